What follows belongs to an exercise in optimizing a design on an open flow for a short achievable clock period and few clock cycles per item; a production flow would make more cautious choices.
Only simulation tests tie the RTL to the original design; equivalence was not proved.
The runs stand in the order in which they began. Some may have run side by side, so a run need not build on the results above it, and the first need not be the original design.
Not every run is shown, and edits may drop behaviour that the tests do not exercise.
Power and IR drop assume default switching activity.

--- design/flow/run.sh ---
#!/bin/bash
# synth_recipe.tcl (not shown) runs the flow's synth.tcl, then flattens the netlist and writes it again
# the make line also repeats each setting of config.mk as NAME=value (left out here)
make -C /OpenROAD-flow-scripts/flow DESIGN_CONFIG=/design/flow/config.mk WORK_HOME=/design/flow/orfs CLKGATE_MAP_FILE= SYNTH_SCRIPT=/design/flow/synth_recipe.tcl finish
--- design/flow/config.mk ---
export PLATFORM = sky130hd
export DESIGN_NAME = shx_engine
export DESIGN_NICKNAME = shx_engine
export VERILOG_FILES = /design/flow/design.v
export SDC_FILE = /design/flow/constraint.sdc
export NUM_CORES = 4
export LEC_CHECK = 0
export CAP_MARGIN = 20
export CORE_MARGIN = 2
export CORE_UTILIZATION = 40
export PLACE_DENSITY = 0.6
export SLEW_MARGIN = 20
--- design/flow/constraint.sdc ---
create_clock -name core_clock -period 10.0 [get_ports {clk}]
set_input_delay 2.0000 -clock core_clock [delete_from_list [all_inputs] [get_ports {clk}]]
set_output_delay 2.0000 -clock core_clock [all_outputs]
set_load 0.01 [all_outputs]
--- design/flow/design.v ---
module shx_engine (
    input  wire        clk,
    input  wire        rst,
    input  wire        start,
    input  wire [16:0] held_len,
    output wire        ready,
    output wire        blk_rd_en,
    output wire [14:0] blk_rd_addr,
    input  wire [31:0] blk_rd_data,
    output wire        out_we,
    output wire [13:0] out_waddr,
    output wire [3:0]  out_wstrb,
    output wire [31:0] out_wdata,
    output wire        out_re,
    output wire [13:0] out_raddr,
    input  wire [31:0] out_rdata,
    output reg         done,
    output reg  [1:0]  verdict
);
    localparam [1:0] V_OK = 2'd0, V_MAL = 2'd1, V_CRC = 2'd2;
    localparam [3:0] S_IDLE = 4'd0,  S_HDR  = 4'd1,  S_HCHK = 4'd2,  S_TOK  = 4'd3,
                     S_EXT1 = 4'd4,  S_EXT2 = 4'd5,  S_LEN  = 4'd6,  S_LIT  = 4'd7,
                     S_REP0 = 4'd8,  S_FILL = 4'd9,  S_UPRD = 4'd10, S_UPWR = 4'd11,
                     S_RAW  = 4'd12, S_FIN  = 4'd13;
    reg [3:0]  state;
    reg [16:0] held;           
    reg [16:0] q;              
    reg [16:0] p;              
    reg [16:0] cnt;            
    reg [16:0] n;              
    reg [1:0]  op;
    reg [5:0]  lc;
    reg [7:0]  x0;
    reg [7:0]  repb;
    reg [1:0]  src_lane;
    reg [7:0]  hdr [0:31];
    reg [15:0] crc16;
    reg [31:0] crc32;
    reg [15:0] w;              
    reg [16:0] orig_len;
    reg [16:0] comp_len;
    reg [31:0] crc_exp;
    reg [31:0] wbuf;
    reg [14:0] wbuf_addr;
    reg        wbuf_ok;
    reg        rd_pend;
    reg [14:0] pend_addr;
    wire want = (state == S_HDR) || (state == S_TOK) || (state == S_EXT1) ||
                (state == S_EXT2) || (state == S_LIT) || (state == S_REP0) ||
                (state == S_RAW);
    wire        hit_pend = rd_pend && (pend_addr == q[16:2]);
    wire        hit_buf  = !rd_pend && wbuf_ok && (wbuf_addr == q[16:2]);
    wire        hit      = hit_pend || hit_buf;
    wire [31:0] cur_word = rd_pend ? blk_rd_data : wbuf;
    reg  [7:0]  b;
    always @* begin
        case (q[1:0])
            2'd0: b = cur_word[7:0];
            2'd1: b = cur_word[15:8];
            2'd2: b = cur_word[23:16];
            default: b = cur_word[31:24];
        endcase
    end
    assign blk_rd_en   = want && !hit && !rd_pend;
    assign blk_rd_addr = q[16:2];
    assign ready       = (state == S_IDLE);
    wire [15:0] f_magic   = {hdr[1], hdr[0]};
    wire [7:0]  f_version = hdr[2];
    wire [7:0]  f_flags   = hdr[3];
    wire [15:0] f_dots    = {hdr[5], hdr[4]};
    wire [7:0]  f_lines   = hdr[6];
    wire [7:0]  f_bpd     = hdr[7];
    wire [31:0] f_orig    = {hdr[11], hdr[10], hdr[9], hdr[8]};
    wire [31:0] f_comp    = {hdr[15], hdr[14], hdr[13], hdr[12]};
    wire [31:0] f_crc     = {hdr[19], hdr[18], hdr[17], hdr[16]};
    wire [15:0] f_hchk    = {hdr[31], hdr[30]};
    reg  [18:0] wbits;
    reg         bpd_ok;
    always @* begin
        bpd_ok = 1'b1;
        case (f_bpd)
            8'd1: wbits = {3'd0, f_dots};
            8'd2: wbits = {2'd0, f_dots, 1'b0};
            8'd4: wbits = {1'd0, f_dots, 2'b0};
            8'd6: wbits = {1'd0, f_dots, 2'b0} + {2'd0, f_dots, 1'b0};
            8'd8: wbits = {f_dots, 3'b0};
            default: begin
                wbits  = 19'd0;
                bpd_ok = 1'b0;
            end
        endcase
    end
    wire [15:0] hw        = wbits[18:3];
    wire [21:0] lines_x_w = f_lines[5:0] * hw;
    wire [32:0] orig_p32  = {1'b0, f_orig} + 33'd32;
    wire hdr_good =
        (crc16 == f_hchk) && (f_magic == 16'h5853) && (f_version == 8'h01) &&
        (f_flags[7:2] == 6'd0) &&
        (f_dots != 16'd0) && (f_lines >= 8'd1) && (f_lines <= 8'd32) && bpd_ok &&
        (wbits[2:0] == 3'd0) &&
        (f_orig == {10'd0, lines_x_w}) && (f_orig <= 32'd65536) &&
        (f_comp >= 32'd33) && (f_comp <= {15'd0, held}) &&
        (f_flags[0] ? ({1'b0, f_comp} == orig_p32) : ({1'b0, f_comp} <= orig_p32));
    reg [7:0]  wr_byte;        
    reg [15:0] crc16_nx;
    reg [31:0] crc32_nx;
    integer i;
    always @* begin
        crc16_nx = crc16 ^ {b, 8'd0};
        for (i = 0; i < 8; i = i + 1)
            crc16_nx = crc16_nx[15] ? ((crc16_nx << 1) ^ 16'h1021) : (crc16_nx << 1);
    end
    always @* begin
        crc32_nx = crc32 ^ {24'd0, wr_byte};
        for (i = 0; i < 8; i = i + 1)
            crc32_nx = crc32_nx[0] ? ((crc32_nx >> 1) ^ 32'h82F63B78) : (crc32_nx >> 1);
    end
    reg [7:0] up_byte;
    always @* begin
        case (src_lane)
            2'd0: up_byte = out_rdata[7:0];
            2'd1: up_byte = out_rdata[15:8];
            2'd2: up_byte = out_rdata[23:16];
            default: up_byte = out_rdata[31:24];
        endcase
    end
    always @* begin
        case (state)
            S_FILL:  wr_byte = repb;
            S_UPWR:  wr_byte = up_byte;
            default: wr_byte = b;
        endcase
    end
    wire [17:0] q_p1   = {1'b0, q} + 18'd1;
    wire [17:0] p_n    = {1'b0, p} + {1'b0, n};
    wire [17:0] q_n    = {1'b0, q} + {1'b0, n};
    wire [16:0] d      = (op == 2'd3) ? {w, 1'b0} : {1'b0, w};
    wire [16:0] src    = p - d;
    wire wr_now = ((state == S_RAW) && hit) || ((state == S_LIT) && hit) ||
                  (state == S_FILL) || (state == S_UPWR);
    assign out_we    = wr_now;
    assign out_waddr = p[15:2];
    assign out_wstrb = 4'b0001 << p[1:0];
    assign out_wdata = {4{wr_byte}};
    assign out_re    = (state == S_UPRD);
    assign out_raddr = src[15:2];
    always @(posedge clk) begin
        if (rst) begin
            state    <= S_IDLE;
            done     <= 1'b0;
            verdict  <= V_OK;
            rd_pend  <= 1'b0;
            wbuf_ok  <= 1'b0;
        end else begin
            done   <= 1'b0;
            if (rd_pend) begin
                wbuf      <= blk_rd_data;
                wbuf_addr <= pend_addr;
                wbuf_ok   <= 1'b1;
                rd_pend   <= 1'b0;
            end else if (blk_rd_en) begin
                rd_pend   <= 1'b1;
                pend_addr <= q[16:2];
            end
            case (state)
                S_IDLE: begin
                    if (start) begin
                        held    <= held_len;
                        q       <= 17'd0;
                        p       <= 17'd0;
                        crc16   <= 16'hFFFF;
                        crc32   <= 32'hFFFFFFFF;
                        wbuf_ok <= 1'b0;
                        state   <= S_HDR;
                    end
                end
                S_HDR: if (hit) begin
                    hdr[q[4:0]] <= b;
                    if (q < 17'd30)
                        crc16 <= crc16_nx;
                    q <= q + 17'd1;
                    if (q == 17'd31)
                        state <= S_HCHK;
                end
                S_HCHK: begin
                    w        <= hw;
                    orig_len <= f_orig[16:0];
                    comp_len <= f_comp[16:0];
                    crc_exp  <= f_crc;
                    if (!hdr_good) begin
                        verdict <= V_MAL;
                        done    <= 1'b1;
                        state   <= S_IDLE;
                    end else if (f_flags[0]) begin
                        state <= S_RAW;
                    end else begin
                        state <= S_TOK;
                    end
                end
                S_RAW: if (hit) begin
                    crc32     <= crc32_nx;
                    p         <= p + 17'd1;
                    q         <= q + 17'd1;
                    if (p + 17'd1 == orig_len)
                        state <= S_FIN;
                end
                S_TOK: begin
                    if (p >= orig_len) begin
                        if (q != comp_len) begin
                            verdict <= V_MAL;             
                            done    <= 1'b1;
                            state   <= S_IDLE;
                        end else begin
                            state <= S_FIN;
                        end
                    end else if (q >= comp_len) begin
                        verdict <= V_MAL;                 
                        done    <= 1'b1;
                        state   <= S_IDLE;
                    end else if (hit) begin
                        op <= b[7:6];
                        lc <= b[5:0];
                        q  <= q + 17'd1;
                        if (b[5:0] < 6'd62) begin
                            n     <= {11'd0, b[5:0]} + 17'd1;
                            state <= S_LEN;
                        end else if (q_p1 + ((b[5:0] == 6'd62) ? 18'd1 : 18'd2) > {1'b0, comp_len}) begin
                            verdict <= V_MAL;             
                            done    <= 1'b1;
                            state   <= S_IDLE;
                        end else begin
                            state <= S_EXT1;
                        end
                    end
                end
                S_EXT1: if (hit) begin
                    q <= q + 17'd1;
                    if (lc == 6'd62) begin
                        n     <= 17'd63 + {9'd0, b};
                        state <= S_LEN;
                    end else begin
                        x0    <= b;
                        state <= S_EXT2;
                    end
                end
                S_EXT2: if (hit) begin
                    q     <= q + 17'd1;
                    n     <= 17'd319 + {9'd0, x0} + {1'b0, b, 8'd0};
                    state <= S_LEN;
                end
                S_LEN: begin
                    cnt <= n;
                    if (p_n > {1'b0, orig_len}) begin
                        verdict <= V_MAL;                 
                        done    <= 1'b1;
                        state   <= S_IDLE;
                    end else begin
                        case (op)
                            2'd0: if (q_n > {1'b0, comp_len}) begin
                                      verdict <= V_MAL;   
                                      done    <= 1'b1;
                                      state   <= S_IDLE;
                                  end else begin
                                      state <= S_LIT;
                                  end
                            2'd1: if (q_p1 > {1'b0, comp_len}) begin
                                      verdict <= V_MAL;   
                                      done    <= 1'b1;
                                      state   <= S_IDLE;
                                  end else begin
                                      state <= S_REP0;
                                  end
                            default: if (p < d) begin
                                      verdict <= V_MAL;   
                                      done    <= 1'b1;
                                      state   <= S_IDLE;
                                  end else begin
                                      state <= S_UPRD;
                                  end
                        endcase
                    end
                end
                S_LIT: if (hit) begin
                    crc32     <= crc32_nx;
                    p         <= p + 17'd1;
                    q         <= q + 17'd1;
                    cnt       <= cnt - 17'd1;
                    if (cnt == 17'd1)
                        state <= S_TOK;
                end
                S_REP0: if (hit) begin
                    repb  <= b;
                    q     <= q + 17'd1;
                    state <= S_FILL;
                end
                S_FILL: begin
                    crc32     <= crc32_nx;
                    p         <= p + 17'd1;
                    cnt       <= cnt - 17'd1;
                    if (cnt == 17'd1)
                        state <= S_TOK;
                end
                S_UPRD: begin
                    src_lane  <= src[1:0];
                    state     <= S_UPWR;
                end
                S_UPWR: begin
                    crc32     <= crc32_nx;
                    p         <= p + 17'd1;
                    cnt       <= cnt - 17'd1;
                    state     <= (cnt == 17'd1) ? S_TOK : S_UPRD;
                end
                S_FIN: begin
                    verdict <= ((crc32 ^ 32'hFFFFFFFF) == crc_exp) ? V_OK : V_CRC;
                    done    <= 1'b1;
                    state   <= S_IDLE;
                end
                default: state <= S_IDLE;
            endcase
        end
    end
endmodule
==> results of run 1 <==
-- per-stage QoR --
| step | hold WS, ns | instances |
|---|---|---|
| after CTS | 0.4138 | 4295 |
| final | 0.4162 | 4295 |
| after global placement | 0.4002 | 4196 |
| after detailed placement | 0.4052 | 4196 |
| after floorplan | 0.4003 | 3066 |
| after global routing | 0.4130 | 4295 |
-- worst paths after layout --
path	endpoint	slack, ns	cells past startpoint
hold reg to reg	crc_exp[5]$_DFFE_PP_	0.42	0
setup / recovery	state[1]$_SDFFE_PP0P_	1.66	27
setup reg to reg	state[1]$_SDFFE_PP0P_	1.66	27
hold / removal	crc_exp[5]$_DFFE_PP_	0.42	0
-- area by class of cell --
| class | instances | area [um^2] | area share, % |
|---|---|---|---|
| Clock buffer | 68 | 1466 | 3.879 |
| Clock inverter | 31 | 329.1 | 0.8705 |
| Inverter | 191 | 716.9 | 1.897 |
| Multi-Input combinational cell | 2235 | 17390 | 46.01 |
| Sequential cell | 487 | 14540 | 38.45 |
| Tap cell | 1070 | 1339 | 3.542 |
| Timing Repair Buffer | 213 | 2022 | 5.349 |
-- worst register-to-register path: stages (launching register included) --
cell and delay [ns]:
edfxtp_1 0.49, ha_1 0.26, fa_1 0.41, a21o_1 0.20, a21oi_1 0.22, o21bai_1 0.13
o311a_1 0.33, nor3_1 0.29, o31ai_1 0.17, xor2_1 0.17, mux2i_1 0.09, o21ai_1 0.56
nand2_1 0.17, fa_1 0.59, fa_1 0.44, fa_1 0.55, inv_1 0.04, ha_1 0.37
xnor2_1 0.34, nor2_1 0.12, a2111oi_0 0.51, nand4_1 0.20, nor4_1 0.37, o2111ai_1 0.18
nor4_1 0.21, nand4_1 0.43, o211ai_1 0.34, a22o_1 0.15
-- cell usage after synthesis (10+ instances only) --
master,number,share of area [%]
a21o_1,56,1.3
mux2i_1,36,1.1
a211oi_1,15,0.34
and4_1,15,0.39
nand4_1,77,1.4
nor3_1,46,0.69
clkbuf_1,75,0.84
fa_1,62,3.7
edfxtp_1,478,43
xnor2_1,225,5.9
mux2_2,25,0.84
and3_1,24,0.45
and2_1,39,0.73
inv_1,190,2.1
nor2b_1,23,0.43
o22ai_1,11,0.21
a21oi_1,139,2.1
o21a_1,21,0.47
or2_2,10,0.19
nor2_1,197,2.2
nand2b_1,41,0.77
nor4_1,52,0.97
buf_4,67,1.5
nand3_1,53,0.79
o211ai_1,16,0.36
or3_1,13,0.24
o21bai_1,11,0.25
o21ai_1,14,0.21
ha_1,273,10
o21ai_0,104,1.6
a31oi_1,12,0.22
a22o_1,13,0.34
xor2_1,140,3.7
nand2_1,288,3.2
-- kinds of logic (layout without fill, tap and decap cells) --
group | after synthesis | after routing | synth area share, %
simple gates | 909 | 909 | 13.30
compound gates | 519 | 519 | 10.23
flops | 487 | 487 | 43.53
xor+xnor | 390 | 390 | 11.19
buf+inv | 344 | 503 | 4.801
fa+ha+maj | 337 | 337 | 14.01
mux | 80 | 80 | 2.927
-- metal layers --
metal,GRT usage [%],share of wire [%]
met5,0,0
met4,6.917,3.2
met3,4.115,7.4
met2,34.73,45
met1,31.89,45
-- state kept, by name, summed over array words and instances, names as in the netlist, 6 cells and up --
signal     cells
held          17
wbuf          32
repb           8
hdr          175
cnt           17
w             16
pend_addr     15
crc32         32
comp_len      17
wbuf_addr     15
x0             8
q             17
n             17
crc16         16
lc             6
orig_len      17
crc_exp       32
p             17
-- power breakdown --
group	switching, mW	internal, mW
Combinational	1.89	1.40
Sequential	0.183	2.56
Clock	0.858	1.17
Total	2.93	5.14
==> flow_metrics.env, run 1 <==
export IMPL_outcome="no timing/DRC/antenna violations"
export IMPL_arrival_ns=8.91
export IMPL_grt_overflow=0
export IMPL_min_from="hdr[16][5]$_DFFE_PP_"
export IMPL_irDropWorstVdd_mv=0.1634
export IMPL_fin_crit_sh_pct=83.45
export IMPL_clkTransAtPathRegs_ns=0.06
export IMPL_drv_slew=0
export IMPL_path_class="register to register"
export IMPL_synth_nets=3485
export IMPL_synth_distinct_cells=95
export IMPL_start_util_pct=40.53
export IMPL_synth_main_ff_cell="edfxtp_1"
export IMPL_drv_cap=0
export IMPL_cts_tree="done"
export IMPL_place_area_um2=35980
export IMPL_cp_startpoint="hdr[4][1]$_DFFE_PP_"
export IMPL_hold_violations=0
export IMPL_place_gp_congestion=0.9425
export IMPL_rsz0062_at_grt="no"
export IMPL_io_buffers=169
export IMPL_seq_area_frac_synth_pct=43.53
export IMPL_ctsResizeCount=0
export IMPL_cts_max_level=2
export IMPL_critPathMaxFanout=7
export IMPL_critPathTopFamily="compound AO/OA/AOI/OAI gates"
export IMPL_die_width_um=292.9
export IMPL_maxSlewHeadroom_pct=29.47
export IMPL_leakage_nw=13.87
export IMPL_num_nets_final=3602
export IMPL_critPathBufInv=1
export IMPL_synth_edff_count=478
export IMPL_clockBufferDepth=3
export IMPL_critPathLaunchType="register"
export IMPL_route_vias_total=23857
export IMPL_fmax_ghz=0.1198
export IMPL_pre_cts_slack_ns=1.370
export IMPL_ios=170
export IMPL_dp_hpwl_um=73120
export IMPL_cts_buffers_inserted=55
export IMPL_powerDensity_nw_per_um2=213.4
export IMPL_syn_area_per_cell_um2=10.89
export IMPL_insertion_delay_ns=0.63
export IMPL_final_util_pct=45.89
export IMPL_synthesis_area_um2=33380
export IMPL_period_needed_ns=8.345
export IMPL_slowest_stage="fa_1"
export IMPL_grt_pass1_vias=22938
export IMPL_n_antenna_cell=0
export IMPL_post_cts_buffers=0
export IMPL_ys_warn_count=1
export IMPL_rows=105
export IMPL_critical_path_endpoint_type="register"
export IMPL_core_um2=82370
export IMPL_hp_class="register to register"
export IMPL_grt_pass1_wl_um=145400
export IMPL_drt_initial_drc_count=2207
export IMPL_postCtsHoldBufs=0
export IMPL_setup_viol_count_final=0
export IMPL_routedWlPerCell_um=22.76
export IMPL_r2r_start="hdr[4][1]$_DFFE_PP_"
export IMPL_drt_pass1_iter_count=6
export IMPL_antenna_found_initial=0
export IMPL_final_cell_mix="edfxtp_1 (478), nand2_1 (288), ha_1 (273)"
export IMPL_setup_ws_ns=1.655
export IMPL_grt_start_max_net_pins=72
export IMPL_antenna_left=0
export IMPL_wl_um=97760
export IMPL_dieArea_um2=85790
export IMPL_required_ns=10.57
export IMPL_power_total_mw=8.067
export IMPL_layout_commonest_cell="edfxtp_1"
export IMPL_cts_sinks=487
export IMPL_finalSetupTns_ns=0
export IMPL_async_reset_ff_share_pct=0
export IMPL_finClkSkew_ns=0.01474
export IMPL_design_area_um2=37800
export IMPL_track_usage_pct=22.44
export IMPL_drc=0
export IMPL_crit_path_max_incr_delay_ns=0.59
export IMPL_worst_path_most_repeated_cell="fa_1"
export IMPL_worst_pin_slew_ns=1.057
export IMPL_fill_cells=7638
export IMPL_synthCells=3066
export IMPL_layout_drive_gt1_share_pct=6.791
export IMPL_area_delta_synth_final_pct=13.23
export IMPL_cts_root_buf="clkbuf_16"
export IMPL_die_h_um=292.9
export IMPL_ys_ff_latch=487
export IMPL_vias_per_cell=5.555
Testbench counts, summed over its fixed seeds: cycles 3,539,018, out bytes 2,053,632.
==> inputs of run 2 (changes only) <==
==> design/flow/design.v (replaced) <==
module shx_engine (
    input  wire        clk,
    input  wire        rst,
    input  wire        start,
    input  wire [16:0] held_len,
    output wire        ready,
    output wire        blk_rd_en,
    output wire [14:0] blk_rd_addr,
    input  wire [31:0] blk_rd_data,
    output wire        out_we,
    output wire [13:0] out_waddr,
    output wire [3:0]  out_wstrb,
    output wire [31:0] out_wdata,
    output wire        out_re,
    output wire [13:0] out_raddr,
    input  wire [31:0] out_rdata,
    output reg         done,
    output reg  [1:0]  verdict
);
    localparam [1:0] V_OK = 2'd0, V_MAL = 2'd1, V_CRC = 2'd2;
    localparam [3:0] S_IDLE = 4'd0,  S_HDR  = 4'd1,  S_H1   = 4'd2,  S_H2  = 4'd3,
                     S_MUL  = 4'd4,  S_H3   = 4'd5,  S_P1   = 4'd6,  S_P2  = 4'd7,
                     S_P3   = 4'd8,  S_LITW = 4'd9,  S_END  = 4'd10, S_FIN = 4'd11,
                     S_FIN2 = 4'd12, S_MAL  = 4'd13;
    localparam [1:0] K_LIT = 2'd0, K_REP = 2'd1, K_UPF = 2'd2, K_UPS = 2'd3;
    integer i;
    function [31:0] c32b(input [31:0] c, input [7:0] b);
        integer j;
        begin
            c = c ^ {24'd0, b};
            for (j = 0; j < 8; j = j + 1)
                c = c[0] ? ((c >> 1) ^ 32'h82F63B78) : (c >> 1);
            c32b = c;
        end
    endfunction
    function [15:0] c16b(input [15:0] c, input [7:0] b);
        integer j;
        begin
            c = c ^ {b, 8'd0};
            for (j = 0; j < 8; j = j + 1)
                c = c[15] ? ((c << 1) ^ 16'h1021) : (c << 1);
            c16b = c;
        end
    endfunction
    reg [3:0] state;
    reg       ready_r;
    assign ready = ready_r;
    reg         a_req;
    reg  [14:0] a_addr;
    reg         a_v1, a_dv;
    reg  [31:0] a_din;
    reg  [255:0] a_f;
    reg  [3:0]  a_cnt;
    reg  [14:0] a_ra;
    reg         a_on;
    reg  [1:0]  q_l;           
    assign blk_rd_en   = a_req;
    assign blk_rd_addr = a_addr;
    wire [3:0] a_infl  = {3'd0, a_req} + {3'd0, a_v1} + {3'd0, a_dv};
    wire       a_issue = a_on && ((a_cnt + a_infl) < 4'd8);
    reg         b_req;
    reg  [13:0] b_addr;
    reg         b_v1, b_dv;
    reg  [31:0] b_din;
    reg  [255:0] b_f;
    reg  [3:0]  b_cnt;
    reg  [14:0] b_ra;
    reg         b_on;
    assign out_re    = b_req;
    assign out_raddr = b_addr;
    wire [3:0] b_infl  = {3'd0, b_req} + {3'd0, b_v1} + {3'd0, b_dv};
    wire       b_issue = b_on && ((b_cnt + b_infl) < 4'd8);
    reg  [31:0] h0, h1, h2, h3, h4;
    reg  [15:0] h_chk;
    reg  [2:0]  hk;
    reg  [15:0] crc16;
    reg  [16:0] held;
    reg         bad;
    reg  [15:0] hw;
    reg  [32:0] orig_p32;
    reg  [21:0] acc;
    reg  [2:0]  mi;
    reg  [16:0] d1;            
    reg  [17:0] d2;            
    reg         f1, f2;        
    reg  [31:0] crc_exp;
    reg  [17:0] rq0;           
    reg  [16:0] orig_m1;
    wire [15:0] f_dots  = h1[15:0];
    wire [7:0]  f_lines = h1[23:16];
    wire [7:0]  f_bpd   = h1[31:24];
    wire [7:0]  f_flags = h0[31:24];
    reg  [18:0] wbits;
    reg         bpd_ok;
    always @* begin
        bpd_ok = 1'b1;
        case (f_bpd)
            8'd1: wbits = {3'd0, f_dots};
            8'd2: wbits = {2'd0, f_dots, 1'b0};
            8'd4: wbits = {1'd0, f_dots, 2'b0};
            8'd6: wbits = {1'd0, f_dots, 2'b0} + {2'd0, f_dots, 1'b0};
            8'd8: wbits = {f_dots, 3'b0};
            default: begin
                wbits  = 19'd0;
                bpd_ok = 1'b0;
            end
        endcase
    end
    reg  [16:0] pp;            
    reg  [17:0] rem_p;         
    reg  [17:0] rem_q;         
    reg  [1:0]  t_op;
    reg  [5:0]  t_lc;
    reg  [7:0]  t_b1, t_b2, t_b3;
    reg  [1:0]  t_hl;
    reg  [16:0] t_nm1;         
    reg  [7:0]  t_rep;
    reg  [17:0] rq_h;          
    reg  [17:0] rq_h1;         
    reg  [17:0] t_d;
    reg         t_fast;
    reg         c_v;
    reg  [1:0]  c_k;
    reg  [16:0] c_e;
    reg  [16:0] c_el;
    reg  [7:0]  c_rep;
    reg  [16:0] c_s;
    reg         e_act;
    reg  [1:0]  e_k;
    reg  [16:0] p;
    reg  [16:0] e_e;
    reg  [14:0] e_lw;
    reg  [1:0]  e_ll;
    reg  [7:0]  e_rep;
    reg  [16:0] s;
    reg  [1:0]  ph;
    reg         we_r;
    reg  [13:0] wa_r;
    reg  [3:0]  ws_r;
    reg  [31:0] wd_r;
    assign out_we    = we_r;
    assign out_waddr = wa_r;
    assign out_wstrb = ws_r;
    assign out_wdata = wd_r;
    reg         k_v;           
    reg  [2:0]  k_n;
    reg  [31:0] k_d;
    reg         t1_v;
    reg  [2:0]  t1_n;
    reg  [31:0] t1_d;
    reg  [31:0] crc32;
    reg         crc_eq;
    wire [63:0] a_win = a_f[63:0];
    wire [63:0] b_win = b_f[63:0];
    reg  [31:0] a_sh;          
    always @* begin
        case (q_l)
            2'd0: a_sh = a_win[31:0];
            2'd1: a_sh = a_win[39:8];
            2'd2: a_sh = a_win[47:16];
            default: a_sh = a_win[55:24];
        endcase
    end
    wire        src_b = (e_k == K_UPF);
    wire [1:0]  sl    = src_b ? s[1:0] : q_l;
    wire [3:0]  avail = src_b ? b_cnt : a_cnt;
    wire [63:0] win   = src_b ? b_win : a_win;
    wire [1:0]  pl    = p[1:0];
    wire        lastw = (p[16:2] == e_lw);
    wire [1:0]  hi    = lastw ? e_ll : 2'd3;
    wire [1:0]  span  = hi - pl;
    wire [2:0]  send  = {1'b0, sl} + {1'b0, span};
    wire        has   = send[2] ? (avail >= 4'd2) : (avail != 4'd0);
    wire        slow_last = lastw && (pl == e_ll);
    wire step_cp = e_act && ((e_k == K_REP) || (((e_k == K_LIT) || (e_k == K_UPF)) && has));
    wire step_sl = e_act && (e_k == K_UPS) && (ph == 2'd3);
    wire fin_now = (step_cp && lastw) || (step_sl && slow_last);
    wire e_free  = !e_act || fin_now;
    wire load    = c_v && e_free;
    wire pop_e   = step_cp && (e_k != K_REP) && (send >= 3'd3);
    wire [1:0] sl_nx = send[1:0] + 2'd1;
    reg  [31:0] src_sh;
    always @* begin
        case (sl)
            2'd0: src_sh = win[31:0];
            2'd1: src_sh = win[39:8];
            2'd2: src_sh = win[47:16];
            default: src_sh = win[55:24];
        endcase
    end
    wire [2:0]  rot = 3'd4 + {1'b0, sl} - {1'b0, pl};
    wire [95:0] rv  = {win, 32'd0};
    reg  [31:0] rot_w;
    always @* begin
        case (rot)
            3'd1: rot_w = rv[39:8];
            3'd2: rot_w = rv[47:16];
            3'd3: rot_w = rv[55:24];
            3'd4: rot_w = rv[63:32];
            3'd5: rot_w = rv[71:40];
            3'd6: rot_w = rv[79:48];
            default: rot_w = rv[87:56];
        endcase
    end
    reg [7:0] slow_b;
    always @* begin
        case (s[1:0])
            2'd0: slow_b = b_din[7:0];
            2'd1: slow_b = b_din[15:8];
            2'd2: slow_b = b_din[23:16];
            default: slow_b = b_din[31:24];
        endcase
    end
    wire [3:0] smask = (4'b1111 << pl) & (4'b1111 >> (2'd3 - hi));
    wire [7:0] tb    = a_sh[7:0];
    wire [1:0] tb_hl = (tb[5:0] < 6'd62) ? 2'd1 : (tb[5:0] == 6'd62) ? 2'd2 : 2'd3;
    wire [2:0] tb_k  = {1'b0, tb_hl} + ((tb[7:6] == 2'd1) ? 3'd1 : 3'd0);
    wire [2:0] tb_e  = {1'b0, q_l} + tb_k;
    wire p1_go  = (state == S_P1) && (rem_p != 18'd0) && (rem_q != 18'd0) && (a_cnt >= 4'd2);
    wire pop_p  = p1_go && tb_e[2];
    wire pop_h  = (state == S_HDR) && (a_cnt != 4'd0);
    wire a_pop  = pop_p || pop_h || (pop_e && (e_k == K_LIT));
    wire b_pop  = pop_e && (e_k == K_UPF);
    wire [17:0] p3_el  = {1'b0, pp} + {1'b0, t_nm1};
    wire [17:0] p3_e   = {1'b0, pp} + {1'b0, t_nm1} + 18'd1;
    wire [17:0] p3_s   = {1'b0, pp} - t_d;
    wire [17:0] p3_rp  = rem_p + {1'b1, ~t_nm1};
    wire [17:0] p3_rql = rq_h + {1'b1, ~t_nm1};
    wire p3_bad = rq_h[17] || p3_rp[17] ||
                  ((t_op == 2'd0) && p3_rql[17]) ||
                  ((t_op == 2'd1) && rq_h1[17]) ||
                  (t_op[1] && p3_s[17]);
    wire [31:0] t_1 = c32b(32'd0, t1_d[7:0]);
    wire [31:0] t_2 = c32b(t_1, t1_d[15:8]);
    wire [31:0] t_3 = c32b(t_2, t1_d[23:16]);
    wire [31:0] t_4 = c32b(t_3, t1_d[31:24]);
    reg  [31:0] dterm;
    reg  [2:0]  dn;
    reg         dv;
    wire [31:0] l_1 = c32b(crc32, 8'd0);
    wire [31:0] l_2 = c32b(l_1, 8'd0);
    wire [31:0] l_3 = c32b(l_2, 8'd0);
    wire [31:0] l_4 = c32b(l_3, 8'd0);
    wire [15:0] h16_1 = c16b(crc16, a_win[7:0]);
    wire [15:0] h16_2 = c16b(h16_1, a_win[15:8]);
    wire [15:0] h16_3 = c16b(h16_2, a_win[23:16]);
    wire [15:0] h16_4 = c16b(h16_3, a_win[31:24]);
    always @(posedge clk) begin
        a_din <= blk_rd_data;
        b_din <= out_rdata;
        if (rst) begin
            state   <= S_IDLE;
            ready_r <= 1'b1;
            done    <= 1'b0;
            verdict <= V_OK;
            a_req   <= 1'b0;
            a_v1    <= 1'b0;
            a_dv    <= 1'b0;
            a_cnt   <= 4'd0;
            a_on    <= 1'b0;
            b_req   <= 1'b0;
            b_v1    <= 1'b0;
            b_dv    <= 1'b0;
            b_cnt   <= 4'd0;
            b_on    <= 1'b0;
            c_v     <= 1'b0;
            e_act   <= 1'b0;
            we_r    <= 1'b0;
            k_v     <= 1'b0;
            t1_v    <= 1'b0;
            dv      <= 1'b0;
        end else begin
            done <= 1'b0;
            a_v1 <= a_req;
            a_dv <= a_v1;
            if (a_issue) begin
                a_req  <= 1'b1;
                a_addr <= a_ra;
                a_ra   <= a_ra + 15'd1;
            end else begin
                a_req  <= 1'b0;
            end
            for (i = 0; i < 8; i = i + 1) begin
                if (a_dv && (a_cnt - {3'd0, a_pop}) == i)
                    a_f[32*i +: 32] <= a_din;
                else if (a_pop && i < 7)
                    a_f[32*i +: 32] <= a_f[32*(i+1) +: 32];
            end
            a_cnt <= a_cnt - {3'd0, a_pop} + {3'd0, a_dv};
            b_v1 <= b_req;
            b_dv <= b_v1;
            if (b_issue) begin
                b_req  <= 1'b1;
                b_addr <= b_ra[13:0];
                b_ra   <= b_ra + 15'd1;
            end else if (e_act && e_k == K_UPS && ph == 2'd0) begin
                b_req  <= 1'b1;
                b_addr <= s[15:2];
            end else begin
                b_req  <= 1'b0;
            end
            for (i = 0; i < 8; i = i + 1) begin
                if (b_dv && (b_cnt - {3'd0, b_pop}) == i)
                    b_f[32*i +: 32] <= b_din;
                else if (b_pop && i < 7)
                    b_f[32*i +: 32] <= b_f[32*(i+1) +: 32];
            end
            b_cnt <= b_cnt - {3'd0, b_pop} + {3'd0, b_dv};
            we_r <= step_cp || step_sl;
            k_v  <= step_cp || step_sl;
            wa_r <= p[15:2];
            if (e_k == K_UPS) begin
                ws_r <= 4'b0001 << pl;
                wd_r <= {4{slow_b}};
                k_d  <= {24'd0, slow_b};
                k_n  <= 3'd1;
            end else begin
                ws_r <= smask;
                wd_r <= (e_k == K_REP) ? {4{e_rep}} : rot_w;
                k_d  <= (e_k == K_REP) ? {4{e_rep}} : src_sh;
                k_n  <= {1'b0, span} + 3'd1;
            end
            if (step_cp) begin
                p <= lastw ? e_e : {p[16:2] + 15'd1, 2'b00};
                if (e_k == K_LIT)
                    q_l <= sl_nx;
                else
                    s[1:0] <= sl_nx;
            end
            if (e_act && e_k == K_UPS) begin
                ph <= ph + 2'd1;
                if (step_sl) begin
                    p <= p + 17'd1;
                    s <= s + 17'd1;
                end
            end
            if (fin_now)
                e_act <= 1'b0;
            if (fin_now && e_k == K_UPF)
                b_on <= 1'b0;
            if (load) begin
                c_v   <= 1'b0;
                e_act <= 1'b1;
                e_k   <= c_k;
                e_e   <= c_e;
                e_lw  <= c_el[16:2];
                e_ll  <= c_el[1:0];
                e_rep <= c_rep;
                s     <= c_s;
                ph    <= 2'd0;
                if (c_k == K_UPF) begin
                    b_on  <= 1'b1;
                    b_ra  <= c_s[16:2];
                    b_cnt <= 4'd0;
                    b_v1  <= 1'b0;
                    b_dv  <= 1'b0;
                    b_req <= 1'b0;
                end
            end
            t1_v <= k_v;
            t1_n <= k_n;
            t1_d <= k_d;
            dv   <= t1_v;
            dn   <= t1_n;
            case (t1_n)
                3'd1: dterm <= t_1;
                3'd2: dterm <= t_2;
                3'd3: dterm <= t_3;
                default: dterm <= t_4;
            endcase
            if (dv) begin
                case (dn)
                    3'd1: crc32 <= l_1 ^ dterm;
                    3'd2: crc32 <= l_2 ^ dterm;
                    3'd3: crc32 <= l_3 ^ dterm;
                    default: crc32 <= l_4 ^ dterm;
                endcase
            end
            case (state)
                S_IDLE: begin
                    if (start) begin
                        ready_r <= 1'b0;
                        held    <= held_len;
                        a_on    <= 1'b1;
                        a_ra    <= 15'd1;
                        a_cnt   <= 4'd0;
                        a_req   <= 1'b1;
                        a_addr  <= 15'd0;
                        a_v1    <= 1'b0;
                        a_dv    <= 1'b0;
                        q_l     <= 2'd0;
                        hk      <= 3'd0;
                        crc16   <= 16'hFFFF;
                        crc32   <= 32'hFFFFFFFF;
                        p       <= 17'd0;
                        pp      <= 17'd0;
                        state   <= S_HDR;
                    end
                end
                S_HDR: if (pop_h) begin
                    hk <= hk + 3'd1;
                    case (hk)
                        3'd0: h0 <= a_win[31:0];
                        3'd1: h1 <= a_win[31:0];
                        3'd2: h2 <= a_win[31:0];
                        3'd3: h3 <= a_win[31:0];
                        3'd4: h4 <= a_win[31:0];
                        3'd7: h_chk <= a_win[31:16];
                        default: ;
                    endcase
                    if (hk == 3'd7) begin
                        crc16 <= h16_2;
                        state <= S_H1;
                    end else begin
                        crc16 <= h16_4;
                    end
                end
                S_H1: begin
                    bad <= (crc16 != h_chk) || (h0[15:0] != 16'h5853) || (h0[23:16] != 8'h01) ||
                           (f_flags[7:2] != 6'd0) || (f_dots == 16'd0) ||
                           (f_lines == 8'd0) || (f_lines > 8'd32) || !bpd_ok ||
                           (wbits[2:0] != 3'd0) || (h2 > 32'd65536) ||
                           (h3 < 32'd33) || (h3 > {15'd0, held});
                    hw       <= wbits[18:3];
                    orig_p32 <= {1'b0, h2} + 33'd32;
                    acc      <= 22'd0;
                    mi       <= 3'd0;
                    state    <= S_H2;
                end
                S_H2: begin
                    if (f_flags[0] ? ({1'b0, h3} != orig_p32) : ({1'b0, h3} > orig_p32))
                        bad <= 1'b1;
                    d1      <= {1'b0, hw};
                    d2      <= {1'b0, hw, 1'b0};
                    f1      <= (hw >= 16'd64);
                    f2      <= (hw >= 16'd32);
                    rq0     <= {1'b0, h3[16:0]} - 18'd32;
                    orig_m1 <= h2[16:0] - 17'd1;
                    crc_exp <= h4;
                    state   <= S_MUL;
                end
                S_MUL: begin
                    if (f_lines[mi])
                        acc <= acc + ({6'd0, hw} << mi);
                    mi <= mi + 3'd1;
                    if (mi == 3'd5)
                        state <= S_H3;
                end
                S_H3: begin
                    rem_p <= {1'b0, h2[16:0]};
                    rem_q <= rq0;
                    if (bad || (h2[31:22] != 10'd0) || (acc != h2[21:0])) begin
                        state <= S_MAL;
                    end else if (f_flags[0]) begin
                        c_v   <= 1'b1;
                        c_k   <= K_LIT;
                        c_e   <= h2[16:0];
                        c_el  <= orig_m1;
                        state <= S_END;
                    end else begin
                        state <= S_P1;
                    end
                end
                S_P1: begin
                    if (rem_p == 18'd0) begin
                        state <= (rem_q == 18'd0) ? S_END : S_MAL;
                    end else if (rem_q == 18'd0) begin
                        state <= S_MAL;
                    end else if (p1_go) begin
                        t_op  <= tb[7:6];
                        t_lc  <= tb[5:0];
                        t_b1  <= a_sh[15:8];
                        t_b2  <= a_sh[23:16];
                        t_b3  <= a_sh[31:24];
                        t_hl  <= tb_hl;
                        q_l   <= tb_e[1:0];
                        state <= S_P2;
                    end
                end
                S_P2: begin
                    if (t_lc < 6'd62)
                        t_nm1 <= {11'd0, t_lc};
                    else if (t_lc == 6'd62)
                        t_nm1 <= 17'd62 + {9'd0, t_b1};
                    else
                        t_nm1 <= 17'd318 + {1'b0, t_b2, t_b1};
                    t_rep  <= (t_hl == 2'd1) ? t_b1 : (t_hl == 2'd2) ? t_b2 : t_b3;
                    rq_h   <= rem_q - {16'd0, t_hl};
                    rq_h1  <= rem_q - {16'd0, t_hl} - 18'd1;
                    t_d    <= (t_op == 2'd2) ? {1'b0, d1} : d2;
                    t_fast <= (t_op == 2'd2) ? f1 : f2;
                    state  <= S_P3;
                end
                S_P3: begin
                    if (p3_bad) begin
                        state <= S_MAL;
                    end else if (!c_v) begin
                        c_v   <= 1'b1;
                        c_k   <= (t_op == 2'd0) ? K_LIT : (t_op == 2'd1) ? K_REP :
                                 t_fast ? K_UPF : K_UPS;
                        c_e   <= p3_e[16:0];
                        c_el  <= p3_el[16:0];
                        c_rep <= t_rep;
                        c_s   <= p3_s[16:0];
                        pp    <= p3_e[16:0];
                        rem_p <= p3_rp;
                        rem_q <= (t_op == 2'd0) ? p3_rql : (t_op == 2'd1) ? rq_h1 : rq_h;
                        state <= (t_op == 2'd0) ? S_LITW : S_P1;
                    end
                end
                S_LITW: begin
                    if (!c_v && !(e_act && e_k == K_LIT))
                        state <= S_P1;
                end
                S_END: begin
                    if (!c_v && !e_act && !we_r && !k_v && !t1_v && !dv)
                        state <= S_FIN;
                end
                S_FIN: begin
                    crc_eq <= ((crc32 ^ crc_exp) == 32'hFFFFFFFF);
                    state  <= S_FIN2;
                end
                S_FIN2: begin
                    done    <= 1'b1;
                    verdict <= crc_eq ? V_OK : V_CRC;
                    ready_r <= 1'b1;
                    a_on    <= 1'b0;
                    state   <= S_IDLE;
                end
                S_MAL: begin
                    done    <= 1'b1;
                    verdict <= V_MAL;
                    ready_r <= 1'b1;
                    a_on    <= 1'b0;
                    b_on    <= 1'b0;
                    c_v     <= 1'b0;
                    e_act   <= 1'b0;
                    we_r    <= 1'b0;
                    k_v     <= 1'b0;
                    t1_v    <= 1'b0;
                    dv      <= 1'b0;
                    state   <= S_IDLE;
                end
                default: state <= S_IDLE;
            endcase
        end
    end
endmodule
==> run 2 against run 1 <==
Compared with the run above:
- sequential share of layout area up 10 points
- fmax is 8.7% higher
- still clean
- sequential cell count increased by 1042
- first-iteration DRC count increased by 140%
- via count grew 120%
- core utilization down 0.55 points
- setup slack improved by 0.67 ns
- register-to-register slack gained 0.67 ns
==> flow_metrics.env, run 2 <==
export IMPL_arrival_ns=8.10
export IMPL_rows=166
export IMPL_place_area_um2=87310
export IMPL_place_gp_congestion=0.9362
export IMPL_clockBufferDepth=3
export IMPL_layout_commonest_cell="edfxtp_1"
export IMPL_route_vias_total=52683
export IMPL_die_width_um=456.9
export IMPL_core_um2=204200
export IMPL_critPathLaunchType="register"
export IMPL_r2r_start="p[10]$_DFFE_PN_"
export IMPL_layout_drive_gt1_share_pct=14.88
export IMPL_synthesis_area_um2=82060
export IMPL_routedWlPerCell_um=24.27
export IMPL_critPathMaxFanout=33
export IMPL_synth_edff_count=1436
export IMPL_drc=0
export IMPL_min_from="k_d[24]$_SDFFCE_PP0N_"
export IMPL_track_usage_pct=22.06
export IMPL_pre_cts_slack_ns=2.345
export IMPL_insertion_delay_ns=0.83
export IMPL_maxSlewHeadroom_pct=19.90
export IMPL_required_ns=10.43
export IMPL_dieArea_um2=208800
export IMPL_drv_cap=0
export IMPL_grt_pass1_vias=51519
export IMPL_design_area_um2=92580
export IMPL_cts_tree="done"
export IMPL_ctsResizeCount=0
export IMPL_cts_buffers_inserted=166
export IMPL_synthCells=6615
export IMPL_seq_area_frac_synth_pct=54.82
export IMPL_synth_main_ff_cell="edfxtp_1"
export IMPL_num_nets_final=7111
export IMPL_regToRegEndpoint="b_f[189]$_DFFE_PP_"
export IMPL_cts_sinks=1529
export IMPL_synth_most_common_cell="edfxtp_1"
export IMPL_drt_initial_drc_count=5388
export IMPL_syn_area_per_cell_um2=12.41
export IMPL_ys_warn_count=3
export IMPL_ys_ff_latch=1529
export IMPL_antenna_found_initial=20
export IMPL_hp_class="register to register"
export IMPL_final_util_pct=45.35
export IMPL_finalSetupTns_ns=0
export IMPL_synth_commonest_cells="edfxtp_1 (1436), xnor2_1 (702), nand2_1 (578), mux2_2 (498), nor2_1 (386)"
export IMPL_dp_hpwl_um=170700
export IMPL_vias_per_cell=5.470
export IMPL_start_util_pct=40.19
export IMPL_async_reset_ff_share_pct=0
export IMPL_cts_root_buf="clkbuf_16"
export IMPL_drt_pass1_iter_count=6
export IMPL_wl_um=233800
export IMPL_fmax_ghz=0.1302
export IMPL_synth_area_leader_cell="edfxtp_1"
export IMPL_reg2reg_depth=21
export IMPL_fin_crit_sh_pct=76.79
export IMPL_reg_top3="a_f: 256 flops, b_f: 256 flops, orig_p32: 33 flops"
export IMPL_die_h_um=456.9
export IMPL_area_delta_synth_final_pct=12.82
export IMPL_worst_pin_slew_ns=1.195
export IMPL_path_class="register to register"
export IMPL_ff2ff_setup_slack_ns=2.32
export IMPL_synth_area_leaders="edfxtp_1 (53%), xnor2_1 (7.5%), mux2_2 (6.8%)"
export IMPL_post_cts_buffers=0
export IMPL_finClkSkew_ns=0.04470
export IMPL_grt_start_max_net_pins=175
export IMPL_whs_path_depth=0
export IMPL_synth_distinct_cells=80
export IMPL_io_buffers=169
export IMPL_grt_pass1_wl_um=345800
export IMPL_outcome="no timing/DRC/antenna violations"
export IMPL_synth_top_area_share_pct=52.55
export IMPL_worstHoldEndpoint="t1_d[24]$_DFFE_PN_"
export IMPL_antenna_left=0
export IMPL_clkTransAtPathRegs_ns=0.06
export IMPL_period_needed_ns=7.679
export IMPL_synth_nets=6928
export IMPL_postCtsHoldBufs=0
export IMPL_critical_path_endpoint_type="register"
export IMPL_grt_overflow=0
export IMPL_final_cell_mix="edfxtp_1 (1436), xnor2_1 (702), nand2_1 (577)"
export IMPL_hold_violations=0
export IMPL_setup_ws_ns=2.321
export IMPL_setup_viol_count_final=0
export IMPL_ios=170
export IMPL_cts_max_level=4
export IMPL_drv_slew=0
export IMPL_rsz0062_at_grt="no"
[run 2: changes by cell type in the layout (fill, tap and decap cells not counted), sizes merged, moves of 59 or more]
cell / before / now
edfxtp: 478 / 1436
xnor2: 230 / 742
mux2: 34 / 498
nand2: 288 / 578
o21ai: 119 / 328
xor2: 151 / 342
nor2: 197 / 386
a21oi: 142 / 325
clkbuf: 68 / 227
buf: 44 / 140
dfxtp: 9 / 93
mux2i: 38 / 117
inv: 194 / 272
ha: 273 / 214
[run 2: how the worst max path moves through the flow]
| stage | startpoint | endpoint | slack, ns | cells past startpoint |
|---|---|---|---|---|
| after floorplan | rst | crc_exp[0]$_DFFE_PP_ | 1.20 | 4 |
| after global placement | p[10]$_DFFE_PN_ | a_f[164]$_DFFE_PP_ | 2.66 | 22 |
| after detailed placement | p[10]$_DFFE_PN_ | b_f[186]$_DFFE_PP_ | 2.34 | 21 |
| after CTS | p[10]$_DFFE_PN_ | b_f[189]$_DFFE_PP_ | 2.34 | 21 |
| after global routing | p[10]$_DFFE_PN_ | b_f[189]$_DFFE_PP_ | 1.76 | 20 |
| final | p[10]$_DFFE_PN_ | b_f[189]$_DFFE_PP_ | 2.32 | 21 |
[run 2: layer usage]
layer / vias to the layer above / track usage (%) / routed length [um]
met5: - / 0 / 98
met3: 437 / 3.881 / 16130
met1: 25786 / 30.70 / 102300
li1: 24423 / - / -
met2: 2021 / 33.34 / 103100
met4: 16 / 10.62 / 12180
[run 2: cell families (layout without fill, tap and decap cells)]
logic type / after synthesis / after routing / synth area share, %
compound gates: 1099 / 1099 / 8.167
xor+xnor: 1135 / 1135 / 13.88
fa+ha+maj: 229 / 229 / 3.629
buf+inv: 558 / 878 / 2.624
flops: 1529 / 1529 / 54.82
mux: 649 / 649 / 9.194
other cells: 0 / 9 / 0
simple gates: 1416 / 1416 / 7.694
[run 2: final cells by class]
class,count,area (um^2)
fillers,18399,111600
clock buffers,227,4601
multi-input cells,4528,35210
repair buffers,308,2745
inverters,265,1002
clock inverters,78,653.1
flip-flops and latches,1529,44980
well taps,2688,3363
diodes,9,22.52
[run 2: worst max-delay path, cell delays in order (launching register included)]
cell and delay, ns:
edfxtp_1 0.50, xor2_1 0.18, nor4_1 0.35, nand4_1 0.47, buf_4 0.38, nor2_1 0.14
xnor2_1 0.25, ha_1 0.23, inv_1 0.05, fa_1 0.39, nand2_1 0.07, o21ai_0 0.15
o21ai_0 0.38, a21oi_1 0.19, nand2_1 0.45, inv_1 0.19, ha_1 0.28, inv_1 0.11
ha_1 0.28, nor2b_1 0.34, nand3_2 0.77, a21oi_4 1.11
[run 2: per-stage QoR]
stage | instances | hold slack (ns)
2_1_floorplan | 6615 | 0.4003
3_3_place_gp | 9318 | 0.4011
3_5_place_dp | 9318 | 0.4045
4_1_cts | 9623 | 0.4159
5_1_grt | 9625 | 0.4205
6_report | 9632 | 0.4134
Testbench counts for the RTL of run 2, summed over its fixed seeds: cycles 520,686, out bytes 2,053,632.
Power of run 2 is left out: the tool's default activity adds up to more than one toggle a clock period on the data nets, which glitch-free logic cannot reach.
==> inputs of run 3 (changes only) <==
--- a/design/flow/design.v
+++ b/design/flow/design.v
@@ -49,7 +49,7 @@
     reg  [14:0] a_addr;
     reg         a_v1, a_dv;
     reg  [31:0] a_din;
-    reg  [255:0] a_f;
+    reg  [191:0] a_f;
     reg  [3:0]  a_cnt;
     reg  [14:0] a_ra;
     reg         a_on;
@@ -57,20 +57,22 @@
     assign blk_rd_en   = a_req;
     assign blk_rd_addr = a_addr;
     wire [3:0] a_infl  = {3'd0, a_req} + {3'd0, a_v1} + {3'd0, a_dv};
-    wire       a_issue = a_on && ((a_cnt + a_infl) < 4'd8);
+    wire       a_issue = a_on && ((a_cnt + a_infl) < 4'd6);
     reg         b_req;
     reg  [13:0] b_addr;
     reg         b_v1, b_dv;
     reg  [31:0] b_din;
-    reg  [255:0] b_f;
+    reg  [191:0] b_f;
     reg  [3:0]  b_cnt;
     reg  [14:0] b_ra;
     reg         b_on;
     assign out_re    = b_req;
     assign out_raddr = b_addr;
     wire [3:0] b_infl  = {3'd0, b_req} + {3'd0, b_v1} + {3'd0, b_dv};
-    wire       b_issue = b_on && ((b_cnt + b_infl) < 4'd8);
-    reg  [31:0] h0, h1, h2, h3, h4;
+    wire       b_issue = b_on && ((b_cnt + b_infl) < 4'd6);
+    reg         h0_ok;         
+    reg         h_raw;
+    reg  [31:0] h1, h2, h3;
     reg  [15:0] h_chk;
     reg  [2:0]  hk;
     reg  [15:0] crc16;
@@ -79,9 +81,12 @@
     reg  [15:0] hw;
     reg  [32:0] orig_p32;
     reg  [21:0] acc;
+    reg  [21:0] hw_sh;
+    reg  [5:0]  ln_sh;
     reg  [2:0]  mi;
     reg  [16:0] d1;            
     reg  [17:0] d2;            
+    reg  [17:0] d1m4, d2m4;    
     reg         f1, f2;        
     reg  [31:0] crc_exp;
     reg  [17:0] rq0;           
@@ -89,7 +94,6 @@
     wire [15:0] f_dots  = h1[15:0];
     wire [7:0]  f_lines = h1[23:16];
     wire [7:0]  f_bpd   = h1[31:24];
-    wire [7:0]  f_flags = h0[31:24];
     reg  [18:0] wbits;
     reg         bpd_ok;
     always @* begin
@@ -109,6 +113,7 @@
     reg  [16:0] pp;            
     reg  [17:0] rem_p;         
     reg  [17:0] rem_q;         
+    reg         bad_r;         
     reg  [1:0]  t_op;
     reg  [5:0]  t_lc;
     reg  [7:0]  t_b1, t_b2, t_b3;
@@ -117,20 +122,27 @@
     reg  [7:0]  t_rep;
     reg  [17:0] rq_h;          
     reg  [17:0] rq_h1;         
-    reg  [17:0] t_d;
+    reg  [17:0] t_d, t_dm4;
     reg         t_fast;
+    reg  [1:0]  prev_up;       
     reg         c_v;
     reg  [1:0]  c_k;
-    reg  [16:0] c_e;
-    reg  [16:0] c_el;
+    reg         c_cont;        
+    reg  [14:0] c_pw;
+    reg  [1:0]  c_pl;
+    reg  [14:0] c_wrem;
+    reg         c_lw;
+    reg  [1:0]  c_ll;
     reg  [7:0]  c_rep;
     reg  [16:0] c_s;
+    reg  [14:0] c_sw1;
     reg         e_act;
     reg  [1:0]  e_k;
-    reg  [16:0] p;
-    reg  [16:0] e_e;
-    reg  [14:0] e_lw;
-    reg  [1:0]  e_ll;
+    reg  [14:0] pw;            
+    reg  [1:0]  pl;            
+    reg  [14:0] wrem;          
+    reg         lw_r;          
+    reg  [1:0]  e_ll;          
     reg  [7:0]  e_rep;
     reg  [16:0] s;
     reg  [1:0]  ph;
@@ -150,6 +162,9 @@
     reg  [31:0] t1_d;
     reg  [31:0] crc32;
     reg         crc_eq;
+    reg  [31:0] dterm;
+    reg  [2:0]  dn;
+    reg         dv;
     wire [63:0] a_win = a_f[63:0];
     wire [63:0] b_win = b_f[63:0];
     reg  [31:0] a_sh;          
@@ -165,18 +180,16 @@
     wire [1:0]  sl    = src_b ? s[1:0] : q_l;
     wire [3:0]  avail = src_b ? b_cnt : a_cnt;
     wire [63:0] win   = src_b ? b_win : a_win;
-    wire [1:0]  pl    = p[1:0];
-    wire        lastw = (p[16:2] == e_lw);
-    wire [1:0]  hi    = lastw ? e_ll : 2'd3;
+    wire [1:0]  hi    = lw_r ? e_ll : 2'd3;
     wire [1:0]  span  = hi - pl;
     wire [2:0]  send  = {1'b0, sl} + {1'b0, span};
     wire        has   = send[2] ? (avail >= 4'd2) : (avail != 4'd0);
-    wire        slow_last = lastw && (pl == e_ll);
     wire step_cp = e_act && ((e_k == K_REP) || (((e_k == K_LIT) || (e_k == K_UPF)) && has));
     wire step_sl = e_act && (e_k == K_UPS) && (ph == 2'd3);
-    wire fin_now = (step_cp && lastw) || (step_sl && slow_last);
+    wire fin_now = (step_cp && lw_r) || (step_sl && lw_r && (pl == e_ll));
     wire e_free  = !e_act || fin_now;
     wire load    = c_v && e_free;
+    wire nxt_w   = (step_cp && !lw_r) || (step_sl && !lw_r && (pl == 2'd3));
     wire pop_e   = step_cp && (e_k != K_REP) && (send >= 3'd3);
     wire [1:0] sl_nx = send[1:0] + 2'd1;
     reg  [31:0] src_sh;
@@ -216,14 +229,16 @@
     wire [1:0] tb_hl = (tb[5:0] < 6'd62) ? 2'd1 : (tb[5:0] == 6'd62) ? 2'd2 : 2'd3;
     wire [2:0] tb_k  = {1'b0, tb_hl} + ((tb[7:6] == 2'd1) ? 3'd1 : 3'd0);
     wire [2:0] tb_e  = {1'b0, q_l} + tb_k;
-    wire p1_go  = (state == S_P1) && (rem_p != 18'd0) && (rem_q != 18'd0) && (a_cnt >= 4'd2);
+    wire p1_go  = (state == S_P1) && !bad_r && (rem_p != 18'd0) && (rem_q != 18'd0) &&
+                  (a_cnt >= 4'd2);
     wire pop_p  = p1_go && tb_e[2];
     wire pop_h  = (state == S_HDR) && (a_cnt != 4'd0);
     wire a_pop  = pop_p || pop_h || (pop_e && (e_k == K_LIT));
     wire b_pop  = pop_e && (e_k == K_UPF);
-    wire [17:0] p3_el  = {1'b0, pp} + {1'b0, t_nm1};
+    wire [16:0] p3_x   = {15'd0, pp[1:0]} + t_nm1;
     wire [17:0] p3_e   = {1'b0, pp} + {1'b0, t_nm1} + 18'd1;
     wire [17:0] p3_s   = {1'b0, pp} - t_d;
+    wire [17:0] p3_s4  = {1'b0, pp} - t_dm4;
     wire [17:0] p3_rp  = rem_p + {1'b1, ~t_nm1};
     wire [17:0] p3_rql = rq_h + {1'b1, ~t_nm1};
     wire p3_bad = rq_h[17] || p3_rp[17] ||
@@ -234,9 +249,6 @@
     wire [31:0] t_2 = c32b(t_1, t1_d[15:8]);
     wire [31:0] t_3 = c32b(t_2, t1_d[23:16]);
     wire [31:0] t_4 = c32b(t_3, t1_d[31:24]);
-    reg  [31:0] dterm;
-    reg  [2:0]  dn;
-    reg         dv;
     wire [31:0] l_1 = c32b(crc32, 8'd0);
     wire [31:0] l_2 = c32b(l_1, 8'd0);
     wire [31:0] l_3 = c32b(l_2, 8'd0);
@@ -280,10 +292,10 @@
             end else begin
                 a_req  <= 1'b0;
             end
-            for (i = 0; i < 8; i = i + 1) begin
+            for (i = 0; i < 6; i = i + 1) begin
                 if (a_dv && (a_cnt - {3'd0, a_pop}) == i)
                     a_f[32*i +: 32] <= a_din;
-                else if (a_pop && i < 7)
+                else if (a_pop && i < 5)
                     a_f[32*i +: 32] <= a_f[32*(i+1) +: 32];
             end
             a_cnt <= a_cnt - {3'd0, a_pop} + {3'd0, a_dv};
@@ -299,16 +311,16 @@
             end else begin
                 b_req  <= 1'b0;
             end
-            for (i = 0; i < 8; i = i + 1) begin
+            for (i = 0; i < 6; i = i + 1) begin
                 if (b_dv && (b_cnt - {3'd0, b_pop}) == i)
                     b_f[32*i +: 32] <= b_din;
-                else if (b_pop && i < 7)
+                else if (b_pop && i < 5)
                     b_f[32*i +: 32] <= b_f[32*(i+1) +: 32];
             end
             b_cnt <= b_cnt - {3'd0, b_pop} + {3'd0, b_dv};
             we_r <= step_cp || step_sl;
             k_v  <= step_cp || step_sl;
-            wa_r <= p[15:2];
+            wa_r <= pw[13:0];
             if (e_k == K_UPS) begin
                 ws_r <= 4'b0001 << pl;
                 wd_r <= {4{slow_b}};
@@ -320,8 +332,15 @@
                 k_d  <= (e_k == K_REP) ? {4{e_rep}} : src_sh;
                 k_n  <= {1'b0, span} + 3'd1;
             end
+            if (nxt_w) begin
+                pw   <= pw + 15'd1;
+                pl   <= 2'd0;
+                wrem <= wrem - 15'd1;
+                lw_r <= (wrem == 15'd1);
+            end else if (step_sl) begin
+                pl   <= pl + 2'd1;
+            end
             if (step_cp) begin
-                p <= lastw ? e_e : {p[16:2] + 15'd1, 2'b00};
                 if (e_k == K_LIT)
                     q_l <= sl_nx;
                 else
@@ -329,10 +348,8 @@
             end
             if (e_act && e_k == K_UPS) begin
                 ph <= ph + 2'd1;
-                if (step_sl) begin
-                    p <= p + 17'd1;
+                if (step_sl)
                     s <= s + 17'd1;
-                end
             end
             if (fin_now)
                 e_act <= 1'b0;
@@ -342,19 +359,24 @@
                 c_v   <= 1'b0;
                 e_act <= 1'b1;
                 e_k   <= c_k;
-                e_e   <= c_e;
-                e_lw  <= c_el[16:2];
-                e_ll  <= c_el[1:0];
+                pw    <= c_pw;
+                pl    <= c_pl;
+                wrem  <= c_wrem;
+                lw_r  <= c_lw;
+                e_ll  <= c_ll;
                 e_rep <= c_rep;
                 s     <= c_s;
                 ph    <= 2'd0;
                 if (c_k == K_UPF) begin
                     b_on  <= 1'b1;
-                    b_ra  <= c_s[16:2];
-                    b_cnt <= 4'd0;
-                    b_v1  <= 1'b0;
-                    b_dv  <= 1'b0;
-                    b_req <= 1'b0;
+                    if (!c_cont) begin
+                        b_req  <= 1'b1;
+                        b_addr <= c_s[15:2];
+                        b_ra   <= c_sw1;
+                        b_cnt  <= 4'd0;
+                        b_v1   <= 1'b0;
+                        b_dv   <= 1'b0;
+                    end
                 end
             end
             t1_v <= k_v;
@@ -382,29 +404,34 @@
                         ready_r <= 1'b0;
                         held    <= held_len;
                         a_on    <= 1'b1;
-                        a_ra    <= 15'd1;
-                        a_cnt   <= 4'd0;
                         a_req   <= 1'b1;
                         a_addr  <= 15'd0;
+                        a_ra    <= 15'd1;
+                        a_cnt   <= 4'd0;
                         a_v1    <= 1'b0;
                         a_dv    <= 1'b0;
                         q_l     <= 2'd0;
                         hk      <= 3'd0;
                         crc16   <= 16'hFFFF;
                         crc32   <= 32'hFFFFFFFF;
-                        p       <= 17'd0;
                         pp      <= 17'd0;
+                        bad_r   <= 1'b0;
+                        prev_up <= 2'd0;
                         state   <= S_HDR;
                     end
                 end
                 S_HDR: if (pop_h) begin
                     hk <= hk + 3'd1;
                     case (hk)
-                        3'd0: h0 <= a_win[31:0];
+                        3'd0: begin
+                            h0_ok <= (a_win[15:0] == 16'h5853) && (a_win[23:16] == 8'h01) &&
+                                     (a_win[31:26] == 6'd0);
+                            h_raw <= a_win[24];
+                        end
                         3'd1: h1 <= a_win[31:0];
                         3'd2: h2 <= a_win[31:0];
                         3'd3: h3 <= a_win[31:0];
-                        3'd4: h4 <= a_win[31:0];
+                        3'd4: crc_exp <= a_win[31:0];
                         3'd7: h_chk <= a_win[31:16];
                         default: ;
                     endcase
@@ -416,33 +443,37 @@
                     end
                 end
                 S_H1: begin
-                    bad <= (crc16 != h_chk) || (h0[15:0] != 16'h5853) || (h0[23:16] != 8'h01) ||
-                           (f_flags[7:2] != 6'd0) || (f_dots == 16'd0) ||
+                    bad <= (crc16 != h_chk) || !h0_ok || (f_dots == 16'd0) ||
                            (f_lines == 8'd0) || (f_lines > 8'd32) || !bpd_ok ||
                            (wbits[2:0] != 3'd0) || (h2 > 32'd65536) ||
                            (h3 < 32'd33) || (h3 > {15'd0, held});
                     hw       <= wbits[18:3];
+                    hw_sh    <= {3'd0, wbits[18:0]} >> 3;
+                    ln_sh    <= f_lines[5:0];
                     orig_p32 <= {1'b0, h2} + 33'd32;
                     acc      <= 22'd0;
                     mi       <= 3'd0;
                     state    <= S_H2;
                 end
                 S_H2: begin
-                    if (f_flags[0] ? ({1'b0, h3} != orig_p32) : ({1'b0, h3} > orig_p32))
+                    if (h_raw ? ({1'b0, h3} != orig_p32) : ({1'b0, h3} > orig_p32))
                         bad <= 1'b1;
                     d1      <= {1'b0, hw};
                     d2      <= {1'b0, hw, 1'b0};
+                    d1m4    <= {2'd0, hw} - 18'd4;
+                    d2m4    <= {1'b0, hw, 1'b0} - 18'd4;
                     f1      <= (hw >= 16'd64);
                     f2      <= (hw >= 16'd32);
                     rq0     <= {1'b0, h3[16:0]} - 18'd32;
                     orig_m1 <= h2[16:0] - 17'd1;
-                    crc_exp <= h4;
                     state   <= S_MUL;
                 end
                 S_MUL: begin
-                    if (f_lines[mi])
-                        acc <= acc + ({6'd0, hw} << mi);
-                    mi <= mi + 3'd1;
+                    if (ln_sh[0])
+                        acc <= acc + hw_sh;
+                    hw_sh <= hw_sh << 1;
+                    ln_sh <= ln_sh >> 1;
+                    mi    <= mi + 3'd1;
                     if (mi == 3'd5)
                         state <= S_H3;
                 end
@@ -451,18 +482,24 @@
                     rem_q <= rq0;
                     if (bad || (h2[31:22] != 10'd0) || (acc != h2[21:0])) begin
                         state <= S_MAL;
-                    end else if (f_flags[0]) begin
-                        c_v   <= 1'b1;
-                        c_k   <= K_LIT;
-                        c_e   <= h2[16:0];
-                        c_el  <= orig_m1;
-                        state <= S_END;
+                    end else if (h_raw) begin
+                        c_v    <= 1'b1;
+                        c_k    <= K_LIT;
+                        c_cont <= 1'b0;
+                        c_pw   <= 15'd0;
+                        c_pl   <= 2'd0;
+                        c_wrem <= orig_m1[16:2];
+                        c_lw   <= (orig_m1[16:2] == 15'd0);
+                        c_ll   <= orig_m1[1:0];
+                        state  <= S_END;
                     end else begin
                         state <= S_P1;
                     end
                 end
                 S_P1: begin
-                    if (rem_p == 18'd0) begin
+                    if (bad_r) begin
+                        state <= S_MAL;
+                    end else if (rem_p == 18'd0) begin
                         state <= (rem_q == 18'd0) ? S_END : S_MAL;
                     end else if (rem_q == 18'd0) begin
                         state <= S_MAL;
@@ -488,28 +525,36 @@
                     rq_h   <= rem_q - {16'd0, t_hl};
                     rq_h1  <= rem_q - {16'd0, t_hl} - 18'd1;
                     t_d    <= (t_op == 2'd2) ? {1'b0, d1} : d2;
+                    t_dm4  <= (t_op == 2'd2) ? d1m4 : d2m4;
                     t_fast <= (t_op == 2'd2) ? f1 : f2;
                     state  <= S_P3;
                 end
                 S_P3: begin
-                    if (p3_bad) begin
-                        state <= S_MAL;
-                    end else if (!c_v) begin
-                        c_v   <= 1'b1;
-                        c_k   <= (t_op == 2'd0) ? K_LIT : (t_op == 2'd1) ? K_REP :
-                                 t_fast ? K_UPF : K_UPS;
-                        c_e   <= p3_e[16:0];
-                        c_el  <= p3_el[16:0];
-                        c_rep <= t_rep;
-                        c_s   <= p3_s[16:0];
-                        pp    <= p3_e[16:0];
-                        rem_p <= p3_rp;
-                        rem_q <= (t_op == 2'd0) ? p3_rql : (t_op == 2'd1) ? rq_h1 : rq_h;
-                        state <= (t_op == 2'd0) ? S_LITW : S_P1;
+                    if (!c_v) begin
+                        c_v    <= 1'b1;
+                        c_k    <= (t_op == 2'd0) ? K_LIT : (t_op == 2'd1) ? K_REP :
+                                  t_fast ? K_UPF : K_UPS;
+                        c_cont <= t_op[1] && t_fast && (prev_up == t_op);
+                        c_pw   <= pp[16:2];
+                        c_pl   <= pp[1:0];
+                        c_wrem <= p3_x[16:2];
+                        c_lw   <= (p3_x[16:2] == 15'd0);
+                        c_ll   <= p3_x[1:0];
+                        c_rep  <= t_rep;
+                        c_s    <= p3_s[16:0];
+                        c_sw1  <= p3_s4[16:2];
+                        prev_up <= (t_op[1] && t_fast) ? t_op : 2'd0;
+                        bad_r  <= p3_bad;
+                        pp     <= p3_e[16:0];
+                        rem_p  <= p3_rp;
+                        rem_q  <= (t_op == 2'd0) ? p3_rql : (t_op == 2'd1) ? rq_h1 : rq_h;
+                        state  <= (t_op == 2'd0) ? S_LITW : S_P1;
                     end
                 end
                 S_LITW: begin
-                    if (!c_v && !(e_act && e_k == K_LIT))
+                    if (bad_r)
+                        state <= S_MAL;
+                    else if (!c_v && !(e_act && e_k == K_LIT))
                         state <= S_P1;
                 end
                 S_END: begin
==> run 3 against run 2 <==
Compared with the run above:
- core utilization up 0.19 points
- fmax up 3.2%
- critical path depth unchanged
- cell area down 4.1%
- worst hold slack better by 0.0036 ns
- final cell count down 2.0%
- sequential cell count down 118
- non-clock buffer count down 16
- clock skew down 0.0036 ns
- highest routed layer is now met4
==> flow_metrics.env, run 3 <==
export IMPL_outcome="no timing/DRC/antenna violations"
export IMPL_critPathBufInv=5
export IMPL_insertion_delay_ns=0.82
export IMPL_drt_pass1_iter_count=8
export IMPL_finClkSkew_ns=0.04106
export IMPL_maxSlewHeadroom_pct=16.17
export IMPL_path_class="register to register"
export IMPL_cp_num_cells=21
export IMPL_dp_hpwl_um=165400
export IMPL_dieArea_um2=199700
export IMPL_fill_cells=17744
export IMPL_arrival_ns=7.86
export IMPL_ff2ff_setup_slack_ns=2.56
export IMPL_cts_buffers_inserted=155
export IMPL_die_h_um=446.9
export IMPL_critPathMaxFanout=65
export IMPL_synth_main_ff_cell="edfxtp_1"
export IMPL_synth_compound_area_share_pct=8.549
export IMPL_layout_drive_gt1_share_pct=12.95
export IMPL_synth_most_common_cell="edfxtp_1"
export IMPL_synth_area_leader_cell="edfxtp_1"
export IMPL_seq_area_frac_synth_pct=52.82
export IMPL_post_cts_buffers=0
export IMPL_multi_input_area_um2=35010
export IMPL_rsz0062_at_grt="no"
export IMPL_syn_area_per_cell_um2=12.03
export IMPL_synth_xor_area_share_pct=15.17
export IMPL_synthAdderAreaFrac_pct=4.220
export IMPL_grt_pass1_vias=50790
export IMPL_path_cells="buf_4 -> nor2b_4 -> buf_4 -> nor2_1 -> a21oi_2 -> buf_4 -> fa_1 -> a21oi_1 -> nand4_1 -> nand3_1 -> a41oi_1 -> nand3_1 -> inv_1 -> ha_1 -> ha_1 -> nand2b_1 -> mux2i_1 -> nand3_1 -> inv_1 -> nand3_2 -> a21oi_4"
export IMPL_required_ns=10.42
export IMPL_synth_distinct_cells=83
export IMPL_muxShareOfSynthArea_pct=7.801
export IMPL_synth_area_leaders="edfxtp_1 (50%), xnor2_1 (7.8%), mux2_2 (5.4%)"
export IMPL_area_delta_synth_final_pct=13.17
export IMPL_antenna_left=0
export IMPL_ys_warn_count=3
export IMPL_postCtsHoldBufs=0
export IMPL_core_um2=195000
export IMPL_layout_commonest_cell="edfxtp_1"
export IMPL_ctsResizeCount=0
export IMPL_drv_cap=0
export IMPL_r2r_start="e_k[1]$_DFFE_PP_"
export IMPL_route_vias_total=51729
export IMPL_ys_ff_latch=1411
export IMPL_async_reset_ff_share_pct=0
export IMPL_period_needed_ns=7.441
export IMPL_io_buffers=169
export IMPL_critical_path_endpoint_type="register"
export IMPL_critPathLaunchType="register"
export IMPL_crit_path_max_incr_delay_ns=1.08
export IMPL_track_usage_pct=22.67
export IMPL_clkTransAtPathRegs_ns=0.06
export IMPL_routedWlPerCell_um=24.18
export IMPL_final_cells=9444
export IMPL_num_nets_final=7020
export IMPL_min_from="k_d[0]$_DFFE_PN_"
export IMPL_start_util_pct=40.24
export IMPL_cts_tree="done"
export IMPL_vias_per_cell=5.477
export IMPL_synth_commonest_cells="edfxtp_1 (1318), xnor2_1 (702), nand2_1 (507), nor2_1 (441), mux2_2 (376)"
export IMPL_worst_pin_slew_ns=1.248
export IMPL_design_area_um2=88790
export IMPL_ios=170
export IMPL_critPathTopFamily="buffers and inverters"
export IMPL_drc=0
export IMPL_slowest_stage="a21oi_4"
export IMPL_cp_startpoint="e_k[1]$_DFFE_PP_"
export IMPL_die_width_um=446.9
export IMPL_reg2reg_depth=21
export IMPL_cts_root_buf="clkbuf_16"
export IMPL_synth_simple_area_share_pct=8.597
export IMPL_rows=162
export IMPL_cts_max_level=4
export IMPL_drt_initial_drc_count=5455
export IMPL_synth_edff_count=1318
export IMPL_ff_latch_area_um2=41440
export IMPL_final_cell_mix="edfxtp_1 (1318), xnor2_1 (702), nand2_1 (506)"
export IMPL_clockBufferDepth=3
export IMPL_cts_sinks=1411
export IMPL_dpl_cell_count=9147
export IMPL_regToRegEndpoint="b_f[76]$_DFFE_PP_"
export IMPL_endpoint="b_f[76]$_DFFE_PP_"
export IMPL_drv_slew=0
export IMPL_synth_comb_area_leader="XOR/XNOR gates"
export IMPL_place_area_um2=83430
export IMPL_place_gp_congestion=0.9586
export IMPL_reg_top3="a_f: 192 flops, b_f: 192 flops, orig_p32: 33 flops"
export IMPL_hold_violations=0
export IMPL_setup_viol_count_final=0
export IMPL_synth_top_area_share_pct=50.44
export IMPL_grt_start_max_net_pins=187
export IMPL_finalSetupTns_ns=0
export IMPL_whs_path_depth=0
export IMPL_fin_crit_sh_pct=74.41
export IMPL_antenna_found_initial=15
export IMPL_wl_um=228300
export IMPL_grt_pass1_wl_um=337800
export IMPL_fmax_ghz=0.1344
export IMPL_grt_overflow=0
export IMPL_hp_class="register to register"
export IMPL_synth_nets=6861
export IMPL_synthesis_area_um2=78460
export IMPL_synthCells=6524
==> run 3: worst min path at each step <==
stage | to | slack, ns
after CTS | t1_d[0]$_DFFE_PN_ | 0.42
after global routing | c_rep[7]$_DFFE_PP_ | 0.42
after floorplan | c_rep[0]$_DFFE_PP_ | 0.40
after global placement | t1_d[12]$_DFFE_PN_ | 0.40
after detailed placement | c_rep[0]$_DFFE_PP_ | 0.40
final | t1_d[0]$_DFFE_PN_ | 0.42
==> run 3: per-stage QoR <==
stage / hold WS, ns / setup WS (ns) / utilization, %
floorplan: 0.4003 / 1.298 / -
global placement: 0.4007 / 2.783 / 42.78
detailed placement: 0.4045 / 2.645 / 42.79
CTS: 0.4177 / 2.633 / 45.50
global route: 0.4198 / 1.936 / 45.53
finish: 0.4171 / 2.559 / 45.54
==> run 3: cell families after synthesis <==
group | count (synthesis)
XOR/XNOR | 1167
flip-flops | 1411
adder cells (fa/ha/maj) | 254
buffers and inverters | 579
AND/OR/NAND/NOR | 1481
multiplexers | 532
AO/OA/AOI/OAI | 1100
==> run 3: final cells by class <==
class	instances	area share, %
antenna	9	0.02536
timing repair buffer	292	2.987
sequential	1411	46.67
multi-input combinational	4534	39.43
clock inverter	81	1.123
inverter	289	1.230
clock buffer	204	4.830
tap	2624	3.698
==> run 3: worst register-to-register path, stage by stage, from the launching register on <==
cell      delay, ns
edfxtp_1       0.33
buf_4          0.49
nor2b_4        0.28
buf_4          0.74
nor2_1         0.14
a21oi_2        0.14
buf_4          0.34
fa_1           0.29
a21oi_1        0.08
nand4_1        0.12
nand3_1        0.11
a41oi_1        0.54
nand3_1        0.40
inv_1          0.29
ha_1           0.24
ha_1           0.20
nand2b_1       0.08
mux2i_1        0.15
nand3_1        0.18
inv_1          0.14
nand3_2        0.67
a21oi_4        1.09
==> run 3: metal layers <==
layer	global-route usage, %	vias up	wire (um)
li1	-	23882	-
met4	10.47	0	11240
met2	35.59	1939	104200
met3	3.411	449	15590
met1	30.90	25459	97320
met5	0	-	0
Testbench counts for the RTL of run 3, summed over its fixed seeds: cycles 519,427, out bytes 2,053,632.
Power of run 3 is left out for the same reason.
==> inputs of run 4 (changes only) <==
==> design/flow/config.mk (replaced) <==
export PLATFORM = sky130hd
export DESIGN_NAME = shx_engine
export DESIGN_NICKNAME = shx_engine
export VERILOG_FILES = /design/flow/design.v
export SDC_FILE = /design/flow/constraint.sdc
export NUM_CORES = 4
export LEC_CHECK = 0
export ABC_CLOCK_PERIOD_IN_PS = 2500
export CAP_MARGIN = 20
export CORE_MARGIN = 2
export CORE_UTILIZATION = 55
export PLACE_DENSITY = 0.7
export SETUP_SLACK_MARGIN = 5
export SLEW_MARGIN = 20
==> run 4 against run 3 <==
Compared with the run above:
- worst hold slack worse by 0.00074 ns
- critical path depth down 2
- core utilization grew 20 points
- register-to-register slack gained 2.2 ns
- sequential cell count did not move
- final cell count is 4.8% lower
- cell area grew 4.6%
- critical path type unchanged
- highest routed layer is now met5
==> flow_metrics.env, run 4 <==
export IMPL_outcome="no timing/DRC/antenna violations"
export IMPL_drv_cap=0
export IMPL_syn_area_per_cell_um2=12.03
export IMPL_grt_start_max_net_pins=114
export IMPL_drc=0
export IMPL_dp_hpwl_um=159000
export IMPL_maxSlewHeadroom_pct=24.53
export IMPL_layout_drive_gt1_share_pct=19.41
export IMPL_crit_path_max_incr_delay_ns=0.51
export IMPL_period_needed_ns=5.216
export IMPL_setup_ws_ns=4.784
export IMPL_async_reset_ff_share_pct=0
export IMPL_rsz0062_at_grt="yes"
export IMPL_synth_main_ff_cell="edfxtp_1"
export IMPL_slowest_stage="xnor3_2"
export IMPL_cts_buffers_inserted=152
export IMPL_start_util_pct=55.41
export IMPL_synthesis_area_um2=78460
export IMPL_drt_pass1_iter_count=10
export IMPL_critPathLaunchType="register"
export IMPL_num_nets_final=7305
export IMPL_area_delta_synth_final_pct=18.33
export IMPL_reg_top3="a_f: 192 flops, b_f: 192 flops, orig_p32: 33 flops"
export IMPL_pre_cts_slack_ns=2.681
export IMPL_fin_crit_sh_pct=52.16
export IMPL_setup_viol_count_final=0
export IMPL_cts_max_level=4
export IMPL_layout_commonest_cell="edfxtp_1"
export IMPL_wl_um=232000
export IMPL_ios=170
export IMPL_fmax_ghz=0.1917
export IMPL_ys_warn_count=3
export IMPL_cts_sinks=1411
export IMPL_synth_edff_count=1318
export IMPL_synthCells=6524
export IMPL_busiest_layer="met2"
export IMPL_cts_tree="done"
export IMPL_io_buffers=169
export IMPL_route_vias_total=54387
export IMPL_grt_overflow=0
export IMPL_worst_path_most_repeated_cell="buf_4"
export IMPL_grt_pass1_vias=52202
export IMPL_synth_most_common_cell="edfxtp_1"
export IMPL_critPathMaxFanout=5
export IMPL_place_area_um2=82560
export IMPL_finClkSkew_ns=0.04204
export IMPL_finalSetupTns_ns=0
export IMPL_synth_distinct_cells=83
export IMPL_synth_area_leaders="edfxtp_1 (50%), xnor2_1 (7.8%), mux2_2 (5.4%)"
export IMPL_worst_pin_slew_ns=1.129
export IMPL_die_width_um=381.7
export IMPL_arrival_ns=5.71
export IMPL_path_class="register to register"
export IMPL_synth_commonest_cells="edfxtp_1 (1318), xnor2_1 (702), nand2_1 (507), nor2_1 (441), mux2_2 (376)"
export IMPL_routedWlPerCell_um=25.80
export IMPL_rows=138
export IMPL_hold_violations=0
export IMPL_required_ns=10.50
export IMPL_critical_path_endpoint_type="register"
export IMPL_antenna_found_initial=18
export IMPL_drt_initial_drc_count=6258
export IMPL_insertion_delay_ns=0.81
export IMPL_met1_usage_pct=41.75
export IMPL_clockBufferDepth=3
export IMPL_synth_area_leader_cell="edfxtp_1"
export IMPL_final_util_pct=65.57
export IMPL_critPathTopFamily="XOR/XNOR gates"
export IMPL_design_area_um2=92840
export IMPL_track_usage_pct=30.98
export IMPL_cts_root_buf="clkbuf_16"
export IMPL_core_um2=141600
export IMPL_place_gp_congestion=0.9701
export IMPL_clkTransAtPathRegs_ns=0.06
export IMPL_path_cells="buf_4 -> buf_12 -> xnor2_4 -> xor3_2 -> buf_4 -> xnor3_1 -> xnor3_2 -> xnor2_4 -> xor3_2 -> xnor3_2 -> buf_4 -> buf_4 -> xnor2_4 -> xor2_1 -> o22ai_2 -> xor2_1 -> nand2_1 -> o21ai_0 -> nand2_1"
export IMPL_hp_class="register to register"
export IMPL_vias_per_cell=6.048
export IMPL_postCtsHoldBufs=0
export IMPL_final_cell_mix="edfxtp_1 (1318), xnor2_1 (608), nand2_1 (504)"
export IMPL_seq_area_frac_synth_pct=52.82
export IMPL_synth_top_area_share_pct=50.44
export IMPL_synth_nets=6861
export IMPL_critPathBufInv=5
export IMPL_die_h_um=381.7
export IMPL_gr_usage_met2_pct=48.06
export IMPL_drv_slew=0
export IMPL_grt_pass1_wl_um=337000
export IMPL_grt_util_met3_pct=5.770
export IMPL_dieArea_um2=145700
export IMPL_antenna_left=0
export IMPL_ys_ff_latch=1411
-- run 4: cell count changes in the layout (fill, tap and decap cells not counted), moves of 12 or more --
| cell | delta |
|---|---|
| buf_4 | +207 |
| xnor2_2 | +39 |
| xnor2_4 | +55 |
| xor2_2 | +19 |
| o21ai_0 | -12 |
| buf_6 | +27 |
| buf_12 | +33 |
| xor2_4 | +24 |
| xor2_1 | -43 |
| clkinv_2 | +13 |
| xnor3_2 | +24 |
| xnor3_1 | -23 |
| xnor2_1 | -94 |
-- run 4: worst paths after layout --
check	start	to	slack [ns]	cells past startpoint
worst min-delay path	k_d[10]$_SDFFCE_PP0N_	t1_d[10]$_DFFE_PN_	0.42	0
worst min register to register	k_d[10]$_SDFFCE_PP0N_	t1_d[10]$_DFFE_PN_	0.42	0
worst max-delay path	crc32[3]$_DFFE_PN_	crc32[15]$_DFFE_PN_	4.78	19
worst max register to register	crc32[3]$_DFFE_PN_	crc32[15]$_DFFE_PN_	4.78	19
-- run 4: cells by family (layout without fill, tap and decap cells) --
| logic type | Yosys count | in the layout | synth area share [%] |
|---|---|---|---|
| AND/OR/NAND/NOR | 1481 | 1483 | 8.597 |
| flip-flops | 1411 | 1411 | 52.82 |
| multiplexers | 532 | 532 | 7.801 |
| XOR/XNOR | 1167 | 1168 | 15.17 |
| other | 0 | 10 | 0 |
| AO/OA/AOI/OAI | 1100 | 1102 | 8.549 |
| buffers and inverters | 579 | 1143 | 2.840 |
| adder cells (fa/ha/maj) | 254 | 254 | 4.220 |
-- run 4: area by class of cell --
cell class | count | area [um^2]
fill | 10398 | 48750
sequential | 1411 | 41440
multi-input combinational | 4539 | 37350
timing repair buffer | 575 | 5559
clock buffer | 198 | 4182
tap | 1890 | 2365
inverter | 289 | 1097
clock inverter | 81 | 815.8
antenna | 10 | 25.02
-- run 4: timing repair --
item | CTS | global route
pin swaps | 82 | 97
resized for setup | 224 | 160
cloned | 9 | 9
setup buffers | 172 | 101
endpoints found under the hold margin | 0 | 0
endpoints found under the setup margin | 942 | 660
-- run 4: layer usage --
layer / up-vias / part of all wire, %
li1: 24437 / -
met1: 26574 / 39
met2: 2705 / 46
met3: 659 / 8.9
met4: 12 / 5.7
met5: - / 0.036
-- run 4: stage by stage --
step                      instances  hold slack, ns
after global routing           8983          0.4222
after floorplan                6524          0.4003
after detailed placement       8412          0.4045
final                          8993          0.4163
after global placement         8410          0.4010
after CTS                      8872          0.4184
Power of run 4 is left out for the same reason.
==> inputs of run 5 (changes only) <==
==> design/flow/design.v (replaced) <==
module shx_fifo (
    input  wire        clk,
    input  wire        clr,
    input  wire        push,
    input  wire [31:0] din,
    input  wire        pop,
    output wire [63:0] win,
    output wire        ge1,
    output wire        ge2
);
    reg [159:0] f;
    reg [5:0]   lvl;           
    assign win = f[63:0];
    assign ge1 = !lvl[0];
    assign ge2 = !lvl[0] && !lvl[1];
    wire [191:0] fx = {32'd0, f};
    integer i;
    always @(posedge clk) begin
        for (i = 0; i < 5; i = i + 1) begin
            if (pop)
                f[32*i +: 32] <= (push && lvl[i+1]) ? din : fx[32*(i+1) +: 32];
            else if (push && lvl[i])
                f[32*i +: 32] <= din;
        end
        if (clr)
            lvl <= 6'b000001;
        else if (push && !pop)
            lvl <= {lvl[4:0], 1'b0};
        else if (pop && !push)
            lvl <= {1'b0, lvl[5:1]};
    end
endmodule
module shx_engine (
    input  wire        clk,
    input  wire        rst,
    input  wire        start,
    input  wire [16:0] held_len,
    output wire        ready,
    output wire        blk_rd_en,
    output wire [14:0] blk_rd_addr,
    input  wire [31:0] blk_rd_data,
    output wire        out_we,
    output wire [13:0] out_waddr,
    output wire [3:0]  out_wstrb,
    output wire [31:0] out_wdata,
    output wire        out_re,
    output wire [13:0] out_raddr,
    input  wire [31:0] out_rdata,
    output reg         done,
    output reg  [1:0]  verdict
);
    localparam [1:0] V_OK = 2'd0, V_MAL = 2'd1, V_CRC = 2'd2;
    localparam [3:0] S_IDLE = 4'd0,  S_HDR  = 4'd1,  S_H1   = 4'd2,  S_H2  = 4'd3,
                     S_MUL  = 4'd4,  S_H3   = 4'd5,  S_P1   = 4'd6,  S_P2  = 4'd7,
                     S_P3   = 4'd8,  S_LITW = 4'd9,  S_END  = 4'd10, S_FIN = 4'd11,
                     S_FIN2 = 4'd12, S_MAL  = 4'd13;
    localparam [1:0] K_LIT = 2'd0, K_REP = 2'd1, K_UPF = 2'd2, K_UPS = 2'd3;
    function [31:0] crc32_l1(input [31:0] x);
        begin
            crc32_l1[0] = ^(x & 32'h0000011F);
            crc32_l1[1] = ^(x & 32'h0000023F);
            crc32_l1[2] = ^(x & 32'h0000047E);
            crc32_l1[3] = ^(x & 32'h000008FC);
            crc32_l1[4] = ^(x & 32'h000010E6);
            crc32_l1[5] = ^(x & 32'h000020D2);
            crc32_l1[6] = ^(x & 32'h000040BA);
            crc32_l1[7] = ^(x & 32'h0000806A);
            crc32_l1[8] = ^(x & 32'h000100D5);
            crc32_l1[9] = ^(x & 32'h000200B5);
            crc32_l1[10] = ^(x & 32'h00040074);
            crc32_l1[11] = ^(x & 32'h000800E8);
            crc32_l1[12] = ^(x & 32'h001000CE);
            crc32_l1[13] = ^(x & 32'h00200082);
            crc32_l1[14] = ^(x & 32'h0040001A);
            crc32_l1[15] = ^(x & 32'h00800035);
            crc32_l1[16] = ^(x & 32'h0100006B);
            crc32_l1[17] = ^(x & 32'h020000D7);
            crc32_l1[18] = ^(x & 32'h040000B0);
            crc32_l1[19] = ^(x & 32'h0800007F);
            crc32_l1[20] = ^(x & 32'h100000FE);
            crc32_l1[21] = ^(x & 32'h200000E3);
            crc32_l1[22] = ^(x & 32'h400000D9);
            crc32_l1[23] = ^(x & 32'h800000AC);
            crc32_l1[24] = ^(x & 32'h00000046);
            crc32_l1[25] = ^(x & 32'h0000008D);
            crc32_l1[26] = ^(x & 32'h00000004);
            crc32_l1[27] = ^(x & 32'h00000008);
            crc32_l1[28] = ^(x & 32'h00000011);
            crc32_l1[29] = ^(x & 32'h00000023);
            crc32_l1[30] = ^(x & 32'h00000047);
            crc32_l1[31] = ^(x & 32'h0000008F);
        end
    endfunction
    function [31:0] crc32_l2(input [31:0] x);
        begin
            crc32_l2[0] = ^(x & 32'h00011F91);
            crc32_l2[1] = ^(x & 32'h00023F23);
            crc32_l2[2] = ^(x & 32'h00047E47);
            crc32_l2[3] = ^(x & 32'h0008FC8E);
            crc32_l2[4] = ^(x & 32'h0010E68D);
            crc32_l2[5] = ^(x & 32'h0020D28B);
            crc32_l2[6] = ^(x & 32'h0040BA87);
            crc32_l2[7] = ^(x & 32'h00806A9E);
            crc32_l2[8] = ^(x & 32'h0100D53C);
            crc32_l2[9] = ^(x & 32'h0200B5E8);
            crc32_l2[10] = ^(x & 32'h04007440);
            crc32_l2[11] = ^(x & 32'h0800E881);
            crc32_l2[12] = ^(x & 32'h1000CE93);
            crc32_l2[13] = ^(x & 32'h200082B6);
            crc32_l2[14] = ^(x & 32'h40001AFC);
            crc32_l2[15] = ^(x & 32'h800035F9);
            crc32_l2[16] = ^(x & 32'h00006BF2);
            crc32_l2[17] = ^(x & 32'h0000D7E5);
            crc32_l2[18] = ^(x & 32'h0000B05A);
            crc32_l2[19] = ^(x & 32'h00007F24);
            crc32_l2[20] = ^(x & 32'h0000FE48);
            crc32_l2[21] = ^(x & 32'h0000E301);
            crc32_l2[22] = ^(x & 32'h0000D992);
            crc32_l2[23] = ^(x & 32'h0000ACB5);
            crc32_l2[24] = ^(x & 32'h000046FB);
            crc32_l2[25] = ^(x & 32'h00008DF7);
            crc32_l2[26] = ^(x & 32'h0000047E);
            crc32_l2[27] = ^(x & 32'h000008FC);
            crc32_l2[28] = ^(x & 32'h000011F9);
            crc32_l2[29] = ^(x & 32'h000023F2);
            crc32_l2[30] = ^(x & 32'h000047E4);
            crc32_l2[31] = ^(x & 32'h00008FC8);
        end
    endfunction
    function [31:0] crc32_l3(input [31:0] x);
        begin
            crc32_l3[0] = ^(x & 32'h011F91CA);
            crc32_l3[1] = ^(x & 32'h023F2395);
            crc32_l3[2] = ^(x & 32'h047E472B);
            crc32_l3[3] = ^(x & 32'h08FC8E57);
            crc32_l3[4] = ^(x & 32'h10E68D65);
            crc32_l3[5] = ^(x & 32'h20D28B01);
            crc32_l3[6] = ^(x & 32'h40BA87C9);
            crc32_l3[7] = ^(x & 32'h806A9E58);
            crc32_l3[8] = ^(x & 32'h00D53CB0);
            crc32_l3[9] = ^(x & 32'h00B5E8AB);
            crc32_l3[10] = ^(x & 32'h0074409C);
            crc32_l3[11] = ^(x & 32'h00E88138);
            crc32_l3[12] = ^(x & 32'h00CE93BB);
            crc32_l3[13] = ^(x & 32'h0082B6BC);
            crc32_l3[14] = ^(x & 32'h001AFCB2);
            crc32_l3[15] = ^(x & 32'h0035F965);
            crc32_l3[16] = ^(x & 32'h006BF2CB);
            crc32_l3[17] = ^(x & 32'h00D7E596);
            crc32_l3[18] = ^(x & 32'h00B05AE6);
            crc32_l3[19] = ^(x & 32'h007F2406);
            crc32_l3[20] = ^(x & 32'h00FE480C);
            crc32_l3[21] = ^(x & 32'h00E301D2);
            crc32_l3[22] = ^(x & 32'h00D9926F);
            crc32_l3[23] = ^(x & 32'h00ACB514);
            crc32_l3[24] = ^(x & 32'h0046FBE3);
            crc32_l3[25] = ^(x & 32'h008DF7C6);
            crc32_l3[26] = ^(x & 32'h00047E47);
            crc32_l3[27] = ^(x & 32'h0008FC8E);
            crc32_l3[28] = ^(x & 32'h0011F91C);
            crc32_l3[29] = ^(x & 32'h0023F239);
            crc32_l3[30] = ^(x & 32'h0047E472);
            crc32_l3[31] = ^(x & 32'h008FC8E5);
        end
    endfunction
    function [31:0] crc32_l4(input [31:0] x);
        begin
            crc32_l4[0] = ^(x & 32'h1F91CAF6);
            crc32_l4[1] = ^(x & 32'h3F2395EC);
            crc32_l4[2] = ^(x & 32'h7E472BD8);
            crc32_l4[3] = ^(x & 32'hFC8E57B1);
            crc32_l4[4] = ^(x & 32'hE68D6595);
            crc32_l4[5] = ^(x & 32'hD28B01DD);
            crc32_l4[6] = ^(x & 32'hBA87C94C);
            crc32_l4[7] = ^(x & 32'h6A9E586F);
            crc32_l4[8] = ^(x & 32'hD53CB0DE);
            crc32_l4[9] = ^(x & 32'hB5E8AB4B);
            crc32_l4[10] = ^(x & 32'h74409C60);
            crc32_l4[11] = ^(x & 32'hE88138C1);
            crc32_l4[12] = ^(x & 32'hCE93BB74);
            crc32_l4[13] = ^(x & 32'h82B6BC1F);
            crc32_l4[14] = ^(x & 32'h1AFCB2C8);
            crc32_l4[15] = ^(x & 32'h35F96591);
            crc32_l4[16] = ^(x & 32'h6BF2CB23);
            crc32_l4[17] = ^(x & 32'hD7E59646);
            crc32_l4[18] = ^(x & 32'hB05AE67B);
            crc32_l4[19] = ^(x & 32'h7F240600);
            crc32_l4[20] = ^(x & 32'hFE480C00);
            crc32_l4[21] = ^(x & 32'hE301D2F6);
            crc32_l4[22] = ^(x & 32'hD9926F1B);
            crc32_l4[23] = ^(x & 32'hACB514C0);
            crc32_l4[24] = ^(x & 32'h46FBE377);
            crc32_l4[25] = ^(x & 32'h8DF7C6EE);
            crc32_l4[26] = ^(x & 32'h047E472B);
            crc32_l4[27] = ^(x & 32'h08FC8E57);
            crc32_l4[28] = ^(x & 32'h11F91CAF);
            crc32_l4[29] = ^(x & 32'h23F2395E);
            crc32_l4[30] = ^(x & 32'h47E472BD);
            crc32_l4[31] = ^(x & 32'h8FC8E57B);
        end
    endfunction
    function [31:0] crc32_t1(input [7:0] x);
        begin
            crc32_t1[0] = ^(x & 8'h1F);
            crc32_t1[1] = ^(x & 8'h3F);
            crc32_t1[2] = ^(x & 8'h7E);
            crc32_t1[3] = ^(x & 8'hFC);
            crc32_t1[4] = ^(x & 8'hE6);
            crc32_t1[5] = ^(x & 8'hD2);
            crc32_t1[6] = ^(x & 8'hBA);
            crc32_t1[7] = ^(x & 8'h6A);
            crc32_t1[8] = ^(x & 8'hD5);
            crc32_t1[9] = ^(x & 8'hB5);
            crc32_t1[10] = ^(x & 8'h74);
            crc32_t1[11] = ^(x & 8'hE8);
            crc32_t1[12] = ^(x & 8'hCE);
            crc32_t1[13] = ^(x & 8'h82);
            crc32_t1[14] = ^(x & 8'h1A);
            crc32_t1[15] = ^(x & 8'h35);
            crc32_t1[16] = ^(x & 8'h6B);
            crc32_t1[17] = ^(x & 8'hD7);
            crc32_t1[18] = ^(x & 8'hB0);
            crc32_t1[19] = ^(x & 8'h7F);
            crc32_t1[20] = ^(x & 8'hFE);
            crc32_t1[21] = ^(x & 8'hE3);
            crc32_t1[22] = ^(x & 8'hD9);
            crc32_t1[23] = ^(x & 8'hAC);
            crc32_t1[24] = ^(x & 8'h46);
            crc32_t1[25] = ^(x & 8'h8D);
            crc32_t1[26] = ^(x & 8'h04);
            crc32_t1[27] = ^(x & 8'h08);
            crc32_t1[28] = ^(x & 8'h11);
            crc32_t1[29] = ^(x & 8'h23);
            crc32_t1[30] = ^(x & 8'h47);
            crc32_t1[31] = ^(x & 8'h8F);
        end
    endfunction
    function [31:0] crc32_t2(input [15:0] x);
        begin
            crc32_t2[0] = ^(x & 16'h1F91);
            crc32_t2[1] = ^(x & 16'h3F23);
            crc32_t2[2] = ^(x & 16'h7E47);
            crc32_t2[3] = ^(x & 16'hFC8E);
            crc32_t2[4] = ^(x & 16'hE68D);
            crc32_t2[5] = ^(x & 16'hD28B);
            crc32_t2[6] = ^(x & 16'hBA87);
            crc32_t2[7] = ^(x & 16'h6A9E);
            crc32_t2[8] = ^(x & 16'hD53C);
            crc32_t2[9] = ^(x & 16'hB5E8);
            crc32_t2[10] = ^(x & 16'h7440);
            crc32_t2[11] = ^(x & 16'hE881);
            crc32_t2[12] = ^(x & 16'hCE93);
            crc32_t2[13] = ^(x & 16'h82B6);
            crc32_t2[14] = ^(x & 16'h1AFC);
            crc32_t2[15] = ^(x & 16'h35F9);
            crc32_t2[16] = ^(x & 16'h6BF2);
            crc32_t2[17] = ^(x & 16'hD7E5);
            crc32_t2[18] = ^(x & 16'hB05A);
            crc32_t2[19] = ^(x & 16'h7F24);
            crc32_t2[20] = ^(x & 16'hFE48);
            crc32_t2[21] = ^(x & 16'hE301);
            crc32_t2[22] = ^(x & 16'hD992);
            crc32_t2[23] = ^(x & 16'hACB5);
            crc32_t2[24] = ^(x & 16'h46FB);
            crc32_t2[25] = ^(x & 16'h8DF7);
            crc32_t2[26] = ^(x & 16'h047E);
            crc32_t2[27] = ^(x & 16'h08FC);
            crc32_t2[28] = ^(x & 16'h11F9);
            crc32_t2[29] = ^(x & 16'h23F2);
            crc32_t2[30] = ^(x & 16'h47E4);
            crc32_t2[31] = ^(x & 16'h8FC8);
        end
    endfunction
    function [31:0] crc32_t3(input [23:0] x);
        begin
            crc32_t3[0] = ^(x & 24'h1F91CA);
            crc32_t3[1] = ^(x & 24'h3F2395);
            crc32_t3[2] = ^(x & 24'h7E472B);
            crc32_t3[3] = ^(x & 24'hFC8E57);
            crc32_t3[4] = ^(x & 24'hE68D65);
            crc32_t3[5] = ^(x & 24'hD28B01);
            crc32_t3[6] = ^(x & 24'hBA87C9);
            crc32_t3[7] = ^(x & 24'h6A9E58);
            crc32_t3[8] = ^(x & 24'hD53CB0);
            crc32_t3[9] = ^(x & 24'hB5E8AB);
            crc32_t3[10] = ^(x & 24'h74409C);
            crc32_t3[11] = ^(x & 24'hE88138);
            crc32_t3[12] = ^(x & 24'hCE93BB);
            crc32_t3[13] = ^(x & 24'h82B6BC);
            crc32_t3[14] = ^(x & 24'h1AFCB2);
            crc32_t3[15] = ^(x & 24'h35F965);
            crc32_t3[16] = ^(x & 24'h6BF2CB);
            crc32_t3[17] = ^(x & 24'hD7E596);
            crc32_t3[18] = ^(x & 24'hB05AE6);
            crc32_t3[19] = ^(x & 24'h7F2406);
            crc32_t3[20] = ^(x & 24'hFE480C);
            crc32_t3[21] = ^(x & 24'hE301D2);
            crc32_t3[22] = ^(x & 24'hD9926F);
            crc32_t3[23] = ^(x & 24'hACB514);
            crc32_t3[24] = ^(x & 24'h46FBE3);
            crc32_t3[25] = ^(x & 24'h8DF7C6);
            crc32_t3[26] = ^(x & 24'h047E47);
            crc32_t3[27] = ^(x & 24'h08FC8E);
            crc32_t3[28] = ^(x & 24'h11F91C);
            crc32_t3[29] = ^(x & 24'h23F239);
            crc32_t3[30] = ^(x & 24'h47E472);
            crc32_t3[31] = ^(x & 24'h8FC8E5);
        end
    endfunction
    function [31:0] crc32_t4(input [31:0] x);
        begin
            crc32_t4[0] = ^(x & 32'h1F91CAF6);
            crc32_t4[1] = ^(x & 32'h3F2395EC);
            crc32_t4[2] = ^(x & 32'h7E472BD8);
            crc32_t4[3] = ^(x & 32'hFC8E57B1);
            crc32_t4[4] = ^(x & 32'hE68D6595);
            crc32_t4[5] = ^(x & 32'hD28B01DD);
            crc32_t4[6] = ^(x & 32'hBA87C94C);
            crc32_t4[7] = ^(x & 32'h6A9E586F);
            crc32_t4[8] = ^(x & 32'hD53CB0DE);
            crc32_t4[9] = ^(x & 32'hB5E8AB4B);
            crc32_t4[10] = ^(x & 32'h74409C60);
            crc32_t4[11] = ^(x & 32'hE88138C1);
            crc32_t4[12] = ^(x & 32'hCE93BB74);
            crc32_t4[13] = ^(x & 32'h82B6BC1F);
            crc32_t4[14] = ^(x & 32'h1AFCB2C8);
            crc32_t4[15] = ^(x & 32'h35F96591);
            crc32_t4[16] = ^(x & 32'h6BF2CB23);
            crc32_t4[17] = ^(x & 32'hD7E59646);
            crc32_t4[18] = ^(x & 32'hB05AE67B);
            crc32_t4[19] = ^(x & 32'h7F240600);
            crc32_t4[20] = ^(x & 32'hFE480C00);
            crc32_t4[21] = ^(x & 32'hE301D2F6);
            crc32_t4[22] = ^(x & 32'hD9926F1B);
            crc32_t4[23] = ^(x & 32'hACB514C0);
            crc32_t4[24] = ^(x & 32'h46FBE377);
            crc32_t4[25] = ^(x & 32'h8DF7C6EE);
            crc32_t4[26] = ^(x & 32'h047E472B);
            crc32_t4[27] = ^(x & 32'h08FC8E57);
            crc32_t4[28] = ^(x & 32'h11F91CAF);
            crc32_t4[29] = ^(x & 32'h23F2395E);
            crc32_t4[30] = ^(x & 32'h47E472BD);
            crc32_t4[31] = ^(x & 32'h8FC8E57B);
        end
    endfunction
    function [15:0] crc16_h2(input [31:0] x);
        begin
            crc16_h2[0] = ^(x & 32'h11191911);
            crc16_h2[1] = ^(x & 32'h22323222);
            crc16_h2[2] = ^(x & 32'h44646444);
            crc16_h2[3] = ^(x & 32'h88C8C888);
            crc16_h2[4] = ^(x & 32'h10919110);
            crc16_h2[5] = ^(x & 32'h313B3B31);
            crc16_h2[6] = ^(x & 32'h62767662);
            crc16_h2[7] = ^(x & 32'hC4ECECC4);
            crc16_h2[8] = ^(x & 32'h88D9D988);
            crc16_h2[9] = ^(x & 32'h10B3B310);
            crc16_h2[10] = ^(x & 32'h20666620);
            crc16_h2[11] = ^(x & 32'h40CCCC40);
            crc16_h2[12] = ^(x & 32'h91818191);
            crc16_h2[13] = ^(x & 32'h22030322);
            crc16_h2[14] = ^(x & 32'h44060644);
            crc16_h2[15] = ^(x & 32'h880C0C88);
        end
    endfunction
    function [15:0] crc16_h4(input [47:0] x);
        begin
            crc16_h4[0] = ^(x & 48'h1119581C1C58);
            crc16_h4[1] = ^(x & 48'h2232B03838B0);
            crc16_h4[2] = ^(x & 48'h446460717160);
            crc16_h4[3] = ^(x & 48'h88C8C0E2E2C0);
            crc16_h4[4] = ^(x & 48'h109181C5C581);
            crc16_h4[5] = ^(x & 48'h313B5B97975B);
            crc16_h4[6] = ^(x & 48'h6276B62E2EB6);
            crc16_h4[7] = ^(x & 48'hC4EC6C5D5D6C);
            crc16_h4[8] = ^(x & 48'h88D9D9BABAD9);
            crc16_h4[9] = ^(x & 48'h10B3B37575B3);
            crc16_h4[10] = ^(x & 48'h206667EBEB67);
            crc16_h4[11] = ^(x & 48'h40CCCED6D6CE);
            crc16_h4[12] = ^(x & 48'h9181C5B1B1C5);
            crc16_h4[13] = ^(x & 48'h22038B63638B);
            crc16_h4[14] = ^(x & 48'h440616C7C716);
            crc16_h4[15] = ^(x & 48'h880C2C8E8E2C);
        end
    endfunction
    reg [3:0] state;
    reg       ready_r;
    assign ready = ready_r;
    wire idle = (state == S_IDLE);
    reg         a_req;
    reg  [14:0] a_addr;
    reg         a_v1;
    reg  [2:0]  a_tot;         
    reg         a_on;
    reg  [1:0]  q_l;           
    wire [63:0] a_win;
    wire        a_ge1, a_ge2;
    wire        a_pop;
    assign blk_rd_en   = a_req;
    assign blk_rd_addr = a_addr;
    wire a_issue = a_on && (a_tot < 3'd5);
    shx_fifo fa (.clk(clk), .clr(idle), .push(a_v1), .din(blk_rd_data), .pop(a_pop),
                 .win(a_win), .ge1(a_ge1), .ge2(a_ge2));
    reg         b_req;
    reg  [13:0] b_addr;
    reg  [13:0] b_ra;
    reg         b_v1;
    reg  [2:0]  b_tot;
    reg         b_on;
    wire [63:0] b_win;
    wire        b_ge1, b_ge2;
    wire        b_pop;
    wire        b_clr;
    assign out_re    = b_req;
    assign out_raddr = b_addr;
    wire b_issue = b_on && (b_tot < 3'd5);
    shx_fifo fb (.clk(clk), .clr(b_clr), .push(b_v1), .din(out_rdata), .pop(b_pop),
                 .win(b_win), .ge1(b_ge1), .ge2(b_ge2));
    reg         h0_ok;         
    reg         h_raw;
    reg  [31:0] h1, h2, h3;
    reg  [15:0] h_chk;
    reg  [2:0]  hk;
    reg  [15:0] crc16;
    reg  [16:0] held;
    reg         bad;
    reg  [15:0] hw;
    reg  [32:0] orig_p32;
    reg  [21:0] acc;
    reg  [21:0] hw_sh;
    reg  [5:0]  ln_sh;
    reg  [2:0]  mi;
    reg  [16:0] d1;            
    reg  [17:0] d2;            
    reg  [17:0] d1m4, d2m4;    
    reg         f1, f2;        
    reg  [31:0] crc_exp;
    reg  [17:0] rq0;           
    reg  [16:0] orig_m1;
    wire [15:0] f_dots  = h1[15:0];
    wire [7:0]  f_lines = h1[23:16];
    wire [7:0]  f_bpd   = h1[31:24];
    reg  [18:0] wbits;
    reg         bpd_ok;
    always @* begin
        bpd_ok = 1'b1;
        case (f_bpd)
            8'd1: wbits = {3'd0, f_dots};
            8'd2: wbits = {2'd0, f_dots, 1'b0};
            8'd4: wbits = {1'd0, f_dots, 2'b0};
            8'd6: wbits = {1'd0, f_dots, 2'b0} + {2'd0, f_dots, 1'b0};
            8'd8: wbits = {f_dots, 3'b0};
            default: begin
                wbits  = 19'd0;
                bpd_ok = 1'b0;
            end
        endcase
    end
    reg  [16:0] pp;            
    reg  [17:0] rem_p;         
    reg  [17:0] rem_q;         
    reg         bad_r;         
    reg  [1:0]  t_op;
    reg  [5:0]  t_lc;
    reg  [7:0]  t_b1, t_b2, t_b3;
    reg  [1:0]  t_hl;
    reg  [1:0]  t_ql;          
    reg         t_cross;       
    reg  [16:0] t_nm1;         
    reg  [7:0]  t_rep;
    reg  [17:0] rq_h;          
    reg  [17:0] rq_h1;         
    reg  [17:0] t_d, t_dm4;
    reg         t_fast;
    reg  [1:0]  prev_up;       
    reg         c_v;
    reg  [1:0]  c_k;
    reg         c_cont;        
    reg  [14:0] c_pw;
    reg  [1:0]  c_pl;
    reg  [14:0] c_wrem;
    reg         c_lw;
    reg         c_w1;
    reg  [1:0]  c_ll;
    reg  [7:0]  c_rep;
    reg  [16:0] c_s;
    reg  [13:0] c_sw1;
    reg         e_act;
    reg         e_lit, e_rep, e_upf, e_ups;    
    reg  [14:0] pw;            
    reg  [1:0]  pl;            
    reg  [14:0] wrem;          
    reg         lw_r;          
    reg         w1_r;          
    reg  [1:0]  e_ll;          
    reg  [7:0]  e_rb;
    reg  [1:0]  e_sl;          
    reg         need2;         
    reg         xw;         
    reg  [16:0] s;
    reg  [1:0]  ph;
    reg         we_r;
    reg  [13:0] wa_r;
    reg  [3:0]  ws_r;
    reg  [31:0] wd_r;
    assign out_we    = we_r;
    assign out_waddr = wa_r;
    assign out_wstrb = ws_r;
    assign out_wdata = wd_r;
    reg         k_v;           
    reg  [2:0]  k_n;
    reg  [31:0] k_d;
    reg  [31:0] crc32;
    reg         crc_eq;
    reg  [31:0] dterm;
    reg  [2:0]  dn;
    reg         dv;
    wire [63:0] win   = e_upf ? b_win : a_win;
    wire [1:0]  hi    = lw_r ? e_ll : 2'd3;
    wire [1:0]  span  = hi - pl;
    wire [2:0]  send  = {1'b0, e_sl} + {1'b0, span};
    wire        a_has = need2 ? a_ge2 : a_ge1;
    wire        b_has = need2 ? b_ge2 : b_ge1;
    wire step_cp = e_rep || (e_lit && a_has) || (e_upf && b_has);
    wire step_sl = e_ups && (ph == 2'd2);
    wire fin_now = (step_cp && lw_r) || (step_sl && lw_r && (pl == e_ll));
    wire load    = c_v && (!e_act || fin_now);
    wire nxt_w   = (step_cp && !lw_r) || (step_sl && !lw_r && (pl == 2'd3));
    wire [1:0] sl_nx = send[1:0] + 2'd1;
    wire [1:0] hi_n    = w1_r ? e_ll : 2'd3;
    wire [2:0] send_n  = {1'b0, sl_nx} + {1'b0, hi_n};
    wire [1:0] sl_c    = (c_k == K_LIT) ? q_l : c_s[1:0];
    wire [1:0] hi_c    = c_lw ? c_ll : 2'd3;
    wire [1:0] span_c  = hi_c - c_pl;
    wire [2:0] send_c  = {1'b0, sl_c} + {1'b0, span_c};
    reg  [31:0] src_sh;
    always @* begin
        case (e_sl)
            2'd0: src_sh = win[31:0];
            2'd1: src_sh = win[39:8];
            2'd2: src_sh = win[47:16];
            default: src_sh = win[55:24];
        endcase
    end
    wire [2:0]  rot = 3'd4 + {1'b0, e_sl} - {1'b0, pl};
    wire [95:0] rv  = {win, 32'd0};
    reg  [31:0] rot_w;
    always @* begin
        case (rot)
            3'd1: rot_w = rv[39:8];
            3'd2: rot_w = rv[47:16];
            3'd3: rot_w = rv[55:24];
            3'd4: rot_w = rv[63:32];
            3'd5: rot_w = rv[71:40];
            3'd6: rot_w = rv[79:48];
            default: rot_w = rv[87:56];
        endcase
    end
    reg [7:0] slow_b;
    always @* begin
        case (s[1:0])
            2'd0: slow_b = out_rdata[7:0];
            2'd1: slow_b = out_rdata[15:8];
            2'd2: slow_b = out_rdata[23:16];
            default: slow_b = out_rdata[31:24];
        endcase
    end
    wire [3:0] smask = (4'b1111 << pl) & (4'b1111 >> (2'd3 - hi));
    reg  [31:0] a_sh;          
    always @* begin
        case (q_l)
            2'd0: a_sh = a_win[31:0];
            2'd1: a_sh = a_win[39:8];
            2'd2: a_sh = a_win[47:16];
            default: a_sh = a_win[55:24];
        endcase
    end
    wire [7:0] tb    = a_sh[7:0];
    wire [1:0] tb_hl = (tb[5:0] < 6'd62) ? 2'd1 : (tb[5:0] == 6'd62) ? 2'd2 : 2'd3;
    wire [2:0] tb_k  = {1'b0, tb_hl} + ((tb[7:6] == 2'd1) ? 3'd1 : 3'd0);
    wire [2:0] tb_e  = {1'b0, q_l} + tb_k;
    assign a_pop = ((state == S_P2) && t_cross) || ((state == S_HDR) && a_ge1) ||
                   (e_lit && a_has && xw);
    assign b_pop = e_upf && b_has && xw;
    assign b_clr = load && (c_k == K_UPF) && !c_cont;
    wire [16:0] p3_x   = {15'd0, pp[1:0]} + t_nm1;
    wire [17:0] p3_e   = {1'b0, pp} + {1'b0, t_nm1} + 18'd1;
    wire [17:0] p3_s   = {1'b0, pp} - t_d;
    wire [17:0] p3_s4  = {1'b0, pp} - t_dm4;
    wire [17:0] p3_rp  = rem_p + {1'b1, ~t_nm1};
    wire [17:0] p3_rql = rq_h + {1'b1, ~t_nm1};
    wire p3_bad = rq_h[17] || p3_rp[17] ||
                  ((t_op == 2'd0) && p3_rql[17]) ||
                  ((t_op == 2'd1) && rq_h1[17]) ||
                  (t_op[1] && p3_s[17]);
    wire [31:0] t_1 = crc32_t1(k_d[7:0]);
    wire [31:0] t_2 = crc32_t2(k_d[15:0]);
    wire [31:0] t_3 = crc32_t3(k_d[23:0]);
    wire [31:0] t_4 = crc32_t4(k_d);
    wire [31:0] l_1 = crc32_l1(crc32);
    wire [31:0] l_2 = crc32_l2(crc32);
    wire [31:0] l_3 = crc32_l3(crc32);
    wire [31:0] l_4 = crc32_l4(crc32);
    wire [15:0] h16_2 = crc16_h2({a_win[15:0], crc16});
    wire [15:0] h16_4 = crc16_h4({a_win[31:0], crc16});
    always @(posedge clk) begin
        if (idle)
            held <= held_len;
        wa_r <= pw[13:0];
        if (e_ups) begin
            ws_r <= 4'b0001 << pl;
            wd_r <= {4{slow_b}};
            k_d  <= {24'd0, slow_b};
            k_n  <= 3'd1;
        end else begin
            ws_r <= smask;
            wd_r <= e_rep ? {4{e_rb}} : rot_w;
            k_d  <= e_rep ? {4{e_rb}} : src_sh;
            k_n  <= {1'b0, span} + 3'd1;
        end
        dn   <= k_n;
        case (k_n)
            3'd1: dterm <= t_1;
            3'd2: dterm <= t_2;
            3'd3: dterm <= t_3;
            default: dterm <= t_4;
        endcase
        if (idle) begin
            crc32 <= 32'hFFFFFFFF;
        end else if (dv) begin
            case (dn)
                3'd1: crc32 <= l_1 ^ dterm;
                3'd2: crc32 <= l_2 ^ dterm;
                3'd3: crc32 <= l_3 ^ dterm;
                default: crc32 <= l_4 ^ dterm;
            endcase
        end
        crc_eq <= ((crc32 ^ crc_exp) == 32'hFFFFFFFF);
        if (load) begin
            pw    <= c_pw;
            pl    <= c_pl;
            wrem  <= c_wrem;
            w1_r  <= c_w1;
            e_ll  <= c_ll;
            e_rb  <= c_rep;
            s     <= c_s;
            e_sl  <= sl_c;
            need2 <= send_c[2];
            xw <= (send_c >= 3'd3);
        end else if (nxt_w) begin
            pw    <= pw + 15'd1;
            pl    <= 2'd0;
            wrem  <= wrem - 15'd1;
            w1_r  <= (wrem == 15'd2);
            e_sl  <= sl_nx;
            need2 <= send_n[2];
            xw <= (send_n >= 3'd3);
            if (step_sl)
                s <= s + 17'd1;
        end else if (step_sl) begin
            pl    <= pl + 2'd1;
            s     <= s + 17'd1;
        end else if (step_cp) begin
            e_sl  <= sl_nx;
        end
        if (state == S_HDR && a_ge1) begin
            case (hk)
                3'd0: begin
                    h0_ok <= (a_win[15:0] == 16'h5853) && (a_win[23:16] == 8'h01) &&
                             (a_win[31:26] == 6'd0);
                    h_raw <= a_win[24];
                end
                3'd1: h1 <= a_win[31:0];
                3'd2: h2 <= a_win[31:0];
                3'd3: h3 <= a_win[31:0];
                3'd4: crc_exp <= a_win[31:0];
                3'd7: h_chk <= a_win[31:16];
                default: ;
            endcase
        end
        if (state == S_H1) begin
            hw       <= wbits[18:3];
            hw_sh    <= {3'd0, wbits[18:0]} >> 3;
            ln_sh    <= f_lines[5:0];
            orig_p32 <= {1'b0, h2} + 33'd32;
        end
        if (state == S_H2) begin
            d1      <= {1'b0, hw};
            d2      <= {1'b0, hw, 1'b0};
            d1m4    <= {2'd0, hw} - 18'd4;
            d2m4    <= {1'b0, hw, 1'b0} - 18'd4;
            f1      <= (hw >= 16'd64);
            f2      <= (hw >= 16'd32);
            rq0     <= {1'b0, h3[16:0]} - 18'd32;
            orig_m1 <= h2[16:0] - 17'd1;
        end
        if (state == S_MUL) begin
            hw_sh <= hw_sh << 1;
            ln_sh <= ln_sh >> 1;
        end
        if (state == S_P1) begin
            t_op    <= tb[7:6];
            t_lc    <= tb[5:0];
            t_b1    <= a_sh[15:8];
            t_b2    <= a_sh[23:16];
            t_b3    <= a_sh[31:24];
            t_hl    <= tb_hl;
            t_ql    <= tb_e[1:0];
            t_cross <= tb_e[2];
        end
        if (state == S_P2) begin
            if (t_lc < 6'd62)
                t_nm1 <= {11'd0, t_lc};
            else if (t_lc == 6'd62)
                t_nm1 <= 17'd62 + {9'd0, t_b1};
            else
                t_nm1 <= 17'd318 + {1'b0, t_b2, t_b1};
            t_rep  <= (t_hl == 2'd1) ? t_b1 : (t_hl == 2'd2) ? t_b2 : t_b3;
            rq_h   <= rem_q - {16'd0, t_hl};
            rq_h1  <= rem_q - {16'd0, t_hl} - 18'd1;
            t_d    <= (t_op == 2'd2) ? {1'b0, d1} : d2;
            t_dm4  <= (t_op == 2'd2) ? d1m4 : d2m4;
            t_fast <= (t_op == 2'd2) ? f1 : f2;
        end
        if (state == S_P3 && !c_v) begin
            c_k    <= (t_op == 2'd0) ? K_LIT : (t_op == 2'd1) ? K_REP :
                      t_fast ? K_UPF : K_UPS;
            c_cont <= t_op[1] && t_fast && (prev_up == t_op);
            c_pw   <= pp[16:2];
            c_pl   <= pp[1:0];
            c_wrem <= p3_x[16:2];
            c_lw   <= (p3_x[16:2] == 15'd0);
            c_w1   <= (p3_x[16:2] == 15'd1);
            c_ll   <= p3_x[1:0];
            c_rep  <= t_rep;
            c_s    <= p3_s[16:0];
            c_sw1  <= p3_s4[15:2];
        end
        if (state == S_H3) begin
            c_k    <= K_LIT;
            c_cont <= 1'b0;
            c_pw   <= 15'd0;
            c_pl   <= 2'd0;
            c_wrem <= orig_m1[16:2];
            c_lw   <= (orig_m1[16:2] == 15'd0);
            c_w1   <= (orig_m1[16:2] == 15'd1);
            c_ll   <= orig_m1[1:0];
        end
    end
    always @(posedge clk) begin
        if (rst) begin
            state   <= S_IDLE;
            ready_r <= 1'b1;
            done    <= 1'b0;
            verdict <= V_OK;
            a_req   <= 1'b0;
            a_on    <= 1'b0;
            b_req   <= 1'b0;
            b_on    <= 1'b0;
            c_v     <= 1'b0;
            e_act   <= 1'b0;
            e_lit   <= 1'b0;
            e_rep   <= 1'b0;
            e_upf   <= 1'b0;
            e_ups   <= 1'b0;
            we_r    <= 1'b0;
            k_v     <= 1'b0;
            dv      <= 1'b0;
        end else begin
            done <= 1'b0;
            a_v1 <= a_req;
            if (a_issue) begin
                a_req  <= 1'b1;
                a_addr <= a_addr + 15'd1;
            end else begin
                a_req  <= 1'b0;
            end
            a_tot <= a_tot + {2'd0, a_issue} - {2'd0, a_pop};
            b_v1 <= b_req;
            if (b_issue) begin
                b_req  <= 1'b1;
                b_addr <= b_ra;
                b_ra   <= b_ra + 14'd1;
            end else if (e_ups && ph == 2'd0) begin
                b_req  <= 1'b1;
                b_addr <= s[15:2];
            end else begin
                b_req  <= 1'b0;
            end
            b_tot <= b_tot + {2'd0, b_issue} - {2'd0, b_pop};
            we_r <= step_cp || step_sl;
            k_v  <= step_cp || step_sl;
            if (e_ups)
                ph <= (ph == 2'd2) ? 2'd0 : ph + 2'd1;
            if (nxt_w)
                lw_r <= w1_r;
            if (step_cp && e_lit)
                q_l <= sl_nx;
            if (fin_now) begin
                e_act <= 1'b0;
                e_lit <= 1'b0;
                e_rep <= 1'b0;
                e_upf <= 1'b0;
                e_ups <= 1'b0;
                b_on  <= 1'b0;
            end
            if (load) begin
                c_v   <= 1'b0;
                e_act <= 1'b1;
                e_lit <= (c_k == K_LIT);
                e_rep <= (c_k == K_REP);
                e_upf <= (c_k == K_UPF);
                e_ups <= (c_k == K_UPS);
                lw_r  <= c_lw;
                ph    <= 2'd0;
                if (c_k == K_UPF) begin
                    b_on <= 1'b1;
                    if (!c_cont) begin
                        b_req  <= 1'b1;
                        b_addr <= c_s[15:2];
                        b_ra   <= c_sw1;
                        b_tot  <= 3'd1;
                        b_v1   <= 1'b0;
                    end
                end
            end
            dv   <= k_v;
            case (state)
                S_IDLE: begin
                    a_addr  <= 15'd0;
                    a_tot   <= 3'd0;
                    a_v1    <= 1'b0;
                    q_l     <= 2'd0;
                    hk      <= 3'd0;
                    crc16   <= 16'hFFFF;
                    pp      <= 17'd0;
                    bad_r   <= 1'b0;
                    prev_up <= 2'd0;
                    if (start) begin
                        ready_r <= 1'b0;
                        a_on    <= 1'b1;
                        a_req   <= 1'b1;
                        a_tot   <= 3'd1;
                        state   <= S_HDR;
                    end
                end
                S_HDR: if (a_ge1) begin
                    hk <= hk + 3'd1;
                    if (hk == 3'd7) begin
                        crc16 <= h16_2;
                        state <= S_H1;
                    end else begin
                        crc16 <= h16_4;
                    end
                end
                S_H1: begin
                    bad <= (crc16 != h_chk) || !h0_ok || (f_dots == 16'd0) ||
                           (f_lines == 8'd0) || (f_lines > 8'd32) || !bpd_ok ||
                           (wbits[2:0] != 3'd0) || (h2 > 32'd65536) ||
                           (h3 < 32'd33) || (h3 > {15'd0, held});
                    acc      <= 22'd0;
                    mi       <= 3'd0;
                    state    <= S_H2;
                end
                S_H2: begin
                    if (h_raw ? ({1'b0, h3} != orig_p32) : ({1'b0, h3} > orig_p32))
                        bad <= 1'b1;
                    state   <= S_MUL;
                end
                S_MUL: begin
                    if (ln_sh[0])
                        acc <= acc + hw_sh;
                    mi <= mi + 3'd1;
                    if (mi == 3'd5)
                        state <= S_H3;
                end
                S_H3: begin
                    rem_p <= {1'b0, h2[16:0]};
                    rem_q <= rq0;
                    if (bad || (h2[31:22] != 10'd0) || (acc != h2[21:0])) begin
                        state <= S_MAL;
                    end else if (h_raw) begin
                        c_v   <= 1'b1;
                        state <= S_END;
                    end else begin
                        state <= S_P1;
                    end
                end
                S_P1: begin
                    if (bad_r) begin
                        state <= S_MAL;
                    end else if (rem_p == 18'd0) begin
                        state <= (rem_q == 18'd0) ? S_END : S_MAL;
                    end else if (rem_q == 18'd0) begin
                        state <= S_MAL;
                    end else if (a_ge2) begin
                        state <= S_P2;
                    end
                end
                S_P2: begin
                    q_l   <= t_ql;
                    state <= S_P3;
                end
                S_P3: begin
                    if (!c_v) begin
                        c_v     <= 1'b1;
                        prev_up <= (t_op[1] && t_fast) ? t_op : 2'd0;
                        bad_r   <= p3_bad;
                        pp      <= p3_e[16:0];
                        rem_p   <= p3_rp;
                        rem_q   <= (t_op == 2'd0) ? p3_rql : (t_op == 2'd1) ? rq_h1 : rq_h;
                        state   <= (t_op == 2'd0) ? S_LITW : S_P1;
                    end
                end
                S_LITW: begin
                    if (bad_r)
                        state <= S_MAL;
                    else if (!c_v && !e_lit)
                        state <= S_P1;
                end
                S_END: begin
                    if (!c_v && !e_act && !we_r && !k_v && !dv)
                        state <= S_FIN;
                end
                S_FIN: begin
                    state <= S_FIN2;
                end
                S_FIN2: begin
                    done    <= 1'b1;
                    verdict <= crc_eq ? V_OK : V_CRC;
                    ready_r <= 1'b1;
                    a_on    <= 1'b0;
                    state   <= S_IDLE;
                end
                S_MAL: begin
                    done    <= 1'b1;
                    verdict <= V_MAL;
                    ready_r <= 1'b1;
                    a_on    <= 1'b0;
                    b_on    <= 1'b0;
                    c_v     <= 1'b0;
                    e_act   <= 1'b0;
                    e_lit   <= 1'b0;
                    e_rep   <= 1'b0;
                    e_upf   <= 1'b0;
                    e_ups   <= 1'b0;
                    we_r    <= 1'b0;
                    k_v     <= 1'b0;
                            dv      <= 1'b0;
                    state   <= S_IDLE;
                end
                default: state <= S_IDLE;
            endcase
        end
    end
endmodule
==> run 5 against run 4 <==
Compared with the run above:
- non-clock buffer count down 251
- via count up 6.0%
- count of clock-buffer cells in the layout down 29
- fmax up 23%
- first-iteration DRC count up 20%
- critical path type unchanged
- highest routed layer unchanged
==> flow_metrics.env, run 5 <==
export IMPL_outcome="no timing/DRC/antenna violations"
export IMPL_ys_warn_count=2
export IMPL_layout_drive_gt1_share_pct=8.454
export IMPL_critical_path_endpoint_type="register"
export IMPL_syn_area_per_cell_um2=10.18
export IMPL_drc=0
export IMPL_insertion_delay_ns=0.80
export IMPL_r2r_start="e_sl[0]$_DFFE_PP_"
export IMPL_track_usage_pct=35.54
export IMPL_synthCells=7248
export IMPL_area_delta_synth_final_pct=11.65
export IMPL_dp_hpwl_um=179100
export IMPL_pre_cts_slack_ns=5.243
export IMPL_core_um2=133300
export IMPL_io_buffers=169
export IMPL_vias_per_cell=6.247
export IMPL_synth_edff_count=789
export IMPL_routedWlPerCell_um=26.89
export IMPL_cts_sinks=1251
export IMPL_regToRegEndpoint="wd_r[22]$_DFF_P_"
export IMPL_critPathLaunchType="register"
export IMPL_drt_initial_drc_count=7501
export IMPL_cts_tree="done"
export IMPL_cts_max_level=4
export IMPL_synth_nets=7590
export IMPL_postCtsHoldBufs=0
export IMPL_start_util_pct=55.38
export IMPL_maxSlewHeadroom_pct=25.30
export IMPL_synth_commonest_cells="xnor2_1 (1088), edfxtp_1 (789), nor2_1 (741), nand2_1 (523), dfxtp_1 (462)"
export IMPL_drt_pass1_iter_count=9
export IMPL_drv_slew=0
export IMPL_drv_cap=0
export IMPL_grt_pass1_wl_um=361700
export IMPL_async_reset_ff_share_pct=0
export IMPL_cp_startpoint="e_sl[0]$_DFFE_PP_"
export IMPL_clockBufferDepth=3
export IMPL_place_gp_congestion=1.018
export IMPL_die_h_um=370.3
export IMPL_dpl_cell_count=8953
export IMPL_dieArea_um2=137100
export IMPL_synth_distinct_cells=90
export IMPL_critPathMaxFanout=70
export IMPL_fill_cells=10943
export IMPL_grt_pass1_vias=54207
export IMPL_rows=134
export IMPL_setup_ws_ns=5.748
export IMPL_die_width_um=370.3
export IMPL_multi_input_area_um2=38470
export IMPL_antenna_found_initial=18
export IMPL_synthesis_area_um2=73810
export IMPL_finClkSkew_ns=0.06978
export IMPL_clkTransAtPathRegs_ns=0.07
export IMPL_synth_area_leader_cell="edfxtp_1"
export IMPL_slowest_stage="buf_4"
export IMPL_path_cells="buf_4 -> inv_2 -> ha_1 -> inv_1 -> fa_2 -> buf_4 -> nor2b_1 -> nand2_1 -> o21ai_1 -> buf_4 -> a211oi_1 -> a21oi_1 -> o21ai_0"
export IMPL_rsz0062_at_grt="no"
export IMPL_cts_root_buf="clkbuf_16"
export IMPL_final_cells=9226
export IMPL_required_ns=10.62
export IMPL_path_class="register to register"
export IMPL_worst_path_most_repeated_cell="buf_4"
export IMPL_arrival_ns=4.87
export IMPL_hp_class="register to register"
export IMPL_num_nets_final=7667
export IMPL_cp_num_cells=13
export IMPL_grt_overflow=0
export IMPL_synth_most_common_cell="xnor2_1"
export IMPL_seq_area_frac_synth_pct=44.63
export IMPL_synth_area_leaders="edfxtp_1 (32%), xnor2_1 (13%), dfxtp_1 (13%)"
export IMPL_hold_violations=0
export IMPL_grt_start_max_net_pins=87
export IMPL_ys_ff_latch=1251
export IMPL_reg2reg_depth=13
export IMPL_endpoint="wd_r[22]$_DFF_P_"
export IMPL_post_cts_buffers=0
export IMPL_finalSetupTns_ns=0
export IMPL_fin_crit_sh_pct=42.52
export IMPL_antenna_left=0
export IMPL_ios=170
export IMPL_ctsResizeCount=0
export IMPL_setup_viol_count_final=0
export IMPL_fmax_ghz=0.2352
export IMPL_synth_top_area_share_pct=32.10
export IMPL_final_cell_mix="xnor2_1 (1088), edfxtp_1 (789), nor2_1 (738)"
export IMPL_wl_um=248100
export IMPL_critPathBufInv=5
export IMPL_cts_buffers_inserted=138
export IMPL_route_vias_total=57638
export IMPL_reg_top3="fa.f: 160 flops, fb.f: 160 flops, orig_p32: 33 flops"
export IMPL_ff2ff_setup_slack_ns=5.75
export IMPL_critPathTopFamily="buffers and inverters"
export IMPL_fin_hold_ws_ns=0.3804
export IMPL_period_needed_ns=4.252
export IMPL_ff_latch_area_um2=32950
export IMPL_crit_path_max_incr_delay_ns=0.57
export IMPL_layout_commonest_cell="xnor2_1"
export IMPL_synth_main_ff_cell="edfxtp_1"
export IMPL_worst_pin_slew_ns=1.119
[run 5: cell types whose count changed in the layout (fill, tap and decap cells not counted), sizes merged, moves of 35 or more]
| cell | delta |
|---|---|
| mux2 | -270 |
| o22ai | +202 |
| a21oi | +48 |
| a22o | +76 |
| xor2 | +93 |
| clkbuf | -37 |
| nor2 | +300 |
| edfxtp | -529 |
| inv | -35 |
| dfxtp | +369 |
| xnor2 | +370 |
| mux2i | -35 |
| buf | -240 |
| nand3 | +51 |
[run 5: area by class of cell]
| class | count | area share [%] |
|---|---|---|
| well taps | 1768 | 2.684 |
| inverters | 259 | 1.183 |
| clock buffers | 169 | 4.480 |
| multi-input cells | 5351 | 46.68 |
| diodes | 18 | 0.05466 |
| clock inverters | 86 | 1.456 |
| repair buffers | 324 | 3.480 |
| flip-flops and latches | 1251 | 39.98 |
[run 5: worst min-delay path by stage]
stage,cells after the start,from,end
after detailed placement,0,pw[1]$_DFFE_PN_,wa_r[1]$_DFF_P_
after global routing,0,pw[1]$_DFFE_PN_,wa_r[1]$_DFF_P_
final,0,pw[1]$_DFFE_PN_,wa_r[1]$_DFF_P_
after floorplan,0,k_n[2]$_SDFF_PP0_,dn[2]$_DFF_P_
after CTS,0,pw[1]$_DFFE_PN_,wa_r[1]$_DFF_P_
after global placement,0,pw[1]$_DFFE_PN_,wa_r[1]$_DFF_P_
[run 5: stage by stage]
step	util, %	instance area, um^2
floorplan	-	73820
global placement	58.09	77430
detailed placement	58.12	77470
CTS	61.79	82360
global route	61.79	82360
finish	61.83	82410
[run 5: routing by layer]
layer  GRT usage, %  wire length [um]
met2          52.41            106800
met3          7.437             28120
met5              0                27
met4          12.59              8739
met1          51.54            104500
[run 5: worst register-to-register path, delay by kind of cell, from the launching register on]
family | cells | cell delay (ns)
compound gates | 4 | 0.86
buf+inv | 5 | 1.70
simple gates | 2 | 0.42
flops | 1 | 0.36
fa+ha+maj | 2 | 0.74
[run 5: cells by family (layout without fill, tap and decap cells)]
| family | Yosys count | in the layout | synth area share, % |
|---|---|---|---|
| AND/OR/NAND/NOR | 1830 | 1830 | 10.98 |
| XOR/XNOR | 1585 | 1585 | 19.77 |
| AO/OA/AOI/OAI | 1428 | 1428 | 12.26 |
| other | 0 | 18 | 0 |
| buffers and inverters | 646 | 838 | 3.453 |
| adder cells (fa/ha/maj) | 259 | 259 | 4.540 |
| flip-flops | 1251 | 1251 | 44.63 |
| multiplexers | 249 | 249 | 4.370 |
Testbench counts for the RTL of run 5, summed over its fixed seeds: cycles 519,073, out bytes 2,053,632.
Power of run 5 is not shown: the default activity estimate is doubtful for this run.
==> inputs of run 6 (changes only) <==
==> design/flow/flow/run.sh (new file) <==
#!/bin/bash
set -euo pipefail
bash standard.sh SETUP_SLACK_MARGIN=6.5 finish > standard.log 2>&1
==> design/flow/standard.sh (new file) <==
#!/bin/bash
# synth_recipe.tcl (not shown) runs the flow's synth.tcl, then flattens the netlist and writes it again
# the make line also repeats each setting of config.mk as NAME=value (left out here)
make -C /OpenROAD-flow-scripts/flow DESIGN_CONFIG=/design/flow/config.mk WORK_HOME=/design/flow/orfs CLKGATE_MAP_FILE= SYNTH_SCRIPT=/design/flow/synth_recipe.tcl "${@:-finish}"
--- a/design/flow/config.mk
+++ b/design/flow/config.mk
@@ -10,5 +10,4 @@
 export CORE_MARGIN = 2
 export CORE_UTILIZATION = 55
 export PLACE_DENSITY = 0.7
-export SETUP_SLACK_MARGIN = 5
 export SLEW_MARGIN = 20
removed: design/flow/run.sh
==> run 6 against run 5 <==
Compared with the run above:
- via count decreased by 0.58%
- still clean
- critical path type is now register to primary output
- sequential cell count did not move
- final cell count rose by 0.12%
- critical endpoint is now out_wdata[12]
- register-to-register slack improved by 0.80 ns
- count of clock-buffer cells in the layout increased by 14
- area after synthesis unchanged
- setup slack improved by 0.76 ns
- clock skew shrank 0.011 ns
==> flow_metrics.env, run 6 <==
export IMPL_clkTransAtPathRegs_ns=0.06
export IMPL_antenna_left=0
export IMPL_routedWlPerCell_um=26.37
export IMPL_crit_path_max_incr_delay_ns=0.44
export IMPL_ff2ff_setup_slack_ns=6.55
export IMPL_clockBufferDepth=3
export IMPL_rsz0062_at_grt="no"
export IMPL_cts_tree="done"
export IMPL_place_gp_congestion=0.9982
export IMPL_critPathBufInv=1
export IMPL_worstHoldEndpoint="c_rep[6]$_DFFE_PP_"
export IMPL_area_delta_synth_final_pct=11.82
export IMPL_drc=0
export IMPL_ys_warn_count=2
export IMPL_grt_pass1_wl_um=358400
export IMPL_fin_crit_sh_pct=34.94
export IMPL_path_class="register to primary output"
export IMPL_reg2reg_depth=9
export IMPL_drv_cap=0
export IMPL_ios=170
export IMPL_layout_drive_gt1_share_pct=9.786
export IMPL_grt_overflow=0
export IMPL_period_needed_ns=3.494
export IMPL_critPathMaxFanout=1
export IMPL_min_from="t_rep[6]$_DFFE_PN_"
export IMPL_seq_area_frac_synth_pct=44.63
export IMPL_antenna_found_initial=10
export IMPL_hp_class="register to register"
export IMPL_postCtsHoldBufs=0
export IMPL_die_width_um=370.3
export IMPL_synth_area_leader_cell="edfxtp_1"
export IMPL_synth_main_ff_cell="edfxtp_1"
export IMPL_core_um2=133300
export IMPL_cts_sinks=1251
export IMPL_outcome="no timing/DRC/antenna violations"
export IMPL_hold_violations=0
export IMPL_cts_root_buf="clkbuf_16"
export IMPL_maxSlewHeadroom_pct=21.28
export IMPL_setup_viol_count_final=0
export IMPL_wl_um=243600
export IMPL_finClkSkew_ns=0.05883
export IMPL_layout_commonest_cell="xnor2_1"
export IMPL_synth_top_area_share_pct=32.10
export IMPL_synth_commonest_cells="xnor2_1 (1088), edfxtp_1 (789), nor2_1 (741), nand2_1 (523), dfxtp_1 (462)"
export IMPL_grt_pass1_vias=54496
export IMPL_drv_slew=0
export IMPL_track_usage_pct=34.98
export IMPL_arrival_ns=1.49
export IMPL_critPathTopFamily="flip-flops"
export IMPL_grt_start_max_net_pins=103
export IMPL_cts_buffers_inserted=139
export IMPL_synth_distinct_cells=90
export IMPL_rows=134
export IMPL_synth_nets=7590
export IMPL_synthesis_area_um2=73810
export IMPL_route_vias_total=57302
export IMPL_start_util_pct=55.38
export IMPL_whs_path_depth=0
export IMPL_syn_area_per_cell_um2=10.18
export IMPL_insertion_delay_ns=0.80
export IMPL_dp_hpwl_um=174100
export IMPL_synthCells=7248
export IMPL_drt_initial_drc_count=7026
export IMPL_vias_per_cell=6.204
export IMPL_critical_path_endpoint_type="primary output"
export IMPL_critPathLaunchType="register"
export IMPL_num_nets_final=7689
export IMPL_reg_top3="fa.f: 160 flops, fb.f: 160 flops, orig_p32: 33 flops"
export IMPL_ff_latch_area_um2=32990
export IMPL_synth_edff_count=789
export IMPL_regToRegEndpoint="crc16[13]$_SDFFCE_PN1P_"
export IMPL_dieArea_um2=137100
export IMPL_required_ns=8.00
export IMPL_drt_pass1_iter_count=8
export IMPL_cts_max_level=4
export IMPL_cp_num_cells=1
export IMPL_synth_area_leaders="edfxtp_1 (32%), xnor2_1 (13%), dfxtp_1 (13%)"
export IMPL_multi_input_area_um2=38730
export IMPL_path_cells="clkdlybuf4s15_2"
export IMPL_async_reset_ff_share_pct=0
export IMPL_fmax_ghz=0.2862
export IMPL_finalSetupTns_ns=0
export IMPL_die_h_um=370.3
export IMPL_r2r_start="fa.f[9]$_DFFE_PP_"
export IMPL_final_cell_mix="xnor2_1 (1087), edfxtp_1 (789), nor2_1 (738)"
export IMPL_ys_ff_latch=1251
export IMPL_synth_most_common_cell="xnor2_1"
export IMPL_slowest_stage="dfxtp_2"
export IMPL_worst_pin_slew_ns=1.168
export IMPL_fill_cells=10928
export IMPL_io_buffers=169
run 6: layer usage:
| metal | wire length (um) | GRT usage, % |
|---|---|---|
| met5 | 27 | 0 |
| met4 | 9285 | 12.92 |
| met3 | 25060 | 6.745 |
| met2 | 107800 | 53.22 |
| met1 | 101400 | 49.49 |
run 6: logic make-up after synthesis:
logic type,count (synthesis),synth area share [%]
xor gates and xnor gates,1585,19.77
AOI/OAI and AO/OA,1428,12.26
DFF,1251,44.63
and+or+nand+nor,1830,10.98
adders and majority gates,259,4.540
muxes,249,4.370
buffers and inverters,646,3.453
run 6: worst max path at each step:
stage / startpoint / end
floorplan: state[3]$_SDFFE_PP0P_ / a_tot[2]$_SDFFCE_PP0N_
global placement: rst / acc[11]$_SDFFCE_PN0P_
detailed placement: rst / acc[11]$_SDFFCE_PN0P_
CTS: b_addr[2]$_DFFE_PN_ / out_raddr[2]
global route: t_nm1[2]$_DFFE_PN_ / rem_p[15]$_DFFE_PP_
finish: wd_r[12]$_DFF_P_ / out_wdata[12]
run 6: area by class of cell:
| class | count | area share, % |
|---|---|---|
| clock buffers | 183 | 4.613 |
| well taps | 1768 | 2.680 |
| diodes | 9 | 0.02729 |
| repair buffers | 343 | 3.534 |
| inverters | 259 | 1.199 |
| multi-input cells | 5353 | 46.92 |
| clock inverters | 71 | 1.049 |
| flip-flops and latches | 1251 | 39.97 |
run 6: through the flow:
stage / utilization, % / hold WS (ns) / cells / cell area, um^2 / worst slack (ns)
floorplan: - / 0.3290 / 7248 / 73890 / 6.346
global placement: 58.03 / 0.3756 / 8938 / 77340 / 5.699
detailed placement: 58.03 / 0.3986 / 8938 / 77350 / 5.659
CTS: 61.74 / 0.4137 / 9220 / 82290 / 6.499
global route: 61.91 / 0.4179 / 9229 / 82510 / 6.496
finish: 61.92 / 0.4138 / 9237 / 82530 / 6.506
run 6: worst reg2reg max path, cell delays in order (launching register included):
cell and delay, ns:
edfxtp_1 0.93, inv_1 0.28, ha_1 0.38, xnor2_1 0.29
xor2_1 0.15, xnor2_1 0.38, xnor2_1 0.12, o21ai_0 0.42
xnor2_1 0.18, nand2_1 0.07
run 6: timing repair:
| item | in CTS | in global routing |
|---|---|---|
| setup buffers | 26 | 7 |
| endpoints found under the setup margin | 461 | 357 |
| gates cloned | 2 | 1 |
| gates resized for setup | 226 | 37 |
| pin swaps | 1 | 3 |
Power of run 6 is not shown: the default activity estimate is doubtful for this run.
==> inputs of run 7 (changes only) <==
--- a/design/flow/design.v
+++ b/design/flow/design.v
@@ -389,6 +389,7 @@
     wire idle = (state == S_IDLE);
     reg         a_req;
     reg  [14:0] a_addr;
+    reg  [14:0] a_ra;          
     reg         a_v1;
     reg  [2:0]  a_tot;         
     reg         a_on;
@@ -403,7 +404,7 @@
                  .win(a_win), .ge1(a_ge1), .ge2(a_ge2));
     reg         b_req;
     reg  [13:0] b_addr;
-    reg  [13:0] b_ra;
+    reg  [13:0] b_ra;          
     reg         b_v1;
     reg  [2:0]  b_tot;
     reg         b_on;
@@ -442,6 +443,8 @@
     wire [7:0]  f_bpd   = h1[31:24];
     reg  [18:0] wbits;
     reg         bpd_ok;
+    reg  [18:0] wb_r;
+    reg         h_bad;         
     always @* begin
         bpd_ok = 1'b1;
         case (f_bpd)
@@ -461,9 +464,7 @@
     reg  [17:0] rem_q;         
     reg         bad_r;         
     reg  [1:0]  t_op;
-    reg  [5:0]  t_lc;
-    reg  [7:0]  t_b1, t_b2, t_b3;
-    reg  [1:0]  t_hl;
+    reg         p3_first;      
     reg  [1:0]  t_ql;          
     reg         t_cross;       
     reg  [16:0] t_nm1;         
@@ -579,7 +580,11 @@
     wire [1:0] tb_hl = (tb[5:0] < 6'd62) ? 2'd1 : (tb[5:0] == 6'd62) ? 2'd2 : 2'd3;
     wire [2:0] tb_k  = {1'b0, tb_hl} + ((tb[7:6] == 2'd1) ? 3'd1 : 3'd0);
     wire [2:0] tb_e  = {1'b0, q_l} + tb_k;
-    assign a_pop = ((state == S_P2) && t_cross) || ((state == S_HDR) && a_ge1) ||
+    wire [17:0] rq_m1 = rem_q - 18'd1;
+    wire [17:0] rq_m2 = rem_q - 18'd2;
+    wire [17:0] rq_m3 = rem_q - 18'd3;
+    wire [17:0] rq_m4 = rem_q - 18'd4;
+    assign a_pop = ((state == S_P3) && p3_first && t_cross) || ((state == S_HDR) && a_ge1) ||
                    (e_lit && a_has && xw);
     assign b_pop = e_upf && b_has && xw;
     assign b_clr = load && (c_k == K_UPF) && !c_cont;
@@ -678,9 +683,13 @@
                 default: ;
             endcase
         end
+        wb_r  <= wbits;
+        h_bad <= (f_dots == 16'd0) || (f_lines == 8'd0) || (f_lines > 8'd32) || !bpd_ok ||
+                 (wbits[2:0] != 3'd0) || (h2 > 32'd65536) ||
+                 (h3 < 32'd33) || (h3 > {15'd0, held});
         if (state == S_H1) begin
-            hw       <= wbits[18:3];
-            hw_sh    <= {3'd0, wbits[18:0]} >> 3;
+            hw       <= wb_r[18:3];
+            hw_sh    <= {3'd0, wb_r} >> 3;
             ln_sh    <= f_lines[5:0];
             orig_p32 <= {1'b0, h2} + 33'd32;
         end
@@ -700,27 +709,20 @@
         end
         if (state == S_P1) begin
             t_op    <= tb[7:6];
-            t_lc    <= tb[5:0];
-            t_b1    <= a_sh[15:8];
-            t_b2    <= a_sh[23:16];
-            t_b3    <= a_sh[31:24];
-            t_hl    <= tb_hl;
             t_ql    <= tb_e[1:0];
             t_cross <= tb_e[2];
-        end
-        if (state == S_P2) begin
-            if (t_lc < 6'd62)
-                t_nm1 <= {11'd0, t_lc};
-            else if (t_lc == 6'd62)
-                t_nm1 <= 17'd62 + {9'd0, t_b1};
+            if (tb[5:0] < 6'd62)
+                t_nm1 <= {11'd0, tb[5:0]};
+            else if (tb[5:0] == 6'd62)
+                t_nm1 <= 17'd62 + {9'd0, a_sh[15:8]};
             else
-                t_nm1 <= 17'd318 + {1'b0, t_b2, t_b1};
-            t_rep  <= (t_hl == 2'd1) ? t_b1 : (t_hl == 2'd2) ? t_b2 : t_b3;
-            rq_h   <= rem_q - {16'd0, t_hl};
-            rq_h1  <= rem_q - {16'd0, t_hl} - 18'd1;
-            t_d    <= (t_op == 2'd2) ? {1'b0, d1} : d2;
-            t_dm4  <= (t_op == 2'd2) ? d1m4 : d2m4;
-            t_fast <= (t_op == 2'd2) ? f1 : f2;
+                t_nm1 <= 17'd318 + {1'b0, a_sh[23:8]};
+            t_rep  <= (tb_hl == 2'd1) ? a_sh[15:8] : (tb_hl == 2'd2) ? a_sh[23:16] : a_sh[31:24];
+            rq_h   <= (tb_hl == 2'd1) ? rq_m1 : (tb_hl == 2'd2) ? rq_m2 : rq_m3;
+            rq_h1  <= (tb_hl == 2'd1) ? rq_m2 : (tb_hl == 2'd2) ? rq_m3 : rq_m4;
+            t_d    <= (tb[7:6] == 2'd2) ? {1'b0, d1} : d2;
+            t_dm4  <= (tb[7:6] == 2'd2) ? d1m4 : d2m4;
+            t_fast <= (tb[7:6] == 2'd2) ? f1 : f2;
         end
         if (state == S_P3 && !c_v) begin
             c_k    <= (t_op == 2'd0) ? K_LIT : (t_op == 2'd1) ? K_REP :
@@ -748,14 +750,18 @@
         end
     end
     always @(posedge clk) begin
+        done    <= !rst && ((state == S_FIN2) || (state == S_MAL));
+        verdict <= (state == S_MAL) ? V_MAL : crc_eq ? V_OK : V_CRC;
+        ready_r <= rst || (idle && !start) || (state == S_FIN2) || (state == S_MAL);
+        a_req   <= !rst && (a_issue || (idle && start));
+        a_addr  <= idle ? 15'd0 : a_ra;
+        b_req   <= !rst && (b_clr || b_issue || (e_ups && ph == 2'd0));
+        b_addr  <= b_clr ? c_s[15:2] : b_issue ? b_ra : s[15:2];
+    end
+    always @(posedge clk) begin
         if (rst) begin
             state   <= S_IDLE;
-            ready_r <= 1'b1;
-            done    <= 1'b0;
-            verdict <= V_OK;
-            a_req   <= 1'b0;
             a_on    <= 1'b0;
-            b_req   <= 1'b0;
             b_on    <= 1'b0;
             c_v     <= 1'b0;
             e_act   <= 1'b0;
@@ -767,26 +773,13 @@
             k_v     <= 1'b0;
             dv      <= 1'b0;
         end else begin
-            done <= 1'b0;
             a_v1 <= a_req;
-            if (a_issue) begin
-                a_req  <= 1'b1;
-                a_addr <= a_addr + 15'd1;
-            end else begin
-                a_req  <= 1'b0;
-            end
+            if (a_issue)
+                a_ra <= a_ra + 15'd1;
             a_tot <= a_tot + {2'd0, a_issue} - {2'd0, a_pop};
             b_v1 <= b_req;
-            if (b_issue) begin
-                b_req  <= 1'b1;
-                b_addr <= b_ra;
-                b_ra   <= b_ra + 14'd1;
-            end else if (e_ups && ph == 2'd0) begin
-                b_req  <= 1'b1;
-                b_addr <= s[15:2];
-            end else begin
-                b_req  <= 1'b0;
-            end
+            if (b_issue)
+                b_ra <= b_ra + 14'd1;
             b_tot <= b_tot + {2'd0, b_issue} - {2'd0, b_pop};
             we_r <= step_cp || step_sl;
             k_v  <= step_cp || step_sl;
@@ -816,8 +809,6 @@
                 if (c_k == K_UPF) begin
                     b_on <= 1'b1;
                     if (!c_cont) begin
-                        b_req  <= 1'b1;
-                        b_addr <= c_s[15:2];
                         b_ra   <= c_sw1;
                         b_tot  <= 3'd1;
                         b_v1   <= 1'b0;
@@ -827,7 +818,7 @@
             dv   <= k_v;
             case (state)
                 S_IDLE: begin
-                    a_addr  <= 15'd0;
+                    a_ra    <= 15'd1;
                     a_tot   <= 3'd0;
                     a_v1    <= 1'b0;
                     q_l     <= 2'd0;
@@ -837,9 +828,7 @@
                     bad_r   <= 1'b0;
                     prev_up <= 2'd0;
                     if (start) begin
-                        ready_r <= 1'b0;
                         a_on    <= 1'b1;
-                        a_req   <= 1'b1;
                         a_tot   <= 3'd1;
                         state   <= S_HDR;
                     end
@@ -854,10 +843,7 @@
                     end
                 end
                 S_H1: begin
-                    bad <= (crc16 != h_chk) || !h0_ok || (f_dots == 16'd0) ||
-                           (f_lines == 8'd0) || (f_lines > 8'd32) || !bpd_ok ||
-                           (wbits[2:0] != 3'd0) || (h2 > 32'd65536) ||
-                           (h3 < 32'd33) || (h3 > {15'd0, held});
+                    bad <= (crc16 != h_chk) || !h0_ok || h_bad;
                     acc      <= 22'd0;
                     mi       <= 3'd0;
                     state    <= S_H2;
@@ -894,14 +880,14 @@
                     end else if (rem_q == 18'd0) begin
                         state <= S_MAL;
                     end else if (a_ge2) begin
-                        state <= S_P2;
+                        p3_first <= 1'b1;
+                        state    <= S_P3;
                     end
                 end
-                S_P2: begin
-                    q_l   <= t_ql;
-                    state <= S_P3;
-                end
                 S_P3: begin
+                    if (p3_first)
+                        q_l <= t_ql;
+                    p3_first <= 1'b0;
                     if (!c_v) begin
                         c_v     <= 1'b1;
                         prev_up <= (t_op[1] && t_fast) ? t_op : 2'd0;
@@ -915,7 +901,7 @@
                 S_LITW: begin
                     if (bad_r)
                         state <= S_MAL;
-                    else if (!c_v && !e_lit)
+                    else if (!c_v && (!e_lit || fin_now))
                         state <= S_P1;
                 end
                 S_END: begin
@@ -926,16 +912,10 @@
                     state <= S_FIN2;
                 end
                 S_FIN2: begin
-                    done    <= 1'b1;
-                    verdict <= crc_eq ? V_OK : V_CRC;
-                    ready_r <= 1'b1;
                     a_on    <= 1'b0;
                     state   <= S_IDLE;
                 end
                 S_MAL: begin
-                    done    <= 1'b1;
-                    verdict <= V_MAL;
-                    ready_r <= 1'b1;
                     a_on    <= 1'b0;
                     b_on    <= 1'b0;
                     c_v     <= 1'b0;
==> design/flow/flow/run.sh (replaced) <==
#!/bin/bash
set -euo pipefail
bash standard.sh SETUP_SLACK_MARGIN=7.2 finish > standard.log 2>&1
--- a/design/flow/config.mk
+++ b/design/flow/config.mk
@@ -8,6 +8,6 @@
 export ABC_CLOCK_PERIOD_IN_PS = 2500
 export CAP_MARGIN = 20
 export CORE_MARGIN = 2
-export CORE_UTILIZATION = 55
-export PLACE_DENSITY = 0.7
+export CORE_UTILIZATION = 60
+export PLACE_DENSITY = 0.75
 export SLEW_MARGIN = 20
==> run 7 against run 6 <==
Compared with the run above:
- still clean on timing, DRC and antenna
- register-to-register slack improved by 0.38 ns
- via count increased by 7.5%
- non-clock buffer count rose by 352
- worst hold slack got worse by 0.0064 ns
- routed wire length rose by 6.8%
- largest cell class unchanged
- highest routed layer unchanged
==> flow_metrics.env, run 7 <==
export IMPL_rows=129
export IMPL_critPathLaunchType="register"
export IMPL_synth_compound_area_share_pct=12.48
export IMPL_num_nets_final=8103
export IMPL_muxShareOfSynthArea_pct=4.736
export IMPL_drt_pass1_iter_count=12
export IMPL_critPathBufInv=1
export IMPL_antenna_left=0
export IMPL_synthAdderAreaFrac_pct=4.536
export IMPL_synth_xor_area_share_pct=19.69
export IMPL_place_area_um2=77950
export IMPL_ys_ff_latch=1252
export IMPL_synth_comb_area_leader="XOR/XNOR gates"
export IMPL_min_from="pw[13]$_DFFE_PN_"
export IMPL_cts_buffers_inserted=133
export IMPL_drc=0
export IMPL_finalSetupTns_ns=0
export IMPL_r2r_start="t_nm1[0]$_DFFE_PP_"
export IMPL_ff2ff_setup_slack_ns=6.93
export IMPL_vias_per_cell=6.478
export IMPL_grt_start_max_net_pins=76
export IMPL_synth_area_leaders="edfxtp_1 (30%), dfxtp_1 (14%), xnor2_1 (12%)"
export IMPL_wl_um=260100
export IMPL_dieArea_um2=126700
export IMPL_slowest_stage="dfxtp_4"
export IMPL_hp_class="register to register"
export IMPL_antenna_found_initial=8
export IMPL_reg_top3="fa.f: 160 flops, fb.f: 160 flops, orig_p32: 33 flops"
export IMPL_path_class="register to primary output"
export IMPL_track_usage_pct=39.09
export IMPL_synth_distinct_cells=93
export IMPL_grt_pass1_vias=57401
export IMPL_clockBufferDepth=3
export IMPL_grt_overflow=0
export IMPL_seq_area_frac_synth_pct=43.75
export IMPL_synth_area_leader_cell="edfxtp_1"
export IMPL_layout_drive_gt1_share_pct=19.14
export IMPL_fin_hold_ws_ns=0.4073
export IMPL_async_reset_ff_share_pct=0
export IMPL_clkTransAtPathRegs_ns=0.06
export IMPL_insertion_delay_ns=0.81
export IMPL_setup_viol_count_final=0
export IMPL_hold_violations=0
export IMPL_required_ns=8.00
export IMPL_crit_path_max_incr_delay_ns=0.42
export IMPL_syn_area_per_cell_um2=10.15
export IMPL_drt_initial_drc_count=9271
export IMPL_period_needed_ns=3.325
export IMPL_synth_simple_area_share_pct=11.19
export IMPL_critPathTopFamily="flip-flops"
export IMPL_synth_commonest_cells="xnor2_1 (1034), nor2_1 (764), edfxtp_1 (744), nand2_1 (538), dfxtp_1 (508)"
export IMPL_ys_warn_count=2
export IMPL_fill_cells=8799
export IMPL_outcome="no timing/DRC/antenna violations"
export IMPL_start_util_pct=60.27
export IMPL_drv_slew=0
export IMPL_arrival_ns=1.32
export IMPL_dp_hpwl_um=171800
export IMPL_reg2reg_depth=12
export IMPL_fin_crit_sh_pct=33.25
export IMPL_route_vias_total=61581
export IMPL_area_delta_synth_final_pct=19.38
export IMPL_rsz0062_at_grt="yes"
export IMPL_maxSlewHeadroom_pct=27.38
export IMPL_grt_pass1_wl_um=370300
export IMPL_synth_top_area_share_pct=30.06
export IMPL_path_cells="buf_6"
export IMPL_cp_num_cells=1
export IMPL_io_buffers=169
export IMPL_routedWlPerCell_um=27.36
export IMPL_worst_pin_slew_ns=1.080
export IMPL_synth_most_common_cell="xnor2_1"
export IMPL_finClkSkew_ns=0.03166
export IMPL_place_gp_congestion=1.043
export IMPL_postCtsHoldBufs=0
export IMPL_synth_edff_count=744
export IMPL_final_cell_mix="xnor2_1 (987), nor2_1 (744), edfxtp_1 (744)"
export IMPL_cts_root_buf="clkbuf_16"
export IMPL_cts_tree="done"
export IMPL_whs_path_depth=0
export IMPL_layout_commonest_cell="xnor2_1"
export IMPL_worstHoldEndpoint="wa_r[13]$_DFF_P_"
export IMPL_die_width_um=355.9
export IMPL_regToRegEndpoint="pp[16]$_SDFFCE_PN0P_"
export IMPL_fmax_ghz=0.3008
export IMPL_synthesis_area_um2=74320
export IMPL_synth_main_ff_cell="edfxtp_1"
export IMPL_ios=170
export IMPL_die_h_um=355.9
export IMPL_drv_cap=0
export IMPL_critical_path_endpoint_type="primary output"
export IMPL_cts_max_level=4
export IMPL_core_um2=123300
export IMPL_synth_nets=7666
export IMPL_cts_sinks=1252
export IMPL_synthCells=7321
export IMPL_critPathMaxFanout=2
export IMPL_design_area_um2=88720
run 7: worst max path at each step:
| stage | startpoint | to | slack, ns |
|---|---|---|---|
| after floorplan | state[1]$_SDFFE_PP0P_ | p3_first$_DFFE_PP_ | 5.68 |
| after global placement | rst | acc[18]$_SDFFCE_PN0P_ | 5.43 |
| after detailed placement | rst | acc[0]$_SDFFCE_PN0P_ | 5.38 |
| after CTS | we_r$_SDFF_PP0_ | out_we | 6.65 |
| after global routing | we_r$_SDFF_PP0_ | out_we | 6.66 |
| final | we_r$_SDFF_PP0_ | out_we | 6.68 |
run 7: final cells by class:
class	instances	area (um^2)	share of cell area (%)
Multi-Input combinational cell	5411	41720	47.02
Sequential cell	1252	32690	36.85
Timing Repair inverter	5	37.54	0.04231
Inverter	260	1090	1.228
Clock inverter	60	659.4	0.7432
Tap cell	1637	2048	2.309
Clock buffer	182	3696	4.166
Timing Repair Buffer	695	6768	7.628
Antenna cell	4	10.01	0.01128
run 7: metal layers:
layer  share of wire [%]  wire (um)  up-vias  track usage (%)
met5               0.019         49        -                0
met4                 6.1      15930        8            19.23
met3                  13      33110      970            9.234
met2                  44     113200     4351            58.31
met1                  38      97820    29428            53.51
li1                    -          -    26824                -
run 7: stage by stage:
stage               util [%]  cells  setup slack, ns
finish                 71.95   9506            6.675
global route           71.94   9502            6.656
CTS                    69.10   9302            6.653
detailed placement     63.21   8901            5.385
global placement       63.21   8901            5.427
floorplan                  -   7321            5.676
run 7: timing repair:
action                     CTS  global route
cloned                      15            13
setup buffers              144           187
gates resized for setup    799           374
pin swaps                   90           126
setup endpoints to repair  912           603
run 7: kinds of logic after synthesis:
group                    count (synthesis)
AO/OA/AOI/OAI                         1464
flip-flops                            1252
XOR/XNOR                              1538
adder cells (fa/ha/maj)                261
buffers and inverters                  663
multiplexers                           276
AND/OR/NAND/NOR                       1867
Testbench counts for the RTL of run 7, summed over its fixed seeds: cycles 518,258, out bytes 2,053,632.
Power of run 7 is not shown: the default activity estimate is doubtful for this run.
==> inputs of run 8 (changes only) <==
==> design/flow/run.sh (new file) <==
#!/bin/bash
# synth_recipe.tcl (not shown) runs the flow's synth.tcl, then flattens the netlist and writes it again
# the make line also repeats each setting of config.mk as NAME=value (left out here)
make -C /OpenROAD-flow-scripts/flow DESIGN_CONFIG=/design/flow/config.mk WORK_HOME=/design/flow/orfs CLKGATE_MAP_FILE= SYNTH_SCRIPT=/design/flow/synth_recipe.tcl finish
--- a/design/flow/config.mk
+++ b/design/flow/config.mk
@@ -10,4 +10,5 @@
 export CORE_MARGIN = 2
 export CORE_UTILIZATION = 60
 export PLACE_DENSITY = 0.75
+export SETUP_SLACK_MARGIN = 5
 export SLEW_MARGIN = 20
removed: design/flow/flow/run.sh
removed: design/flow/standard.sh
==> run 8 against run 7 <==
Compared with the run above:
- still clean
- count of clock-buffer cells in the layout grew 6
- synthesized cell count is the same
- core utilization shrank 5.0 points
- cell area shrank 6.9%
- clock skew grew 0.030 ns
- setup slack lost 1.2 ns
==> flow_metrics.env, run 8 <==
export IMPL_layout_drive_gt1_share_pct=8.838
export IMPL_antenna_left=0
export IMPL_finalSetupTns_ns=0
export IMPL_synth_area_leaders="edfxtp_1 (30%), dfxtp_1 (14%), xnor2_1 (12%)"
export IMPL_worst_pin_slew_ns=1.274
export IMPL_dp_hpwl_um=171700
export IMPL_synth_distinct_cells=93
export IMPL_ys_warn_count=2
export IMPL_outcome="no timing/DRC/antenna violations"
export IMPL_drt_pass1_iter_count=6
export IMPL_synthCells=7321
export IMPL_antenna_found_initial=16
export IMPL_critPathMaxFanout=52
export IMPL_cts_buffers_inserted=137
export IMPL_drv_cap=0
export IMPL_syn_area_per_cell_um2=10.15
export IMPL_final_cell_mix="xnor2_1 (1034), nor2_1 (759), edfxtp_1 (744)"
export IMPL_critical_path_endpoint_type="register"
export IMPL_seq_area_frac_synth_pct=43.75
export IMPL_multi_input_area_um2=39240
export IMPL_die_width_um=355.9
export IMPL_postCtsHoldBufs=0
export IMPL_wl_um=240600
export IMPL_drc=0
export IMPL_highest_layer="met5"
export IMPL_arrival_ns=5.11
export IMPL_drt_initial_drc_count=7556
export IMPL_synth_most_common_cell="xnor2_1"
export IMPL_path_class="register to register"
export IMPL_synth_edff_count=744
export IMPL_synth_nets=7666
export IMPL_clkTransAtPathRegs_ns=0.06
export IMPL_rsz0062_at_grt="no"
export IMPL_met3WireLength_um=27370
export IMPL_cts_sinks=1252
export IMPL_reg_top3="fa.f: 160 flops, fb.f: 160 flops, orig_p32: 33 flops"
export IMPL_setup_viol_count_final=0
export IMPL_die_h_um=355.9
export IMPL_drv_slew=0
export IMPL_grt_pass1_vias=55376
export IMPL_wl_met1_um=95490
export IMPL_layout_commonest_cell="xnor2_1"
export IMPL_ios=170
export IMPL_maxSlewHeadroom_pct=14.27
export IMPL_synth_commonest_cells="xnor2_1 (1034), nor2_1 (764), edfxtp_1 (744), nand2_1 (538), dfxtp_1 (508)"
export IMPL_finClkSkew_ns=0.06215
export IMPL_area_delta_synth_final_pct=11.11
export IMPL_routedWlPerCell_um=26.29
export IMPL_cts_max_level=4
export IMPL_ys_ff_latch=1252
export IMPL_grt_start_max_net_pins=92
export IMPL_rows=129
export IMPL_cts_tree="done"
export IMPL_fmax_ghz=0.2235
export IMPL_route_vias_total=58353
export IMPL_hold_violations=0
export IMPL_async_reset_ff_share_pct=0
export IMPL_core_um2=123300
export IMPL_insertion_delay_ns=0.81
export IMPL_required_ns=10.63
export IMPL_hp_class="register to register"
export IMPL_track_usage_pct=37.28
export IMPL_dr_wl_met2_um=104600
export IMPL_clockBufferDepth=3
export IMPL_grt_overflow=0
export IMPL_fin_crit_sh_pct=44.75
export IMPL_critPathLaunchType="register"
export IMPL_cts_root_buf="clkbuf_16"
export IMPL_dieArea_um2=126700
export IMPL_synthesis_area_um2=74320
export IMPL_ff_latch_area_um2=32520
export IMPL_fill_cells=9599
export IMPL_num_nets_final=7743
export IMPL_start_util_pct=60.27
export IMPL_synth_main_ff_cell="edfxtp_1"
export IMPL_place_gp_congestion=1.037
export IMPL_synth_top_area_share_pct=30.06
export IMPL_io_buffers=169
export IMPL_vias_per_cell=6.375
export IMPL_synth_area_leader_cell="edfxtp_1"
export IMPL_period_needed_ns=4.475
export IMPL_grt_pass1_wl_um=354000
## run 8: changes by cell type in the layout (fill, tap and decap cells not counted), sizes merged, moves of 8 or more
cell,delta
clkinvlp,-14
clkdlybuf4s50,+103
dlymetal6s2s,-12
buf,-422
clkinv,+8
## run 8: stage by stage
step                      hold WS (ns)  utilization [%]  std cells  worst slack, ns  instance area [um^2]
after floorplan                 0.3290                -       7321            5.144                 74330
after global routing            0.4230            66.96       9150            5.241                 82570
final                           0.3975            66.97       9154            5.525                 82580
after global placement          0.3815            63.05       8895            5.455                 77740
after detailed placement        0.3818            63.05       8895            5.408                 77750
after CTS                       0.4116            66.92       9149            5.375                 82520
## run 8: metal layers
metal	vias to the layer above	GRT usage, %
met2	3490	55.82
li1	26045	-
met3	692	7.923
met5	-	0
met1	28112	51.51
met4	14	18.02
## run 8: worst max-delay path, stage by stage (launching register included)
cell and delay, ns:
edfxtp_1 0.32, buf_4 0.37, clkinvlp_4 0.52, ha_1 0.36
inv_1 0.07, fa_1 0.15, buf_4 0.49, clkinv_1 0.47
nand2_1 0.62, o22ai_1 0.15, a221oi_1 0.41, a221oi_1 0.14
a21oi_1 0.15, o21ai_0 0.08
## run 8: worst paths after layout
path                          start          endpoint  slack (ns)  cells past startpoint
setup / recovery  e_sl[0]$_DFFE_PP_  wd_r[25]$_DFF_P_        5.53                     13
hold / removal     pw[13]$_DFFE_PN_  wa_r[13]$_DFF_P_        0.40                      0
setup reg to reg  e_sl[0]$_DFFE_PP_  wd_r[25]$_DFF_P_        5.53                     13
hold reg to reg    pw[13]$_DFFE_PN_  wa_r[13]$_DFF_P_        0.40                      0
## run 8: timing repair
action,4_1_cts,5_1_grt
setup endpoints to repair,0,3
resized for setup,0,2
hold endpoints to repair,0,0
setup buffers,0,0
## run 8: layout make-up
class	instances	share of cell area [%]
Multi-Input combinational cell	5406	47.52
Sequential cell	1252	39.38
Clock buffer	188	4.791
Timing Repair Buffer	341	3.636
Tap cell	1637	2.480
Inverter	260	1.189
Clock inverter	66	0.9955
Antenna cell	4	0.01212
## run 8: kinds of logic after synthesis
kind of cell | Yosys count | synth area share (%)
AO/OA/AOI/OAI | 1464 | 12.48
XOR/XNOR | 1538 | 19.69
adder cells (fa/ha/maj) | 261 | 4.536
buffers and inverters | 663 | 3.621
flip-flops | 1252 | 43.75
multiplexers | 276 | 4.736
AND/OR/NAND/NOR | 1867 | 11.19
Power of run 8 is not shown: the default activity estimate is doubtful for this run.
==> inputs of run 9 (changes only) <==
--- a/design/flow/design.v
+++ b/design/flow/design.v
@@ -51,7 +51,7 @@
 );
     localparam [1:0] V_OK = 2'd0, V_MAL = 2'd1, V_CRC = 2'd2;
     localparam [3:0] S_IDLE = 4'd0,  S_HDR  = 4'd1,  S_H1   = 4'd2,  S_H2  = 4'd3,
-                     S_MUL  = 4'd4,  S_H3   = 4'd5,  S_P1   = 4'd6,  S_P2  = 4'd7,
+                     S_MUL  = 4'd4,  S_H3   = 4'd5,  S_P1   = 4'd6,  S_P4  = 4'd7,
                      S_P3   = 4'd8,  S_LITW = 4'd9,  S_END  = 4'd10, S_FIN = 4'd11,
                      S_FIN2 = 4'd12, S_MAL  = 4'd13;
     localparam [1:0] K_LIT = 2'd0, K_REP = 2'd1, K_UPF = 2'd2, K_UPS = 2'd3;
@@ -464,7 +464,10 @@
     reg  [17:0] rem_q;         
     reg         bad_r;         
     reg  [1:0]  t_op;
-    reg         p3_first;      
+    reg  [16:0] s_x, s_e, s_s;
+    reg  [13:0] s_sw1;
+    reg  [17:0] s_rp, s_rq;
+    reg         s_bad;
     reg  [1:0]  t_ql;          
     reg         t_cross;       
     reg  [16:0] t_nm1;         
@@ -584,7 +587,7 @@
     wire [17:0] rq_m2 = rem_q - 18'd2;
     wire [17:0] rq_m3 = rem_q - 18'd3;
     wire [17:0] rq_m4 = rem_q - 18'd4;
-    assign a_pop = ((state == S_P3) && p3_first && t_cross) || ((state == S_HDR) && a_ge1) ||
+    assign a_pop = ((state == S_P3) && t_cross) || ((state == S_HDR) && a_ge1) ||
                    (e_lit && a_has && xw);
     assign b_pop = e_upf && b_has && xw;
     assign b_clr = load && (c_k == K_UPF) && !c_cont;
@@ -724,19 +727,28 @@
             t_dm4  <= (tb[7:6] == 2'd2) ? d1m4 : d2m4;
             t_fast <= (tb[7:6] == 2'd2) ? f1 : f2;
         end
-        if (state == S_P3 && !c_v) begin
+        if (state == S_P3) begin
+            s_x   <= p3_x;
+            s_e   <= p3_e[16:0];
+            s_s   <= p3_s[16:0];
+            s_sw1 <= p3_s4[15:2];
+            s_rp  <= p3_rp;
+            s_rq  <= (t_op == 2'd0) ? p3_rql : (t_op == 2'd1) ? rq_h1 : rq_h;
+            s_bad <= p3_bad;
+        end
+        if (state == S_P4 && !c_v) begin
             c_k    <= (t_op == 2'd0) ? K_LIT : (t_op == 2'd1) ? K_REP :
                       t_fast ? K_UPF : K_UPS;
             c_cont <= t_op[1] && t_fast && (prev_up == t_op);
             c_pw   <= pp[16:2];
             c_pl   <= pp[1:0];
-            c_wrem <= p3_x[16:2];
-            c_lw   <= (p3_x[16:2] == 15'd0);
-            c_w1   <= (p3_x[16:2] == 15'd1);
-            c_ll   <= p3_x[1:0];
+            c_wrem <= s_x[16:2];
+            c_lw   <= (s_x[16:2] == 15'd0);
+            c_w1   <= (s_x[16:2] == 15'd1);
+            c_ll   <= s_x[1:0];
             c_rep  <= t_rep;
-            c_s    <= p3_s[16:0];
-            c_sw1  <= p3_s4[15:2];
+            c_s    <= s_s;
+            c_sw1  <= s_sw1;
         end
         if (state == S_H3) begin
             c_k    <= K_LIT;
@@ -880,21 +892,21 @@
                     end else if (rem_q == 18'd0) begin
                         state <= S_MAL;
                     end else if (a_ge2) begin
-                        p3_first <= 1'b1;
-                        state    <= S_P3;
+                        state <= S_P3;
                     end
                 end
                 S_P3: begin
-                    if (p3_first)
-                        q_l <= t_ql;
-                    p3_first <= 1'b0;
+                    q_l   <= t_ql;
+                    state <= S_P4;
+                end
+                S_P4: begin
                     if (!c_v) begin
                         c_v     <= 1'b1;
                         prev_up <= (t_op[1] && t_fast) ? t_op : 2'd0;
-                        bad_r   <= p3_bad;
-                        pp      <= p3_e[16:0];
-                        rem_p   <= p3_rp;
-                        rem_q   <= (t_op == 2'd0) ? p3_rql : (t_op == 2'd1) ? rq_h1 : rq_h;
+                        bad_r   <= s_bad;
+                        pp      <= s_e;
+                        rem_p   <= s_rp;
+                        rem_q   <= s_rq;
                         state   <= (t_op == 2'd0) ? S_LITW : S_P1;
                     end
                 end
==> design/flow/flow/run.sh (new file) <==
#!/bin/bash
# The standard layout (standard.sh: ORFS synthesis to final layout, unchanged scripts,
# the design's clock period and constraints), with two ORFS settings changed:
#  - the port buffers are buf_4 cells instead of the delay buffer buffer_ports picks itself.
set -euo pipefail
bash standard.sh SETUP_SLACK_MARGIN=7.2 \
    "BUFFER_PORTS_ARGS=-buffer_cell sky130_fd_sc_hd__buf_4" finish > standard.log 2>&1
==> design/flow/standard.sh (new file) <==
#!/bin/bash
# synth_recipe.tcl (not shown) runs the flow's synth.tcl, then flattens the netlist and writes it again
# the make line also repeats each setting of config.mk as NAME=value (left out here)
make -C /OpenROAD-flow-scripts/flow DESIGN_CONFIG=/design/flow/config.mk WORK_HOME=/design/flow/orfs CLKGATE_MAP_FILE= SYNTH_SCRIPT=/design/flow/synth_recipe.tcl "${@:-finish}"
--- a/design/flow/config.mk
+++ b/design/flow/config.mk
@@ -10,5 +10,4 @@
 export CORE_MARGIN = 2
 export CORE_UTILIZATION = 60
 export PLACE_DENSITY = 0.75
-export SETUP_SLACK_MARGIN = 5
 export SLEW_MARGIN = 20
removed: design/flow/run.sh
==> run 9 against run 8 <==
Compared with the run above:
- still clean on timing, DRC and antenna
- worst hold slack worse by 0.0012 ns
- first-iteration DRC count is 6.5% higher
- count of clock-buffer cells in the layout is 5 higher
- core utilization is 5.7 points higher
- area after synthesis is 2.8% higher
- highest routed layer unchanged
==> flow_metrics.env, run 9 <==
export IMPL_outcome="no timing/DRC/antenna violations"
export IMPL_maxSlewHeadroom_pct=6.922
export IMPL_layout_commonest_cell="xnor2_1"
export IMPL_arrival_ns=1.37
export IMPL_leakage_nw=34.08
export IMPL_cts_root_buf="clkbuf_16"
export IMPL_grt_start_max_net_pins=80
export IMPL_antenna_left=0
export IMPL_dieArea_um2=130200
export IMPL_track_usage_pct=39.16
export IMPL_start_util_pct=60.63
export IMPL_ff2ff_setup_slack_ns=6.85
export IMPL_final_cell_mix="xnor2_1 (1052), edfxtp_1 (844), nor2_1 (706)"
export IMPL_clockBufferDepth=3
export IMPL_ios=170
export IMPL_synthesis_area_um2=76430
export IMPL_finClkSkew_ns=0.05112
export IMPL_grt_overflow=0
export IMPL_path_class="register to primary output"
export IMPL_final_util_pct=72.67
export IMPL_seq_area_frac_synth_pct=46.47
export IMPL_grt_pass1_vias=57639
export IMPL_synth_nets=7743
export IMPL_critPathLaunchType="register"
export IMPL_clkTransAtPathRegs_ns=0.06
export IMPL_period_needed_ns=3.367
export IMPL_finalSetupTns_ns=0
export IMPL_pwr_share_clk_pct=17.8
export IMPL_crit_path_max_incr_delay_ns=0.45
export IMPL_path_cells="buf_6"
export IMPL_insertion_delay_ns=0.81
export IMPL_drv_cap=0
export IMPL_async_reset_ff_share_pct=0
export IMPL_fin_crit_sh_pct=33.67
export IMPL_synthCells=7397
export IMPL_critPathBufInv=1
export IMPL_synth_most_common_cell="xnor2_1"
export IMPL_setup_viol_count_final=0
export IMPL_die_h_um=360.9
export IMPL_die_width_um=360.9
export IMPL_power_share_sequential_pct=27.6
export IMPL_area_delta_synth_final_pct=19.86
export IMPL_synth_main_ff_cell="edfxtp_1"
export IMPL_powerDensity_nw_per_um2=326.8
export IMPL_drt_pass1_iter_count=8
export IMPL_ys_warn_count=2
export IMPL_slowest_stage="dfxtp_4"
export IMPL_p_int_mw=17.28
export IMPL_rows=130
export IMPL_reg_top3="fa.f: 160 flops, fb.f: 160 flops, orig_p32: 33 flops"
export IMPL_num_nets_final=8188
export IMPL_critical_path_endpoint_type="primary output"
export IMPL_cts_tree="done"
export IMPL_place_gp_congestion=0.9934
export IMPL_drt_initial_drc_count=8049
export IMPL_wl_um=266600
export IMPL_ys_ff_latch=1352
export IMPL_routedWlPerCell_um=27.73
export IMPL_cts_sinks=1352
export IMPL_hold_violations=0
export IMPL_dp_hpwl_um=178700
export IMPL_fmax_ghz=0.2970
export IMPL_worst_pin_slew_ns=1.357
export IMPL_switching_power_mw=12.65
export IMPL_critPathTopFamily="flip-flops"
export IMPL_core_um2=126100
export IMPL_rsz0062_at_grt="yes"
export IMPL_syn_area_per_cell_um2=10.33
export IMPL_synth_edff_count=844
export IMPL_hp_class="register to register"
export IMPL_cts_max_level=4
export IMPL_vias_per_cell=6.336
export IMPL_grt_pass1_wl_um=379100
export IMPL_drc=0
export IMPL_pwr_share_comb_pct=54.6
export IMPL_multi_input_area_um2=41500
export IMPL_synth_commonest_cells="xnor2_1 (1116), edfxtp_1 (844), nor2_1 (724), nand2_1 (662), dfxtp_1 (508)"
export IMPL_synth_distinct_cells=82
export IMPL_ff_latch_area_um2=35730
export IMPL_drv_slew=0
export IMPL_fill_cells=8816
export IMPL_synth_area_leaders="edfxtp_1 (33%), dfxtp_1 (13%), xnor2_1 (13%)"
export IMPL_antenna_found_initial=6
export IMPL_cts_buffers_inserted=142
export IMPL_synth_top_area_share_pct=33.16
export IMPL_required_ns=8.00
export IMPL_route_vias_total=60917
export IMPL_swShare_pct=42.27
export IMPL_irDropWorstVdd_mv=0.3921
export IMPL_critPathMaxFanout=2
export IMPL_io_buffers=169
export IMPL_synth_area_leader_cell="edfxtp_1"
export IMPL_layout_drive_gt1_share_pct=20.87
==> run 9: changes by cell type in the layout (fill, tap and decap cells not counted), sizes merged, moves of 50 or more <==
cell	change
clkdlybuf4s50	-169
xnor2	+100
nand2	+125
edfxtp	+100
o21ai	-50
buf	+505
==> run 9: kinds of logic after synthesis <==
logic type      count (synthesis)  share of synthesized area [%]
flops                        1352                          46.47
mux                           282                          4.442
fa+ha+maj                     262                          4.427
simple gates                 1937                          11.14
xor+xnor                     1586                          19.18
compound gates               1340                          10.94
buf+inv                       638                          3.412
==> run 9: path summary, 6_finish.rpt <==
| kind | end | startpoint | depth (start not counted) |
|---|---|---|---|
| worst max-delay path | blk_rd_en | a_req$_DFF_P_ | 1 |
| worst min-delay path | wa_r[1]$_DFF_P_ | pw[1]$_DFFE_PN_ | 0 |
| worst min register to register | wa_r[1]$_DFF_P_ | pw[1]$_DFFE_PN_ | 0 |
| worst max register to register | rq_h[9]$_DFFE_PP_ | q_l[0]$_DFFE_PP_ | 15 |
==> run 9: area by class of cell <==
class	count	share of cell area [%]
multi-input cells	5411	45.30
flip-flops and latches	1352	39.01
repair buffers	689	7.217
clock buffers	193	4.203
well taps	1650	2.254
inverters	243	1.049
clock inverters	71	0.9316
repair inverters	3	0.03005
diodes	2	0.005464
==> run 9: per-stage QoR <==
step	area [um^2]	power, mW	instances	hold slack, ns	setup slack, ns
detailed placement	79570	22.97	8978	0.3993	5.918
finish	91600	29.93	9614	0.3963	6.633
floorplan	76920	18.75	7397	0.3290	5.335
global route	91600	31.12	9612	0.4034	6.637
global placement	79570	22.91	8978	0.3912	5.927
CTS	87870	28.92	9415	0.3954	6.635
==> run 9: what timing repair did <==
action | in CTS | in global routing
cloned | 13 | 10
resized for setup | 507 | 422
setup endpoints to repair | 1062 | 821
pin swaps | 98 | 174
hold buffers | 0 | 0
setup buffers | 160 | 186
==> run 9: power by group through the flow <==
| stage | Combinational [mW] | Sequential, mW | Clock [mW] |
|---|---|---|---|
| after floorplan | 11.0 | 7.78 | 0 |
| after global placement | 14.6 | 8.29 | 0 |
| after detailed placement | 14.7 | 8.31 | 0 |
| after CTS | 15.4 | 8.22 | 5.34 |
| after global routing | 17.2 | 8.33 | 5.55 |
| final | 16.3 | 8.27 | 5.32 |
==> run 9: routing by layer <==
| layer | track usage, % | up-vias | wire length (um) |
|---|---|---|---|
| li1 | - | 26842 | - |
| met1 | 53.40 | 29371 | 102800 |
| met2 | 60.23 | 3865 | 118500 |
| met3 | 7.770 | 831 | 30410 |
| met4 | 18.44 | 8 | 14820 |
| met5 | 0 | - | 57 |
Testbench counts for the RTL of run 9, summed over its fixed seeds: cycles 518,695, out bytes 2,053,632.
==> inputs of run 10 (changes only) <==
--- a/design/flow/design.v
+++ b/design/flow/design.v
@@ -50,8 +50,7 @@
     output reg  [1:0]  verdict
 );
     localparam [1:0] V_OK = 2'd0, V_MAL = 2'd1, V_CRC = 2'd2;
-    localparam [3:0] S_IDLE = 4'd0,  S_HDR  = 4'd1,  S_H1   = 4'd2,  S_H2  = 4'd3,
-                     S_MUL  = 4'd4,  S_H3   = 4'd5,  S_P1   = 4'd6,  S_P4  = 4'd7,
+    localparam [3:0] S_IDLE = 4'd0,  S_HDR  = 4'd1,  S_H1   = 4'd2,  S_P1   = 4'd6,  S_P4  = 4'd7,
                      S_P3   = 4'd8,  S_LITW = 4'd9,  S_END  = 4'd10, S_FIN = 4'd11,
                      S_FIN2 = 4'd12, S_MAL  = 4'd13;
     localparam [1:0] K_LIT = 2'd0, K_REP = 2'd1, K_UPF = 2'd2, K_UPS = 2'd3;
@@ -424,13 +423,12 @@
     reg  [2:0]  hk;
     reg  [15:0] crc16;
     reg  [16:0] held;
-    reg         bad;
     reg  [15:0] hw;
     reg  [32:0] orig_p32;
-    reg  [21:0] acc;
-    reg  [21:0] hw_sh;
-    reg  [5:0]  ln_sh;
-    reg  [2:0]  mi;
+    reg  [18:0] mp_a, mp_b;    
+    reg  [21:0] prod;          
+    reg         c_bad;         
+    reg         m_bad;         
     reg  [16:0] d1;            
     reg  [17:0] d2;            
     reg  [17:0] d1m4, d2m4;    
@@ -480,6 +478,8 @@
     reg         c_v;
     reg  [1:0]  c_k;
     reg         c_cont;        
+    reg         c_pref;        
+    reg         hz_ok;         
     reg  [14:0] c_pw;
     reg  [1:0]  c_pl;
     reg  [14:0] c_wrem;
@@ -590,7 +590,9 @@
     assign a_pop = ((state == S_P3) && t_cross) || ((state == S_HDR) && a_ge1) ||
                    (e_lit && a_has && xw);
     assign b_pop = e_upf && b_has && xw;
-    assign b_clr = load && (c_k == K_UPF) && !c_cont;
+    wire pref  = c_v && (c_k == K_UPF) && !c_cont && !c_pref && hz_ok &&
+                 e_act && !e_upf && !e_ups && !fin_now;
+    assign b_clr = (load && (c_k == K_UPF) && !c_cont && !c_pref) || pref;
     wire [16:0] p3_x   = {15'd0, pp[1:0]} + t_nm1;
     wire [17:0] p3_e   = {1'b0, pp} + {1'b0, t_nm1} + 18'd1;
     wire [17:0] p3_s   = {1'b0, pp} - t_d;
@@ -690,26 +692,21 @@
         h_bad <= (f_dots == 16'd0) || (f_lines == 8'd0) || (f_lines > 8'd32) || !bpd_ok ||
                  (wbits[2:0] != 3'd0) || (h2 > 32'd65536) ||
                  (h3 < 32'd33) || (h3 > {15'd0, held});
-        if (state == S_H1) begin
-            hw       <= wb_r[18:3];
-            hw_sh    <= {3'd0, wb_r} >> 3;
-            ln_sh    <= f_lines[5:0];
-            orig_p32 <= {1'b0, h2} + 33'd32;
-        end
-        if (state == S_H2) begin
-            d1      <= {1'b0, hw};
-            d2      <= {1'b0, hw, 1'b0};
-            d1m4    <= {2'd0, hw} - 18'd4;
-            d2m4    <= {1'b0, hw, 1'b0} - 18'd4;
-            f1      <= (hw >= 16'd64);
-            f2      <= (hw >= 16'd32);
-            rq0     <= {1'b0, h3[16:0]} - 18'd32;
-            orig_m1 <= h2[16:0] - 17'd1;
-        end
-        if (state == S_MUL) begin
-            hw_sh <= hw_sh << 1;
-            ln_sh <= ln_sh >> 1;
-        end
+        hw       <= wb_r[18:3];
+        orig_p32 <= {1'b0, h2} + 33'd32;
+        c_bad    <= h_raw ? ({1'b0, h3} != orig_p32) : ({1'b0, h3} > orig_p32);
+        mp_a     <= hw * f_lines[2:0];
+        mp_b     <= hw * f_lines[5:3];
+        prod     <= {3'd0, mp_a} + {mp_b, 3'd0};
+        m_bad    <= (h2[31:22] != 10'd0) || (prod != h2[21:0]);
+        d1       <= {1'b0, hw};
+        d2       <= {1'b0, hw, 1'b0};
+        d1m4     <= {2'd0, hw} - 18'd4;
+        d2m4     <= {1'b0, hw, 1'b0} - 18'd4;
+        f1       <= (hw >= 16'd64);
+        f2       <= (hw >= 16'd32);
+        rq0      <= {1'b0, h3[16:0]} - 18'd32;
+        orig_m1  <= h2[16:0] - 17'd1;
         if (state == S_P1) begin
             t_op    <= tb[7:6];
             t_ql    <= tb_e[1:0];
@@ -740,6 +737,7 @@
             c_k    <= (t_op == 2'd0) ? K_LIT : (t_op == 2'd1) ? K_REP :
                       t_fast ? K_UPF : K_UPS;
             c_cont <= t_op[1] && t_fast && (prev_up == t_op);
+            c_pref <= 1'b0;
             c_pw   <= pp[16:2];
             c_pl   <= pp[1:0];
             c_wrem <= s_x[16:2];
@@ -750,9 +748,12 @@
             c_s    <= s_s;
             c_sw1  <= s_sw1;
         end
-        if (state == S_H3) begin
+        if (pref)
+            c_pref <= 1'b1;
+        if (state == S_H1) begin
             c_k    <= K_LIT;
             c_cont <= 1'b0;
+            c_pref <= 1'b0;
             c_pw   <= 15'd0;
             c_pl   <= 2'd0;
             c_wrem <= orig_m1[16:2];
@@ -769,6 +770,7 @@
         a_addr  <= idle ? 15'd0 : a_ra;
         b_req   <= !rst && (b_clr || b_issue || (e_ups && ph == 2'd0));
         b_addr  <= b_clr ? c_s[15:2] : b_issue ? b_ra : s[15:2];
+        hz_ok   <= ({1'b0, pw[13:0]} > ({1'b0, c_s[15:2]} + 15'd8)) && c_v;
     end
     always @(posedge clk) begin
         if (rst) begin
@@ -807,8 +809,9 @@
                 e_rep <= 1'b0;
                 e_upf <= 1'b0;
                 e_ups <= 1'b0;
-                b_on  <= 1'b0;
             end
+            if (fin_now && e_upf)
+                b_on <= 1'b0;
             if (load) begin
                 c_v   <= 1'b0;
                 e_act <= 1'b1;
@@ -818,14 +821,14 @@
                 e_ups <= (c_k == K_UPS);
                 lw_r  <= c_lw;
                 ph    <= 2'd0;
-                if (c_k == K_UPF) begin
+                if (c_k == K_UPF)
                     b_on <= 1'b1;
-                    if (!c_cont) begin
-                        b_ra   <= c_sw1;
-                        b_tot  <= 3'd1;
-                        b_v1   <= 1'b0;
-                    end
-                end
+            end
+            if (b_clr) begin
+                b_on  <= 1'b1;
+                b_ra  <= c_sw1;
+                b_tot <= 3'd1;
+                b_v1  <= 1'b0;
             end
             dv   <= k_v;
             case (state)
@@ -855,27 +858,9 @@
                     end
                 end
                 S_H1: begin
-                    bad <= (crc16 != h_chk) || !h0_ok || h_bad;
-                    acc      <= 22'd0;
-                    mi       <= 3'd0;
-                    state    <= S_H2;
-                end
-                S_H2: begin
-                    if (h_raw ? ({1'b0, h3} != orig_p32) : ({1'b0, h3} > orig_p32))
-                        bad <= 1'b1;
-                    state   <= S_MUL;
-                end
-                S_MUL: begin
-                    if (ln_sh[0])
-                        acc <= acc + hw_sh;
-                    mi <= mi + 3'd1;
-                    if (mi == 3'd5)
-                        state <= S_H3;
-                end
-                S_H3: begin
                     rem_p <= {1'b0, h2[16:0]};
                     rem_q <= rq0;
-                    if (bad || (h2[31:22] != 10'd0) || (acc != h2[21:0])) begin
+                    if ((crc16 != h_chk) || !h0_ok || h_bad || c_bad || m_bad) begin
                         state <= S_MAL;
                     end else if (h_raw) begin
                         c_v   <= 1'b1;
==> run 10 against run 9 <==
Compared with the run above:
- combinational power hardly changed
- first-iteration DRC count is 1.9% higher
- synthesized cell count up 4.8%
- sequential share of layout area fell by 2.2 points
- largest power group unchanged
==> flow_metrics.env, run 10 <==
export IMPL_reg2reg_depth=13
export IMPL_fill_cells=9197
export IMPL_swShare_pct=42.22
export IMPL_irDropWorstVdd_mv=0.2938
export IMPL_synth_most_common_cell="xnor2_1"
export IMPL_grt_pass1_vias=59656
export IMPL_power_share_sequential_pct=26.9
export IMPL_rsz0062_at_grt="yes"
export IMPL_pwr_share_clk_pct=18.4
export IMPL_setup_ws_ns=6.614
export IMPL_dpl_cell_count=9384
export IMPL_clkTransAtPathRegs_ns=0.06
export IMPL_io_buffers=169
export IMPL_synth_commonest_cells="xnor2_1 (1032), nor2_1 (740), nand2_1 (704), dfxtp_1 (700), edfxtp_1 (662)"
export IMPL_synth_distinct_cells=96
export IMPL_async_reset_ff_share_pct=0
export IMPL_reg_top3="fa.f: 160 flops, fb.f: 160 flops, orig_p32: 33 flops"
export IMPL_cts_root_buf="clkbuf_16"
export IMPL_insertion_delay_ns=0.79
export IMPL_place_gp_congestion=1.046
export IMPL_place_area_um2=81430
export IMPL_pwr_share_comb_pct=54.6
export IMPL_ys_warn_count=2
export IMPL_cts_buffers_inserted=142
export IMPL_synthCells=7751
export IMPL_critPathMaxFanout=2
export IMPL_ios=170
export IMPL_ys_ff_latch=1362
export IMPL_track_usage_pct=38.90
export IMPL_cts_sinks=1362
export IMPL_start_util_pct=60.47
export IMPL_synth_area_leaders="edfxtp_1 (25%), dfxtp_1 (18%), xnor2_1 (12%)"
export IMPL_slowest_stage="dfxtp_4"
export IMPL_rows=132
export IMPL_synth_area_leader_cell="edfxtp_1"
export IMPL_p_int_mw=17.56
export IMPL_finClkSkew_ns=0.04433
export IMPL_pre_cts_slack_ns=5.164
export IMPL_synth_edff_count=662
export IMPL_postCtsHoldBufs=0
export IMPL_wl_um=266900
export IMPL_antenna_left=0
export IMPL_grt_start_max_net_pins=80
export IMPL_leakage_nw=36.22
export IMPL_seq_area_frac_synth_pct=43.28
export IMPL_synth_top_area_share_pct=25.39
export IMPL_syn_area_per_cell_um2=10.10
export IMPL_path_class="register to primary output"
export IMPL_drc=0
export IMPL_synthesis_area_um2=78300
export IMPL_route_vias_total=62770
export IMPL_synth_nets=8170
export IMPL_drv_cap=0
export IMPL_final_util_pct=71.65
export IMPL_dp_hpwl_um=179600
export IMPL_critPathLaunchType="register"
export IMPL_fin_crit_sh_pct=33.86
export IMPL_fmax_ghz=0.2953
export IMPL_ff_latch_area_um2=34160
export IMPL_hp_class="register to register"
export IMPL_drt_initial_drc_count=8201
export IMPL_arrival_ns=1.39
export IMPL_dieArea_um2=133400
export IMPL_worst_pin_slew_ns=1.182
export IMPL_critPathBufInv=1
export IMPL_path_cells="buf_6"
export IMPL_critPathTopFamily="flip-flops"
export IMPL_critical_path_endpoint_type="primary output"
export IMPL_switching_power_mw=12.83
export IMPL_area_delta_synth_final_pct=18.48
export IMPL_layout_drive_gt1_share_pct=19.07
export IMPL_clockBufferDepth=3
export IMPL_whs_path_depth=0
export IMPL_setup_viol_count_final=0
export IMPL_vias_per_cell=6.310
export IMPL_die_width_um=365.3
export IMPL_crit_path_max_incr_delay_ns=0.46
export IMPL_layout_commonest_cell="xnor2_1"
export IMPL_cts_tree="done"
export IMPL_grt_overflow=0
export IMPL_drt_pass1_iter_count=9
export IMPL_outcome="no timing/DRC/antenna violations"
export IMPL_maxSlewHeadroom_pct=20.94
export IMPL_final_cells=9948
export IMPL_drv_slew=0
export IMPL_grt_pass1_wl_um=385500
export IMPL_final_cell_mix="xnor2_1 (988), nor2_1 (720), nand2_1 (673)"
export IMPL_core_um2=129500
export IMPL_powerDensity_nw_per_um2=327.5
export IMPL_die_h_um=365.3
export IMPL_synth_main_ff_cell="dfxtp_1"
export IMPL_routedWlPerCell_um=26.83
export IMPL_required_ns=8.00
export IMPL_period_needed_ns=3.386
export IMPL_cts_max_level=4
export IMPL_design_area_um2=92780
export IMPL_hold_violations=0
export IMPL_multi_input_area_um2=44330
export IMPL_cp_num_cells=1
export IMPL_antenna_found_initial=18
export IMPL_finalSetupTns_ns=0
export IMPL_num_nets_final=8498
-- run 10: power groups by stage --
stage	registers [mW]	logic (mW)	clock network [mW]
floorplan	7.58	11.5	0
global route	8.23	17.5	5.85
CTS	8.12	15.9	5.62
detailed placement	8.19	15.2	0
finish	8.18	16.6	5.60
global placement	8.17	15.2	0
-- run 10: stage by stage --
step	total power [mW]	hold WS (ns)
final	30.39	0.3241
after global placement	23.32	0.3118
after CTS	29.60	0.3221
after detailed placement	23.38	0.3121
after global routing	31.54	0.3274
after floorplan	19.11	0.3096
-- run 10: cells by family after synthesis --
kind of cell               after synthesis  synth area share (%)
buffers and inverters                  745                 3.808
AOI/OAI and AO/OA                     1383                 11.28
adders and majority gates              335                 5.775
xor gates and xnor gates              1558                 19.45
and+or+nand+nor                       2083                 11.75
DFF                                   1362                 43.28
muxes                                  285                 4.658
-- run 10: final timing paths --
kind / slack (ns) / from / to
min reg2reg: 0.32 / wb_r[3]$_DFF_P_ / hw[0]$_DFF_P_
max: 6.61 / b_req$_DFF_P_ / out_re
min: 0.32 / wb_r[3]$_DFF_P_ / hw[0]$_DFF_P_
max reg2reg: 6.84 / h1[19]$_DFFE_PP_ / mp_b[16]$_DFF_P_
-- run 10: what timing repair did --
action / 4_1_cts / 5_1_grt
cloned: 14 / 3
resized for setup: 587 / 259
setup buffers: 171 / 105
endpoints found under the setup margin: 1023 / 639
pin swaps: 98 / 113
-- run 10: layout make-up --
type	instances	area share, %
multi-input combinational	5648	47.78
sequential	1362	36.82
timing repair buffer	594	6.291
clock buffer	187	4.210
tap	1742	2.349
inverter	330	1.390
clock inverter	78	1.134
antenna	6	0.01618
timing repair inverter	1	0.004046
-- run 10: layer usage --
layer  track usage, %  vias to the layer above  wire [um]
li1                 -                    27740          -
met1            51.06                    30251     102400
met2            59.74                     3823     118600
met3            9.249                      930      29180
met4            20.80                       26      16570
met5                0                        -        170
Testbench counts for the RTL of run 10, summed over its fixed seeds: cycles 518,107, out bytes 2,053,632.
==> inputs of run 11 (changes only) <==
--- a/design/flow/design.v
+++ b/design/flow/design.v
@@ -51,7 +51,7 @@
 );
     localparam [1:0] V_OK = 2'd0, V_MAL = 2'd1, V_CRC = 2'd2;
     localparam [3:0] S_IDLE = 4'd0,  S_HDR  = 4'd1,  S_H1   = 4'd2,  S_P1   = 4'd6,  S_P4  = 4'd7,
-                     S_P3   = 4'd8,  S_LITW = 4'd9,  S_END  = 4'd10, S_FIN = 4'd11,
+                     S_P3   = 4'd8,  S_LITW = 4'd9,  S_END  = 4'd10,
                      S_FIN2 = 4'd12, S_MAL  = 4'd13;
     localparam [1:0] K_LIT = 2'd0, K_REP = 2'd1, K_UPF = 2'd2, K_UPS = 2'd3;
     function [31:0] crc32_l1(input [31:0] x);
@@ -387,6 +387,7 @@
     assign ready = ready_r;
     wire idle = (state == S_IDLE);
     reg         a_req;
+    reg         a_rq;
     reg  [14:0] a_addr;
     reg  [14:0] a_ra;          
     reg         a_v1;
@@ -402,6 +403,7 @@
     shx_fifo fa (.clk(clk), .clr(idle), .push(a_v1), .din(blk_rd_data), .pop(a_pop),
                  .win(a_win), .ge1(a_ge1), .ge2(a_ge2));
     reg         b_req;
+    reg         b_rq;
     reg  [13:0] b_addr;
     reg  [13:0] b_ra;          
     reg         b_v1;
@@ -616,6 +618,7 @@
     always @(posedge clk) begin
         if (idle)
             held <= held_len;
+        k_v  <= step_cp || step_sl;
         wa_r <= pw[13:0];
         if (e_ups) begin
             ws_r <= 4'b0001 << pl;
@@ -770,6 +773,8 @@
         a_addr  <= idle ? 15'd0 : a_ra;
         b_req   <= !rst && (b_clr || b_issue || (e_ups && ph == 2'd0));
         b_addr  <= b_clr ? c_s[15:2] : b_issue ? b_ra : s[15:2];
+        a_rq    <= a_issue || (idle && start);
+        b_rq    <= b_clr || b_issue || (e_ups && ph == 2'd0);
         hz_ok   <= ({1'b0, pw[13:0]} > ({1'b0, c_s[15:2]} + 15'd8)) && c_v;
     end
     always @(posedge clk) begin
@@ -784,19 +789,17 @@
             e_upf   <= 1'b0;
             e_ups   <= 1'b0;
             we_r    <= 1'b0;
-            k_v     <= 1'b0;
             dv      <= 1'b0;
         end else begin
-            a_v1 <= a_req;
+            a_v1 <= a_rq;
             if (a_issue)
                 a_ra <= a_ra + 15'd1;
             a_tot <= a_tot + {2'd0, a_issue} - {2'd0, a_pop};
-            b_v1 <= b_req;
+            b_v1 <= b_rq;
             if (b_issue)
                 b_ra <= b_ra + 14'd1;
             b_tot <= b_tot + {2'd0, b_issue} - {2'd0, b_pop};
             we_r <= step_cp || step_sl;
-            k_v  <= step_cp || step_sl;
             if (e_ups)
                 ph <= (ph == 2'd2) ? 2'd0 : ph + 2'd1;
             if (nxt_w)
@@ -830,7 +833,7 @@
                 b_tot <= 3'd1;
                 b_v1  <= 1'b0;
             end
-            dv   <= k_v;
+            dv   <= k_v && !idle;
             case (state)
                 S_IDLE: begin
                     a_ra    <= 15'd1;
@@ -902,11 +905,8 @@
                         state <= S_P1;
                 end
                 S_END: begin
-                    if (!c_v && !e_act && !we_r && !k_v && !dv)
-                        state <= S_FIN;
-                end
-                S_FIN: begin
-                    state <= S_FIN2;
+                    if (!c_v && !e_act && !k_v && !dv)
+                        state <= S_FIN2;
                 end
                 S_FIN2: begin
                     a_on    <= 1'b0;
@@ -922,7 +922,6 @@
                     e_upf   <= 1'b0;
                     e_ups   <= 1'b0;
                     we_r    <= 1'b0;
-                    k_v     <= 1'b0;
                             dv      <= 1'b0;
                     state   <= S_IDLE;
                 end
==> design/flow/flow/run.sh (replaced) <==
#!/bin/bash
set -euo pipefail
bash standard.sh SETUP_SLACK_MARGIN=7.2 finish > standard.log 2>&1
==> run 11 against run 10 <==
Compared with the run above:
- highest routed layer unchanged
- critical path type unchanged
- via count is 0.55% lower
- critical endpoint is now out_we
- combinational power hardly changed
- sequential share of layout area is 0.33 points higher
- setup slack better by 0.10 ns
==> flow_metrics.env, run 11 <==
export IMPL_critPathLaunchType="register"
export IMPL_hold_violations=0
export IMPL_dp_hpwl_um=176700
export IMPL_path_cells="buf_6"
export IMPL_crit_path_max_incr_delay_ns=0.40
export IMPL_ios=170
export IMPL_critPathTopFamily="flip-flops"
export IMPL_grt_util_met3_pct=7.386
export IMPL_arrival_ns=1.29
export IMPL_synth_comb_area_leader="XOR/XNOR gates"
export IMPL_synth_commonest_cells="xnor2_1 (1028), nor2_1 (745), nand2_1 (711), dfxtp_1 (703), edfxtp_1 (662)"
export IMPL_pwr_share_clk_pct=18.0
export IMPL_cts_sinks=1365
export IMPL_power_total_mw=30.15
export IMPL_synth_area_leader_cell="edfxtp_1"
export IMPL_swShare_pct=41.87
export IMPL_synth_top_area_share_pct=25.32
export IMPL_setup_viol_count_final=0
export IMPL_grt_start_max_net_pins=99
export IMPL_worst_pin_slew_ns=1.156
export IMPL_synth_distinct_cells=95
export IMPL_pre_cts_slack_ns=5.147
export IMPL_clockBufferDepth=3
export IMPL_power_share_sequential_pct=26.8
export IMPL_cts_buffers_inserted=142
export IMPL_route_vias_total=62425
export IMPL_synth_compound_area_share_pct=11.35
export IMPL_start_util_pct=60.55
export IMPL_area_delta_synth_final_pct=17.12
export IMPL_path_class="register to primary output"
export IMPL_synth_simple_area_share_pct=11.65
export IMPL_synth_most_common_cell="xnor2_1"
export IMPL_leakage_nw=35.84
export IMPL_antenna_found_initial=8
export IMPL_track_usage_pct=37.48
export IMPL_die_h_um=365.7
export IMPL_synth_xor_area_share_pct=19.58
export IMPL_fin_crit_sh_pct=32.86
export IMPL_io_buffers=169
export IMPL_met1_usage_pct=50.55
export IMPL_drv_slew=0
export IMPL_pwr_share_comb_pct=55.2
export IMPL_async_reset_ff_share_pct=0
export IMPL_clkTransAtPathRegs_ns=0.06
export IMPL_synthCells=7772
export IMPL_synthesis_area_um2=78510
export IMPL_outcome="no timing/DRC/antenna violations"
export IMPL_num_nets_final=8509
export IMPL_drt_pass1_iter_count=7
export IMPL_synth_area_leaders="edfxtp_1 (25%), dfxtp_1 (18%), xnor2_1 (11%)"
export IMPL_ys_ff_latch=1365
export IMPL_drt_initial_drc_count=8034
export IMPL_drc=0
export IMPL_synth_edff_count=662
export IMPL_synthAdderAreaFrac_pct=5.744
export IMPL_critPathBufInv=1
export IMPL_gr_usage_met2_pct=57.60
export IMPL_r2r_start="t_nm1[0]$_DFFE_PP_"
export IMPL_place_area_um2=82050
export IMPL_vias_per_cell=6.270
export IMPL_powerDensity_nw_per_um2=327.9
export IMPL_required_ns=8.00
export IMPL_ys_warn_count=2
export IMPL_rows=132
export IMPL_grt_pass1_wl_um=380000
export IMPL_fmax_ghz=0.3043
export IMPL_final_cell_mix="xnor2_1 (975), nor2_1 (735), nand2_1 (684)"
export IMPL_wl_um=261000
export IMPL_seq_area_frac_synth_pct=43.25
export IMPL_maxSlewHeadroom_pct=22.75
export IMPL_critPathMaxFanout=1
export IMPL_hp_class="register to register"
export IMPL_routedWlPerCell_um=26.21
export IMPL_finClkSkew_ns=0.05156
export IMPL_design_area_um2=91950
export IMPL_core_um2=129600
export IMPL_cts_tree="done"
export IMPL_postCtsHoldBufs=0
export IMPL_critical_path_endpoint_type="primary output"
export IMPL_grt_overflow=0
export IMPL_ff2ff_setup_slack_ns=6.73
export IMPL_slowest_stage="dfxtp_4"
export IMPL_finalSetupTns_ns=0
export IMPL_cts_max_level=4
export IMPL_insertion_delay_ns=0.79
export IMPL_grt_pass1_vias=59250
export IMPL_irDropWorstVdd_mv=0.2943
export IMPL_busiest_layer="met2"
export IMPL_antenna_left=0
export IMPL_syn_area_per_cell_um2=10.10
export IMPL_min_from="wb_r[10]$_DFF_P_"
export IMPL_die_width_um=365.7
export IMPL_layout_commonest_cell="xnor2_1"
export IMPL_rsz0062_at_grt="yes"
export IMPL_cts_root_buf="clkbuf_16"
export IMPL_final_util_pct=70.92
export IMPL_synth_nets=8190
export IMPL_dieArea_um2=133800
export IMPL_p_int_mw=17.53
export IMPL_place_gp_congestion=1.030
export IMPL_layout_drive_gt1_share_pct=17.71
export IMPL_setup_ws_ns=6.714
export IMPL_switching_power_mw=12.63
export IMPL_synth_main_ff_cell="dfxtp_1"
export IMPL_drv_cap=0
export IMPL_muxShareOfSynthArea_pct=4.496
export IMPL_cp_startpoint="we_r$_SDFF_PP0_"
export IMPL_period_needed_ns=3.286
export IMPL_reg_top3="fa.f: 160 flops, fb.f: 160 flops, orig_p32: 33 flops"
## run 11: cell types whose count changed after synthesis, moves of 15 or more
cell,delta
a211oi_1,+15
buf_2,-17
buf_4,+16
mux2_1,-32
mux2_2,+40
o21ai_0,+135
o21ai_1,-131
xnor3_1,-17
## run 11: final timing paths
path	cells after the start	to
max	1	out_we
min	0	hw[7]$_DFF_P_
min reg2reg	0	hw[7]$_DFF_P_
max reg2reg	12	s_rq[14]$_DFFE_PP_
## run 11: area by class of cell
type / instances / area [um^2]
diodes: 2 / 5.005
repair inverters: 1 / 5.005
flip-flops and latches: 1365 / 34160
fillers: 9368 / 37700
inverters: 327 / 1262
clock inverters: 63 / 772.0
repair buffers: 588 / 5657
multi-input cells: 5666 / 43860
clock buffers: 202 / 4054
well taps: 1742 / 2180
## run 11: logic make-up after synthesis
family	after synthesis
simple gates	2075
mux	286
compound gates	1395
xor+xnor	1571
flops	1365
buf+inv	746
fa+ha+maj	334
## run 11: stage by stage
stage                     instances  hold WS (ns)
after floorplan                7772        0.3096
after global placement         9426        0.3108
after detailed placement       9426        0.3121
after CTS                      9840        0.3257
after global routing           9956        0.3256
final                          9956        0.3207
## run 11: power by group through the flow
stage / clock [mW] / combinational, mW / sequential, mW
6_report: 5.44 / 16.6 / 8.07
5_1_grt: 5.70 / 17.6 / 8.12
4_1_cts: 5.48 / 15.9 / 8.02
3_5_place_dp: 0 / 15.3 / 8.11
3_3_place_gp: 0 / 15.3 / 8.09
2_1_floorplan: 0 / 11.6 / 7.60
## run 11: what timing repair did
item / 4_1_cts / 5_1_grt
gates resized for setup: 823 / 289
endpoints found under the setup margin: 849 / 660
pin swaps: 85 / 96
gates cloned: 8 / 6
setup buffers: 141 / 108
## run 11: metal layers
metal	vias up	share of wire (%)
met5	-	0.027
met4	10	6.1
met3	848	10
met2	3650	45
met1	30238	39
li1	27679	-
Testbench counts for the RTL of run 11, summed over its fixed seeds: cycles 518,067, out bytes 2,053,632.
==> inputs of run 12 (changes only) <==
--- a/design/flow/config.mk
+++ b/design/flow/config.mk
@@ -9,5 +9,7 @@
 export CAP_MARGIN = 20
 export CORE_MARGIN = 2
 export CORE_UTILIZATION = 60
+export CTS_CLUSTER_DIAMETER = 150
+export CTS_CLUSTER_SIZE = 20
 export PLACE_DENSITY = 0.75
 export SLEW_MARGIN = 20
==> run 12 against run 11 <==
Compared with the run above:
- sequential share of layout area rose by 0.85 points
- register-to-register slack improved by 0.10 ns
- setup slack gained 0.053 ns
- worst hold slack improved by 0.0077 ns
- largest power group unchanged
- routed wire length shrank 1.3%
- clock skew grew 0.011 ns
- combinational power is essentially flat
- clock power shrank 37%
- global-route usage down 0.53 points
- via count decreased by 0.42%
- total power is 6.8% lower
- critical path depth unchanged
- critical path type unchanged
==> flow_metrics.env, run 12 <==
export IMPL_outcome="no timing/DRC/antenna violations"
export IMPL_irDropWorstVdd_mv=0.2987
export IMPL_dpl_cell_count=9426
export IMPL_grt_pass1_vias=58163
export IMPL_path_cells="buf_6"
export IMPL_ios=170
export IMPL_start_util_pct=60.55
export IMPL_cp_num_cells=1
export IMPL_finClkSkew_ns=0.06272
export IMPL_core_um2=129600
export IMPL_wl_um=257600
export IMPL_synth_commonest_cells="xnor2_1 (1028), nor2_1 (745), nand2_1 (711), dfxtp_1 (703), edfxtp_1 (662)"
export IMPL_finalSetupTns_ns=0
export IMPL_synth_main_ff_cell="dfxtp_1"
export IMPL_grt_overflow=0
export IMPL_leakage_nw=34.78
export IMPL_slowest_stage="dfxtp_4"
export IMPL_layout_commonest_cell="xnor2_1"
export IMPL_hold_violations=0
export IMPL_synth_top_area_share_pct=25.32
export IMPL_cts_tree="done"
export IMPL_ff2ff_setup_slack_ns=6.83
export IMPL_crit_path_max_incr_delay_ns=0.38
export IMPL_setup_viol_count_final=0
export IMPL_final_cells=9883
export IMPL_whs_path_depth=0
export IMPL_synthCells=7772
export IMPL_die_width_um=365.7
export IMPL_place_area_um2=82050
export IMPL_synth_edff_count=662
export IMPL_fmax_ghz=0.3092
export IMPL_dieArea_um2=133800
export IMPL_dp_hpwl_um=176700
export IMPL_drt_initial_drc_count=7822
export IMPL_io_buffers=169
export IMPL_r2r_start="h1[21]$_DFFE_PP_"
export IMPL_critPathLaunchType="register"
export IMPL_place_gp_congestion=1.030
export IMPL_worst_pin_slew_ns=1.216
export IMPL_fin_crit_sh_pct=32.34
export IMPL_cts_max_level=3
export IMPL_clkTransAtPathRegs_ns=0.10
export IMPL_antenna_found_initial=11
export IMPL_cts_sinks=1365
export IMPL_maxSlewHeadroom_pct=18.79
export IMPL_hp_class="register to register"
export IMPL_synth_nets=8190
export IMPL_drc=0
export IMPL_antenna_left=0
export IMPL_fill_cells=9684
export IMPL_fin_hold_ws_ns=0.3283
export IMPL_area_delta_synth_final_pct=14.50
export IMPL_powerDensity_nw_per_um2=312.8
export IMPL_ys_warn_count=2
export IMPL_critPathMaxFanout=1
export IMPL_routedWlPerCell_um=26.06
export IMPL_synth_area_leader_cell="edfxtp_1"
export IMPL_critical_path_endpoint_type="primary output"
export IMPL_clockBufferDepth=3
export IMPL_final_cell_mix="xnor2_1 (978), nor2_1 (736), nand2_1 (682)"
export IMPL_synth_area_leaders="edfxtp_1 (25%), dfxtp_1 (18%), xnor2_1 (11%)"
export IMPL_path_class="register to primary output"
export IMPL_synthesis_area_um2=78510
export IMPL_cp_startpoint="done$_DFF_P_"
export IMPL_cts_buffers_inserted=78
export IMPL_reg_top3="fa.f: 160 flops, fb.f: 160 flops, orig_p32: 33 flops"
export IMPL_seq_area_frac_synth_pct=43.25
export IMPL_drv_cap=0
export IMPL_period_needed_ns=3.234
export IMPL_rows=132
export IMPL_design_area_um2=89890
export IMPL_ys_ff_latch=1365
export IMPL_track_usage_pct=36.95
export IMPL_postCtsHoldBufs=0
export IMPL_required_ns=8.00
export IMPL_route_vias_total=62160
export IMPL_drv_slew=0
export IMPL_vias_per_cell=6.290
export IMPL_critPathBufInv=1
export IMPL_regToRegEndpoint="mp_b[16]$_DFF_P_"
export IMPL_insertion_delay_ns=0.73
export IMPL_synth_distinct_cells=95
export IMPL_num_nets_final=8492
export IMPL_synth_most_common_cell="xnor2_1"
export IMPL_drt_pass1_iter_count=6
export IMPL_async_reset_ff_share_pct=0
export IMPL_setup_ws_ns=6.766
export IMPL_pre_cts_slack_ns=5.147
export IMPL_endpoint="done"
export IMPL_syn_area_per_cell_um2=10.10
export IMPL_critPathTopFamily="flip-flops"
export IMPL_grt_start_max_net_pins=99
export IMPL_cts_root_buf="clkbuf_16"
export IMPL_layout_drive_gt1_share_pct=16.88
export IMPL_rsz0062_at_grt="yes"
export IMPL_arrival_ns=1.23
export IMPL_die_h_um=365.7
export IMPL_reg2reg_depth=15
export IMPL_grt_pass1_wl_um=375200
==> run 12: cell counts after synthesis <==
No cell type changed its count.
==> run 12: worst min-delay path by stage <==
| stage | startpoint | endpoint | slack (ns) |
|---|---|---|---|
| 2_1_floorplan | wb_r[3]$_DFF_P_ | hw[0]$_DFF_P_ | 0.31 |
| 6_report | wb_r[10]$_DFF_P_ | hw[7]$_DFF_P_ | 0.33 |
| 3_3_place_gp | mp_a[0]$_DFF_P_ | prod[0]$_DFF_P_ | 0.31 |
| 3_5_place_dp | wb_r[18]$_DFF_P_ | hw[15]$_DFF_P_ | 0.31 |
| 4_1_cts | wb_r[11]$_DFF_P_ | hw[8]$_DFF_P_ | 0.33 |
| 5_1_grt | wb_r[12]$_DFF_P_ | hw[9]$_DFF_P_ | 0.34 |
==> run 12: what timing repair did <==
action / CTS / global route
gates cloned: 7 / 6
gates resized for setup: 859 / 273
pin swaps: 97 / 99
setup endpoints to repair: 839 / 571
setup buffers: 153 / 144
endpoints found under the hold margin: 0 / 0
==> run 12: power by group <==
group	internal [mW]	switching [mW]	total, mW	leakage, nW
clock	1.53	1.90	3.43	1.10
sequential	7.08	0.962	8.05	11.8
combinational	7.32	9.31	16.6	21.8
total	15.9	12.2	28.1	34.8
==> run 12: final cells by class <==
type / instances / area [um^2] / area share [%]
Timing Repair inverter: 1 / 5.005 / 0.005568
Tap cell: 1742 / 2180 / 2.425
Inverter: 327 / 1260 / 1.402
Sequential cell: 1365 / 34160 / 38.00
Clock buffer: 130 / 2147 / 2.389
Antenna cell: 8 / 20.02 / 0.02227
Clock inverter: 9 / 183.9 / 0.2046
Multi-Input combinational cell: 5666 / 43880 / 48.82
Timing Repair Buffer: 635 / 6057 / 6.738
==> run 12: kinds of logic after synthesis <==
group	after synthesis	share of synthesized area, %
flip-flops	1365	43.25
AND/OR/NAND/NOR	2075	11.65
XOR/XNOR	1571	19.58
multiplexers	286	4.496
AO/OA/AOI/OAI	1395	11.35
buffers and inverters	746	3.929
adder cells (fa/ha/maj)	334	5.744
==> run 12: routing by layer <==
metal / global-route usage (%) / part of all wire, % / wire (um)
met5: 0 / 0.039 / 100
met2: 56.61 / 44 / 114500
met1: 50.25 / 39 / 101300
met3: 7.218 / 10 / 27000
met4: 18.19 / 5.7 / 14720
==> run 12: metrics by stage <==
step | total power, mW | utilization (%)
floorplan | 19.17 | -
global placement | 23.34 | 63.28
detailed placement | 23.42 | 63.29
CTS | 27.34 | 67.41
global route | 29.37 | 69.32
finish | 28.11 | 69.33
==> inputs of run 13 (changes only) <==
--- a/design/flow/design.v
+++ b/design/flow/design.v
@@ -427,7 +427,7 @@
     reg  [16:0] held;
     reg  [15:0] hw;
     reg  [32:0] orig_p32;
-    reg  [18:0] mp_a, mp_b;    
+    reg  [17:0] mp_a, mp_b, mp_c;   
     reg  [21:0] prod;          
     reg         c_bad;         
     reg         m_bad;         
@@ -462,6 +462,7 @@
     reg  [16:0] pp;            
     reg  [17:0] rem_p;         
     reg  [17:0] rem_q;         
+    reg         rem_p_z, rem_q_z;    
     reg         bad_r;         
     reg  [1:0]  t_op;
     reg  [16:0] s_x, s_e, s_s;
@@ -487,6 +488,7 @@
     reg  [14:0] c_wrem;
     reg         c_lw;
     reg         c_w1;
+    reg         c_w2;
     reg  [1:0]  c_ll;
     reg  [7:0]  c_rep;
     reg  [16:0] c_s;
@@ -572,6 +574,21 @@
         endcase
     end
     wire [3:0] smask = (4'b1111 << pl) & (4'b1111 >> (2'd3 - hi));
+    wire       mrg     = e_rep && lw_r && (e_ll != 2'd3) && c_v && (c_k == K_REP);
+    wire       mrg_all = mrg && c_lw;         
+    wire [1:0] hi_m    = c_lw ? c_ll : 2'd3;
+    wire [3:0] mmask   = (4'b1111 << pl) & (4'b1111 >> (2'd3 - hi_m));
+    wire [3:0] lo_lanes = 4'b1111 >> (2'd3 - e_ll);           
+    wire [1:0] n1m1    = e_ll - pl;                           
+    wire [3:0] lo_bytes = 4'b1111 >> (2'd3 - n1m1);           
+    reg  [31:0] m_wd, m_kd;
+    integer mj;
+    always @* begin
+        for (mj = 0; mj < 4; mj = mj + 1) begin
+            m_wd[8*mj +: 8] = lo_lanes[mj] ? e_rb : c_rep;
+            m_kd[8*mj +: 8] = lo_bytes[mj] ? e_rb : c_rep;
+        end
+    end
     reg  [31:0] a_sh;          
     always @* begin
         case (q_l)
@@ -625,6 +642,11 @@
             wd_r <= {4{slow_b}};
             k_d  <= {24'd0, slow_b};
             k_n  <= 3'd1;
+        end else if (mrg) begin
+            ws_r <= mmask;
+            wd_r <= m_wd;
+            k_d  <= m_kd;
+            k_n  <= {1'b0, hi_m - pl} + 3'd1;
         end else begin
             ws_r <= smask;
             wd_r <= e_rep ? {4{e_rb}} : rot_w;
@@ -650,10 +672,17 @@
         end
         crc_eq <= ((crc32 ^ crc_exp) == 32'hFFFFFFFF);
         if (load) begin
-            pw    <= c_pw;
-            pl    <= c_pl;
-            wrem  <= c_wrem;
-            w1_r  <= c_w1;
+            if (mrg) begin
+                pw    <= pw + 15'd1;
+                pl    <= 2'd0;
+                wrem  <= c_wrem - 15'd1;
+                w1_r  <= c_w2;
+            end else begin
+                pw    <= c_pw;
+                pl    <= c_pl;
+                wrem  <= c_wrem;
+                w1_r  <= c_w1;
+            end
             e_ll  <= c_ll;
             e_rb  <= c_rep;
             s     <= c_s;
@@ -698,9 +727,10 @@
         hw       <= wb_r[18:3];
         orig_p32 <= {1'b0, h2} + 33'd32;
         c_bad    <= h_raw ? ({1'b0, h3} != orig_p32) : ({1'b0, h3} > orig_p32);
-        mp_a     <= hw * f_lines[2:0];
-        mp_b     <= hw * f_lines[5:3];
-        prod     <= {3'd0, mp_a} + {mp_b, 3'd0};
+        mp_a     <= (f_lines[0] ? {2'd0, hw} : 18'd0) + (f_lines[1] ? {1'b0, hw, 1'b0} : 18'd0);
+        mp_b     <= (f_lines[2] ? {2'd0, hw} : 18'd0) + (f_lines[3] ? {1'b0, hw, 1'b0} : 18'd0);
+        mp_c     <= (f_lines[4] ? {2'd0, hw} : 18'd0) + (f_lines[5] ? {1'b0, hw, 1'b0} : 18'd0);
+        prod     <= {4'd0, mp_a} + {2'd0, mp_b, 2'd0} + {mp_c, 4'd0};
         m_bad    <= (h2[31:22] != 10'd0) || (prod != h2[21:0]);
         d1       <= {1'b0, hw};
         d2       <= {1'b0, hw, 1'b0};
@@ -746,6 +776,7 @@
             c_wrem <= s_x[16:2];
             c_lw   <= (s_x[16:2] == 15'd0);
             c_w1   <= (s_x[16:2] == 15'd1);
+            c_w2   <= (s_x[16:2] == 15'd2);
             c_ll   <= s_x[1:0];
             c_rep  <= t_rep;
             c_s    <= s_s;
@@ -762,6 +793,7 @@
             c_wrem <= orig_m1[16:2];
             c_lw   <= (orig_m1[16:2] == 15'd0);
             c_w1   <= (orig_m1[16:2] == 15'd1);
+            c_w2   <= (orig_m1[16:2] == 15'd2);
             c_ll   <= orig_m1[1:0];
         end
     end
@@ -822,11 +854,15 @@
                 e_rep <= (c_k == K_REP);
                 e_upf <= (c_k == K_UPF);
                 e_ups <= (c_k == K_UPS);
-                lw_r  <= c_lw;
+                lw_r  <= mrg ? c_w1 : c_lw;
                 ph    <= 2'd0;
                 if (c_k == K_UPF)
                     b_on <= 1'b1;
             end
+            if (mrg_all) begin
+                e_act <= 1'b0;
+                e_rep <= 1'b0;
+            end
             if (b_clr) begin
                 b_on  <= 1'b1;
                 b_ra  <= c_sw1;
@@ -861,8 +897,10 @@
                     end
                 end
                 S_H1: begin
-                    rem_p <= {1'b0, h2[16:0]};
-                    rem_q <= rq0;
+                    rem_p   <= {1'b0, h2[16:0]};
+                    rem_q   <= rq0;
+                    rem_p_z <= (h2[16:0] == 17'd0);
+                    rem_q_z <= (rq0 == 18'd0);
                     if ((crc16 != h_chk) || !h0_ok || h_bad || c_bad || m_bad) begin
                         state <= S_MAL;
                     end else if (h_raw) begin
@@ -875,9 +913,9 @@
                 S_P1: begin
                     if (bad_r) begin
                         state <= S_MAL;
-                    end else if (rem_p == 18'd0) begin
-                        state <= (rem_q == 18'd0) ? S_END : S_MAL;
-                    end else if (rem_q == 18'd0) begin
+                    end else if (rem_p_z) begin
+                        state <= rem_q_z ? S_END : S_MAL;
+                    end else if (rem_q_z) begin
                         state <= S_MAL;
                     end else if (a_ge2) begin
                         state <= S_P3;
@@ -895,6 +933,8 @@
                         pp      <= s_e;
                         rem_p   <= s_rp;
                         rem_q   <= s_rq;
+                        rem_p_z <= (s_rp == 18'd0);
+                        rem_q_z <= (s_rq == 18'd0);
                         state   <= (t_op == 2'd0) ? S_LITW : S_P1;
                     end
                 end
==> run 13 against run 12 <==
Compared with the run above:
- largest cell class unchanged
- critical endpoint is now out_we
- global-route usage rose by 2.2 points
- still clean on timing, DRC and antenna
- routed wire length rose by 8.3%
- core utilization rose by 2.5 points
- highest routed layer unchanged
- setup slack got worse by 0.023 ns
- area after synthesis rose by 1.6%
- sequential cell count rose by 19
- critical path type unchanged
- non-clock buffer count rose by 149
- synthesized cell count rose by 2.8%
- cell area rose by 5.3%
- combinational power fell by 8%
==> flow_metrics.env, run 13 <==
export IMPL_synth_main_ff_cell="dfxtp_1"
export IMPL_critPathLaunchType="register"
export IMPL_setup_viol_count_final=0
export IMPL_vias_per_cell=6.358
export IMPL_crit_path_max_incr_delay_ns=0.40
export IMPL_critPathTopFamily="flip-flops"
export IMPL_drv_slew=0
export IMPL_core_um2=131600
export IMPL_reg2reg_depth=12
export IMPL_cts_buffers_inserted=80
export IMPL_num_nets_final=8863
export IMPL_layout_commonest_cell="xnor2_1"
export IMPL_fin_hold_ws_ns=0.3305
export IMPL_powerDensity_nw_per_um2=281.8
export IMPL_synth_nets=8414
export IMPL_clockBufferDepth=3
export IMPL_die_h_um=368.6
export IMPL_grt_start_max_net_pins=70
export IMPL_place_gp_congestion=1.014
export IMPL_synthCells=7992
export IMPL_reg_top3="fa.f: 160 flops, fb.f: 160 flops, orig_p32: 33 flops"
export IMPL_ys_ff_latch=1384
export IMPL_cts_sinks=1384
export IMPL_postCtsHoldBufs=0
export IMPL_maxSlewHeadroom_pct=16.58
export IMPL_cts_max_level=3
export IMPL_slowest_stage="dfxtp_4"
export IMPL_route_vias_total=65361
export IMPL_io_buffers=169
export IMPL_endpoint="out_we"
export IMPL_drv_cap=0
export IMPL_cp_num_cells=1
export IMPL_drc=0
export IMPL_area_delta_synth_final_pct=18.66
export IMPL_drt_initial_drc_count=9127
export IMPL_ys_warn_count=2
export IMPL_r2r_start="q_l[0]$_DFFE_PP_"
export IMPL_grt_pass1_wl_um=398700
export IMPL_fmax_ghz=0.3071
export IMPL_worst_pin_slew_ns=1.250
export IMPL_antenna_found_initial=18
export IMPL_path_cells="buf_6"
export IMPL_cts_tree="done"
export IMPL_layout_drive_gt1_share_pct=19.78
export IMPL_finalSetupTns_ns=0
export IMPL_cts_root_buf="clkbuf_16"
export IMPL_period_needed_ns=3.257
export IMPL_grt_pass1_vias=60667
export IMPL_arrival_ns=1.26
export IMPL_seq_area_frac_synth_pct=43.09
export IMPL_insertion_delay_ns=0.76
export IMPL_dp_hpwl_um=187600
export IMPL_finClkSkew_ns=0.07157
export IMPL_start_util_pct=60.58
export IMPL_synth_area_leaders="edfxtp_1 (25%), dfxtp_1 (18%), xnor2_1 (12%)"
export IMPL_wl_um=279000
export IMPL_regToRegEndpoint="t_ql[1]$_DFFE_PP_"
export IMPL_antenna_left=0
export IMPL_final_cell_mix="xnor2_1 (1068), nor2_1 (750), edfxtp_1 (665)"
export IMPL_path_class="register to primary output"
export IMPL_die_width_um=368.6
export IMPL_routedWlPerCell_um=27.14
export IMPL_synth_distinct_cells=89
export IMPL_synth_edff_count=665
export IMPL_synthesis_area_um2=79740
export IMPL_whs_path_depth=0
export IMPL_syn_area_per_cell_um2=9.977
export IMPL_ios=170
export IMPL_critical_path_endpoint_type="primary output"
export IMPL_hold_violations=0
export IMPL_leakage_nw=36.42
export IMPL_rows=133
export IMPL_outcome="no timing/DRC/antenna violations"
export IMPL_dieArea_um2=135800
export IMPL_synth_area_leader_cell="edfxtp_1"
export IMPL_critPathBufInv=1
export IMPL_ff2ff_setup_slack_ns=6.74
export IMPL_cp_startpoint="we_r$_SDFF_PP0_"
export IMPL_final_cells=10280
export IMPL_fill_cells=9406
export IMPL_grt_overflow=0
export IMPL_synth_most_common_cell="xnor2_1"
export IMPL_hp_class="register to register"
export IMPL_drt_pass1_iter_count=7
export IMPL_async_reset_ff_share_pct=0
export IMPL_fin_crit_sh_pct=32.57
export IMPL_track_usage_pct=39.14
export IMPL_irDropWorstVdd_mv=0.4956
export IMPL_synth_top_area_share_pct=25.04
export IMPL_clkTransAtPathRegs_ns=0.09
export IMPL_required_ns=8.00
export IMPL_rsz0062_at_grt="yes"
export IMPL_critPathMaxFanout=1
export IMPL_synth_commonest_cells="xnor2_1 (1137), nor2_1 (771), dfxtp_1 (719), nand2_1 (694), edfxtp_1 (665)"
export IMPL_dpl_cell_count=9661
## run 13: changes by cell type in the layout (fill, tap and decap cells not counted), sizes merged, moves of 17 or more
| cell | previous run | this run |
|---|---|---|
| ha | 290 | 307 |
| o21ai | 339 | 308 |
| o31ai | 10 | 29 |
| nor2 | 745 | 772 |
| mux2i | 113 | 150 |
| nand2 | 711 | 694 |
| a21oi | 306 | 331 |
| xor2 | 435 | 452 |
| xnor3 | 55 | 28 |
| buf | 543 | 689 |
| inv | 326 | 269 |
| xnor2 | 1071 | 1159 |
| nor3 | 99 | 119 |
| and2 | 60 | 132 |
## run 13: cell type report
| type | count | area (um^2) | area share, % |
|---|---|---|---|
| well taps | 1755 | 2196 | 2.321 |
| clock buffers | 136 | 2233 | 2.361 |
| repair inverters | 3 | 25.02 | 0.02645 |
| inverters | 275 | 1136 | 1.201 |
| diodes | 20 | 50.05 | 0.05290 |
| repair buffers | 784 | 7670 | 8.106 |
| multi-input cells | 5913 | 46510 | 49.16 |
| flip-flops and latches | 1384 | 34570 | 36.54 |
| clock inverters | 10 | 215.2 | 0.2275 |
## run 13: report_power, final
part           internal [mW]  switching, mW
combinational           6.60           8.58
clock                   1.57           1.97
sequential              7.03          0.904
## run 13: timing repair
action,CTS,global route
setup buffers,246,186
pin swaps,181,247
gates resized for setup,1037,460
setup endpoints to repair,1063,495
cloned,15,6
## run 13: through the flow
step / area, um^2 / total power [mW] / utilization (%) / setup slack (ns)
detailed placement: 83580 / 21.65 / 63.50 / 5.969
finish: 94610 / 26.66 / 71.88 / 6.743
floorplan: 80270 / 17.63 / - / 6.650
global route: 94570 / 27.72 / 71.84 / 6.677
global placement: 83570 / 21.58 / 63.49 / 6.005
CTS: 90930 / 25.79 / 69.08 / 6.719
## run 13: routing by layer
metal / vias up / share of wire, % / global-route usage, %
met5: - / 0.027 / 0
met4: 12 / 6.3 / 20.07
met3: 921 / 11 / 7.179
met2: 4156 / 45 / 61.07
met1: 31509 / 38 / 52.20
li1: 28763 / - / -
## run 13: worst min path at each step
stage	slack, ns	from	to
after floorplan	0.31	wb_r[3]$_DFF_P_	hw[0]$_DFF_P_
after global placement	0.31	wb_r[14]$_DFF_P_	hw[11]$_DFF_P_
after detailed placement	0.31	mp_a[1]$_DFF_P_	prod[1]$_DFF_P_
after CTS	0.33	wb_r[14]$_DFF_P_	hw[11]$_DFF_P_
after global routing	0.33	wb_r[9]$_DFF_P_	hw[6]$_DFF_P_
final	0.33	wb_r[14]$_DFF_P_	hw[11]$_DFF_P_
## run 13: kinds of logic after synthesis
| kind of cell | Yosys count | synth area share, % |
|---|---|---|
| xor gates and xnor gates | 1645 | 19.17 |
| muxes | 315 | 4.891 |
| AOI/OAI and AO/OA | 1418 | 11.37 |
| buffers and inverters | 699 | 3.516 |
| adders and majority gates | 338 | 5.596 |
| and+or+nand+nor | 2193 | 12.36 |
| DFF | 1384 | 43.09 |
Testbench counts for the RTL of run 13, summed over its fixed seeds: cycles 517,129, out bytes 2,053,632.
==> inputs of run 14 (changes only) <==
--- a/design/flow/config.mk
+++ b/design/flow/config.mk
@@ -8,8 +8,8 @@
 export ABC_CLOCK_PERIOD_IN_PS = 2500
 export CAP_MARGIN = 20
 export CORE_MARGIN = 2
-export CORE_UTILIZATION = 60
+export CORE_UTILIZATION = 65
 export CTS_CLUSTER_DIAMETER = 150
-export CTS_CLUSTER_SIZE = 20
-export PLACE_DENSITY = 0.75
+export CTS_CLUSTER_SIZE = 24
+export PLACE_DENSITY = 0.8
 export SLEW_MARGIN = 20
==> run 14 against run 13 <==
Compared with the run above:
- critical endpoint is now blk_rd_en
- via count up 1.8%
- largest cell class unchanged
- still clean on timing, DRC and antenna
- core utilization up 5.1 points
- count of clock-buffer cells in the layout down 21
- routed wire length about the same
- sequential cell count unchanged
- clock power down 6.8%
- critical path type unchanged
==> flow_metrics.env, run 14 <==
export IMPL_rows=128
export IMPL_synth_top_area_share_pct=25.04
export IMPL_setup_viol_count_final=0
export IMPL_wl_um=279100
export IMPL_busiest_layer="met2"
export IMPL_crit_path_max_incr_delay_ns=0.41
export IMPL_insertion_delay_ns=0.74
export IMPL_hold_violations=0
export IMPL_cts_root_buf="clkbuf_16"
export IMPL_io_buffers=169
export IMPL_grt_util_met3_pct=8.812
export IMPL_synth_nets=8414
export IMPL_ys_warn_count=2
export IMPL_drc=0
export IMPL_gr_usage_met2_pct=65.18
export IMPL_drt_pass1_iter_count=7
export IMPL_cts_buffers_inserted=69
export IMPL_fin_crit_sh_pct=32.75
export IMPL_arrival_ns=1.28
export IMPL_clkTransAtPathRegs_ns=0.10
export IMPL_hp_class="register to register"
export IMPL_antenna_left=0
export IMPL_synth_simple_area_share_pct=12.36
export IMPL_fill_cells=7874
export IMPL_track_usage_pct=41.72
export IMPL_irDropWorstVdd_mv=0.7253
export IMPL_cts_sinks=1384
export IMPL_cts_tree="done"
export IMPL_grt_overflow=0
export IMPL_met1_usage_pct=54.10
export IMPL_grt_pass1_wl_um=393100
export IMPL_synth_main_ff_cell="dfxtp_1"
export IMPL_drv_slew=0
export IMPL_syn_area_per_cell_um2=9.977
export IMPL_core_um2=121700
export IMPL_synth_compound_area_share_pct=11.37
export IMPL_synth_edff_count=665
export IMPL_finalSetupTns_ns=0
export IMPL_grt_start_max_net_pins=88
export IMPL_final_cell_mix="xnor2_1 (1058), nor2_1 (753), edfxtp_1 (665)"
export IMPL_path_cells="buf_6"
export IMPL_drt_initial_drc_count=9119
export IMPL_reg_top3="fa.f: 160 flops, fb.f: 160 flops, orig_p32: 33 flops"
export IMPL_powerDensity_nw_per_um2=280.8
export IMPL_synthesis_area_um2=79740
export IMPL_ys_ff_latch=1384
export IMPL_fmax_ghz=0.3053
export IMPL_synth_area_leaders="edfxtp_1 (25%), dfxtp_1 (18%), xnor2_1 (12%)"
export IMPL_routedWlPerCell_um=27.70
export IMPL_maxSlewHeadroom_pct=25.52
export IMPL_die_h_um=354.2
export IMPL_clockBufferDepth=3
export IMPL_layout_commonest_cell="xnor2_1"
export IMPL_postCtsHoldBufs=0
export IMPL_ios=170
export IMPL_place_gp_congestion=1.020
export IMPL_vias_per_cell=6.607
export IMPL_synth_commonest_cells="xnor2_1 (1137), nor2_1 (771), dfxtp_1 (719), nand2_1 (694), edfxtp_1 (665)"
export IMPL_muxShareOfSynthArea_pct=4.891
export IMPL_synthAdderAreaFrac_pct=5.596
export IMPL_finClkSkew_ns=0.04436
export IMPL_dieArea_um2=125500
export IMPL_start_util_pct=65.51
export IMPL_synth_area_leader_cell="edfxtp_1"
export IMPL_area_delta_synth_final_pct=17.44
export IMPL_synth_xor_area_share_pct=19.17
export IMPL_critPathMaxFanout=1
export IMPL_seq_area_frac_synth_pct=43.09
export IMPL_critical_path_endpoint_type="primary output"
export IMPL_pre_cts_slack_ns=5.952
export IMPL_period_needed_ns=3.275
export IMPL_cts_max_level=3
export IMPL_rsz0062_at_grt="yes"
export IMPL_dp_hpwl_um=185200
export IMPL_required_ns=8.00
export IMPL_synth_comb_area_leader="XOR/XNOR gates"
export IMPL_power_total_mw=26.29
export IMPL_layout_drive_gt1_share_pct=19.18
export IMPL_ff_latch_area_um2=34580
export IMPL_setup_ws_ns=6.725
export IMPL_die_width_um=354.2
export IMPL_outcome="no timing/DRC/antenna violations"
export IMPL_worst_pin_slew_ns=1.086
export IMPL_critPathTopFamily="flip-flops"
export IMPL_num_nets_final=8806
export IMPL_path_class="register to primary output"
export IMPL_synth_distinct_cells=89
export IMPL_critPathBufInv=1
export IMPL_critPathLaunchType="register"
export IMPL_route_vias_total=66566
export IMPL_slowest_stage="dfxtp_4"
export IMPL_drv_cap=0
export IMPL_multi_input_area_um2=46480
export IMPL_antenna_found_initial=15
export IMPL_async_reset_ff_share_pct=0
export IMPL_synthCells=7992
export IMPL_leakage_nw=36.06
export IMPL_synth_most_common_cell="xnor2_1"
export IMPL_grt_pass1_vias=61422
[run 14: cell types whose count changed in the layout (fill, tap and decap cells not counted), moves of 9 or more]
cell	before	now
a21oi_1	267	279
buf_4	456	431
buf_6	151	129
clkbuf_1	55	46
clkbuf_16	85	76
dfxtp_2	76	85
diode_2	20	11
ha_1	263	272
ha_4	38	29
nand2_2	14	25
xnor2_1	1068	1058
[run 14: report_power, final]
part           internal [mW]  switching, mW  leakage, nW
Combinational           6.46           8.49         23.1
Sequential              7.03           1.01         11.9
Clock                   1.36           1.94         1.00
Total                   14.9           11.4         36.1
[run 14: final cells by class]
type	instances	area share, %
antenna	11	0.02940
clock buffer	115	2.028
clock inverter	11	0.2338
inverter	275	1.220
multi-input combinational	5914	49.63
sequential	1384	36.93
tap	1625	2.171
timing repair buffer	738	7.738
timing repair inverter	2	0.01737
[run 14: path summary, 6_finish.rpt]
| kind | start | to | slack [ns] | depth (start not counted) |
|---|---|---|---|---|
| worst max-delay path | a_req$_DFF_P_ | blk_rd_en | 6.72 | 1 |
| worst min-delay path | wb_r[15]$_DFF_P_ | hw[12]$_DFF_P_ | 0.30 | 0 |
| worst max register to register | t_nm1[1]$_DFFE_PP_ | s_bad$_DFFE_PN_ | 6.75 | 11 |
| worst min register to register | wb_r[15]$_DFF_P_ | hw[12]$_DFF_P_ | 0.30 | 0 |
[run 14: routing by layer]
layer / wire [um] / vias to the layer above
li1: - / 28623
met1: 101000 / 31957
met2: 125400 / 4775
met3: 32360 / 1191
met4: 20170 / 20
met5: 165 / -
[run 14: metrics by stage]
step | utilization [%] | hold slack, ns | cell area, um^2 | instances
floorplan | - | 0.3096 | 80270 | 7992
detailed placement | 68.44 | 0.3121 | 83300 | 9512
global placement | 68.41 | 0.3109 | 83270 | 9511
global route | 76.91 | 0.3062 | 93610 | 10064
finish | 76.93 | 0.3038 | 93640 | 10075
CTS | 73.50 | 0.3058 | 89460 | 9844
[run 14: what timing repair did]
action,CTS,global route
cloned,16,8
setup buffers,190,212
pin swaps,139,213
endpoints found under the setup margin,936,516
resized for setup,996,450
[run 14: kinds of logic after synthesis]
kind of cell	count (synthesis)
muxes	315
buffers and inverters	699
xor gates and xnor gates	1645
DFF	1384
adders and majority gates	338
AOI/OAI and AO/OA	1418
and+or+nand+nor	2193
==> inputs of run 15 (changes only) <==
--- a/design/flow/design.v
+++ b/design/flow/design.v
@@ -532,14 +532,31 @@
     wire step_cp = e_rep || (e_lit && a_has) || (e_upf && b_has);
     wire step_sl = e_ups && (ph == 2'd2);
     wire fin_now = (step_cp && lw_r) || (step_sl && lw_r && (pl == e_ll));
-    wire load    = c_v && (!e_act || fin_now);
+    wire p4_go   = (state == S_P4) && !c_v;
+    wire e_free  = !e_act || fin_now;
+    wire load    = (c_v || p4_go) && e_free;
+    wire [1:0]  p4_k    = (t_op == 2'd0) ? K_LIT : (t_op == 2'd1) ? K_REP :
+                          t_fast ? K_UPF : K_UPS;
+    wire        p4_cont = t_op[1] && t_fast && (prev_up == t_op);
+    wire [1:0]  n_k     = c_v ? c_k : p4_k;
+    wire        n_cont  = c_v ? c_cont : p4_cont;
+    wire        n_pref  = c_v && c_pref;
+    wire [14:0] n_pw    = c_v ? c_pw : pp[16:2];
+    wire [1:0]  n_pl    = c_v ? c_pl : pp[1:0];
+    wire [14:0] n_wrem  = c_v ? c_wrem : s_x[16:2];
+    wire        n_lw    = c_v ? c_lw : (s_x[16:2] == 15'd0);
+    wire        n_w1    = c_v ? c_w1 : (s_x[16:2] == 15'd1);
+    wire [1:0]  n_ll    = c_v ? c_ll : s_x[1:0];
+    wire [7:0]  n_rep   = c_v ? c_rep : t_rep;
+    wire [16:0] n_s     = c_v ? c_s : s_s;
+    wire [13:0] n_sw1   = c_v ? c_sw1 : s_sw1;
     wire nxt_w   = (step_cp && !lw_r) || (step_sl && !lw_r && (pl == 2'd3));
     wire [1:0] sl_nx = send[1:0] + 2'd1;
     wire [1:0] hi_n    = w1_r ? e_ll : 2'd3;
     wire [2:0] send_n  = {1'b0, sl_nx} + {1'b0, hi_n};
-    wire [1:0] sl_c    = (c_k == K_LIT) ? q_l : c_s[1:0];
-    wire [1:0] hi_c    = c_lw ? c_ll : 2'd3;
-    wire [1:0] span_c  = hi_c - c_pl;
+    wire [1:0] sl_c    = (n_k == K_LIT) ? q_l : n_s[1:0];
+    wire [1:0] hi_c    = n_lw ? n_ll : 2'd3;
+    wire [1:0] span_c  = hi_c - n_pl;
     wire [2:0] send_c  = {1'b0, sl_c} + {1'b0, span_c};
     reg  [31:0] src_sh;
     always @* begin
@@ -611,7 +628,7 @@
     assign b_pop = e_upf && b_has && xw;
     wire pref  = c_v && (c_k == K_UPF) && !c_cont && !c_pref && hz_ok &&
                  e_act && !e_upf && !e_ups && !fin_now;
-    assign b_clr = (load && (c_k == K_UPF) && !c_cont && !c_pref) || pref;
+    assign b_clr = (load && (n_k == K_UPF) && !n_cont && !n_pref) || pref;
     wire [16:0] p3_x   = {15'd0, pp[1:0]} + t_nm1;
     wire [17:0] p3_e   = {1'b0, pp} + {1'b0, t_nm1} + 18'd1;
     wire [17:0] p3_s   = {1'b0, pp} - t_d;
@@ -678,14 +695,14 @@
                 wrem  <= c_wrem - 15'd1;
                 w1_r  <= c_w2;
             end else begin
-                pw    <= c_pw;
-                pl    <= c_pl;
-                wrem  <= c_wrem;
-                w1_r  <= c_w1;
+                pw    <= n_pw;
+                pl    <= n_pl;
+                wrem  <= n_wrem;
+                w1_r  <= n_w1;
             end
-            e_ll  <= c_ll;
-            e_rb  <= c_rep;
-            s     <= c_s;
+            e_ll  <= n_ll;
+            e_rb  <= n_rep;
+            s     <= n_s;
             e_sl  <= sl_c;
             need2 <= send_c[2];
             xw <= (send_c >= 3'd3);
@@ -767,9 +784,8 @@
             s_bad <= p3_bad;
         end
         if (state == S_P4 && !c_v) begin
-            c_k    <= (t_op == 2'd0) ? K_LIT : (t_op == 2'd1) ? K_REP :
-                      t_fast ? K_UPF : K_UPS;
-            c_cont <= t_op[1] && t_fast && (prev_up == t_op);
+            c_k    <= p4_k;
+            c_cont <= p4_cont;
             c_pref <= 1'b0;
             c_pw   <= pp[16:2];
             c_pl   <= pp[1:0];
@@ -804,7 +820,7 @@
         a_req   <= !rst && (a_issue || (idle && start));
         a_addr  <= idle ? 15'd0 : a_ra;
         b_req   <= !rst && (b_clr || b_issue || (e_ups && ph == 2'd0));
-        b_addr  <= b_clr ? c_s[15:2] : b_issue ? b_ra : s[15:2];
+        b_addr  <= b_clr ? n_s[15:2] : b_issue ? b_ra : s[15:2];
         a_rq    <= a_issue || (idle && start);
         b_rq    <= b_clr || b_issue || (e_ups && ph == 2'd0);
         hz_ok   <= ({1'b0, pw[13:0]} > ({1'b0, c_s[15:2]} + 15'd8)) && c_v;
@@ -850,13 +866,13 @@
             if (load) begin
                 c_v   <= 1'b0;
                 e_act <= 1'b1;
-                e_lit <= (c_k == K_LIT);
-                e_rep <= (c_k == K_REP);
-                e_upf <= (c_k == K_UPF);
-                e_ups <= (c_k == K_UPS);
-                lw_r  <= mrg ? c_w1 : c_lw;
+                e_lit <= (n_k == K_LIT);
+                e_rep <= (n_k == K_REP);
+                e_upf <= (n_k == K_UPF);
+                e_ups <= (n_k == K_UPS);
+                lw_r  <= mrg ? c_w1 : n_lw;
                 ph    <= 2'd0;
-                if (c_k == K_UPF)
+                if (n_k == K_UPF)
                     b_on <= 1'b1;
             end
             if (mrg_all) begin
@@ -865,7 +881,7 @@
             end
             if (b_clr) begin
                 b_on  <= 1'b1;
-                b_ra  <= c_sw1;
+                b_ra  <= n_sw1;
                 b_tot <= 3'd1;
                 b_v1  <= 1'b0;
             end
@@ -927,7 +943,7 @@
                 end
                 S_P4: begin
                     if (!c_v) begin
-                        c_v     <= 1'b1;
+                        c_v     <= !e_free;      
                         prev_up <= (t_op[1] && t_fast) ? t_op : 2'd0;
                         bad_r   <= s_bad;
                         pp      <= s_e;
--- a/design/flow/config.mk
+++ b/design/flow/config.mk
@@ -8,8 +8,8 @@
 export ABC_CLOCK_PERIOD_IN_PS = 2500
 export CAP_MARGIN = 20
 export CORE_MARGIN = 2
-export CORE_UTILIZATION = 65
+export CORE_UTILIZATION = 60
 export CTS_CLUSTER_DIAMETER = 150
-export CTS_CLUSTER_SIZE = 24
-export PLACE_DENSITY = 0.8
+export CTS_CLUSTER_SIZE = 20
+export PLACE_DENSITY = 0.75
 export SLEW_MARGIN = 20
==> run 15 against run 14 <==
Compared with the run above:
- now fails the layout checks on antenna violations
- die area up 10%
- sequential power rose by 5.1%
- synthesized cell count grew 1.6%
- sequential share of layout area is 0.46 points lower
- sequential cell count is the same
- area after synthesis is 2.0% higher
- global-route usage is 1.7 points lower
- clock power increased by 6.7%
- highest routed layer unchanged
- largest power group unchanged
- total power rose by 11%
- clock skew increased by 0.016 ns
- first-iteration DRC count decreased by 12%
- non-clock buffer count fell by 52
==> flow_metrics.env, run 15 <==
export IMPL_outcome="finished with violations"
export IMPL_hp_class="register to register"
export IMPL_wl_um=286900
export IMPL_synthCells=8118
export IMPL_place_gp_congestion=1.019
export IMPL_rsz0062_at_grt="yes"
export IMPL_core_um2=135000
export IMPL_setup_viol_count_final=0
export IMPL_period_needed_ns=3.261
export IMPL_regToRegEndpoint="xw$_DFFE_PN_"
export IMPL_crit_path_max_incr_delay_ns=0.41
export IMPL_dieArea_um2=138500
export IMPL_path_cells="buf_6"
export IMPL_synth_area_leaders="edfxtp_1 (25%), dfxtp_1 (18%), xnor2_1 (11%)"
export IMPL_synth_top_area_share_pct=24.55
export IMPL_ios=170
export IMPL_dpl_cell_count=9786
export IMPL_cts_root_buf="clkbuf_16"
export IMPL_insertion_delay_ns=0.76
export IMPL_antenna_left=1
export IMPL_ff2ff_setup_slack_ns=6.89
export IMPL_reg2reg_depth=11
export IMPL_cts_max_level=3
export IMPL_die_h_um=372.2
export IMPL_cts_tree="done"
export IMPL_leakage_nw=37.38
export IMPL_cts_sinks=1384
export IMPL_synth_most_common_cell="xnor2_1"
export IMPL_fin_crit_sh_pct=32.61
export IMPL_reg_top3="fa.f: 160 flops, fb.f: 160 flops, orig_p32: 33 flops"
export IMPL_cts_buffers_inserted=80
export IMPL_pre_cts_slack_ns=4.766
export IMPL_dp_hpwl_um=195300
export IMPL_path_class="register to primary output"
export IMPL_cp_startpoint="a_req$_DFF_P_"
export IMPL_route_vias_total=66049
export IMPL_clkTransAtPathRegs_ns=0.09
export IMPL_finalSetupTns_ns=0
export IMPL_die_width_um=372.2
export IMPL_drc=0
export IMPL_synth_main_ff_cell="dfxtp_1"
export IMPL_rows=135
export IMPL_grt_overflow=0
export IMPL_synth_commonest_cells="xnor2_1 (1048), nor2_1 (816), dfxtp_1 (719), nand2_1 (708), edfxtp_1 (665)"
export IMPL_power_total_mw=29.21
export IMPL_final_cell_mix="xnor2_1 (967), nor2_1 (804), nand2_1 (676)"
export IMPL_layout_commonest_cell="xnor2_1"
export IMPL_clockBufferDepth=3
export IMPL_setup_ws_ns=6.739
export IMPL_ys_warn_count=2
export IMPL_hold_violations=0
export IMPL_required_ns=8.00
export IMPL_synth_distinct_cells=93
export IMPL_final_cells=10314
export IMPL_slowest_stage="dfxtp_4"
export IMPL_io_buffers=169
export IMPL_ys_ff_latch=1384
export IMPL_track_usage_pct=39.99
export IMPL_vias_per_cell=6.404
export IMPL_layout_drive_gt1_share_pct=18.15
export IMPL_syn_area_per_cell_um2=10.02
export IMPL_powerDensity_nw_per_um2=308.0
export IMPL_endpoint="blk_rd_en"
export IMPL_critPathBufInv=1
export IMPL_drt_pass1_iter_count=9
export IMPL_synth_nets=8540
export IMPL_arrival_ns=1.26
export IMPL_area_delta_synth_final_pct=16.56
export IMPL_seq_area_frac_synth_pct=42.24
export IMPL_grt_start_max_net_pins=87
export IMPL_critPathMaxFanout=1
export IMPL_drv_slew=0
export IMPL_irDropWorstVdd_mv=0.3727
export IMPL_drv_cap=0
export IMPL_start_util_pct=60.27
export IMPL_synth_edff_count=665
export IMPL_critical_path_endpoint_type="primary output"
export IMPL_async_reset_ff_share_pct=0
export IMPL_grt_pass1_wl_um=409500
export IMPL_critPathLaunchType="register"
export IMPL_synth_area_leader_cell="edfxtp_1"
export IMPL_antenna_found_initial=14
export IMPL_cp_num_cells=1
export IMPL_final_util_pct=70.26
export IMPL_worst_pin_slew_ns=1.085
export IMPL_r2r_start="s_x[14]$_DFFE_PN_"
export IMPL_maxSlewHeadroom_pct=27.41
export IMPL_num_nets_final=8880
export IMPL_check_faults="antenna violations"
export IMPL_postCtsHoldBufs=0
export IMPL_drt_initial_drc_count=8059
export IMPL_grt_pass1_vias=61806
export IMPL_fmax_ghz=0.3067
export IMPL_routedWlPerCell_um=27.81
export IMPL_critPathTopFamily="flip-flops"
export IMPL_synthesis_area_um2=81350
export IMPL_finClkSkew_ns=0.06017
-- run 15: changes by cell type after synthesis, moves of 15 or more --
cell,before,now
mux2_2,117,137
xnor2_1,1137,1048
a211oi_1,63,78
buf_1,33,50
a22oi_1,19,36
xor2_1,436,380
and2_1,127,142
mux2i_1,150,170
nor2_1,771,816
a21oi_1,330,291
xnor3_1,25,78
-- run 15: worst reg2reg max path, cell delays in order (launching register included) --
cell      delay, ns
edfxtp_1       0.47
nor4_2         0.34
nand4_1        0.31
nor3_2         0.23
a21oi_2        0.08
nor2_1         0.16
ha_2           0.29
inv_1          0.07
ha_1           0.18
fa_2           0.45
a211oi_2       0.24
a31oi_1        0.06
-- run 15: worst min path at each step --
stage / endpoint / cells after the start / from / slack, ns
after floorplan: hw[0]$_DFF_P_ / 0 / wb_r[3]$_DFF_P_ / 0.31
after global placement: hw[9]$_DFF_P_ / 0 / wb_r[12]$_DFF_P_ / 0.31
after detailed placement: hw[12]$_DFF_P_ / 0 / wb_r[15]$_DFF_P_ / 0.31
after CTS: hw[12]$_DFF_P_ / 0 / wb_r[15]$_DFF_P_ / 0.33
after global routing: hw[1]$_DFF_P_ / 0 / wb_r[4]$_DFF_P_ / 0.34
final: hw[8]$_DFF_P_ / 0 / wb_r[11]$_DFF_P_ / 0.33
-- run 15: routing by layer --
layer	share of wire, %	GRT usage [%]	up-vias	wire length (um)
met5	0.034	0	-	97
met4	6.3	20.66	14	18010
met3	10	7.857	934	29130
met2	45	62.86	3888	129900
met1	38	52.49	31987	109700
li1	-	-	29226	-
-- run 15: power breakdown --
group	internal [mW]	leakage, nW	switching (mW)
Sequential	7.31	12.0	1.14
Clock	1.55	1.13	1.97
Combinational	7.41	24.3	9.83
Total	16.3	37.4	12.9
-- run 15: cells by family (layout without fill, tap and decap cells) --
kind of cell | count (synthesis) | count (layout) | synth area share [%]
AO/OA/AOI/OAI | 1461 | 1464 | 11.67
XOR/XNOR | 1561 | 1561 | 19.02
adder cells (fa/ha/maj) | 338 | 338 | 5.485
buffers and inverters | 714 | 1110 | 3.596
flip-flops | 1384 | 1384 | 42.24
multiplexers | 348 | 348 | 5.124
other | 0 | 15 | 0
AND/OR/NAND/NOR | 2312 | 2313 | 12.87
-- run 15: area by class of cell --
| type | count | area [um^2] |
|---|---|---|
| well taps | 1781 | 2228 |
| diodes | 15 | 37.54 |
| repair inverters | 4 | 40.04 |
| fillers | 9979 | 40140 |
| multi-input cells | 6024 | 47550 |
| inverters | 278 | 1129 |
| repair buffers | 686 | 6889 |
| clock inverters | 9 | 172.7 |
| flip-flops and latches | 1384 | 34580 |
| clock buffers | 133 | 2201 |
-- run 15: what timing repair did --
item,in CTS,in global routing
pin swaps,124,166
gates cloned,24,6
endpoints found under the setup margin,1019,554
gates resized for setup,1005,372
setup buffers,216,125
-- run 15: metrics by stage --
stage          hold slack, ns  cell area [um^2]
2_1_floorplan          0.3096             81610
3_3_place_gp           0.3117             84800
3_5_place_dp           0.3121             84820
4_1_cts                0.3307             91860
5_1_grt                0.3376             94780
6_report               0.3303             94820
Testbench counts for the RTL of run 15, summed over its fixed seeds: cycles 516,639, out bytes 2,053,632.
==> inputs of run 16 (changes only) <==
--- a/design/flow/config.mk
+++ b/design/flow/config.mk
@@ -11,5 +11,5 @@
 export CORE_UTILIZATION = 60
 export CTS_CLUSTER_DIAMETER = 150
 export CTS_CLUSTER_SIZE = 20
-export PLACE_DENSITY = 0.75
+export PLACE_DENSITY = 0.72
 export SLEW_MARGIN = 20
==> run 16 against run 15 <==
Compared with the run above:
- highest routed layer unchanged
- combinational power hardly changed
- area after synthesis stayed put
- total power is 0.76% lower
- non-clock buffer count is 43 higher
- clock power hardly changed
- worst hold slack worse by 0.0036 ns
- clock skew is 0.0018 ns lower
- register-to-register slack better by 0.06 ns
- now clean on timing, DRC and antenna
- first-iteration DRC count is 7.6% higher
- largest cell class unchanged
==> flow_metrics.env, run 16 <==
export IMPL_cts_root_buf="clkbuf_16"
export IMPL_synth_edff_count=665
export IMPL_ios=170
export IMPL_start_util_pct=60.27
export IMPL_period_needed_ns=3.237
export IMPL_synth_area_leaders="edfxtp_1 (25%), dfxtp_1 (18%), xnor2_1 (11%)"
export IMPL_finalSetupTns_ns=0
export IMPL_route_vias_total=66279
export IMPL_required_ns=8.00
export IMPL_dp_hpwl_um=194800
export IMPL_grt_overflow=0
export IMPL_critPathTopFamily="flip-flops"
export IMPL_slowest_stage="dfxtp_4"
export IMPL_maxSlewHeadroom_pct=21.74
export IMPL_die_width_um=372.2
export IMPL_synth_commonest_cells="xnor2_1 (1048), nor2_1 (816), dfxtp_1 (719), nand2_1 (708), edfxtp_1 (665)"
export IMPL_drv_slew=0
export IMPL_num_nets_final=8921
export IMPL_synth_main_ff_cell="dfxtp_1"
export IMPL_dr_wl_met2_um=129300
export IMPL_cts_sinks=1384
export IMPL_grt_pass1_vias=61562
export IMPL_synthCells=8118
export IMPL_synth_most_common_cell="xnor2_1"
export IMPL_critPathLaunchType="register"
export IMPL_cts_max_level=3
export IMPL_synth_area_leader_cell="edfxtp_1"
export IMPL_critPathBufInv=1
export IMPL_cts_buffers_inserted=80
export IMPL_routedWlPerCell_um=27.78
export IMPL_reg_top3="fa.f: 160 flops, fb.f: 160 flops, orig_p32: 33 flops"
export IMPL_drc=0
export IMPL_fmax_ghz=0.3089
export IMPL_setup_viol_count_final=0
export IMPL_grt_pass1_wl_um=408800
export IMPL_wl_met1_um=109700
export IMPL_dieArea_um2=138500
export IMPL_wl_um=287600
export IMPL_path_cells="buf_6"
export IMPL_final_cell_mix="xnor2_1 (974), nor2_1 (802), nand2_1 (671)"
export IMPL_vias_per_cell=6.401
export IMPL_antenna_left=0
export IMPL_leakage_nw=37.41
export IMPL_clockBufferDepth=3
export IMPL_async_reset_ff_share_pct=0
export IMPL_rows=135
export IMPL_layout_drive_gt1_share_pct=18.38
export IMPL_synth_distinct_cells=93
export IMPL_cts_tree="done"
export IMPL_irDropWorstVdd_mv=0.2930
export IMPL_critical_path_endpoint_type="primary output"
export IMPL_ys_warn_count=2
export IMPL_drt_pass1_iter_count=8
export IMPL_dpl_cell_count=9778
export IMPL_powerDensity_nw_per_um2=305.7
export IMPL_fin_hold_ws_ns=0.3267
export IMPL_die_h_um=372.2
export IMPL_layout_commonest_cell="xnor2_1"
export IMPL_hold_violations=0
export IMPL_seq_area_frac_synth_pct=42.24
export IMPL_synthesis_area_um2=81350
export IMPL_grt_start_max_net_pins=87
export IMPL_path_class="register to primary output"
export IMPL_rsz0062_at_grt="yes"
export IMPL_clkTransAtPathRegs_ns=0.10
export IMPL_crit_path_max_incr_delay_ns=0.38
export IMPL_insertion_delay_ns=0.76
export IMPL_synth_top_area_share_pct=24.55
export IMPL_fin_crit_sh_pct=32.37
export IMPL_drv_cap=0
export IMPL_hp_class="register to register"
export IMPL_final_util_pct=70.24
export IMPL_worst_pin_slew_ns=1.163
export IMPL_synth_nets=8540
export IMPL_arrival_ns=1.24
export IMPL_area_delta_synth_final_pct=16.53
export IMPL_finClkSkew_ns=0.05834
export IMPL_critPathMaxFanout=1
export IMPL_drt_initial_drc_count=8672
export IMPL_antenna_found_initial=15
export IMPL_outcome="no timing/DRC/antenna violations"
export IMPL_core_um2=135000
export IMPL_place_gp_congestion=1.003
export IMPL_syn_area_per_cell_um2=10.02
export IMPL_final_cells=10354
export IMPL_met3WireLength_um=30820
export IMPL_track_usage_pct=39.90
export IMPL_highest_layer="met5"
export IMPL_ys_ff_latch=1384
export IMPL_io_buffers=169
[run 16: changes by cell type in the layout (fill, tap and decap cells not counted), moves of 8 or more]
| cell | delta |
|---|---|
| buf_12 | +9 |
| buf_4 | +52 |
| buf_6 | -12 |
| dlygate4sd2_1 | -8 |
| mux2i_1 | +8 |
| nand2_2 | +8 |
| o21ai_0 | +9 |
| o21ai_1 | -8 |
| xor2_1 | +9 |
[run 16: cell families after synthesis]
logic type	share of synthesized area [%]
simple gates	12.87
xor+xnor	19.02
compound gates	11.67
flops	42.24
buf+inv	3.596
mux	5.124
fa+ha+maj	5.485
[run 16: routing by layer]
metal	track usage, %	vias to the layer above
met2	62.38	4004
met5	0	-
met4	20.04	6
met1	52.70	32132
met3	8.111	878
li1	-	29259
[run 16: power breakdown]
| part | switching (mW) | leakage, nW | internal, mW | total (mW) |
|---|---|---|---|---|
| Sequential | 1.10 | 12.0 | 7.32 | 8.41 |
| Clock | 1.98 | 1.14 | 1.55 | 3.53 |
| Combinational | 9.60 | 24.3 | 7.44 | 17.0 |
[run 16: cell type report]
cell class,count,area [um^2]
Timing Repair inverter,4,32.53
Antenna cell,11,27.53
Tap cell,1781,2228
Sequential cell,1384,34590
Clock inverter,10,212.7
Fill cell,10003,40160
Inverter,278,1114
Multi-Input combinational cell,6022,47250
Timing Repair Buffer,729,7128
Clock buffer,135,2208
[run 16: what timing repair did]
action,4_1_cts,5_1_grt
setup buffers,216,183
hold buffers,0,0
cloned,16,5
gates resized for setup,954,399
pin swaps,118,184
setup endpoints to repair,1004,450
[run 16: worst paths after layout]
check / start / endpoint / slack [ns] / cells past startpoint
setup / recovery: wd_r[26]$_DFF_P_ / out_wdata[26] / 6.76 / 1
hold / removal: wb_r[15]$_DFF_P_ / hw[12]$_DFF_P_ / 0.33 / 0
hold reg to reg: wb_r[15]$_DFF_P_ / hw[12]$_DFF_P_ / 0.33 / 0
setup reg to reg: t_nm1[6]$_SDFFCE_PP0P_ / s_bad$_DFFE_PN_ / 6.95 / 10
[run 16: metrics by stage]
stage,setup WS (ns),instance area (um^2),power [mW]
after floorplan,6.675,81610,19.31
after global placement,5.664,84740,23.73
after detailed placement,5.563,84740,23.81
after CTS,6.742,91420,28.02
after global routing,6.736,94780,30.20
final,6.763,94800,28.98
==> inputs of run 17 (changes only) <==
--- a/design/flow/config.mk
+++ b/design/flow/config.mk
@@ -8,8 +8,8 @@
 export ABC_CLOCK_PERIOD_IN_PS = 2500
 export CAP_MARGIN = 20
 export CORE_MARGIN = 2
-export CORE_UTILIZATION = 60
+export CORE_UTILIZATION = 58
 export CTS_CLUSTER_DIAMETER = 150
 export CTS_CLUSTER_SIZE = 20
-export PLACE_DENSITY = 0.72
+export PLACE_DENSITY = 0.75
 export SLEW_MARGIN = 20
==> run 17 against run 16 <==
Compared with the run above:
- clock skew rose by 0.021 ns
- global-route usage decreased by 1.5 points
- total power up 0.65%
- critical path depth stayed put
- sequential share of layout area hardly changed
- cell area is 0.18% lower
- register-to-register slack improved by 0.06 ns
- routed wire length is 0.98% lower
- non-clock buffer count down 26
- sequential cell count is the same
- largest power group unchanged
==> flow_metrics.env, run 17 <==
export IMPL_rows=137
export IMPL_critPathBufInv=1
export IMPL_insertion_delay_ns=0.76
export IMPL_clkTransAtPathRegs_ns=0.10
export IMPL_grt_overflow=0
export IMPL_pwr_share_clk_pct=12.1
export IMPL_track_usage_pct=38.41
export IMPL_layout_commonest_cell="xnor2_1"
export IMPL_required_ns=8.00
export IMPL_synth_comb_area_leader="XOR/XNOR gates"
export IMPL_period_needed_ns=3.264
export IMPL_final_cell_mix="xnor2_1 (974), nor2_1 (804), nand2_1 (673)"
export IMPL_synth_most_common_cell="xnor2_1"
export IMPL_grt_pass1_wl_um=410200
export IMPL_dpl_cell_count=9874
export IMPL_num_nets_final=8897
export IMPL_start_util_pct=58.37
export IMPL_pwr_share_comb_pct=59.2
export IMPL_synth_commonest_cells="xnor2_1 (1048), nor2_1 (816), dfxtp_1 (719), nand2_1 (708), edfxtp_1 (665)"
export IMPL_die_width_um=378.5
export IMPL_vias_per_cell=6.406
export IMPL_synth_area_leader_cell="edfxtp_1"
export IMPL_final_cells=10416
export IMPL_finClkSkew_ns=0.07907
export IMPL_synth_edff_count=665
export IMPL_syn_area_per_cell_um2=10.02
export IMPL_synthesis_area_um2=81350
export IMPL_drt_initial_drc_count=9080
export IMPL_synthAdderAreaFrac_pct=5.485
export IMPL_muxShareOfSynthArea_pct=5.124
export IMPL_critPathTopFamily="flip-flops"
export IMPL_ios=170
export IMPL_area_delta_synth_final_pct=16.32
export IMPL_slowest_stage="dfxtp_4"
export IMPL_fmax_ghz=0.3064
export IMPL_synth_top_area_share_pct=24.55
export IMPL_irDropWorstVdd_mv=0.3269
export IMPL_worst_pin_slew_ns=1.102
export IMPL_dieArea_um2=143300
export IMPL_antenna_left=0
export IMPL_grt_pass1_vias=62768
export IMPL_cts_tree="done"
export IMPL_synthCells=8118
export IMPL_wl_um=284800
export IMPL_drt_pass1_iter_count=9
export IMPL_layout_drive_gt1_share_pct=17.92
export IMPL_power_share_sequential_pct=28.7
export IMPL_finalSetupTns_ns=0
export IMPL_clockBufferDepth=3
export IMPL_drv_slew=0
export IMPL_drv_cap=0
export IMPL_swShare_pct=44.24
export IMPL_critPathLaunchType="register"
export IMPL_antenna_found_initial=13
export IMPL_async_reset_ff_share_pct=0
export IMPL_place_gp_congestion=1.024
export IMPL_synth_distinct_cells=93
export IMPL_routedWlPerCell_um=27.34
export IMPL_synth_simple_area_share_pct=12.87
export IMPL_outcome="no timing/DRC/antenna violations"
export IMPL_reg_top3="fa.f: 160 flops, fb.f: 160 flops, orig_p32: 33 flops"
export IMPL_maxSlewHeadroom_pct=26.47
export IMPL_power_total_mw=29.17
export IMPL_synth_xor_area_share_pct=19.02
export IMPL_powerDensity_nw_per_um2=308.3
export IMPL_p_int_mw=16.26
export IMPL_cts_root_buf="clkbuf_16"
export IMPL_synth_nets=8540
export IMPL_setup_viol_count_final=0
export IMPL_seq_area_frac_synth_pct=42.24
export IMPL_hold_violations=0
export IMPL_switching_power_mw=12.91
export IMPL_synth_area_leaders="edfxtp_1 (25%), dfxtp_1 (18%), xnor2_1 (11%)"
export IMPL_ys_warn_count=2
export IMPL_path_cells="buf_6"
export IMPL_synth_compound_area_share_pct=11.67
export IMPL_fin_crit_sh_pct=32.64
export IMPL_rsz0062_at_grt="yes"
export IMPL_cts_buffers_inserted=80
export IMPL_cts_max_level=3
export IMPL_arrival_ns=1.26
export IMPL_path_class="register to primary output"
export IMPL_synth_main_ff_cell="dfxtp_1"
export IMPL_hp_class="register to register"
export IMPL_cts_sinks=1384
export IMPL_route_vias_total=66724
export IMPL_io_buffers=169
export IMPL_critPathMaxFanout=1
export IMPL_dp_hpwl_um=192400
export IMPL_final_util_pct=67.90
export IMPL_crit_path_max_incr_delay_ns=0.40
export IMPL_die_h_um=378.5
export IMPL_leakage_nw=37.41
export IMPL_critical_path_endpoint_type="primary output"
export IMPL_grt_start_max_net_pins=77
export IMPL_ys_ff_latch=1384
export IMPL_drc=0
export IMPL_core_um2=139400
==> run 17: cell counts after synthesis <==
No cell type changed its count.
==> run 17: final timing paths <==
kind / from / to / slack [ns] / depth (start not counted)
worst max-delay path: wd_r[9]$_DFF_P_ / out_wdata[9] / 6.74 / 1
worst min-delay path: wb_r[6]$_DFF_P_ / hw[3]$_DFF_P_ / 0.33 / 0
worst max register to register: s_x[12]$_DFFE_PN_ / xw$_DFFE_PN_ / 7.01 / 11
worst min register to register: wb_r[6]$_DFF_P_ / hw[3]$_DFF_P_ / 0.33 / 0
==> run 17: routing by layer <==
| metal | vias up | part of all wire (%) | global-route usage (%) |
|---|---|---|---|
| met3 | 1034 | 11 | 7.616 |
| li1 | 29224 | - | - |
| met5 | - | 0.029 | 0 |
| met1 | 32175 | 37 | 50.18 |
| met4 | 10 | 6.8 | 21.04 |
| met2 | 4281 | 45 | 59.98 |
==> run 17: what timing repair did <==
action / CTS / global route
hold buffers: 0 / 0
hold endpoints to repair: 0 / 0
pin swaps: 97 / 172
cloned: 23 / 6
setup buffers: 225 / 141
endpoints found under the setup margin: 950 / 564
gates resized for setup: 874 / 391
==> run 17: area by class of cell <==
type	count	area, um^2
Sequential cell	1384	34560
Tap cell	1876	2347
Timing Repair Buffer	703	6953
Antenna cell	4	10.01
Clock buffer	133	2201
Inverter	278	1124
Fill cell	10648	44740
Timing Repair inverter	4	35.03
Clock inverter	10	206.4
Multi-Input combinational cell	6024	47190
==> run 17: cell families after synthesis <==
kind of cell	count (synthesis)
xor gates and xnor gates	1561
and+or+nand+nor	2312
AOI/OAI and AO/OA	1461
buffers and inverters	714
muxes	348
DFF	1384
adders and majority gates	338
==> run 17: per-stage QoR <==
| step | hold WS, ns | setup slack [ns] | instance area [um^2] |
|---|---|---|---|
| detailed placement | 0.3121 | 5.724 | 84880 |
| floorplan | 0.3096 | 6.675 | 81610 |
| finish | 0.3267 | 6.736 | 94620 |
| CTS | 0.3293 | 6.717 | 91670 |
| global route | 0.3374 | 6.708 | 94610 |
| global placement | 0.3128 | 5.842 | 84860 |
==> run 17: power groups by stage <==
stage,clock network [mW],logic (mW),registers (mW)
floorplan,0,11.4,7.90
global placement,0,15.5,8.41
detailed placement,0,15.5,8.45
CTS,3.55,16.4,8.28
global route,3.75,18.1,8.42
finish,3.54,17.3,8.36
==> inputs of run 18 (changes only) <==
==> design/flow/run.sh (new file) <==
#!/bin/bash
# synth_recipe.tcl (not shown) runs the flow's synth.tcl, then flattens the netlist and writes it again
# the make line also repeats each setting of config.mk as NAME=value (left out here)
make -C /OpenROAD-flow-scripts/flow DESIGN_CONFIG=/design/flow/config.mk WORK_HOME=/design/flow/orfs CLKGATE_MAP_FILE= SYNTH_SCRIPT=/design/flow/synth_recipe.tcl finish
--- a/design/flow/config.mk
+++ b/design/flow/config.mk
@@ -8,8 +8,9 @@
 export ABC_CLOCK_PERIOD_IN_PS = 2500
 export CAP_MARGIN = 20
 export CORE_MARGIN = 2
-export CORE_UTILIZATION = 58
+export CORE_UTILIZATION = 60
 export CTS_CLUSTER_DIAMETER = 150
 export CTS_CLUSTER_SIZE = 20
-export PLACE_DENSITY = 0.75
+export PLACE_DENSITY = 0.72
+export SETUP_SLACK_MARGIN = 5
 export SLEW_MARGIN = 20
removed: design/flow/flow/run.sh
removed: design/flow/standard.sh
==> run 18 against run 17 <==
Compared with the run above:
- still clean on timing, DRC and antenna
- global-route usage fell by 0.17 points
- combinational power shrank 9%
- clock skew is 0.036 ns lower
- first-iteration DRC count down 14%
- die area is 3.3% lower
- non-clock buffer count down 361
- routed wire length is 5.4% lower
- cell area fell by 7.8%
- sequential power about the same
- largest cell class unchanged
- highest routed layer unchanged
==> flow_metrics.env, run 18 <==
export IMPL_synthesis_area_um2=81350
export IMPL_clkTransAtPathRegs_ns=0.09
export IMPL_synth_commonest_cells="xnor2_1 (1048), nor2_1 (816), dfxtp_1 (719), nand2_1 (708), edfxtp_1 (665)"
export IMPL_synth_edff_count=665
export IMPL_postCtsHoldBufs=0
export IMPL_setup_viol_count_final=0
export IMPL_grt_start_max_net_pins=87
export IMPL_clockBufferDepth=3
export IMPL_cts_sinks=1384
export IMPL_synthCells=8118
export IMPL_reg_top3="fa.f: 160 flops, fb.f: 160 flops, orig_p32: 33 flops"
export IMPL_ctsResizeCount=0
export IMPL_place_gp_congestion=1.033
export IMPL_required_ns=10.61
export IMPL_area_delta_synth_final_pct=7.225
export IMPL_worstHoldEndpoint="hw[1]$_DFF_P_"
export IMPL_arrival_ns=5.21
export IMPL_async_reset_ff_share_pct=0
export IMPL_synth_most_common_cell="xnor2_1"
export IMPL_powerDensity_nw_per_um2=317.4
export IMPL_dieArea_um2=138500
export IMPL_drt_pass1_iter_count=6
export IMPL_cts_root_buf="clkbuf_16"
export IMPL_start_util_pct=60.27
export IMPL_drv_cap=0
export IMPL_drv_slew=0
export IMPL_layout_commonest_cell="xnor2_1"
export IMPL_ios=170
export IMPL_period_needed_ns=4.609
export IMPL_route_vias_total=63332
export IMPL_critPathLaunchType="register"
export IMPL_regToRegEndpoint="wd_r[27]$_DFF_P_"
export IMPL_drc=0
export IMPL_grt_overflow=0
export IMPL_grt_pass1_wl_um=392800
export IMPL_hold_violations=0
export IMPL_grt_pass1_vias=59639
export IMPL_cts_tree="done"
export IMPL_num_nets_final=8528
export IMPL_routedWlPerCell_um=27.06
export IMPL_min_from="wb_r[4]$_DFF_P_"
export IMPL_synth_main_ff_cell="dfxtp_1"
export IMPL_ff2ff_setup_slack_ns=5.39
export IMPL_die_h_um=372.2
export IMPL_irDropWorstVdd_mv=0.2782
export IMPL_critPathMaxFanout=55
export IMPL_synth_area_leaders="edfxtp_1 (25%), dfxtp_1 (18%), xnor2_1 (11%)"
export IMPL_wl_um=269400
export IMPL_fill_cells=10930
export IMPL_post_cts_buffers=0
export IMPL_multi_input_area_um2=44150
export IMPL_ys_ff_latch=1384
export IMPL_place_area_um2=84770
export IMPL_vias_per_cell=6.361
export IMPL_cts_max_level=3
export IMPL_insertion_delay_ns=0.74
export IMPL_leakage_nw=33.90
export IMPL_drt_initial_drc_count=7853
export IMPL_finalSetupTns_ns=0
export IMPL_ff_latch_area_um2=34370
export IMPL_synth_area_leader_cell="edfxtp_1"
export IMPL_io_buffers=169
export IMPL_outcome="no timing/DRC/antenna violations"
export IMPL_synth_nets=8540
export IMPL_layout_drive_gt1_share_pct=6.734
export IMPL_track_usage_pct=38.25
export IMPL_rsz0062_at_grt="no"
export IMPL_path_class="register to register"
export IMPL_dp_hpwl_um=195000
export IMPL_ys_warn_count=2
export IMPL_maxSlewHeadroom_pct=16.98
export IMPL_rows=135
export IMPL_reg2reg_depth=14
export IMPL_whs_path_depth=0
export IMPL_r2r_start="e_sl[0]$_DFFE_PP_"
export IMPL_syn_area_per_cell_um2=10.02
export IMPL_critical_path_endpoint_type="register"
export IMPL_die_width_um=372.2
export IMPL_synth_top_area_share_pct=24.55
export IMPL_seq_area_frac_synth_pct=42.24
export IMPL_worst_pin_slew_ns=1.240
export IMPL_final_cell_mix="xnor2_1 (1048), nor2_1 (816), dfxtp_1 (715)"
export IMPL_fin_crit_sh_pct=46.09
export IMPL_hp_class="register to register"
export IMPL_antenna_left=0
export IMPL_finClkSkew_ns=0.04288
export IMPL_core_um2=135000
export IMPL_cts_buffers_inserted=80
export IMPL_design_area_um2=87220
export IMPL_fmax_ghz=0.2170
export IMPL_antenna_found_initial=13
export IMPL_synth_distinct_cells=93
==> run 18: changes by cell type in the layout (fill, tap and decap cells not counted), moves of 33 or more <==
| cell | delta |
|---|---|
| dfxtp_1 | +94 |
| clkdlybuf4s50_1 | +108 |
| xnor2_1 | +74 |
| buf_6 | -111 |
| buf_4 | -242 |
| o21ai_1 | -39 |
| nand2_1 | +35 |
| o21ai_0 | +54 |
| a21oi_1 | +33 |
| buf_12 | -41 |
| xnor2_2 | -52 |
| dfxtp_2 | -67 |
==> run 18: worst max path at each step <==
stage | start | endpoint | slack (ns) | depth (start not counted)
after floorplan | rst | rem_p[0]$_DFFE_PP_ | 5.28 | 3
after global placement | e_sl[0]$_DFFE_PP_ | wd_r[27]$_DFF_P_ | 5.54 | 14
after detailed placement | e_sl[0]$_DFFE_PP_ | wd_r[27]$_DFF_P_ | 5.51 | 14
after CTS | e_sl[0]$_DFFE_PP_ | wd_r[27]$_DFF_P_ | 5.49 | 14
after global routing | e_sl[0]$_DFFE_PP_ | wd_r[27]$_DFF_P_ | 5.04 | 14
final | e_sl[0]$_DFFE_PP_ | wd_r[27]$_DFF_P_ | 5.39 | 14
==> run 18: area by class of cell <==
cell class / count / share of cell area (%)
multi-input cells: 6020 / 50.62
flip-flops and latches: 1384 / 39.41
repair buffers: 342 / 3.437
clock buffers: 135 / 2.579
well taps: 1781 / 2.555
inverters: 278 / 1.196
clock inverters: 8 / 0.1850
diodes: 8 / 0.02295
==> run 18: metal layers <==
layer | part of all wire, % | global-route usage, % | up-vias
met5 | 0.025 | 0 | -
met4 | 5.6 | 19.50 | 4
met3 | 9.6 | 6.398 | 713
met2 | 45 | 59.35 | 3461
met1 | 40 | 51.68 | 30682
li1 | - | - | 28472
==> run 18: cells by family after synthesis <==
family	after synthesis	share of synthesized area (%)
XOR/XNOR	1561	19.02
flip-flops	1384	42.24
AND/OR/NAND/NOR	2312	12.87
AO/OA/AOI/OAI	1461	11.67
multiplexers	348	5.124
buffers and inverters	714	3.596
adder cells (fa/ha/maj)	338	5.485
==> run 18: critical path: stages (launching register included) <==
cell	delay, ns
edfxtp_1	0.33
buf_4	0.54
clkinv_1	0.49
ha_2	0.30
inv_1	0.06
fa_1	0.16
buf_4	0.48
inv_1	0.52
nand3_1	0.47
o21ai_1	0.24
buf_4	0.28
a221oi_1	0.26
o21ai_0	0.14
o211ai_1	0.12
nand2_1	0.07
==> run 18: stage by stage <==
step	worst slack, ns	power (mW)	cells	utilization (%)	hold slack (ns)
2_1_floorplan	5.281	19.26	8118	-	0.3096
3_3_place_gp	5.545	23.81	9804	62.81	0.3101
3_5_place_dp	5.511	23.88	9804	62.81	0.3128
4_1_cts	5.491	27.41	9947	64.60	0.3286
5_1_grt	5.041	28.88	9952	64.62	0.3318
6_report	5.391	27.68	9956	64.63	0.3276
==> run 18: report_power, final <==
part	leakage, nW	internal, mW	total (mW)	switching, mW
Combinational	20.8	6.63	15.8	9.13
Sequential	12.0	7.28	8.39	1.11
Clock	1.14	1.57	3.54	1.96
Total	33.9	15.5	27.7	12.2

## port drivers added, routing unchanged
In the flow no input, the clock included, has a driving cell. The finished layouts below were timed again as built, in two steps.
Step 1, drivers: a clkbuf_16 drives clk and a buf_2 each remaining input, both assumed.
Step 2, shift: input delay + t, output delay - t, t = (earliest + latest rising clock arrival at the registers) / 2. This alone moves slack from input paths to output paths.
Slacks: no drivers / after step 1 / after step 2; pairs: no drivers / after step 1.
| run | t, ns | slack for setup (ns) | worst setup path after step 2 | slew at the worst register clock pin (ns) | worst slew at a driven data input, ns |
|---|---|---|---|---|---|
| run 1 | 0.686 | 1.655 / 1.655 / 1.216 | input to register | 0.07 / 0.07 | 0.07 |
| run 2 | 0.901 | 2.321 / 2.321 / 2.321 | register to register | 0.08 / 0.08 | 0.06 |
| run 3 | 0.885 | 2.559 / 2.559 / 2.559 | register to register | 0.07 / 0.07 | 0.05 |
| run 4 | 0.871 | 4.784 / 4.784 / 4.784 | register to register | 0.06 / 0.06 | 0.04 |
| run 5 | 0.848 | 5.748 / 5.748 / 5.298 | input to register | 0.07 / 0.07 | 0.09 |
| run 6 | 0.860 | 6.506 / 6.418 / 5.905 | input to register | 0.07 / 0.07 | 0.12 |
| run 7 | 0.875 | 6.675 / 6.593 / 6.378 | input to register | 0.07 / 0.07 | 0.15 |
| run 8 | 0.857 | 5.525 / 5.525 / 5.525 | register to register | 0.07 / 0.07 | 0.14 |
| run 9 | 0.865 | 6.633 / 6.549 / 6.447 | input to register | 0.07 / 0.07 | 0.10 |
| run 10 | 0.857 | 6.614 / 6.527 / 6.453 | input to register | 0.07 / 0.07 | 0.07 |
| run 11 | 0.851 | 6.714 / 6.629 / 6.396 | input to register | 0.07 / 0.07 | 0.11 |
| run 12 | 0.789 | 6.766 / 6.681 / 6.373 | input to register | 0.10 / 0.10 | 0.11 |
| run 13 | 0.802 | 6.743 / 6.660 / 6.449 | input to register | 0.10 / 0.10 | 0.07 |
| run 14 | 0.812 | 6.725 / 6.637 / 6.448 | input to register | 0.11 / 0.11 | 0.09 |
| run 15 | 0.813 | 6.739 / 6.655 / 6.478 | input to register | 0.10 / 0.10 | 0.08 |
| run 16 | 0.818 | 6.763 / 6.670 / 6.426 | input to register | 0.10 / 0.10 | 0.11 |
| run 17 | 0.800 | 6.736 / 6.657 / 6.446 | input to register | 0.10 / 0.10 | 0.09 |
| run 18 | 0.801 | 5.391 / 5.391 / 5.391 | register to register | 0.10 / 0.10 | 0.11 |
For run 6, which loses most, drivers alone change the setup slack by -0.088 ns; drivers and shift together by -0.601 ns.
